This design comes from an exercise in tuning for small area, a short achievable clock period and few clock cycles per item on the open sky130 flow, not from production work. RTL that was checked went through simulation tests only; none was proved equivalent to the original. Runs are listed by start time; runs that overlapped did not see each other's results, and the first one shown may already differ from the original design. Not every run is shown, and edits may drop behaviour that the tests do not exercise. Function not checked in run 1: the RTL went through the layout flow alone. Power and IR drop assume default switching activity.

<file path="design.v">
module le_div #(
    parameter RW = 24,     
    parameter NW = 51,     
    parameter K  = 3,
    parameter SK = 9,
    parameter CW = 6
) (
    input  wire          clk,
    input  wire          rst,
    input  wire          ld,
    input  wire [RW:0]   ld_r0,
    input  wire [NW-1:0] ld_nq,
    input  wire [RW-1:0] ld_d,
    input  wire [CW-1:0] ld_cnt,
    output reg           busy,
    output reg           ovf,
    output wire [NW-1:0] q
);
    reg [RW-1:0] r;
    reg [RW-1:0] d;
    reg [NW-1:0] nq;
    reg [CW-1:0] cnt;
    assign q = nq;
    reg [RW-1:0] rr [0:K];
    reg [NW-1:0] qq [0:K];
    reg [RW:0]   t;
    integer i;
    always @* begin
        rr[0] = r;
        qq[0] = nq;
        for (i = 0; i < K; i = i + 1) begin
            t = {rr[i], qq[i][NW-1]} - {1'b0, d};
            if (!t[RW]) rr[i+1] = t[RW-1:0];
            else        rr[i+1] = {rr[i][RW-2:0], qq[i][NW-1]};
            qq[i+1] = {qq[i][NW-2:0], !t[RW]};
        end
    end
    wire [RW+SK-1:0] rs   = {r, nq[NW-1 -: SK]};
    wire             skip = (cnt >= SK) && (rs < {{SK{1'b0}}, d});
    always @(posedge clk) begin
        if (rst) begin
            busy <= 1'b0;
        end else if (ld) begin
            ovf  <= (ld_r0 >= {1'b0, ld_d});
            busy <= (ld_r0 < {1'b0, ld_d}) && (ld_cnt != 0);
            r    <= ld_r0[RW-1:0];
            nq   <= ld_nq;
            d    <= ld_d;
            cnt  <= ld_cnt;
        end else if (busy) begin
            if (skip) begin
                r   <= rs[RW-1:0];
                nq  <= {nq[NW-SK-1:0], {SK{1'b0}}};
                cnt <= cnt - SK;
                if (cnt == SK) busy <= 1'b0;
            end else begin
                r   <= rr[K];
                nq  <= qq[K];
                cnt <= cnt - K;
                if (cnt == K) busy <= 1'b0;
            end
        end
    end
endmodule
module le_sqrt #(
    parameter K = 3
) (
    input  wire        clk,
    input  wire        rst,
    input  wire        ld,
    input  wire [47:0] ld_x,
    input  wire [4:0]  ld_cnt,
    output reg         busy,
    output reg  [23:0] y
);
    reg [25:0] r;
    reg [47:0] x;
    reg [4:0]  cnt;
    reg [25:0] rr [0:K];
    reg [23:0] yy [0:K];
    reg [47:0] xx [0:K];
    reg [27:0] r4;
    reg [27:0] t;
    integer i;
    always @* begin
        rr[0] = r;
        yy[0] = y;
        xx[0] = x;
        for (i = 0; i < K; i = i + 1) begin
            r4 = {rr[i], xx[i][47:46]};
            t  = r4 - {2'b00, yy[i], 2'b01};
            if (!t[27]) rr[i+1] = t[25:0];
            else        rr[i+1] = r4[25:0];
            yy[i+1] = {yy[i][22:0], !t[27]};
            xx[i+1] = {xx[i][45:0], 2'b00};
        end
    end
    wire skip = (cnt >= 5'd6) && (y == 24'd0) && (r == 26'd0) && (x[47:36] == 12'd0);
    always @(posedge clk) begin
        if (rst) begin
            busy <= 1'b0;
        end else if (ld) begin
            busy <= (ld_cnt != 0);
            r    <= 26'd0;
            y    <= 24'd0;
            x    <= ld_x;
            cnt  <= ld_cnt;
        end else if (busy) begin
            if (skip) begin
                x   <= {x[35:0], 12'd0};
                cnt <= cnt - 5'd6;
                if (cnt == 5'd6) busy <= 1'b0;
            end else begin
                r   <= rr[K];
                y   <= yy[K];
                x   <= xx[K];
                cnt <= cnt - K;
                if (cnt == K) busy <= 1'b0;
            end
        end
    end
endmodule
module loop_engine (
    input  wire               clk,
    input  wire               rst,
    input  wire               start,
    input  wire               restart,
    output wire               ready,
    output reg                done,
    input  wire signed [19:0] p_d,          
    input  wire signed [19:0] v_d,          
    input  wire signed [23:0] a_d,          
    input  wire signed [19:0] p_m,          
    input  wire signed [19:0] v_m,          
    input  wire        [1:0]  sigma,        
    input  wire signed [15:0] f_est,        
    input  wire signed [15:0] base,         
    input  wire               homed,
    input  wire        [15:0] force_cap,    
    input  wire               open_dir,
    input  wire        [23:0] scale,        
    input  wire        [23:0] vmax_hard,    
    input  wire signed [19:0] pos_min,      
    input  wire signed [19:0] pos_max,      
    input  wire        [15:0] mass,         
    input  wire        [23:0] kf,           
    input  wire        [15:0] ke_close,     
    input  wire        [15:0] ke_open,      
    input  wire        [23:0] nose_len,     
    input  wire        [19:0] nose_vmax,    
    input  wire        [23:0] nose_decel,   
    input  wire        [15:0] force_close,  
    input  wire        [15:0] force_open,   
    input  wire        [15:0] sel_hyst,     
    input  wire        [7:0]  sel_frames,   
    input  wire        [15:0] track_margin, 
    input  wire        [15:0] i_max,        
    input  wire        [15:0] id_ref,       
    input  wire        [23:0] pos_kp,       
    input  wire        [23:0] vel_kp,
    input  wire        [23:0] vel_ki,
    input  wire        [23:0] acc_ff,
    input  wire        [23:0] force_ki,
    output reg  signed [17:0] iq,           
    output reg         [23:0] v_ke,         
    output reg         [23:0] v_nose,       
    output reg         [2:0]  selected,     
    output reg         [2:0]  reported,     
    output reg                i_limited     
);
    localparam [5:0]
        S_IDLE = 6'd0,
        S_U3   = 6'd29, S_U4 = 6'd30, S_U1 = 6'd31, S_VKE = 6'd32,
        S_SELA = 6'd36, S_SELB = 6'd37, S_L1 = 6'd38, S_L5 = 6'd42,
        S_ADV  = 6'd43, S_FIN = 6'd44,
        S_A0   = 6'd48, S_A6 = 6'd54, S_A7 = 6'd56;
    reg  [5:0] st;
    reg        busy_f;                       
    assign ready = !busy_f;
    reg        sdn;                          
    reg        closing_r, act2_r, act3_r, act4_r, nose_on;
    reg signed [20:0] ra;                    
    reg signed [17:0] rfb;                   
    reg signed [16:0] rfe;                   
    reg        [19:0] rd;                    
    reg signed [20:0] rvm;                   
    wire sd_neg  = (sigma == 2'b11);
    wire sig_nz  = (sigma != 2'b00);
    wire closing = sig_nz && (sd_neg == !open_dir);
    wire opening = sig_nz && !closing;
    wire [15:0] fcap = (force_cap != 16'd0) ? force_cap : (closing_r ? force_close : force_open);
    wire [15:0] fcap0 = (force_cap != 16'd0) ? force_cap : (closing ? force_close : force_open);
    wire signed [20:0] d_raw = open_dir ? (pos_max - p_m) : (p_m - pos_min);
    reg  [53:0] MA;
    reg  [23:0] MB;
    reg  [50:0] PR;
    wire [50:0] prod = MA[26:0] * MB;
    reg  [51:0] WH;
    reg  [53:0] WL;
    wire [78:0] W2 = {WH[51:0], WL[53:27]};
    reg  [53:0] T;                           
    reg  [41:0] T2;
    reg  [68:0] XR;                          
    reg         sX1;                         
    reg         se;                          
    reg         sb_r;                        
    reg         vke_sat;
    reg  signed [59:0] AR;
    reg  signed [59:0] u1, u2, u3, u4;       
    reg  signed [33:0] I1, I2, I3, I4;       
    reg         ew_ld, en1_ld, en2_ld, e6_ld, es_ld;
    reg  [48:0] ew_r0;  reg [55:0] ew_nq;  reg [47:0] ew_d;
    reg  [24:0] en1_r0; reg [50:0] en1_nq; reg [23:0] en1_d; reg [5:0] en1_cnt;
    reg  [24:0] en2_r0; reg [50:0] en2_nq;
    reg  [10:0] e6_r0;  reg [35:0] e6_nq;
    reg  [47:0] es_x;   reg [4:0]  es_cnt;
    wire        ew_busy, en1_busy, en2_busy, e6_busy, es_busy;
    wire        ew_ovf, en1_ovf, en2_ovf, e6_ovf;
    wire [55:0] ew_q;   wire [50:0] en1_q; wire [50:0] en2_q; wire [35:0] e6_q;
    wire [23:0] es_y;
    le_div #(.RW(48), .NW(56), .K(2), .SK(8), .CW(6)) u_ew (
        .clk(clk), .rst(rst), .ld(ew_ld), .ld_r0(ew_r0), .ld_nq(ew_nq), .ld_d(ew_d),
        .ld_cnt(6'd56), .busy(ew_busy), .ovf(ew_ovf), .q(ew_q));
    le_div #(.RW(24), .NW(51), .K(3), .SK(9), .CW(6)) u_en1 (
        .clk(clk), .rst(rst), .ld(en1_ld), .ld_r0(en1_r0), .ld_nq(en1_nq), .ld_d(en1_d),
        .ld_cnt(en1_cnt), .busy(en1_busy), .ovf(en1_ovf), .q(en1_q));
    le_div #(.RW(24), .NW(51), .K(3), .SK(9), .CW(6)) u_en2 (
        .clk(clk), .rst(rst), .ld(en2_ld), .ld_r0(en2_r0), .ld_nq(en2_nq), .ld_d(kf),
        .ld_cnt(6'd51), .busy(en2_busy), .ovf(en2_ovf), .q(en2_q));
    le_div #(.RW(10), .NW(36), .K(3), .SK(9), .CW(6)) u_e6 (
        .clk(clk), .rst(rst), .ld(e6_ld), .ld_r0(e6_r0),
        .ld_nq(e6_nq), .ld_d(10'd625),
        .ld_cnt(6'd36), .busy(e6_busy), .ovf(e6_ovf), .q(e6_q));
    le_sqrt #(.K(3)) u_es (
        .clk(clk), .rst(rst), .ld(es_ld), .ld_x(es_x), .ld_cnt(es_cnt),
        .busy(es_busy), .y(es_y));
    wire signed [20:0] b_pos = p_d - p_m;
    wire signed [20:0] b_neg = p_m - p_d;
    wire               sb    = b_pos[20];
    wire        [19:0] b_abs = sb ? b_neg[19:0] : b_pos[19:0];
    wire        [23:0] ad_abs = a_d[23] ? (24'd0 - a_d) : a_d;
    wire        [17:0] fb_abs = rfb[17] ? (18'd0 - rfb) : rfb;
    wire signed [18:0] fc     = rfb - rfe;                  
    wire        [17:0] fc_abs = fc[18] ? (19'd0 - fc) : fc;
    wire        [23:0] dl     = {4'd0, rd} - nose_len;      
    wire        [16:0] im_p   = {1'b0, i_max} + {1'b0, id_ref};
    wire        [15:0] im_m   = (i_max >= id_ref) ? (i_max - id_ref) : 16'd0;
    wire signed [25:0] w2     = $signed({2'b00, v_ke})   - rvm;
    wire signed [25:0] w3     = $signed({2'b00, v_nose}) - rvm;
    wire        [24:0] w2_abs = w2[25] ? (26'd0 - w2) : w2;
    wire        [24:0] w3_abs = w3[25] ? (26'd0 - w3) : w3;
    wire [23:0] e_sel = closing_r ? ke_close : ke_open;
    wire [59:0] ff_y   = ew_ovf ? (60'd1 << 55) : {5'd0, ew_q[55:1]};
    wire        ff_c   = ew_ovf ? 1'b0 : ew_q[0];
    wire        sFF    = sdn ^ a_d[23];
    reg  [2:0]  s_r;
    reg  signed [59:0] us_r;
    reg  signed [33:0] out_r;
    reg  signed [34:0] top_r;
    reg         lim_r;
    reg  [2:0]  ps, pr;                      
    reg  [7:0]  run;
    reg  [7:0]  run_new_r;
    reg  [2:0]  r0_r;
    reg         r0_ok;                       
    reg  [2:0]  s_new;
    reg  signed [59:0] u_min;
    always @* begin
        s_new = 3'd1;
        u_min = u1;
        if (act2_r && u2 <= u_min) begin s_new = 3'd2; u_min = u2; end
        if (act3_r && u3 <= u_min) begin s_new = 3'd3; u_min = u3; end
        if (act4_r && u4 <= u_min) begin s_new = 3'd4; u_min = u4; end
    end
    reg  [15:0] ilim;                        
    wire signed [59:0] ilim_q = {28'd0, ilim, 16'd0};
    wire        lim_hi  = us_r > ilim_q;
    wire        lim_lo  = us_r < -ilim_q;
    wire signed [33:0] out_new = lim_hi ? ilim_q[33:0] : (lim_lo ? -ilim_q[33:0] : us_r[33:0]);
    wire        lim_new = lim_hi || lim_lo;
    wire [2:0]  r0 = (pr == 3'd5) ? ps : pr;
    reg         r0_act;
    always @* begin
        case (r0)
            3'd1:    r0_act = 1'b1;
            3'd2:    r0_act = act2_r;
            3'd3:    r0_act = act3_r;
            3'd4:    r0_act = act4_r;
            default: r0_act = 1'b0;
        endcase
    end
    reg signed [59:0] u_r0;
    always @* begin
        case (r0_r)
            3'd1:    u_r0 = u1;
            3'd2:    u_r0 = u2;
            3'd3:    u_r0 = u3;
            default: u_r0 = u4;
        endcase
    end
    wire signed [59:0] hyst_q = {28'd0, sel_hyst, 16'd0};
    wire [2:0]  r_new = lim_r ? 3'd5 :
                        (!r0_ok || (AR > hyst_q) || (run_new_r >= sel_frames)) ? s_r : r0_r;
    reg         ia_v, ia_mode, ia_min, ia_out;
    reg  [2:0]  ia_k;
    reg         ib_v;
    reg  [2:0]  ib_k;
    reg  signed [35:0] ib_d;
    reg  signed [59:0] ia_u;
    always @* begin
        case (ia_k)
            3'd1:    ia_u = u1;
            3'd2:    ia_u = u2;
            3'd3:    ia_u = u3;
            default: ia_u = u4;
        endcase
    end
    reg  [35:0] adv_q; reg adv_ovf; reg adv_s;
    always @* begin
        if (s_r == 3'd4) begin
            adv_q = en1_q[35:0]; adv_ovf = en1_ovf; adv_s = fc[18];
        end else begin
            adv_q = e6_q; adv_ovf = e6_ovf;
            adv_s = (s_r == 3'd1) ? sX1 : ((s_r == 3'd2) ? w2[25] : w3[25]);
        end
    end
    wire [59:0] ia_x   = ia_mode ? 60'd0 : (ia_out ? {{26{out_r[33]}}, out_r} : {{25{top_r[34]}}, top_r});
    wire [59:0] ia_y0  = ia_mode ? (adv_ovf ? (60'd1 << 35) : {25'd0, adv_q[35:1]}) : ia_u;
    wire        ia_sub = ia_mode ? adv_s : 1'b1;
    wire        ia_ci  = ia_mode ? (adv_ovf ? adv_s : (adv_s ^ adv_q[0])) : 1'b1;
    wire [60:0] ia_sum_u = {ia_x[59], ia_x} + {ia_sub ^ ia_y0[59], ia_sub ? ~ia_y0 : ia_y0} + {60'd0, ia_ci};
    wire signed [60:0] ia_sum = ia_sum_u;
    wire signed [35:0] ia_sat = (ia_sum > 61'sd34359738367) ? 36'sh7FFFFFFFF :
                                (ia_sum < -61'sd34359738368) ? -36'sh800000000 : ia_sum[35:0];
    wire signed [35:0] ia_d   = (ia_min && ia_sat > 36'sd0) ? 36'sd0 : ia_sat;
    reg  signed [33:0] ib_i;
    always @* begin
        case (ib_k)
            3'd1:    ib_i = I1;
            3'd2:    ib_i = I2;
            3'd3:    ib_i = I3;
            default: ib_i = I4;
        endcase
    end
    wire signed [36:0] ib_sum = ib_i + ib_d;
    wire signed [36:0] imax_q = {5'd0, i_max, 16'd0};
    wire signed [33:0] ib_new = (ib_sum > imax_q) ? imax_q[33:0] :
                                (ib_sum < -imax_q) ? -imax_q[33:0] : ib_sum[33:0];
    reg  [59:0] al_x, al_y;
    reg         al_sub, al_ci;
    wire [59:0] al_res = al_x + (al_sub ? ~al_y : al_y) + {59'd0, al_ci};
    reg         stall;
    reg  [2:0]  lk;                           
    always @* begin
        al_x = 60'd0; al_y = 60'd0; al_sub = 1'b0; al_ci = 1'b0;
        stall = 1'b0;
        ia_v = 1'b0; ia_mode = 1'b0; ia_min = 1'b0; ia_out = 1'b0; ia_k = s_r;
        lk = st[2:0] - S_L1[2:0] + 3'd1;
        case (st)
            6'd13: begin al_x = {{23{ra[20]}}, ra, 16'd0}; al_y = {9'd0, PR}; al_sub = sb_r; al_ci = sb_r; end
            6'd14: begin al_x = 60'd0; al_y = AR; al_sub = AR[59]; al_ci = AR[59]; end
            6'd20: begin al_x = {{26{I1[33]}}, I1}; al_y = {7'd0, XR[68:16]};
                         al_sub = sX1; al_ci = sX1 ^ XR[15]; end
            6'd26: begin stall = es_busy || en1_busy; end
            S_U3:  begin al_x = {{26{I3[33]}}, I3}; al_y = {9'd0, PR}; al_sub = w3[25]; al_ci = w3[25]; end
            S_U4:  begin al_x = {{26{I4[33]}}, I4}; al_y = {10'd0, en2_q[50:1]};
                         al_sub = rfb[17]; al_ci = rfb[17] ^ en2_q[0]; stall = en2_busy; end
            S_U1:  begin al_x = AR; al_y = ff_y; al_sub = sFF; al_ci = sFF ^ ff_c; stall = ew_busy; end
            S_VKE: begin stall = es_busy; end
            6'd35: begin al_x = {{26{I2[33]}}, I2}; al_y = {9'd0, PR}; al_sub = w2[25]; al_ci = w2[25]; end
            S_SELB: begin al_x = u_r0; al_y = us_r; al_sub = 1'b1; al_ci = 1'b1; end
            S_L1, S_L1 + 6'd1, S_L1 + 6'd2, S_L1 + 6'd3: begin
                ia_k = lk;
                if (lk != s_r) begin
                    ia_v = 1'b1;
                    case (lk)
                        3'd1:    ia_min = 1'b1;
                        3'd2:    ia_min = act2_r;
                        3'd3:    ia_min = act3_r;
                        default: ia_min = act4_r;
                    endcase
                end else if (lim_r) begin
                    ia_v = 1'b1; ia_out = 1'b1;
                end
            end
            S_ADV: begin
                stall = (s_r == 3'd4) ? en1_busy : e6_busy;
                ia_v = 1'b1; ia_mode = 1'b1;
            end
            S_A7: begin
                stall = e6_busy;
                ia_v = 1'b1; ia_mode = 1'b1;
            end
            default: ;
        endcase
    end
    wire signed [34:0] oq = {out_r[33], out_r} + (out_r[33] ? 35'sd32767 : 35'sd32768);
    wire signed [18:0] rq = oq[34:16];
    wire signed [18:0] iq_new = sdn ? -rq : rq;
    always @(posedge clk) begin
        done   <= 1'b0;
        ew_ld  <= 1'b0; en1_ld <= 1'b0; en2_ld <= 1'b0; e6_ld <= 1'b0; es_ld <= 1'b0;
        if (rst) begin
            st      <= S_IDLE;
            busy_f  <= 1'b0;
            ib_v    <= 1'b0;
            I1 <= 34'sd0; I2 <= 34'sd0; I3 <= 34'sd0; I4 <= 34'sd0;
            ps <= 3'd0; pr <= 3'd0; run <= 8'd0;
        end else if (!stall) begin
            PR <= prod;
            MA <= {27'd0, MA[53:27]};
            ib_v <= ia_v;
            ib_k <= ia_k;
            ib_d <= ia_d;
            if (ib_v) begin
                case (ib_k)
                    3'd1:    I1 <= ib_new;
                    3'd2:    I2 <= ib_new;
                    3'd3:    I3 <= ib_new;
                    default: I4 <= ib_new;
                endcase
            end
            if (st != S_IDLE) st <= st + 6'd1;
            case (st)
            S_IDLE: begin
                ib_v <= 1'b0;
                if (start) begin
                    busy_f  <= 1'b1;
                    st      <= 6'd1;
                    if (restart) begin
                        I1 <= 34'sd0; I2 <= 34'sd0; I3 <= 34'sd0; I4 <= 34'sd0;
                        ps <= 3'd0; pr <= 3'd0; run <= 8'd0;
                    end
                    sdn       <= sd_neg;
                    closing_r <= closing;
                    act2_r    <= closing || (opening && ke_open != 16'd0);
                    act3_r    <= closing;
                    act4_r    <= closing || (opening && force_open != 16'd0);
                    ra        <= v_d - v_m;
                    rfb       <= $signed({2'b00, fcap0}) + base;
                    rfe       <= sd_neg ? -f_est : f_est;
                    rd        <= d_raw[20] ? 20'd0 : d_raw[19:0];
                    rvm       <= sd_neg ? -v_m : v_m;
                    MA <= {38'd0, mass}; MB <= acc_ff;                   
                end
            end
            6'd1: begin
                nose_on <= homed && ({4'd0, rd} > nose_len);
                MA <= {38'd0, e_sel[15:0]}; MB <= scale;            
            end
            6'd2: begin MA <= {14'd0, PR[39:0]}; MB <= 24'd10000; end    
            6'd3: begin T <= {14'd0, PR[39:0]}; end                    
            6'd4: begin WH <= {1'b0, PR}; MA <= T; MB <= scale; end       
            6'd5: begin WH <= PR + (WH >> 27); WL <= {WH[26:0], WL[53:27]}; end    
            6'd6: begin
                MA <= W2[53:0]; MB <= ad_abs;                       
                WH <= {1'b0, PR};
            end
            6'd7: begin WH <= PR + (WH >> 27); WL <= {WH[26:0], WL[53:27]}; end    
            6'd8: begin
                en1_ld  <= 1'b1;
                en1_r0  <= {9'd0, W2[63:48]};
                en1_nq  <= {W2[47:0], 3'd0};
                en1_d   <= {6'd0, mass, 2'b00} + {8'd0, mass};
                en1_cnt <= 6'd48;
                WH <= {1'b0, PR};
                MA <= {30'd0, scale}; MB <= kf;                     
            end
            6'd9: begin
                WH <= PR + (WH >> 27); WL <= {WH[26:0], WL[53:27]};   
                MA <= {37'd0, im_p}; MB <= {8'd0, im_m};            
            end
            6'd10: begin
                ew_ld <= 1'b1;
                ew_r0 <= {25'd0, W2[78:55]};
                ew_nq <= {W2[54:0], 1'b0};
                ew_d  <= PR[47:0];
                MA <= {36'd0, fb_abs}; MB <= 24'd100000;            
            end
            6'd11: begin
                es_ld  <= 1'b1;                                     
                es_x   <= {4'd0, PR[31:0], 12'd0};
                es_cnt <= 5'd18;
                sb_r   <= sb;
                MA <= {34'd0, b_abs}; MB <= pos_kp;                 
            end
            6'd12: begin
                en2_ld <= 1'b1;
                en2_r0 <= 25'd0;
                en2_nq <= {PR[33:0], 17'd0};
                MA <= {34'd0, nose_vmax}; MB <= {4'd0, nose_vmax};   
            end
            6'd13: begin
                AR <= al_res;                                       
                MA <= {32'd0, dl[20:0], 1'b0}; MB <= nose_decel;    
            end
            6'd14: begin
                WH <= {1'b0, PR};
                AR <= al_res;                                       
                se <= AR[59];
            end
            6'd15: begin
                WH <= PR + WH;                                      
                MA <= AR[53:0]; MB <= vel_kp;                       
                sX1 <= sdn ^ se;
            end
            6'd16: begin T <= WH[53:0]; end
            6'd17: begin
                WH <= {1'b0, PR};
                MA <= {36'd0, fc_abs}; MB <= force_ki;              
            end
            6'd18: begin WH <= PR + (WH >> 27); WL <= {WH[26:0], WL[53:27]}; end    
            6'd19: begin
                T2 <= PR[41:0];
                XR <= W2[68:0];
                MA <= W2[53:0]; MB <= vel_ki;                       
                ilim <= es_y[15:0];
                if (nose_on) begin                                  
                    es_ld  <= 1'b1;
                    es_x   <= {2'd0, T[45:0]};
                    es_cnt <= 5'd24;
                end
            end
            6'd20: begin AR <= al_res; end                          
            6'd21: begin WH <= {1'b0, PR}; MA <= {39'd0, XR[68:54]}; end
            6'd22: begin
                WH <= PR + (WH >> 27); WL <= {WH[26:0], WL[53:27]};
                MA <= {12'd0, T2}; MB <= 24'd100000;                
            end
            6'd23: begin WH <= PR + (WH >> 27); WL <= {WH[26:0], WL[53:27]}; end    
            6'd24: begin
                e6_ld <= 1'b1;
                e6_r0 <= (|WH[51:29]) ? 11'h7FF : WH[28:18];        
                e6_nq <= {WH[17:0], WL[53:36]};                     
                WH <= {1'b0, PR};
            end
            6'd25: begin WH <= PR + (WH >> 27); WL <= {WH[26:0], WL[53:27]}; end    
            6'd26: begin
                if (nose_on)
                    v_nose <= (es_y > vmax_hard) ? vmax_hard : es_y;
                else
                    v_nose <= {4'd0, nose_vmax};
                if (!en1_ovf) begin                                 
                    es_ld  <= 1'b1;
                    es_x   <= en1_q[47:0];
                    es_cnt <= 5'd24;
                end
                vke_sat <= en1_ovf;
                en1_ld  <= 1'b1;
                en1_r0  <= W2[59:35];
                en1_nq  <= {W2[34:0], 1'b0, 15'd0};
                en1_d   <= kf;
                en1_cnt <= 6'd36;
            end
            6'd27: begin MA <= {29'd0, w3_abs}; MB <= vel_kp; end   
            S_U3:  begin u3 <= al_res; end
            S_U4:  begin u4 <= al_res; end
            S_U1:  begin u1 <= al_res; end
            S_VKE: begin v_ke <= vke_sat ? vmax_hard : ((es_y > vmax_hard) ? vmax_hard : es_y); end
            6'd33: begin MA <= {29'd0, w2_abs}; MB <= vel_kp; end   
            6'd35: begin u2 <= al_res; end
            S_SELA: begin
                s_r   <= s_new;
                us_r  <= u_min;
                r0_r  <= r0;
                r0_ok <= (r0 != 3'd0) && r0_act;
                run_new_r <= (s_new == ps) ? ((run == 8'hFF) ? 8'hFF : run + 8'd1) : 8'd1;
            end
            S_SELB: begin
                AR    <= al_res;                                    
                out_r <= out_new;
                lim_r <= lim_new;
                top_r <= {out_new[33], out_new} + $signed({3'd0, track_margin, 16'd0});
                ps    <= s_r;
                run   <= run_new_r;
            end
            S_L1: begin pr <= r_new; end
            S_L5: begin
                if (lim_r)                st <= S_FIN;
                else if (s_r == 3'd2 || s_r == 3'd3) st <= S_A0;
                else                      st <= S_ADV;
            end
            S_ADV: begin st <= S_FIN; end
            S_FIN: begin
                iq        <= iq_new[17:0];
                selected  <= s_r;
                reported  <= pr;
                i_limited <= lim_r;
                done      <= 1'b1;
                busy_f    <= 1'b0;
                st        <= S_IDLE;
            end
            S_A0: begin MA <= {29'd0, (s_r == 3'd2) ? w2_abs : w3_abs}; MB <= vel_kp; end
            S_A0 + 6'd2: begin MA <= {5'd0, PR[48:0]}; MB <= vel_ki; end      
            S_A0 + 6'd4: begin WH <= {1'b0, PR}; end
            S_A0 + 6'd5: begin WH <= PR + (WH >> 27); WL <= {WH[26:0], WL[53:27]}; end
            S_A6: begin
                e6_ld <= 1'b1;
                e6_r0 <= (|W2[78:67]) ? 11'h7FF : W2[66:56];        
                e6_nq <= W2[55:20];
            end
            S_A7: begin st <= S_FIN; end
            default: ;
            endcase
        end
    end
endmodule
</file>
<file path="run.sh">
#!/bin/bash
# synth_recipe.tcl (not shown) runs the flow's synth.tcl, then flattens the netlist and writes it again
# the make line also repeats each setting of config.mk as NAME=value (left out here)
make -C /OpenROAD-flow-scripts/flow DESIGN_CONFIG=/design/flow/config.mk WORK_HOME=/design/flow/orfs CLKGATE_MAP_FILE= SYNTH_SCRIPT=/design/flow/synth_recipe.tcl finish
</file>
<file path="config.mk">
export PLATFORM = sky130hd
export DESIGN_NAME = loop_engine
export DESIGN_NICKNAME = loop_engine
export VERILOG_FILES = /design/flow/design.v
export SDC_FILE = /design/flow/constraint.sdc
export NUM_CORES = 8
export LEC_CHECK = 0
export ABC_CLOCK_PERIOD_IN_PS = 8000
export CAP_MARGIN = 20
export CORE_MARGIN = 2
export CORE_UTILIZATION = 40
export PLACE_DENSITY = 0.6
export SLEW_MARGIN = 20
</file>
<file path="constraint.sdc">
create_clock -name core_clock -period 25.0 [get_ports {clk}]
set_input_delay 5.0000 -clock core_clock [delete_from_list [all_inputs] [get_ports {clk}]]
set_output_delay 5.0000 -clock core_clock [all_outputs]
set_load 0.01 [all_outputs]
</file>
==> impl_metrics.prom, run 1 <==
# TYPE chip_impl_metric gauge
chip_impl_metric{name="place_congestion",unit=""} 1.08
chip_impl_metric{name="setup_viol",unit=""} 0
chip_impl_metric{name="dieHeight",unit="microns"} 659
chip_impl_metric{name="area_of_the_multi_input_gates",unit="sq mm"} 0.103
chip_impl_info{name="cts_tree",value="done"} 1
chip_impl_metric{name="fmax",unit="MHz"} 75.6
chip_impl_metric{name="netlist_instances",unit=""} 18300
chip_impl_metric{name="cts_buffer_depth",unit=""} 4
chip_impl_metric{name="grt_max_degree",unit=""} 107
chip_impl_metric{name="timing.final.crit_period",unit="ps"} 13230
chip_impl_info{name="outcome",value="finished clean"} 1
chip_impl_metric{name="finalNetCount",unit=""} 21500
chip_impl_metric{name="final_tns_setup",unit="ps"} 0
chip_impl_metric{name="drt.antenna.violating_nets",unit=""} 0
chip_impl_metric{name="cts_resized",unit=""} 0
chip_impl_info{name="clockRootBuffer",value="sky130_fd_sc_hd__clkbuf_16"} 1
chip_impl_metric{name="cts_setup_buffers",unit=""} 0
chip_impl_metric{name="floorplan.core_area",unit="sq mm"} 0.427
chip_impl_metric{name="via_count",unit=""} 154000
chip_impl_metric{name="asyncSetResetFlopFracSynth",unit="%"} 0
chip_impl_info{name="timing.setup.critical_path_class",value="reg2reg"} 1
chip_impl_metric{name="port-buffer-count",unit=""} 686
chip_impl_metric{name="drt_first_pass_iters",unit=""} 13
chip_impl_metric{name="synth.ff_latch_count",unit=""} 2070
chip_impl_info{name="hold_class",value="reg2reg"} 1
chip_impl_metric{name="max_slew.worst_pin.slew",unit="ps"} 1340
chip_impl_metric{name="clk_pin_slew_worst_paths",unit="ps"} 60
chip_impl_info{name="synth_ff_type",value="sky130_fd_sc_hd__edfxtp_1"} 1
chip_impl_metric{name="layout-area-overhead-vs-synth",unit="%"} 13.5
chip_impl_metric{name="final_min_period_over_clock_period",unit="%"} 52.9
chip_impl_metric{name="die_width",unit="microns"} 659
chip_impl_metric{name="grt_pass1_wl",unit="microns"} 1100000
chip_impl_metric{name="clock_latency",unit="ps"} 1040
chip_impl_metric{name="cts-buffers-inserted",unit=""} 241
chip_impl_metric{name="grtUsageTotal",unit="%"} 35.8
chip_impl_metric{name="area.sequential",unit="sq mm"} 0.0605
chip_impl_metric{name="start_util",unit="%"} 40.2
chip_impl_metric{name="cts_htree_levels",unit=""} 4
chip_impl_metric{name="synth_sequential_area_ratio",unit="%"} 35.3
chip_impl_metric{name="timing.max_slew.rel_slack",unit="%"} 10.6
chip_impl_metric{name="cts_hold_repair.buffers",unit=""} 0
chip_impl_metric{name="grt.overflow.total",unit=""} 0
chip_impl_metric{name="final-max-slew-violation-count",unit=""} 0
chip_impl_metric{name="ys_warn_count",unit=""} 15
chip_impl_metric{name="first_global_vias",unit=""} 143000
chip_impl_info{name="critical_path_end_type",value="flip-flop"} 1
chip_impl_metric{name="clock-skew-final",unit="ps"} 95.6
chip_impl_info{name="cp_slowest_cell",value="sky130_fd_sc_hd__o41ai_1"} 1
chip_impl_metric{name="drt-total-wl",unit="microns"} 806000
chip_impl_metric{name="timing.hold.ws",unit="ps"} 419
chip_impl_metric{name="share_of_the_core_filled_with_cells_in_the_final_layout",unit="%"} 45.6
chip_impl_info{name="rsz0062_at_grt",value="no"} 1
chip_impl_metric{name="initialDrtViolationCount",unit=""} 22000
chip_impl_metric{name="cts_num_sinks",unit=""} 2070
chip_impl_metric{name="floorplan.die_area",unit="sq mm"} 0.434
chip_impl_metric{name="drive_above_1_share",unit="%"} 6.86
chip_impl_metric{name="hold_violations",unit=""} 0
chip_impl_metric{name="grt_antenna_before_repair",unit=""} 153
chip_impl_metric{name="worst-path-max-fanout",unit=""} 45
chip_impl_metric{name="critical_path_required",unit="ps"} 25670
chip_impl_metric{name="syn_nets",unit=""} 21000
chip_impl_metric{name="fillCellCount",unit=""} 41300
chip_impl_metric{name="arrival_time_of_data_at_the_critical_path_endpoint",unit="ps"} 13900
chip_impl_metric{name="synth_cell_type_count",unit=""} 121
chip_impl_metric{name="ratio_of_routed_vias_to_standard_cells",unit=""} 6.22
chip_impl_metric{name="worst_path_largest_cell_delay",unit="ps"} 700
chip_impl_metric{name="detailedPlacementHpwl",unit="microns"} 630000
chip_impl_metric{name="drc",unit=""} 0
chip_impl_metric{name="post_synthesis_average_cell_area",unit="sq um"} 9.38
chip_impl_metric{name="synth_edf_count",unit=""} 1901
chip_impl_metric{name="ioPinCount",unit=""} 687
chip_impl_metric{name="post_synth_instance_area",unit="sq mm"} 0.172
chip_impl_info{name="crit_start_category",value="flip-flop"} 1
chip_impl_metric{name="max-cap-violations",unit=""} 0
chip_impl_metric{name="placement_rows",unit=""} 240
chip_impl_metric{name="routed_wire_length_per_instance",unit="microns"} 32.5
## final timing paths
check                                   from    endpoint  slack [ps]  depth (start not counted)
worst max-delay path            u_en1.nq[50]  u_en1.r[5]       11770                         50
worst min-delay path                 ew_d[1]   u_ew.d[1]         420                          0
worst max register to register  u_en1.nq[50]  u_en1.r[5]       11770                         50
worst min register to register       ew_d[1]   u_ew.d[1]         420                          0
## synth_stat cells, types with 346 or more instances
cell type                  count  area share [%]
sky130_fd_sc_hd__a21o_1      426             1.9
sky130_fd_sc_hd__a21oi_1    1233             3.6
sky130_fd_sc_hd__a22oi_1     346             1.5
sky130_fd_sc_hd__and2_1      401             1.5
sky130_fd_sc_hd__clkbuf_1    721             1.6
sky130_fd_sc_hd__edfxtp_1   1901              33
sky130_fd_sc_hd__fa_1        576             6.7
sky130_fd_sc_hd__ha_1       1483              11
sky130_fd_sc_hd__inv_1      1454             3.2
sky130_fd_sc_hd__mux2i_1     480             2.8
sky130_fd_sc_hd__nand2_1    2190             4.8
sky130_fd_sc_hd__nand3_1     409             1.2
sky130_fd_sc_hd__nor2_1     1042             2.3
sky130_fd_sc_hd__o21ai_0    1123             3.3
sky130_fd_sc_hd__xnor2_1     646             3.3
## logic make-up (layout without fill, tap and decap cells)
group	Yosys count	count (layout)	synth area share [%]
and+or+nand+nor	5408	5408	14.8
AOI/OAI and AO/OA	4754	4754	17.9
buffers and inverters	2312	3009	5.11
DFF	2070	2070	35.3
adders and majority gates	2059	2059	17.5
xor gates and xnor gates	973	973	5.04
muxes	715	715	4.34
other	0	142	0
## cells in the final DEF (no fill, tap or decap), drive strengths merged, types with 576 or more instances in the layout
cell type / synthesis / routed
o21ai: 1201 / 1201
clkdlybuf4s50: 0 / 683
inv: 1455 / 1465
a21oi: 1237 / 1237
fa: 576 / 576
nand2: 2192 / 2192
ha: 1483 / 1483
nor2: 1044 / 1044
xnor2: 652 / 652
edfxtp: 1901 / 1901
## layout make-up
| class | count | area share, % |
|---|---|---|
| multi-input cells | 13900 | 52.9 |
| flip-flops and latches | 2070 | 31.1 |
| repair buffers | 1097 | 5.13 |
| well taps | 5687 | 3.66 |
| clock buffers | 281 | 3.25 |
| inverters | 1460 | 2.82 |
| clock inverters | 171 | 0.945 |
| diodes | 142 | 0.183 |
## flip-flops by register name, indices dropped and copies added, names as in the netlist, 51 cells and up
register	flops
us_r	60
XR	54
u_ew.nq	56
PR	51
u2	60
T	52
u1	60
AR	60
u_en2.nq	51
u4	60
u_en1.nq	51
u3	60
MA	54
WH	52
ew_nq	55
## layer usage
layer	global-route usage (%)	vias up	wire length, microns
met4	28.3	68	76800
li1	-	67200	-
met5	1.10	-	1040
met3	13.1	2231	104000
met1	44.1	75000	300000
met2	50.3	9795	325000
## worst max-delay path: cells and delay by family, from the launching register on
family                   cells  cell delay [ps]
buffers and inverters        5             1350
flip-flops                   1              450
XOR/XNOR                     2              310
AO/OA/AOI/OAI               31             7530
adder cells (fa/ha/maj)      4             1180
AND/OR/NAND/NOR              6             1220
multiplexers                 2              810
## stage by stage
stage                     instances  setup WS (ps)  area, sq um
after floorplan               18300          13460       172000
after global placement        24200          11970       186000
after detailed placement      24200          12040       186000
after CTS                     24700          11960       194000
after global routing          24700          10830       194000
final                         24800          11770       195000
Power of run 1 is not shown: default switching activity piles up to over one toggle a cycle in this logic, so the estimate is an artifact.
==> run 2: changes to the inputs <==
==> design.v (replaced) <==
module le_div #(
    parameter RW   = 24,   
    parameter NW   = 51,   
    parameter K    = 2,
    parameter SK   = 8,
    parameter CW   = 6,
    parameter DREG = 0
,
    parameter SL   = 3) (
    input  wire          clk,
    input  wire          rst,
    input  wire          ld,
    input  wire [RW:0]   ld_r0,
    input  wire [NW-1:0] ld_nq,
    input  wire [RW-1:0] ld_d,
    input  wire [CW-1:0] ld_cnt,
    output reg           busy,
    output reg           ovf,
    output wire [NW-1:0] q
);
    reg  [RW-1:0] r;
    reg  [RW-1:0] d_r;
    reg  [NW-1:0] nq;
    reg  [CW-1:0] cnt;
    wire [RW-1:0] d = DREG ? d_r : ld_d;
    assign q = nq;
    reg [RW-1:0] rr [0:K];
    reg [NW-1:0] qq [0:K];
    reg [RW:0]   t;
    integer i;
    always @* begin
        rr[0] = r;
        qq[0] = nq;
        for (i = 0; i < K; i = i + 1) begin
            t = {rr[i], qq[i][NW-1]} - {1'b0, d};
            if (!t[RW]) rr[i+1] = t[RW-1:0];
            else        rr[i+1] = {rr[i][RW-2:0], qq[i][NW-1]};
            qq[i+1] = {qq[i][NW-2:0], !t[RW]};
        end
    end
    localparam S1 = 2 * SK, S2 = SK, S3 = SK / 2;
    wire [RW+S1-1:0] rs1 = {r, nq[NW-1 -: S1]};
    wire [RW+S2-1:0] rs2 = {r, nq[NW-1 -: S2]};
    wire [RW+S3-1:0] rs3 = {r, nq[NW-1 -: S3]};
    wire sk1 = (SL >= 2) && (cnt >= S1) && (rs1 < {{S1{1'b0}}, d});
    wire sk2 = (cnt >= S2) && (rs2 < {{S2{1'b0}}, d});
    wire sk3 = (SL >= 3) && (S3 % K == 0) && (S3 > K) && (cnt >= S3) && (rs3 < {{S3{1'b0}}, d});
    always @(posedge clk) begin
        if (rst) begin
            busy <= 1'b0;
        end else if (ld) begin
            ovf  <= (ld_r0 >= {1'b0, ld_d});
            busy <= (ld_r0 < {1'b0, ld_d}) && (ld_cnt != 0);
            r    <= ld_r0[RW-1:0];
            nq   <= ld_nq;
            d_r  <= ld_d;
            cnt  <= ld_cnt;
        end else if (busy) begin
            if (sk1) begin
                r   <= rs1[RW-1:0];
                nq  <= {nq[NW-S1-1:0], {S1{1'b0}}};
                cnt <= cnt - S1;
                if (cnt == S1) busy <= 1'b0;
            end else if (sk2) begin
                r   <= rs2[RW-1:0];
                nq  <= {nq[NW-S2-1:0], {S2{1'b0}}};
                cnt <= cnt - S2;
                if (cnt == S2) busy <= 1'b0;
            end else if (sk3) begin
                r   <= rs3[RW-1:0];
                nq  <= {nq[NW-S3-1:0], {S3{1'b0}}};
                cnt <= cnt - S3;
                if (cnt == S3) busy <= 1'b0;
            end else begin
                r   <= rr[K];
                nq  <= qq[K];
                cnt <= cnt - K;
                if (cnt == K) busy <= 1'b0;
            end
        end
    end
endmodule
module le_div4 #(
    parameter RW = 48,
    parameter NW = 56,
    parameter SK = 8,
    parameter CW = 6
,
    parameter SL   = 3) (
    input  wire          clk,
    input  wire          rst,
    input  wire          ld,
    input  wire [RW:0]   ld_r0,
    input  wire [NW-1:0] ld_nq,
    input  wire [RW-1:0] ld_d,
    input  wire [RW+1:0] ld_d3,            
    input  wire [CW-1:0] ld_cnt,
    output reg           busy,
    output reg           ovf,
    output wire [NW-1:0] q
);
    reg  [RW-1:0] r;
    reg  [RW-1:0] d;
    reg  [RW+1:0] d3;
    reg  [NW-1:0] nq;
    reg  [CW-1:0] cnt;
    assign q = nq;
    wire [RW+1:0] r4 = {r, nq[NW-1:NW-2]};
    wire [RW+2:0] t1 = {1'b0, r4} - {3'b000, d};
    wire [RW+2:0] t2 = {1'b0, r4} - {2'b00, d, 1'b0};
    wire [RW+2:0] t3 = {1'b0, r4} - {1'b0, d3};
    reg  [RW-1:0] rn;
    reg  [1:0]    qd;
    always @* begin
        if (!t3[RW+2])      begin rn = t3[RW-1:0]; qd = 2'd3; end
        else if (!t2[RW+2]) begin rn = t2[RW-1:0]; qd = 2'd2; end
        else if (!t1[RW+2]) begin rn = t1[RW-1:0]; qd = 2'd1; end
        else                begin rn = r4[RW-1:0]; qd = 2'd0; end
    end
    localparam S1 = 2 * SK, S2 = SK, S3 = SK / 2;
    wire [RW+S1-1:0] rs1 = {r, nq[NW-1 -: S1]};
    wire [RW+S2-1:0] rs2 = {r, nq[NW-1 -: S2]};
    wire [RW+S3-1:0] rs3 = {r, nq[NW-1 -: S3]};
    wire sk1 = (SL >= 2) && (cnt >= S1) && (rs1 < {{S1{1'b0}}, d});
    wire sk2 = (cnt >= S2) && (rs2 < {{S2{1'b0}}, d});
    wire sk3 = (SL >= 3) && (cnt >= S3) && (rs3 < {{S3{1'b0}}, d});
    always @(posedge clk) begin
        if (rst) begin
            busy <= 1'b0;
        end else if (ld) begin
            ovf  <= (ld_r0 >= {1'b0, ld_d});
            busy <= (ld_r0 < {1'b0, ld_d}) && (ld_cnt != 0);
            r    <= ld_r0[RW-1:0];
            nq   <= ld_nq;
            d    <= ld_d;
            d3   <= ld_d3;
            cnt  <= ld_cnt;
        end else if (busy) begin
            if (sk1) begin
                r   <= rs1[RW-1:0];
                nq  <= {nq[NW-S1-1:0], {S1{1'b0}}};
                cnt <= cnt - S1;
                if (cnt == S1) busy <= 1'b0;
            end else if (sk2) begin
                r   <= rs2[RW-1:0];
                nq  <= {nq[NW-S2-1:0], {S2{1'b0}}};
                cnt <= cnt - S2;
                if (cnt == S2) busy <= 1'b0;
            end else if (sk3) begin
                r   <= rs3[RW-1:0];
                nq  <= {nq[NW-S3-1:0], {S3{1'b0}}};
                cnt <= cnt - S3;
                if (cnt == S3) busy <= 1'b0;
            end else begin
                r   <= rn;
                nq  <= {nq[NW-3:0], qd};
                cnt <= cnt - 2'd2;
                if (cnt == 2) busy <= 1'b0;
            end
        end
    end
endmodule
module le_divsqrt #(
    parameter RW = 24,
    parameter NW = 51,
    parameter SK = 8,
    parameter CW = 6
,
    parameter SL   = 3) (
    input  wire          clk,
    input  wire          rst,
    input  wire          ld,
    input  wire          ld_sq,
    input  wire [RW:0]   ld_r0,
    input  wire [NW-1:0] ld_nq,
    input  wire [RW-1:0] ld_d,
    input  wire [CW-1:0] ld_cnt,
    output wire          busy,
    output reg           ovf,
    output wire [NW-1:0] q,
    output reg  [23:0]   y
);
    reg  [RW-1:0] r;
    reg  [NW-1:0] nq;
    reg  [CW-1:0] cnt;
    reg           dbusy;
    reg           sq, nz, sv;
    reg  [25:0]   rs_;
    reg  [RW-1:0] d;
    assign q    = nq;
    assign busy = dbusy || sv;
    reg [RW-1:0] rr [0:2];
    reg [NW-1:0] qq [0:2];
    reg [RW:0]   t;
    integer i;
    always @* begin
        rr[0] = r;
        qq[0] = nq;
        for (i = 0; i < 2; i = i + 1) begin
            t = {rr[i], qq[i][NW-1]} - {1'b0, d};
            if (!t[RW]) rr[i+1] = t[RW-1:0];
            else        rr[i+1] = {rr[i][RW-2:0], qq[i][NW-1]};
            qq[i+1] = {qq[i][NW-2:0], !t[RW]};
        end
    end
    localparam S1 = 2 * SK, S2 = SK, S3 = SK / 2;
    wire [RW+S1-1:0] rs1 = {r, nq[NW-1 -: S1]};
    wire [RW+S2-1:0] rs2 = {r, nq[NW-1 -: S2]};
    wire [RW+S3-1:0] rs3 = {r, nq[NW-1 -: S3]};
    wire nsk = sq && nz;
    wire sk1 = (SL >= 2) && !nsk && (cnt >= S1) && (rs1 < {{S1{1'b0}}, d});
    wire sk2 = !nsk && (cnt >= S2) && (rs2 < {{S2{1'b0}}, d});
    wire sk3 = (SL >= 3) && !nsk && (cnt >= S3) && (rs3 < {{S3{1'b0}}, d});
    wire [27:0] s4 = {rs_, nq[1:0]};
    wire [27:0] st = s4 - {2'b00, y, 2'b01};
    always @(posedge clk) begin
        if (rst) begin
            dbusy <= 1'b0;
            sv    <= 1'b0;
        end else if (ld) begin
            ovf   <= (ld_r0 >= {1'b0, ld_d});
            dbusy <= (ld_r0 < {1'b0, ld_d}) && (ld_cnt != 0);
            r     <= ld_r0[RW-1:0];
            nq    <= ld_nq;
            cnt   <= ld_cnt;
            d     <= ld_d;
            sq    <= ld_sq;
            nz    <= 1'b0;
            sv    <= 1'b0;
            rs_   <= 26'd0;
            y     <= 24'd0;
        end else begin
            sv <= 1'b0;
            if (sv) begin
                if (!st[27]) begin rs_ <= st[25:0]; y <= {y[22:0], 1'b1}; end
                else         begin rs_ <= s4[25:0]; y <= {y[22:0], 1'b0}; end
            end
            if (dbusy) begin
                if (sk1) begin
                    r   <= rs1[RW-1:0];
                    nq  <= {nq[NW-S1-1:0], {S1{1'b0}}};
                    cnt <= cnt - S1;
                    if (cnt == S1) dbusy <= 1'b0;
                end else if (sk2) begin
                    r   <= rs2[RW-1:0];
                    nq  <= {nq[NW-S2-1:0], {S2{1'b0}}};
                    cnt <= cnt - S2;
                    if (cnt == S2) dbusy <= 1'b0;
                end else if (sk3) begin
                    r   <= rs3[RW-1:0];
                    nq  <= {nq[NW-S3-1:0], {S3{1'b0}}};
                    cnt <= cnt - S3;
                    if (cnt == S3) dbusy <= 1'b0;
                end else begin
                    r   <= rr[2];
                    nq  <= qq[2];
                    cnt <= cnt - 2'd2;
                    if (cnt == 2) dbusy <= 1'b0;
                    sv  <= sq;
                    if (qq[2][1:0] != 2'b00) nz <= 1'b1;
                end
            end
        end
    end
endmodule
module le_sqrt #(
    parameter K   = 2,
    parameter YW  = 24,    
    parameter RW  = 26,    
    parameter SKP = 6,
    parameter CW  = 5
) (
    input  wire            clk,
    input  wire            rst,
    input  wire            ld,
    input  wire [2*YW-1:0] ld_x,
    input  wire [CW-1:0]   ld_cnt,
    output reg             busy,
    output reg  [YW-1:0]   y
);
    localparam XW = 2 * YW;
    reg [RW-1:0] r;
    reg [XW-1:0] x;
    reg [CW-1:0] cnt;
    reg [RW-1:0] rr [0:K];
    reg [YW-1:0] yy [0:K];
    reg [XW-1:0] xx [0:K];
    reg [RW+1:0] r4;
    reg [RW+1:0] t;
    integer i;
    always @* begin
        rr[0] = r;
        yy[0] = y;
        xx[0] = x;
        for (i = 0; i < K; i = i + 1) begin
            r4 = {rr[i], xx[i][XW-1:XW-2]};
            t  = r4 - {{(RW-YW){1'b0}}, yy[i], 2'b01};
            if (!t[RW+1]) rr[i+1] = t[RW-1:0];
            else          rr[i+1] = r4[RW-1:0];
            yy[i+1] = {yy[i][YW-2:0], !t[RW+1]};
            xx[i+1] = {xx[i][XW-3:0], 2'b00};
        end
    end
    wire skip = (cnt >= SKP) && (y == {YW{1'b0}}) && (r == {RW{1'b0}}) &&
                (x[XW-1 -: 2*SKP] == {(2*SKP){1'b0}});
    always @(posedge clk) begin
        if (rst) begin
            busy <= 1'b0;
        end else if (ld) begin
            busy <= (ld_cnt != 0);
            r    <= {RW{1'b0}};
            y    <= {YW{1'b0}};
            x    <= ld_x;
            cnt  <= ld_cnt;
        end else if (busy) begin
            if (skip) begin
                x   <= {x[XW-2*SKP-1:0], {(2*SKP){1'b0}}};
                cnt <= cnt - SKP;
                if (cnt == SKP) busy <= 1'b0;
            end else begin
                r   <= rr[K];
                y   <= yy[K];
                x   <= xx[K];
                cnt <= cnt - K;
                if (cnt == K) busy <= 1'b0;
            end
        end
    end
endmodule
module loop_engine (
    input  wire               clk,
    input  wire               rst,
    input  wire               start,
    input  wire               restart,
    output wire               ready,
    output reg                done,
    input  wire signed [19:0] p_d,          
    input  wire signed [19:0] v_d,          
    input  wire signed [23:0] a_d,          
    input  wire signed [19:0] p_m,          
    input  wire signed [19:0] v_m,          
    input  wire        [1:0]  sigma,        
    input  wire signed [15:0] f_est,        
    input  wire signed [15:0] base,         
    input  wire               homed,
    input  wire        [15:0] force_cap,    
    input  wire               open_dir,
    input  wire        [23:0] scale,        
    input  wire        [23:0] vmax_hard,    
    input  wire signed [19:0] pos_min,      
    input  wire signed [19:0] pos_max,      
    input  wire        [15:0] mass,         
    input  wire        [23:0] kf,           
    input  wire        [15:0] ke_close,     
    input  wire        [15:0] ke_open,      
    input  wire        [23:0] nose_len,     
    input  wire        [19:0] nose_vmax,    
    input  wire        [23:0] nose_decel,   
    input  wire        [15:0] force_close,  
    input  wire        [15:0] force_open,   
    input  wire        [15:0] sel_hyst,     
    input  wire        [7:0]  sel_frames,   
    input  wire        [15:0] track_margin, 
    input  wire        [15:0] i_max,        
    input  wire        [15:0] id_ref,       
    input  wire        [23:0] pos_kp,       
    input  wire        [23:0] vel_kp,
    input  wire        [23:0] vel_ki,
    input  wire        [23:0] acc_ff,
    input  wire        [23:0] force_ki,
    output reg  signed [17:0] iq,           
    output reg         [23:0] v_ke,         
    output reg         [23:0] v_nose,       
    output wire        [2:0]  selected,     
    output wire        [2:0]  reported,     
    output wire               i_limited     
);
    localparam [5:0]
        S_IDLE = 6'd0,
        S_COL  = 6'd28,                      
        S_CL   = 6'd29,                      
        S_A0   = 6'd40,                      
        S_A6   = 6'd46,
        S_A8   = 6'd48;
    localparam SLN = 3, SLW = 3;               
    reg  [5:0] st;
    reg        stall;                        
    reg        busy_f;                       
    assign ready = !busy_f;
    reg        sdn;                          
    reg        closing_r, act2_r, act3_r, act4_r, nose_on, sFF;
    reg signed [20:0] ra;                    
    reg signed [20:0] rb;                    
    reg signed [17:0] rfb;                   
    reg signed [16:0] rfe;                   
    reg        [20:0] rd;                    
    reg signed [20:0] rvm;                   
    reg        [23:0] rad;                   
    reg        [15:0] rmq;                   
    wire sd_neg  = (sigma == 2'b11);
    wire sig_nz  = (sigma != 2'b00);
    wire closing = sig_nz && (sd_neg == !open_dir);
    wire opening = sig_nz && !closing;
    wire [15:0] fcap0 = (force_cap != 16'd0) ? force_cap : (closing ? force_close : force_open);
    wire signed [20:0] d_raw = open_dir ? (pos_max - p_m) : (p_m - pos_min);
    reg  [59:0] MA;
    reg  [23:0] MB;
    reg  [53:0] PR;
    wire [53:0] prod = MA[29:0] * MB;
    reg  [54:0] WH;
    reg  [59:0] WL;
    wire [84:0] W2 = {WH, WL[59:30]};
    reg  [58:0] T;                           
    reg         sX1;                         
    reg         se;                          
    reg         sw2, sw3;                    
    reg  signed [59:0] AR;                   
    reg  signed [35:0] us1, us2, us3, us4;   
    reg  signed [57:0] m;                    
    reg  [2:0]         sm;                   
    reg                mv;                   
    reg  signed [33:0] I1, I2, I3, I4;       
    reg  [2:0]  ps, pr;                      
    reg  [7:0]  run;
    reg         lim_r;
    reg  signed [33:0] out_r;
    reg  signed [34:0] top_r;
    reg  [15:0] ilim;                        
    assign selected  = ps;
    assign reported  = pr;
    assign i_limited = lim_r;
    reg         ew_ld, ds_ld, ds_sq, en2_ld, es1_ld, esi_ld;
    reg  [24:0] en2_r0; reg [51:0] en2_nq; reg [5:0] en2_cnt;
    reg  [48:0] ew_r0;  reg [55:0] ew_nq;
    reg  [24:0] ds_r0;  reg [50:0] ds_nq;  reg [23:0] ds_d;  reg [5:0] ds_cnt;
    wire        ew_busy, ds_busy, en2_busy, es1_busy, esi_busy;
    wire        ew_ovf, ds_ovf, en2_ovf;
    wire [55:0] ew_q;   wire [50:0] ds_q;  wire [51:0] en2_q;
    wire [23:0] ds_y, es1_y;
    wire [15:0] esi_y;
    le_div4 #(.RW(48), .NW(56), .SK(8), .CW(6), .SL(SLW)) u_ew (
        .clk(clk), .rst(rst), .ld(ew_ld), .ld_r0(ew_r0), .ld_nq(ew_nq), .ld_d(PR[47:0]), .ld_d3(al_res[49:0]),
        .ld_cnt(6'd56), .busy(ew_busy), .ovf(ew_ovf), .q(ew_q));
    le_divsqrt #(.RW(24), .NW(51), .SK(8), .CW(6), .SL(SLN)) u_ds (
        .clk(clk), .rst(rst), .ld(ds_ld), .ld_sq(ds_sq), .ld_r0(ds_r0), .ld_nq(ds_nq),
        .ld_d(ds_d), .ld_cnt(ds_cnt), .busy(ds_busy), .ovf(ds_ovf), .q(ds_q), .y(ds_y));
    le_div #(.RW(24), .NW(52), .K(2), .SK(8), .CW(6), .DREG(1), .SL(SLN)) u_en2 (
        .clk(clk), .rst(rst), .ld(en2_ld), .ld_r0(en2_r0), .ld_nq(en2_nq), .ld_d(kf),
        .ld_cnt(en2_cnt), .busy(en2_busy), .ovf(en2_ovf), .q(en2_q));
    le_sqrt #(.K(2), .YW(24), .RW(26), .SKP(6), .CW(5)) u_es1 (
        .clk(clk), .rst(rst), .ld(es1_ld), .ld_x({2'b00, WH[45:0]}), .ld_cnt(5'd24),
        .busy(es1_busy), .y(es1_y));
    le_sqrt #(.K(2), .YW(16), .RW(18), .SKP(6), .CW(5)) u_esi (
        .clk(clk), .rst(rst), .ld(esi_ld), .ld_x(PR[31:0]), .ld_cnt(5'd16),
        .busy(esi_busy), .y(esi_y));
    wire        [19:0] b_abs  = rb[20] ? (21'd0 - rb) : rb;
    wire        [17:0] fb_abs = rfb[17] ? (18'd0 - rfb) : rfb;
    wire signed [18:0] fc     = rfb - rfe;                  
    wire        [17:0] fc_abs = fc[18] ? (19'd0 - fc) : fc;
    wire        [16:0] im_p   = {1'b0, i_max} + {1'b0, id_ref};
    wire        [15:0] im_m   = (i_max >= id_ref) ? (i_max - id_ref) : 16'd0;
    wire signed [25:0] w2     = $signed({2'b00, v_ke})   - rvm;
    wire signed [25:0] w3     = $signed({2'b00, v_nose}) - rvm;
    wire        [24:0] w2_abs = w2[25] ? (26'd0 - w2) : w2;
    wire        [24:0] w3_abs = w3[25] ? (26'd0 - w3) : w3;
    wire        [15:0] ke_sel0 = closing ? ke_close : ke_open;
    wire [59:0] ff_y = ew_ovf ? (60'd1 << 55) : {5'd0, ew_q[55:1]};
    wire        ff_c = ew_ovf ? 1'b0 : ew_q[0];
    reg  [59:0] al_x, al_y;
    reg         al_sub, al_ci;
    wire [59:0] al_res = al_x + (al_sub ? ~al_y : al_y) + {59'd0, al_ci};
    wire signed [59:0] al_s = al_res;
    wire               al_ovf = (al_res[59:35] != {25{al_res[59]}});
    wire signed [35:0] al_sat = al_ovf ? {al_res[59], {35{~al_res[59]}}} : al_res[35:0];
    reg  vnd, vkd, ild, p2i, p3i, u1d, u2d, u3d, u4d;
    reg  [1:0] a2p, a3p;                     
    reg  [2:0] al_k;                         
    reg        al_act;
    reg        c_vn, c_vk, c_il, c_p2, c_p3, c_a1, c_a4, col_on;
    reg        a1l, a4l;                     
    always @* begin
        al_x = 60'd0; al_y = 60'd0; al_sub = 1'b0; al_ci = 1'b0; al_k = 3'd0;
        c_vn = 1'b0; c_vk = 1'b0; c_il = 1'b0; c_p2 = 1'b0; c_p3 = 1'b0; c_a1 = 1'b0; c_a4 = 1'b0; col_on = 1'b0;
        case (st)
            6'd14: begin al_x = {{23{ra[20]}}, ra, 16'd0}; al_y = {6'd0, PR}; al_sub = rb[20]; al_ci = rb[20]; end
            6'd15: begin al_x = 60'd0; al_y = AR; al_sub = AR[59]; al_ci = AR[59]; end
            6'd10: begin al_x = {5'd0, PR, 1'b0}; al_y = {6'd0, PR}; end      
            6'd21: begin al_x = {{26{I1[33]}}, I1}; al_y = {7'd0, W2[68:16]};
                         al_sub = sX1; al_ci = sX1 ^ W2[15]; end
            6'd22, 6'd23, 6'd24, 6'd25, 6'd26, S_COL: begin
                col_on = 1'b1;
                c_il = !ild && !esi_busy;
                c_vn = !vnd && (!nose_on || !es1_busy);
                c_vk = !vkd && !ds_busy;
                c_a1 = !a1l && (vkd || c_vk) && (st == 6'd26 || st == S_COL);
                c_p2 = vkd && !p2i && (st >= 6'd24);
                c_p3 = vnd && !p3i && !c_p2 && (st >= 6'd24);
                if (a3p[1]) begin
                    al_x = {{26{I3[33]}}, I3}; al_y = {6'd0, PR}; al_sub = sw3; al_ci = sw3; al_k = 3'd3;
                end else if (a2p[1]) begin
                    al_x = {{26{I2[33]}}, I2}; al_y = {6'd0, PR}; al_sub = sw2; al_ci = sw2; al_k = 3'd2;
                end else if (!u4d && !en2_busy) begin
                    al_x = {{26{I4[33]}}, I4}; al_y = {9'd0, en2_q[51:1]};
                    al_sub = rfb[17]; al_ci = rfb[17] ^ en2_q[0]; al_k = 3'd4;
                    c_a4 = 1'b1;
                end else if (!u1d && !ew_busy) begin
                    al_x = AR; al_y = ff_y; al_sub = sFF; al_ci = sFF ^ ff_c; al_k = 3'd1;
                end
            end
            default: ;
        endcase
        case (al_k)
            3'd1:    al_act = 1'b1;
            3'd2:    al_act = act2_r;
            3'd3:    al_act = act3_r;
            3'd4:    al_act = act4_r;
            default: al_act = 1'b0;
        endcase
    end
    wire signed [59:0] m_ext = {{2{m[57]}}, m};
    wire al_lt = al_s < m_ext;
    wire al_eq = al_s == m_ext;
    wire take  = al_act && (!mv || al_lt || (al_eq && al_k > sm));
    wire col_end = (u1d || al_k == 3'd1) && (u2d || al_k == 3'd2) && (u3d || al_k == 3'd3) &&
                   (u4d || al_k == 3'd4) && (ild || c_il);
    wire signed [35:0] us_s   = usel(sm, us1, us2, us3, us4);
    wire signed [35:0] ilim_q = {4'd0, ilim, 16'd0};
    wire        lim_hi  = us_s > ilim_q;
    wire        lim_lo  = us_s < -ilim_q;
    wire signed [33:0] out_new = lim_hi ? ilim_q[33:0] : (lim_lo ? -ilim_q[33:0] : us_s[33:0]);
    wire        lim_new = lim_hi || lim_lo;
    wire [7:0]  run_new = (sm == ps) ? ((run == 8'hFF) ? 8'hFF : run + 8'd1) : 8'd1;
    wire [2:0]  r0 = (pr == 3'd5) ? ps : pr;
    reg         r0_act;
    reg  signed [35:0] u_r0;
    always @* begin
        case (r0)
            3'd1:    begin r0_act = 1'b1;   u_r0 = us1; end
            3'd2:    begin r0_act = act2_r; u_r0 = us2; end
            3'd3:    begin r0_act = act3_r; u_r0 = us3; end
            3'd4:    begin r0_act = act4_r; u_r0 = us4; end
            default: begin r0_act = 1'b0;   u_r0 = us1; end
        endcase
    end
    wire signed [36:0] hyst_d = u_r0 - us_s;
    wire signed [36:0] hyst_q = {5'd0, sel_hyst, 16'd0};
    wire [2:0]  r_new = lim_new ? 3'd5 :
                        ((r0 == 3'd0) || !r0_act || (hyst_d > hyst_q) || (run_new >= sel_frames)) ? sm : r0;
    reg  [2:0]  tst;                         
    reg  [2:0]  t_s;                         
    reg         t_lim, t_a2, t_a3, t_a4, t_sadv, t_adv, t_a23, a23l;
    reg  [15:0] t_im;                        
    reg         ia_v, ia_mode, ia_min, ia_out;
    reg  [2:0]  ia_k;
    reg         ib_v;
    reg  [2:0]  ib_k;
    reg  signed [35:0] ib_d;
    function signed [35:0] usel;
        input [2:0] k;
        input signed [35:0] a1, a2, a3, a4;
        case (k)
            3'd1:    usel = a1;
            3'd2:    usel = a2;
            3'd3:    usel = a3;
            default: usel = a4;
        endcase
    endfunction
    function signed [33:0] isel;
        input [2:0] k;
        input signed [33:0] a1, a2, a3, a4;
        case (k)
            3'd1:    isel = a1;
            3'd2:    isel = a2;
            3'd3:    isel = a3;
            default: isel = a4;
        endcase
    endfunction
    function signed [35:0] sat36;
        input [37:0] x;
        sat36 = (x[37:35] != {3{x[37]}}) ? {x[37], {35{~x[37]}}} : x[35:0];
    endfunction
    wire [35:0] adv_q   = (t_s == 3'd4) ? en2_q[35:0] : ds_q[35:0];
    wire        adv_ovf = (t_s == 3'd4) ? en2_ovf : ds_ovf;
    wire        adv_rdy = (t_s == 3'd4) ? !en2_busy : (!ds_busy && (!t_a23 || a23l));
    wire        adv_s   = t_sadv;
    wire [37:0] xo     = {{4{out_r[33]}}, out_r};
    wire [37:0] xt     = {{3{top_r[34]}}, top_r};
    wire signed [35:0] ia_u = usel(ia_k, us1, us2, us3, us4);
    wire [37:0] ia_x   = ia_mode ? 38'd0 : (ia_out ? xo : xt);
    wire [37:0] ia_y   = ia_mode ? (adv_ovf ? (38'd1 << 35) : {3'd0, adv_q[35:1]}) : {{2{ia_u[35]}}, ia_u};
    wire        ia_sub = ia_mode ? adv_s : 1'b1;
    wire        ia_ci  = ia_mode ? (adv_ovf ? adv_s : (adv_s ^ adv_q[0])) : 1'b1;
    wire [37:0] ia_sum = ia_x + (ia_sub ? ~ia_y : ia_y) + {37'd0, ia_ci};
    wire signed [35:0] ia_sat = sat36(ia_sum);
    wire signed [35:0] ia_d   = (ia_min && ia_sat > 36'sd0) ? 36'sd0 : ia_sat;
    wire signed [36:0] imax_q = {5'd0, t_im, 16'd0};
    wire signed [33:0] ib_i   = isel(ib_k, I1, I2, I3, I4);
    wire signed [36:0] ib_sum = ib_i + ib_d;
    wire signed [33:0] ib_new = (ib_sum > imax_q) ? imax_q[33:0] :
                                (ib_sum < -imax_q) ? -imax_q[33:0] : ib_sum[33:0];
    function act_of;
        input [2:0] k;
        input a2, a3, a4;
        case (k)
            3'd1:    act_of = 1'b1;
            3'd2:    act_of = a2;
            3'd3:    act_of = a3;
            default: act_of = a4;
        endcase
    endfunction
    always @* begin
        ia_v = 1'b0; ia_mode = 1'b0; ia_min = 1'b0; ia_out = 1'b0; ia_k = t_s;
        if (tst >= 3'd1 && tst <= 3'd4) begin
            ia_k = tst;
            if (tst != t_s) begin
                ia_v = 1'b1; ia_min = act_of(tst, t_a2, t_a3, t_a4);
            end else if (t_lim) begin
                ia_v = 1'b1; ia_out = 1'b1;
            end
        end else if (tst == 3'd5 && adv_rdy) begin
            ia_v = 1'b1; ia_mode = 1'b1;
        end
    end
    wire tail_adv_pend = (tst != 3'd0) && t_adv;
    wire restart_now   = (st == S_IDLE) && start && restart;
    always @(posedge clk) begin
        if (rst) begin
            tst  <= 3'd0;
            ib_v <= 1'b0;
            I1 <= 34'sd0; I2 <= 34'sd0; I3 <= 34'sd0; I4 <= 34'sd0;
        end else if (restart_now) begin
            tst  <= 3'd0;
            ib_v <= 1'b0;
            I1 <= 34'sd0; I2 <= 34'sd0; I3 <= 34'sd0; I4 <= 34'sd0;
        end else begin
            ib_v <= ia_v; ib_k <= ia_k; ib_d <= ia_d;
            if (ib_v) begin
                case (ib_k)
                    3'd1:    I1 <= ib_new;
                    3'd2:    I2 <= ib_new;
                    3'd3:    I3 <= ib_new;
                    default: I4 <= ib_new;
                endcase
            end
            if (st == S_CL && !stall) tst <= 3'd1;
            else if (tst >= 3'd1 && tst <= 3'd3) tst <= tst + 3'd1;
            else if (tst == 3'd4) tst <= t_adv ? 3'd5 : 3'd0;
            else if (tst == 3'd5 && adv_rdy) tst <= 3'd0;
        end
    end
    always @* begin
        ew_ld = 1'b0; ds_ld = 1'b0; ds_sq = 1'b0; en2_ld = 1'b0;
        es1_ld = 1'b0; esi_ld = 1'b0;
        ew_r0 = {19'd0, W2[84:55]};
        ew_nq = {W2[54:0], 1'b0};
        ds_r0 = {9'd0, W2[63:48]};
        ds_nq = {W2[47:0], 3'd0};
        ds_d  = {6'd0, mass, 2'b00} + {8'd0, mass};
        ds_cnt = 6'd48;
        en2_r0 = 25'd0;
        en2_nq = {PR[34:0], 17'd0};
        en2_cnt = 6'd52;
        stall = 1'b0;
        if (c_a1) begin                                      
            ds_ld  = 1'b1;
            ds_r0  = (|WH[54:36]) ? 25'h1FFFFFF : {1'b0, WH[35:12]};    
            ds_nq  = {WH[11:0], WL[59:36], 15'd0};                      
            ds_d   = 24'd625;
            ds_cnt = 6'd36;
        end
        if (c_a4) begin                                      
            en2_ld  = 1'b1;
            en2_r0  = {1'b0, T[58:35]};
            en2_nq  = {T[34:0], 1'b0, 16'd0};
            en2_cnt = 6'd36;
        end
        case (st)
            6'd6:  begin                                     
                stall = tail_adv_pend && (t_s != 3'd4);      
                ds_ld = !stall; ds_sq = 1'b1;
            end
            6'd7:  begin
                stall = tail_adv_pend && (t_s == 3'd4);      
                en2_ld = !stall;
            end
            6'd10: ew_ld = 1'b1;
            6'd11: esi_ld = 1'b1;
            6'd14: es1_ld = nose_on;
            S_A6: begin
                ds_ld  = 1'b1;
                ds_r0  = (|W2[84:80]) ? 25'h1FFFFFF : {1'b0, W2[79:56]};    
                ds_nq  = {W2[55:20], 15'd0};
                ds_d   = 24'd625;
                ds_cnt = 6'd36;
            end
            S_A8: stall = (tst != 3'd0);                      
            default: ;
        endcase
    end
    wire [34:0] iq_c   = ((out_new != 34'sd0) && (out_new[33] ^ sdn)) ? 35'd32767 : 35'd32768;
    wire [34:0] iq_sum = iq_c + (sdn ? ~{out_new[33], out_new} : {out_new[33], out_new}) + {34'd0, sdn};
    wire signed [18:0] iq_new = iq_sum[34:16];
    always @(posedge clk) begin
        done <= 1'b0;
        if (rst) begin
            st     <= S_IDLE;
            busy_f <= 1'b0;
            ps <= 3'd0; pr <= 3'd0; run <= 8'd0;
        end else if (!stall) begin
            PR <= prod;
            MA <= {30'd0, MA[59:30]};
            if (st != S_IDLE && st != S_COL) st <= st + 6'd1;
            if (col_on) begin
                if (c_il) begin ild <= 1'b1; ilim <= esi_y; end
                if (c_vn) begin
                    vnd <= 1'b1;
                    if (nose_on) v_nose <= (es1_y > vmax_hard) ? vmax_hard : es1_y;
                    else         v_nose <= {4'd0, nose_vmax};
                end
                if (c_vk) begin
                    vkd  <= 1'b1;
                    v_ke <= ds_ovf ? vmax_hard : ((ds_y > vmax_hard) ? vmax_hard : ds_y);
                end
                a2p <= {a2p[0], c_p2};
                a3p <= {a3p[0], c_p3};
                if (c_p2) begin p2i <= 1'b1; MA <= {35'd0, w2_abs}; MB <= vel_kp; sw2 <= w2[25]; end
                if (c_p3) begin p3i <= 1'b1; MA <= {35'd0, w3_abs}; MB <= vel_kp; sw3 <= w3[25]; end
                case (al_k)
                    3'd1: begin u1d <= 1'b1; us1 <= al_sat; end
                    3'd2: begin u2d <= 1'b1; us2 <= al_sat; end
                    3'd3: begin u3d <= 1'b1; us3 <= al_sat; end
                    3'd4: begin u4d <= 1'b1; us4 <= al_sat; end
                    default: ;
                endcase
                if (c_a1) a1l <= 1'b1;
                if (take) begin mv <= 1'b1; m <= al_s[57:0]; sm <= al_k; end
            end
            case (st)
            S_IDLE: begin
                if (start) begin
                    busy_f <= 1'b1;
                    st     <= 6'd1;
                    if (restart) begin
                        ps <= 3'd0; pr <= 3'd0; run <= 8'd0;
                    end
                    sdn       <= sd_neg;
                    closing_r <= closing;
                    act2_r    <= closing || (opening && ke_open != 16'd0);
                    act3_r    <= closing;
                    act4_r    <= closing || (opening && force_open != 16'd0);
                    sFF       <= sd_neg ^ a_d[23];
                    ra        <= v_d - v_m;
                    rb        <= p_d - p_m;
                    rfb       <= $signed({2'b00, fcap0}) + base;
                    rfe       <= sd_neg ? -f_est : f_est;
                    rd        <= d_raw[20] ? 21'd0 : d_raw;
                    rvm       <= sd_neg ? -v_m : v_m;
                    rad       <= a_d[23] ? (24'd0 - a_d) : a_d;
                    rmq       <= track_margin;
                    MA <= {44'd0, ke_sel0}; MB <= scale;                
                end
            end
            6'd1: begin
                nose_on <= homed && ({3'd0, rd} > nose_len);
                rd      <= rd - nose_len[20:0];                      
                MA <= {44'd0, mass}; MB <= 24'd10000;                
            end
            6'd2: begin MA <= {20'd0, PR[39:0]}; MB <= scale; end       
            6'd3: begin T <= {29'd0, PR[29:0]}; end                   
            6'd4: begin
                WH <= {1'b0, PR};
                MA <= {30'd0, T[29:0]}; MB <= acc_ff;                
            end
            6'd5: begin
                WH <= PR + (WH >> 30); WL <= {WH[29:0], WL[59:30]};   
                MA <= {42'd0, fb_abs}; MB <= 24'd100000;             
            end
            6'd6: begin MA <= {6'd0, PR[53:0]}; MB <= rad; end         
            6'd8: begin
                WH <= {1'b0, PR};
                MA <= {36'd0, scale}; MB <= kf;                      
            end
            6'd9: begin
                WH <= PR + (WH >> 30); WL <= {WH[29:0], WL[59:30]};   
                MA <= {43'd0, im_p}; MB <= {8'd0, im_m};             
            end
            6'd10: begin MA <= {40'd0, nose_vmax}; MB <= {4'd0, nose_vmax}; end    
            6'd11: begin MA <= {38'd0, rd[20:0], 1'b0}; MB <= nose_decel; end     
            6'd12: begin
                WH <= {1'b0, PR};
                MA <= {40'd0, b_abs}; MB <= pos_kp;                  
            end
            6'd13: begin
                WH <= PR + WH;                                       
                MA <= {42'd0, fc_abs}; MB <= force_ki;               
            end
            6'd14: begin AR <= al_res; end                           
            6'd15: begin
                AR <= al_res;                                        
                se <= AR[59];
                MA <= {18'd0, PR[41:0]}; MB <= 24'd100000;           
            end
            6'd16: begin sX1 <= sdn ^ se; end
            6'd17: begin
                WH <= {1'b0, PR};
                MA <= AR[59:0]; MB <= vel_kp;                        
            end
            6'd18: begin WH <= PR + (WH >> 30); WL <= {WH[29:0], WL[59:30]}; end
            6'd19: begin
                T <= W2[58:0];                                       
                WH <= {1'b0, PR};
            end
            6'd20: begin WH <= PR + (WH >> 30); WL <= {WH[29:0], WL[59:30]}; end    
            6'd21: begin
                vnd <= 1'b0; vkd <= 1'b0; ild <= 1'b0; p2i <= 1'b0; p3i <= 1'b0;
                u1d <= 1'b0; u2d <= 1'b0; u3d <= 1'b0; u4d <= 1'b0; mv <= 1'b0;
                a2p <= 2'b00; a3p <= 2'b00; a1l <= 1'b0;
                AR <= al_res;                                        
                MA <= W2[59:0]; MB <= vel_ki;                        
            end
            6'd23: begin WH <= {1'b0, PR}; MA <= {51'd0, W2[68:60]}; end
            6'd24: begin WH <= PR + (WH >> 30); WL <= {WH[29:0], WL[59:30]}; end
            6'd25: begin WH <= PR + (WH >> 30); WL <= {WH[29:0], WL[59:30]}; end
            6'd26: begin
                if (col_end) st <= S_CL; else st <= S_COL;
            end
            S_COL: begin
                if (col_end) st <= S_CL;
            end
            S_CL: begin
                out_r <= out_new;
                lim_r <= lim_new;
                top_r <= {out_new[33], out_new} + $signed({3'd0, rmq, 16'd0});
                ps    <= sm;
                pr    <= r_new;
                run   <= run_new;
                iq    <= iq_new[17:0];
                done  <= !(!lim_new && (sm == 3'd2 || sm == 3'd3));    
                t_s    <= sm;
                t_lim  <= lim_new;
                t_a2   <= act2_r; t_a3 <= act3_r; t_a4 <= act4_r;
                t_im   <= i_max;
                t_sadv <= (sm == 3'd4) ? fc[18] : (sm == 3'd1) ? sX1 : (sm == 3'd2) ? sw2 : sw3;
                t_adv  <= !lim_new;
                t_a23  <= !lim_new && (sm == 3'd2 || sm == 3'd3);
                a23l   <= 1'b0;
                if (!lim_new && (sm == 3'd2 || sm == 3'd3)) st <= S_A0;
                else begin
                    busy_f <= 1'b0;
                    st     <= S_IDLE;
                end
            end
            S_A0: begin MA <= {35'd0, (ps == 3'd2) ? w2_abs : w3_abs}; MB <= vel_kp; end    
            S_A0 + 6'd2: begin MA <= {11'd0, PR[48:0]}; MB <= vel_ki; end      
            S_A0 + 6'd4: begin WH <= {1'b0, PR}; end
            S_A0 + 6'd5: begin WH <= PR + (WH >> 30); WL <= {WH[29:0], WL[59:30]}; end
            S_A6: a23l <= 1'b1;
            S_A8: begin done <= 1'b1; busy_f <= 1'b0; st <= S_IDLE; end
            default: ;
            endcase
        end
    end
endmodule
--- a/config.mk
+++ b/config.mk
@@ -7,3 +7,3 @@
 export LEC_CHECK = 0
-export ABC_CLOCK_PERIOD_IN_PS = 8000
+export ABC_CLOCK_PERIOD_IN_PS = 7000
 export CAP_MARGIN = 20
==> impl_metrics.prom, run 2 <==
# TYPE chip_impl_metric gauge
chip_impl_info{name="outcome",value="finished clean"} 1
chip_impl_metric{name="final_tns_setup",unit="ps"} 0
chip_impl_metric{name="critical_path_required",unit="ps"} 25640
chip_impl_metric{name="routed_wire_length_per_instance",unit="microns"} 33.3
chip_impl_metric{name="hold_violations",unit=""} 0
chip_impl_metric{name="cts_htree_levels",unit=""} 4
chip_impl_metric{name="post_synth_xor_area_fraction",unit="%"} 5.21
chip_impl_metric{name="via_count",unit=""} 165000
chip_impl_metric{name="max_slew.worst_pin.slew",unit="ps"} 1380
chip_impl_metric{name="grtUsageTotal",unit="%"} 38.7
chip_impl_metric{name="synth_edf_count",unit=""} 1570
chip_impl_metric{name="final-max-slew-violation-count",unit=""} 0
chip_impl_metric{name="max-cap-violations",unit=""} 0
chip_impl_metric{name="final_area",unit="sq mm"} 0.193
chip_impl_info{name="critPathMostFrequentCell",value="sky130_fd_sc_hd__a21o_1"} 1
chip_impl_metric{name="synth_top_area_share",unit="%"} 27.7
chip_impl_metric{name="asyncSetResetFlopFracSynth",unit="%"} 0
chip_impl_info{name="crit_start_category",value="flip-flop"} 1
chip_impl_metric{name="cts-buffers-inserted",unit=""} 218
chip_impl_metric{name="worst-path-max-fanout",unit=""} 62
chip_impl_info{name="final_common_cell",value="sky130_fd_sc_hd__nand2_1"} 1
chip_impl_metric{name="grt_pass1_wl",unit="microns"} 1190000
chip_impl_metric{name="finalNetCount",unit=""} 22900
chip_impl_metric{name="synth_mux_area_share",unit="%"} 2.94
chip_impl_metric{name="arrival_time_of_data_at_the_critical_path_endpoint",unit="ps"} 12040
chip_impl_metric{name="fillCellCount",unit=""} 41200
chip_impl_metric{name="floorplan.core_area",unit="sq mm"} 0.424
chip_impl_metric{name="fmax",unit="MHz"} 87.7
chip_impl_metric{name="drt_first_pass_iters",unit=""} 14
chip_impl_metric{name="cts_buffer_depth",unit=""} 4
chip_impl_metric{name="drc",unit=""} 0
chip_impl_metric{name="clk_pin_slew_worst_paths",unit="ps"} 60
chip_impl_metric{name="grt_antenna_before_repair",unit=""} 135
chip_impl_metric{name="adder_and_majority_cell_fraction_of_the_synthesized_area",unit="%"} 19.4
chip_impl_metric{name="die_width",unit="microns"} 656
chip_impl_metric{name="drt-total-wl",unit="microns"} 865000
chip_impl_metric{name="timing.max_slew.rel_slack",unit="%"} 8.31
chip_impl_metric{name="worst_path_largest_cell_delay",unit="ps"} 820
chip_impl_metric{name="synth_sequential_area_ratio",unit="%"} 29.7
chip_impl_metric{name="final_min_period_over_clock_period",unit="%"} 45.6
chip_impl_metric{name="clock_latency",unit="ps"} 1030
chip_impl_metric{name="start_util",unit="%"} 40.2
chip_impl_metric{name="setup_viol",unit=""} 0
chip_impl_info{name="clockRootBuffer",value="sky130_fd_sc_hd__clkbuf_16"} 1
chip_impl_metric{name="placement_rows",unit=""} 239
chip_impl_metric{name="cts_hold_repair.buffers",unit=""} 0
chip_impl_metric{name="synth_cell_type_count",unit=""} 105
chip_impl_info{name="mostFrequentLayoutCells",value="sky130_fd_sc_hd__nand2_1, sky130_fd_sc_hd__a21oi_1, sky130_fd_sc_hd__inv_1, sky130_fd_sc_hd__ha_1, sky130_fd_sc_hd__edfxtp_1"} 1
chip_impl_info{name="rsz0062_at_grt",value="no"} 1
chip_impl_metric{name="netlist_instances",unit=""} 19600
chip_impl_metric{name="syn_nets",unit=""} 22400
chip_impl_metric{name="synth.ff_latch_count",unit=""} 1738
chip_impl_metric{name="drt.antenna.violating_nets",unit=""} 0
chip_impl_metric{name="ys_warn_count",unit=""} 16
chip_impl_info{name="synth_top_cells_by_count",value="sky130_fd_sc_hd__nand2_1, sky130_fd_sc_hd__a21oi_1, sky130_fd_sc_hd__inv_1"} 1
chip_impl_metric{name="floorplan.die_area",unit="sq mm"} 0.431
chip_impl_info{name="top_regs",value="AR: 60 flops, MA: 60 flops, T: 59 flops"} 1
chip_impl_metric{name="first_global_vias",unit=""} 153000
chip_impl_info{name="hold_class",value="reg2reg"} 1
chip_impl_info{name="synth.largest_area_cell",value="sky130_fd_sc_hd__edfxtp_1"} 1
chip_impl_info{name="yosys-top-cells-area",value="sky130_fd_sc_hd__edfxtp_1, sky130_fd_sc_hd__ha_1, sky130_fd_sc_hd__fa_1, sky130_fd_sc_hd__nand2_1, sky130_fd_sc_hd__a21oi_1"} 1
chip_impl_metric{name="synth_simple_gate_area_share",unit="%"} 16.1
chip_impl_metric{name="ratio_of_routed_vias_to_standard_cells",unit=""} 6.37
chip_impl_info{name="cts_tree",value="done"} 1
chip_impl_metric{name="post_synth_instance_area",unit="sq mm"} 0.170
chip_impl_info{name="cp_slowest_cell",value="sky130_fd_sc_hd__a311oi_1"} 1
chip_impl_info{name="critical_path_end_type",value="flip-flop"} 1
chip_impl_metric{name="cts_num_sinks",unit=""} 1738
chip_impl_metric{name="port-buffer-count",unit=""} 686
chip_impl_metric{name="post_synthesis_average_cell_area",unit="sq um"} 8.71
chip_impl_metric{name="layout-area-overhead-vs-synth",unit="%"} 13.4
chip_impl_metric{name="ioPinCount",unit=""} 687
chip_impl_metric{name="detailed_place.area",unit="sq mm"} 0.185
chip_impl_metric{name="cts_resized",unit=""} 0
chip_impl_info{name="synthMostInstantiatedCell",value="sky130_fd_sc_hd__nand2_1"} 1
chip_impl_metric{name="drive_above_1_share",unit="%"} 6.09
chip_impl_metric{name="cts_setup_buffers",unit=""} 0
chip_impl_info{name="synth_ff_type",value="sky130_fd_sc_hd__edfxtp_1"} 1
chip_impl_metric{name="grt.overflow.total",unit=""} 0
chip_impl_metric{name="grt_max_degree",unit=""} 95
chip_impl_metric{name="timing.final.crit_period",unit="ps"} 11410
chip_impl_metric{name="clock-skew-final",unit="ps"} 94.0
chip_impl_info{name="largest_family_of_logic_cells_by_synthesized_area",value="compound AO/OA/AOI/OAI gates"} 1
chip_impl_metric{name="synth-compound-area-share",unit="%"} 20.9
chip_impl_metric{name="place_congestion",unit=""} 1.08
chip_impl_info{name="timing.setup.critical_path_class",value="reg2reg"} 1
chip_impl_metric{name="dieHeight",unit="microns"} 656
chip_impl_metric{name="initialDrtViolationCount",unit=""} 24000
chip_impl_metric{name="detailedPlacementHpwl",unit="microns"} 663000
-- run 2: cell count changes after synthesis, moves of 141 or more --
cell | previous run | this run
sky130_fd_sc_hd__edfxtp_1 | 1901 | 1570
sky130_fd_sc_hd__mux2_2 | 234 | 93
sky130_fd_sc_hd__a22oi_1 | 346 | 187
sky130_fd_sc_hd__nand2_1 | 2190 | 2371
sky130_fd_sc_hd__nor2_1 | 1042 | 1286
sky130_fd_sc_hd__inv_1 | 1454 | 1641
sky130_fd_sc_hd__a21oi_1 | 1233 | 1649
-- run 2: final cells by class --
type                       instances  area (sq um)  share of cell area [%]
multi-input combinational      15200        111000                    57.3
timing repair buffer            1215         10900                    5.64
antenna                          110           275                   0.143
tap                             5663          7090                    3.67
clock buffer                     288          6000                    3.11
sequential                      1738         50500                    26.1
clock inverter                   113          1560                   0.808
inverter                        1650          6200                    3.21
-- run 2: per-layer routing --
layer  global-route usage [%]  up-vias  share of wire, %
met3                     12.8     2522                12
met5                    0.377        -             0.073
li1                         -    71500                 -
met2                     55.7    11000                41
met4                     29.9       66               9.3
met1                     47.5    80300                37
-- run 2: worst paths after layout --
check,from,to,slack (ps),depth (start not counted)
setup / recovery,st[0],mv,13590,37
hold reg to reg,I2[15],I2[15],460,2
setup reg to reg,st[0],mv,13590,37
hold / removal,I2[15],I2[15],460,2
-- run 2: through the flow --
step	std cells	hold slack (ps)	util (%)	worst slack, ps
6_report	26000	455	45.6	13590
5_1_grt	25900	488	45.5	13170
4_1_cts	25900	454	45.5	13960
3_5_place_dp	25500	447	43.7	14020
3_3_place_gp	25500	443	43.7	14170
2_1_floorplan	19600	424	-	12680
-- run 2: worst max-delay path: cells and delay by family (launching register included) --
| family | cells | cell delay (ps) |
|---|---|---|
| adders and majority gates | 4 | 1570 |
| and+or+nand+nor | 10 | 2350 |
| buffers and inverters | 4 | 1600 |
| DFF | 1 | 360 |
| xor gates and xnor gates | 2 | 810 |
| muxes | 1 | 140 |
| AOI/OAI and AO/OA | 16 | 4160 |
-- run 2: logic make-up (layout without fill, tap and decap cells) --
logic type,Yosys count,after routing
AO/OA/AOI/OAI,5510,5510
adder cells (fa/ha/maj),2251,2251
XOR/XNOR,1013,1013
AND/OR/NAND/NOR,5941,5941
buffers and inverters,2615,3266
multiplexers,487,487
flip-flops,1738,1738
other,0,110
Testbench counts for the RTL of run 2, summed over its fixed seeds: cycles 65,532, frames 1,920.
Power of run 2 is not shown: the default activity estimate is doubtful for this run.
--- run 3: outline of the changes from run 2 ---
design.v: 863 -> 2263 lines; modules unchanged: 1
  le_div: edited, 82 -> 100 lines
  le_div4: edited, 80 -> 98 lines
  le_divsqrt: edited, 103 -> 103 lines
  le_mul_s31x24: new, 1306 lines, shown in part
  loop_engine: edited, 534 -> 592 lines
==> module le_div as of run 3 <==
module le_div #(
    parameter RW   = 24,   
    parameter NW   = 51,   
    parameter K    = 2,
    parameter SK   = 8,
    parameter CW   = 6,
    parameter DREG = 0
,
    parameter SL   = 3,
    parameter EXT  = 0     
) (
    input  wire          clk,
    input  wire          rst,
    input  wire          ld,
    input  wire [RW:0]   ld_r0,
    input  wire [NW-1:0] ld_nq,
    input  wire [RW-1:0] ld_d,
    input  wire [CW-1:0] ld_cnt,
    input  wire          ld_ext,
    output wire          busy,
    output wire          busy_nx,          
    output reg           ovf,
    output wire [NW-1:0] q
);
    reg  [RW-1:0] r;
    reg  [RW-1:0] d_r;
    reg           busy_r, ext_p;
    assign busy = busy_r || (ovf && ext_p);
    reg  [NW-1:0] nq;
    reg  [CW-1:0] cnt;
    wire [RW-1:0] d = DREG ? d_r : ld_d;
    assign q = nq;
    reg [RW-1:0] rr [0:K];
    reg [NW-1:0] qq [0:K];
    reg [RW:0]   t;
    integer i;
    always @* begin
        rr[0] = r;
        qq[0] = nq;
        for (i = 0; i < K; i = i + 1) begin
            t = {rr[i], qq[i][NW-1]} - {1'b0, d};
            if (!t[RW]) rr[i+1] = t[RW-1:0];
            else        rr[i+1] = {rr[i][RW-2:0], qq[i][NW-1]};
            qq[i+1] = {qq[i][NW-2:0], !t[RW]};
        end
    end
    localparam S1 = 2 * SK, S2 = SK, S3 = SK / 2;
    wire [RW+S1-1:0] rs1 = {r, nq[NW-1 -: S1]};
    wire [RW+S2-1:0] rs2 = {r, nq[NW-1 -: S2]};
    wire [RW+S3-1:0] rs3 = {r, nq[NW-1 -: S3]};
    wire sk1 = (SL == 2 || SL == 3) && (cnt >= S1) && (rs1 < {{S1{1'b0}}, d});
    wire sk2 = (cnt >= S2) && (rs2 < {{S2{1'b0}}, d});
    wire sk3 = (SL >= 3) && (S3 % K == 0) && (S3 > K) && (cnt >= S3) && (rs3 < {{S3{1'b0}}, d});
    wire fin = (sk1 && cnt == S1) || (!sk1 && sk2 && cnt == S2) || (!sk1 && !sk2 && sk3 && cnt == S3) ||
               (!sk1 && !sk2 && !sk3 && cnt == K);
    assign busy_nx = (ovf && ext_p) ? ((r >> EXT) < d) : (busy_r && !fin);
    always @(posedge clk) begin
        if (rst) begin
            busy_r <= 1'b0;
            ext_p  <= 1'b0;
        end else if (ld) begin
            ovf    <= (ld_r0 >= {1'b0, ld_d});
            busy_r <= (ld_r0 < {1'b0, ld_d}) && (ld_cnt != 0);
            ext_p  <= ld_ext;
            r      <= ld_r0[RW-1:0];
            nq     <= ld_nq;
            d_r    <= ld_d;
            cnt    <= ld_cnt;
        end else if (ovf && ext_p) begin
            ext_p  <= 1'b0;
            r      <= r >> EXT;
            nq     <= {r[EXT-1:0], nq[NW-1:EXT]};
            cnt    <= cnt + EXT;
            ovf    <= ((r >> EXT) >= d);
            busy_r <= ((r >> EXT) < d);
        end else if (busy_r) begin
            if (sk1) begin
                r   <= rs1[RW-1:0];
                nq  <= {nq[NW-S1-1:0], {S1{1'b0}}};
                cnt <= cnt - S1;
                if (cnt == S1) busy_r <= 1'b0;
            end else if (sk2) begin
                r   <= rs2[RW-1:0];
                nq  <= {nq[NW-S2-1:0], {S2{1'b0}}};
                cnt <= cnt - S2;
                if (cnt == S2) busy_r <= 1'b0;
            end else if (sk3) begin
                r   <= rs3[RW-1:0];
                nq  <= {nq[NW-S3-1:0], {S3{1'b0}}};
                cnt <= cnt - S3;
                if (cnt == S3) busy_r <= 1'b0;
            end else begin
                r   <= rr[K];
                nq  <= qq[K];
                cnt <= cnt - K;
                if (cnt == K) busy_r <= 1'b0;
            end
        end
    end
endmodule
==> module le_div4 as of run 3 <==
module le_div4 #(
    parameter RW = 48,
    parameter NW = 56,
    parameter SK = 8,
    parameter CW = 6
,
    parameter SL   = 3,
    parameter EXT  = 0
) (
    input  wire          clk,
    input  wire          rst,
    input  wire          ld,
    input  wire [RW:0]   ld_r0,
    input  wire [NW-1:0] ld_nq,
    input  wire [RW-1:0] ld_d,
    input  wire [RW+1:0] ld_d3,            
    input  wire [CW-1:0] ld_cnt,
    input  wire          ld_ext,
    output wire          busy,
    output wire          busy_nx,
    output reg           ovf,
    output wire [NW-1:0] q
);
    reg  [RW-1:0] r;
    reg  [RW-1:0] d;
    reg  [RW+1:0] d3;
    reg           busy_r, ext_p;
    assign busy = busy_r || (ovf && ext_p);
    reg  [NW-1:0] nq;
    reg  [CW-1:0] cnt;
    assign q = nq;
    wire [RW+1:0] r4 = {r, nq[NW-1:NW-2]};
    wire [RW+2:0] t1 = {1'b0, r4} - {3'b000, d};
    wire [RW+2:0] t2 = {1'b0, r4} - {2'b00, d, 1'b0};
    wire [RW+2:0] t3 = {1'b0, r4} - {1'b0, d3};
    reg  [RW-1:0] rn;
    reg  [1:0]    qd;
    always @* begin
        if (!t3[RW+2])      begin rn = t3[RW-1:0]; qd = 2'd3; end
        else if (!t2[RW+2]) begin rn = t2[RW-1:0]; qd = 2'd2; end
        else if (!t1[RW+2]) begin rn = t1[RW-1:0]; qd = 2'd1; end
        else                begin rn = r4[RW-1:0]; qd = 2'd0; end
    end
    localparam S1 = 2 * SK, S2 = SK, S3 = SK / 2;
    wire [RW+S1-1:0] rs1 = {r, nq[NW-1 -: S1]};
    wire [RW+S2-1:0] rs2 = {r, nq[NW-1 -: S2]};
    wire [RW+S3-1:0] rs3 = {r, nq[NW-1 -: S3]};
    wire sk1 = (SL == 2 || SL == 3) && (cnt >= S1) && (rs1 < {{S1{1'b0}}, d});
    wire sk2 = (cnt >= S2) && (rs2 < {{S2{1'b0}}, d});
    wire sk3 = (SL >= 3) && (cnt >= S3) && (rs3 < {{S3{1'b0}}, d});
    wire fin = (sk1 && cnt == S1) || (!sk1 && sk2 && cnt == S2) || (!sk1 && !sk2 && sk3 && cnt == S3) ||
               (!sk1 && !sk2 && !sk3 && cnt == 2);
    assign busy_nx = (ovf && ext_p) ? ((r >> EXT) < d) : (busy_r && !fin);
    always @(posedge clk) begin
        if (rst) begin
            busy_r <= 1'b0;
            ext_p  <= 1'b0;
        end else if (ld) begin
            ovf    <= (ld_r0 >= {1'b0, ld_d});
            busy_r <= (ld_r0 < {1'b0, ld_d}) && (ld_cnt != 0);
            ext_p  <= ld_ext;
            r      <= ld_r0[RW-1:0];
            nq     <= ld_nq;
            d      <= ld_d;
            d3     <= ld_d3;
            cnt    <= ld_cnt;
        end else if (ovf && ext_p) begin
            ext_p  <= 1'b0;
            r      <= r >> EXT;
            nq     <= {r[EXT-1:0], nq[NW-1:EXT]};
            cnt    <= cnt + EXT;
            ovf    <= ((r >> EXT) >= d);
            busy_r <= ((r >> EXT) < d);
        end else if (busy_r) begin
            if (sk1) begin
                r   <= rs1[RW-1:0];
                nq  <= {nq[NW-S1-1:0], {S1{1'b0}}};
                cnt <= cnt - S1;
                if (cnt == S1) busy_r <= 1'b0;
            end else if (sk2) begin
                r   <= rs2[RW-1:0];
                nq  <= {nq[NW-S2-1:0], {S2{1'b0}}};
                cnt <= cnt - S2;
                if (cnt == S2) busy_r <= 1'b0;
            end else if (sk3) begin
                r   <= rs3[RW-1:0];
                nq  <= {nq[NW-S3-1:0], {S3{1'b0}}};
                cnt <= cnt - S3;
                if (cnt == S3) busy_r <= 1'b0;
            end else begin
                r   <= rn;
                nq  <= {nq[NW-3:0], qd};
                cnt <= cnt - 2'd2;
                if (cnt == 2) busy_r <= 1'b0;
            end
        end
    end
endmodule
==> module le_divsqrt, changes in run 3 <==
@@ -48,3 +48,3 @@
     wire nsk = sq && nz;
-    wire sk1 = (SL >= 2) && !nsk && (cnt >= S1) && (rs1 < {{S1{1'b0}}, d});
+    wire sk1 = (SL == 2 || SL == 3) && !nsk && (cnt >= S1) && (rs1 < {{S1{1'b0}}, d});
     wire sk2 = !nsk && (cnt >= S2) && (rs2 < {{S2{1'b0}}, d});
==> module le_mul_s31x24 as of run 3, first 53 of 1306 lines <==
module le_mul_s31x24 (
    input  wire [30:0] a,
    input  wire [23:0] b,
    output wire [54:0] p
);
    wire [26:0] bx = {2'b00, b, 1'b0};
    wire one0, two0, neg0;
    wire [31:0] pp0;
    wire sn0;
    wire one1, two1, neg1;
    wire [31:0] pp1;
    wire sn1;
    wire one2, two2, neg2;
    wire [31:0] pp2;
    wire sn2;
    wire one3, two3, neg3;
    wire [31:0] pp3;
    wire sn3;
    wire one4, two4, neg4;
    wire [31:0] pp4;
    wire sn4;
    wire one5, two5, neg5;
    wire [31:0] pp5;
    wire sn5;
    wire one6, two6, neg6;
    wire [31:0] pp6;
    wire sn6;
    wire one7, two7, neg7;
    wire [31:0] pp7;
    wire sn7;
    wire one8, two8, neg8;
    wire [31:0] pp8;
    wire sn8;
    wire one9, two9, neg9;
    wire [31:0] pp9;
    wire sn9;
    wire one10, two10, neg10;
    wire [31:0] pp10;
    wire sn10;
    wire one11, two11, neg11;
    wire [31:0] pp11;
    wire sn11;
    wire one12, two12, neg12;
    wire [31:0] pp12;
    wire t1, t2, t3, t4, t5, t6, t7, t8, t9, t10, t11, t12, t13, t14, t15, t16;
    wire t17, t18, t19, t20, t21, t22, t23, t24, t25, t26, t27, t28, t29, t30, t31, t32;
    wire t33, t34, t35, t36, t37, t38, t39, t40, t41, t42, t43, t44, t45, t46, t47, t48;
    wire t49, t50, t51, t52, t53, t54, t55, t56, t57, t58, t59, t60, t61, t62, t63, t64;
    wire t65, t66, t67, t68, t69, t70, t71, t72, t73, t74, t75, t76, t77, t78, t79, t80;
    wire t81, t82, t83, t84, t85, t86, t87, t88, t89, t90, t91, t92, t93, t94, t95, t96;
    wire t97, t98, t99, t100, t101, t102, t103, t104, t105, t106, t107, t108, t109, t110, t111, t112;
    wire t113, t114, t115, t116, t117, t118, t119, t120, t121, t122, t123, t124, t125, t126, t127, t128;
    wire t129, t130, t131, t132, t133, t134, t135, t136, t137, t138, t139, t140, t141, t142, t143, t144;
==> module loop_engine as of run 3 <==
module loop_engine (
    input  wire               clk,
    input  wire               rst,
    input  wire               start,
    input  wire               restart,
    output wire               ready,
    output reg                done,
    input  wire signed [19:0] p_d,          
    input  wire signed [19:0] v_d,          
    input  wire signed [23:0] a_d,          
    input  wire signed [19:0] p_m,          
    input  wire signed [19:0] v_m,          
    input  wire        [1:0]  sigma,        
    input  wire signed [15:0] f_est,        
    input  wire signed [15:0] base,         
    input  wire               homed,
    input  wire        [15:0] force_cap,    
    input  wire               open_dir,
    input  wire        [23:0] scale,        
    input  wire        [23:0] vmax_hard,    
    input  wire signed [19:0] pos_min,      
    input  wire signed [19:0] pos_max,      
    input  wire        [15:0] mass,         
    input  wire        [23:0] kf,           
    input  wire        [15:0] ke_close,     
    input  wire        [15:0] ke_open,      
    input  wire        [23:0] nose_len,     
    input  wire        [19:0] nose_vmax,    
    input  wire        [23:0] nose_decel,   
    input  wire        [15:0] force_close,  
    input  wire        [15:0] force_open,   
    input  wire        [15:0] sel_hyst,     
    input  wire        [7:0]  sel_frames,   
    input  wire        [15:0] track_margin, 
    input  wire        [15:0] i_max,        
    input  wire        [15:0] id_ref,       
    input  wire        [23:0] pos_kp,       
    input  wire        [23:0] vel_kp,
    input  wire        [23:0] vel_ki,
    input  wire        [23:0] acc_ff,
    input  wire        [23:0] force_ki,
    output wire signed [17:0] iq,           
    output reg         [23:0] v_ke,         
    output reg         [23:0] v_nose,       
    output wire        [2:0]  selected,     
    output wire        [2:0]  reported,     
    output wire               i_limited     
);
    localparam [5:0]
        S_IDLE = 6'd0,
        S_COL  = 6'd28,                      
        S_CL   = 6'd29,                      
        S_A0   = 6'd40,                      
        S_A6   = 6'd47,
        S_A8   = 6'd49;
    localparam SLW = 1, SLD = 3, SLE = 4;      
    reg  [5:0] st;
    reg        stall;                        
    reg        busy_f;                       
    assign ready = !busy_f;
    reg        sdn;                          
    reg        closing_r, act2_r, act3_r, act4_r, nose_on, sFF;
    reg signed [20:0] ra;                    
    reg signed [20:0] rnvm;                  
    reg signed [17:0] rfb;                   
    reg        [15:0] rfcap;                 
    reg signed [18:0] rfc;                   
    reg        [20:0] rd;                    
    wire sd_neg  = (sigma == 2'b11);
    wire sig_nz  = (sigma != 2'b00);
    wire closing = sig_nz && (sd_neg == !open_dir);
    wire opening = sig_nz && !closing;
    wire [15:0] fcap0 = (force_cap != 16'd0) ? force_cap : (closing ? force_close : force_open);
    wire signed [20:0] d_raw = $signed(open_dir ? pos_max : p_m) - $signed(open_dir ? p_m : pos_min);
    reg  [59:0] MA;
    reg  [23:0] MB;
    reg         msig;                        
    reg  [55:0] PR;
    wire        [30:0] ma_s = {msig & MA[29], MA[29:0]};
    wire        [54:0] prod55;
    wire        [55:0] prod = {prod55[54], prod55};
    le_mul_s31x24 u_mul (.a(ma_s), .b(MB), .p(prod55));
    reg  [54:0] WH;
    reg  [29:0] WL;
    wire [84:0] W2 = {WH, WL};
    wire [54:0] wh_sum = PR[54:0] + ((st == 6'd12) ? WH : {30'd0, WH[54:30]});
    reg  [58:0] T;                           
    reg         sX1;                         
    reg         se;                          
    reg         sw2, sw3;                    
    reg  signed [59:0] AR;                   
    reg  signed [35:0] us1, us2, us3, us4;   
    reg  signed [57:0] m;                    
    reg  [2:0]         sm;                   
    reg                mv;                   
    reg  signed [33:0] I1, I2, I3, I4;       
    reg  [2:0]  ps, pr;                      
    reg  [7:0]  run;
    reg         lim_r;
    reg  signed [33:0] out_r;
    reg  signed [34:0] top_r;
    reg  [15:0] ilim;                        
    assign selected  = ps;
    assign reported  = pr;
    assign i_limited = lim_r;
    reg         ew_ld, ds_ld, ds_sq, en2_ld, es1_ld, esi_ld;
    reg  [24:0] en2_r0; reg [51:0] en2_nq; reg [5:0] en2_cnt; reg en2_ext;
    reg  [48:0] ew_r0;  reg [55:0] ew_nq;
    reg  [19:0] ds_r0;  reg [50:0] ds_nq;  reg [18:0] ds_d;  reg [5:0] ds_cnt;
    wire        ew_busy, ds_busy, en2_busy, es1_busy, esi_busy;
    wire        ew_bnx, en2_bnx;
    wire        ew_ovf, ds_ovf, en2_ovf;
    wire [55:0] ew_q;   wire [50:0] ds_q;  wire [51:0] en2_q;
    wire [23:0] ds_y, es1_y;
    wire [15:0] esi_y;
    le_div4 #(.RW(48), .NW(56), .SK(8), .CW(6), .SL(SLW), .EXT(24)) u_ew (
        .clk(clk), .rst(rst), .ld(ew_ld), .ld_r0(ew_r0), .ld_nq(ew_nq), .ld_d(PR[47:0]), .ld_d3(al_res[49:0]),
        .ld_cnt(6'd32), .ld_ext(1'b1), .busy(ew_busy), .busy_nx(ew_bnx), .ovf(ew_ovf), .q(ew_q));
    le_divsqrt #(.RW(19), .NW(51), .SK(8), .CW(6), .SL(SLD)) u_ds (
        .clk(clk), .rst(rst), .ld(ds_ld), .ld_sq(ds_sq), .ld_r0(ds_r0), .ld_nq(ds_nq),
        .ld_d(ds_d), .ld_cnt(ds_cnt), .busy(ds_busy), .ovf(ds_ovf), .q(ds_q), .y(ds_y));
    le_div #(.RW(24), .NW(52), .K(2), .SK(8), .CW(6), .DREG(1), .SL(SLE), .EXT(20)) u_en2 (
        .clk(clk), .rst(rst), .ld(en2_ld), .ld_r0(en2_r0), .ld_nq(en2_nq), .ld_d(kf),
        .ld_cnt(en2_cnt), .ld_ext(en2_ext), .busy(en2_busy), .busy_nx(en2_bnx), .ovf(en2_ovf), .q(en2_q));
    le_sqrt #(.K(2), .YW(24), .RW(26), .SKP(6), .CW(5)) u_es1 (
        .clk(clk), .rst(rst), .ld(es1_ld), .ld_x({2'b00, WH[45:0]}), .ld_cnt(5'd24),
        .busy(es1_busy), .y(es1_y));
    le_sqrt #(.K(2), .YW(16), .RW(18), .SKP(6), .CW(5)) u_esi (
        .clk(clk), .rst(rst), .ld(esi_ld), .ld_x(PR[31:0]), .ld_cnt(5'd16),
        .busy(esi_busy), .y(esi_y));
    wire        [23:0] ad_abs = a_d[23] ? (24'd0 - a_d) : a_d;
    wire signed [20:0] b_d    = p_d - p_m;
    wire        [17:0] fb_abs = rfb[17] ? (18'd0 - rfb) : rfb;
    wire signed [18:0] fc     = rfc;
    wire        [17:0] fc_abs = fc[18] ? (19'd0 - fc) : fc;
    wire        [16:0] im_p   = {1'b0, i_max} + {1'b0, id_ref};
    wire        [16:0] im_t   = {1'b0, i_max} - {1'b0, id_ref};
    wire        [15:0] im_m   = im_t[16] ? 16'd0 : im_t[15:0];
    wire        [24:0] dln    = {4'd0, rd} - {1'b0, nose_len};
    wire        w_ke   = (st == S_A0) ? (ps == 3'd2) : c_p2;
    wire [23:0] w_v    = w_ke ? v_ke : v_nose;
    wire [25:0] w      = {2'b00, w_v} + {{5{rnvm[20]}}, rnvm};
    wire        [15:0] ke_sel0 = closing ? ke_close : ke_open;
    wire [59:0] ff_y = ew_ovf ? (60'd1 << 55) : {5'd0, ew_q[55:1]};
    wire        ff_c = ew_ovf ? 1'b0 : ew_q[0];
    reg  [59:0] al_x, al_y;
    reg         al_sub, al_ci;
    wire [59:0] al_res = al_x + (al_sub ? ~al_y : al_y) + {59'd0, al_ci};
    wire signed [59:0] al_s = al_res;
    wire               al_ovf = (al_res[59:35] != {25{al_res[59]}});
    wire signed [35:0] al_sat = al_ovf ? {al_res[59], {35{~al_res[59]}}} : al_res[35:0];
    reg  vnd, vkd, ild, p2i, p3i, u1d, u2d, u3d, u4d;
    reg  [1:0] a2p, a3p;                     
    reg  [2:0] al_k;                         
    reg        al_act;
    reg        c_vn, c_vk, c_il, c_p2, c_p3, c_a1, c_a4, col_on;
    reg        a1l, a4l;                     
    reg  s10, s14, s15, s21, sa2, col_r, c24_r, c26_r;
    reg  op1, op2, op3, op4;                 
    always @* begin
        al_x = 60'd0; al_y = 60'd0; al_sub = 1'b0; al_ci = 1'b0; al_k = 3'd0;
        c_vn = 1'b0; c_vk = 1'b0; c_il = 1'b0; c_p2 = 1'b0; c_p3 = 1'b0; c_a1 = 1'b0; c_a4 = 1'b0; col_on = 1'b0;
        if (s14) begin al_x = {{23{ra[20]}}, ra, 16'd0}; al_y = {{4{PR[55]}}, PR}; end
        if (s15) begin al_x = 60'd0; al_y = AR; al_sub = AR[59]; al_ci = AR[59]; end
        if (s10) begin al_x = {5'd0, PR, 1'b0}; al_y = {6'd0, PR}; end      
        if (sa2) begin al_x = 60'd0; al_y = {{4{PR[55]}}, PR}; al_sub = PR[55]; al_ci = PR[55]; end
        if (s21) begin al_x = {{26{I1[33]}}, I1}; al_y = {7'd0, W2[68:16]};
                       al_sub = sX1; al_ci = sX1 ^ W2[15]; end
        if (col_r) begin
                col_on = 1'b1;
                c_il = !ild && !esi_busy;
                c_vn = !vnd && (!nose_on || !es1_busy);
                c_vk = !vkd && !ds_busy;
                c_a1 = !a1l && (vkd || c_vk) && c26_r;
                c_p2 = vkd && !p2i && c24_r;
                c_p3 = vnd && !p3i && !c_p2 && c24_r;
                if (op3) begin
                    al_x = {{26{I3[33]}}, I3}; al_y = {{4{PR[55]}}, PR}; al_k = 3'd3;
                end
                if (op2) begin
                    al_x = {{26{I2[33]}}, I2}; al_y = {{4{PR[55]}}, PR}; al_k = 3'd2;
                end
                if (op4) begin
                    al_x = {{26{I4[33]}}, I4}; al_y = {9'd0, en2_q[51:1]};
                    al_sub = rfb[17]; al_ci = rfb[17] ^ en2_q[0]; al_k = 3'd4;
                    c_a4 = 1'b1;
                end
                if (op1) begin
                    al_x = AR; al_y = ff_y; al_sub = sFF; al_ci = sFF ^ ff_c; al_k = 3'd1;
                end
        end
        case (al_k)
            3'd1:    al_act = 1'b1;
            3'd2:    al_act = act2_r;
            3'd3:    al_act = act3_r;
            3'd4:    al_act = act4_r;
            default: al_act = 1'b0;
        endcase
    end
    wire [59:0] m_ext = {{2{m[57]}}, m};
    wire [59:0] cs_a  = al_x;
    wire [59:0] cs_b  = al_sub ? ~al_y : al_y;
    wire [59:0] cs_c  = ~m_ext;
    wire [59:0] cs_s  = cs_a ^ cs_b ^ cs_c;
    wire [59:0] cs_k  = {(cs_a[58:0] & cs_b[58:0]) | (cs_a[58:0] & cs_c[58:0]) | (cs_b[58:0] & cs_c[58:0]), al_ci};
    wire [59:0] dm    = cs_s + cs_k + 60'd1;              
    wire al_lt = dm[59];
    wire al_eq = (dm == 60'd0);
    wire take  = al_act && (!mv || al_lt || (al_eq && al_k > sm));
    wire col_end = (u1d || al_k == 3'd1) && (u2d || al_k == 3'd2) && (u3d || al_k == 3'd3) &&
                   (u4d || al_k == 3'd4) && (ild || c_il);
    wire signed [35:0] us_s   = usel(sm, us1, us2, us3, us4);
    wire signed [35:0] ilim_q = {4'd0, ilim, 16'd0};
    wire        lim_hi  = us_s > ilim_q;
    wire        lim_lo  = us_s < -ilim_q;
    wire signed [33:0] out_new = lim_hi ? ilim_q[33:0] : (lim_lo ? -ilim_q[33:0] : us_s[33:0]);
    wire        lim_new = lim_hi || lim_lo;
    wire [7:0]  run_new = (sm == ps) ? ((run == 8'hFF) ? 8'hFF : run + 8'd1) : 8'd1;
    reg  [2:0]  r0;
    reg  [3:0]  r0h;                         
    reg         r0_ok;                       
    wire signed [35:0] u_r0 = ({36{r0h[0]}} & us1) | ({36{r0h[1]}} & us2) |
                              ({36{r0h[2]}} & us3) | ({36{r0h[3]}} & us4);
    wire [37:0] hy_a = {{2{u_r0[35]}}, u_r0};
    wire [37:0] hy_b = ~{{2{us_s[35]}}, us_s};
    wire [37:0] hy_c = ~{6'd0, sel_hyst, 16'd0};
    wire [37:0] hy_s = hy_a ^ hy_b ^ hy_c;
    wire [37:0] hy_k = {(hy_a[36:0] & hy_b[36:0]) | (hy_a[36:0] & hy_c[36:0]) | (hy_b[36:0] & hy_c[36:0]), 1'b1};
    wire [37:0] hy_t = hy_s + hy_k;
    wire        hyst_gt = !hy_t[37];
    wire [2:0]  r_new = lim_new ? 3'd5 :
                        (!r0_ok || hyst_gt || (run_new >= sel_frames)) ? sm : r0;
    reg  [5:1]  th;                          
    reg         t_s4;                        
    reg  [4:1]  t_lose, t_act;               
    reg  [2:0]  t_s;                         
    reg         t_lim, t_a2, t_a3, t_a4, t_sadv, t_adv, t_a23, a23l;
    reg  [15:0] t_im;                        
    reg  [15:0] t_mq;                        
    reg         tgo;                         
    reg         ia_v, ia_mode, ia_min, ia_out;
    reg  [2:0]  ia_k;
    reg         ib_v;
    reg  [2:0]  ib_k;
    reg  signed [35:0] ib_d;
    function signed [35:0] usel;
        input [2:0] k;
        input signed [35:0] a1, a2, a3, a4;
        case (k)
            3'd1:    usel = a1;
            3'd2:    usel = a2;
            3'd3:    usel = a3;
            default: usel = a4;
        endcase
    endfunction
    function signed [33:0] isel;
        input [2:0] k;
        input signed [33:0] a1, a2, a3, a4;
        case (k)
            3'd1:    isel = a1;
            3'd2:    isel = a2;
            3'd3:    isel = a3;
            default: isel = a4;
        endcase
    endfunction
    function signed [35:0] sat36;
        input [37:0] x;
        sat36 = (x[37:35] != {3{x[37]}}) ? {x[37], {35{~x[37]}}} : x[35:0];
    endfunction
    wire [35:0] adv_q   = t_s4 ? en2_q[35:0] : ds_q[35:0];
    wire        adv_ovf = t_s4 ? en2_ovf : ds_ovf;
    wire        adv_rdy = t_s4 ? !en2_busy : (!ds_busy && (!t_a23 || a23l));
    wire        adv_s   = t_sadv;
    wire [37:0] xo     = {{4{out_r[33]}}, out_r};
    wire [37:0] xt     = {{3{top_r[34]}}, top_r};
    wire signed [35:0] ia_u = ({36{th[1]}} & us1) | ({36{th[2]}} & us2) |
                              ({36{th[3]}} & us3) | ({36{th[4]}} & us4);
    wire [37:0] ia_x   = ia_mode ? 38'd0 : (ia_out ? xo : xt);
    wire [37:0] ia_y   = ia_mode ? (adv_ovf ? (38'd1 << 35) : {3'd0, adv_q[35:1]}) : {{2{ia_u[35]}}, ia_u};
    wire        ia_sub = ia_mode ? adv_s : 1'b1;
    wire        ia_ci  = ia_mode ? (adv_ovf ? adv_s : (adv_s ^ adv_q[0])) : 1'b1;
    wire [37:0] ia_sum = ia_x + (ia_sub ? ~ia_y : ia_y) + {37'd0, ia_ci};
    wire signed [35:0] ia_sat = sat36(ia_sum);
    wire signed [35:0] ia_d   = (ia_min && ia_sat > 36'sd0) ? 36'sd0 : ia_sat;
    wire signed [36:0] imax_q = {5'd0, t_im, 16'd0};
    wire signed [33:0] ib_i   = isel(ib_k, I1, I2, I3, I4);
    wire signed [36:0] ib_sum = ib_i + ib_d;
    reg                ic_v;
    reg  [2:0]         ic_k;
    reg  signed [36:0] ic_sum;
    wire signed [33:0] ic_new = (ic_sum > imax_q) ? imax_q[33:0] :
                                (ic_sum < -imax_q) ? -imax_q[33:0] : ic_sum[33:0];
    function act_of;
        input [2:0] k;
        input a2, a3, a4;
        case (k)
            3'd1:    act_of = 1'b1;
            3'd2:    act_of = a2;
            3'd3:    act_of = a3;
            default: act_of = a4;
        endcase
    endfunction
    wire [4:1] th_l = th[4:1];
    always @* begin
        ia_k    = th[1] ? 3'd1 : th[2] ? 3'd2 : th[3] ? 3'd3 : th[4] ? 3'd4 : t_s;
        ia_v    = (|(th_l & (t_lose | {4{t_lim}}))) || (th[5] && adv_rdy);
        ia_min  = |(th_l & t_lose & t_act);
        ia_out  = |(th_l & ~t_lose);
        ia_mode = th[5];
    end
    wire tail_adv_pend = ((|th) || tgo) && t_adv;
    wire restart_now   = (st == S_IDLE) && start && restart;
    always @(posedge clk) begin
        if (rst) begin
            th   <= 5'd0;
            tgo  <= 1'b0;
            ib_v <= 1'b0;
            ic_v <= 1'b0;
            I1 <= 34'sd0; I2 <= 34'sd0; I3 <= 34'sd0; I4 <= 34'sd0;
        end else if (restart_now) begin
            th   <= 5'd0;
            tgo  <= 1'b0;
            ib_v <= 1'b0;
            ic_v <= 1'b0;
            I1 <= 34'sd0; I2 <= 34'sd0; I3 <= 34'sd0; I4 <= 34'sd0;
        end else begin
            ib_v <= ia_v; ib_k <= ia_k; ib_d <= ia_d;
            ic_v <= ib_v; ic_k <= ib_k; ic_sum <= ib_sum;
            if (ic_v) begin
                case (ic_k)
                    3'd1:    I1 <= ic_new;
                    3'd2:    I2 <= ic_new;
                    3'd3:    I3 <= ic_new;
                    default: I4 <= ic_new;
                endcase
            end
            th <= {th[5] && !adv_rdy || th[4] && t_adv, th[3:1], tgo};
            tgo <= (st == S_CL);
            if (tgo) top_r <= {out_r[33], out_r} + $signed({3'd0, t_mq, 16'd0});
        end
    end
    always @* begin
        ew_ld = 1'b0; ds_ld = 1'b0; ds_sq = 1'b0; en2_ld = 1'b0;
        es1_ld = 1'b0; esi_ld = 1'b0;
        ew_r0 = {3'd0, W2[76:31]};
        ew_nq = {W2[30:0], 1'b0, 24'd0};
        ds_r0 = {4'd0, W2[63:48]};
        ds_nq = {W2[47:0], 3'd0};
        ds_d  = T[18:0];                                     
        ds_cnt = 6'd48;
        en2_r0 = {6'd0, PR[33:15]};
        en2_nq = {PR[14:0], 17'd0, 20'd0};
        en2_cnt = 6'd32;
        en2_ext = 1'b1;
        stall = 1'b0;
        if (c_a1) begin                                      
            ds_ld  = 1'b1;
            ds_r0  = (|WH[54:31]) ? 20'hFFFFF : {1'b0, WH[30:12]};      
            ds_nq  = {WH[11:0], WL[29:6], 15'd0};                       
            ds_d   = 19'd625;
            ds_cnt = 6'd36;
        end
        if (c_a4) begin                                      
            en2_ld  = 1'b1;
            en2_r0  = {1'b0, T[58:35]};
            en2_nq  = {T[34:0], 1'b0, 16'd0};
            en2_cnt = 6'd36;
            en2_ext = 1'b0;
        end
        case (st)
            6'd6:  begin                                     
                stall = tail_adv_pend && (t_s != 3'd4);      
                ds_ld = !stall; ds_sq = 1'b1;
            end
            6'd7:  begin
                stall = tail_adv_pend && (t_s == 3'd4);      
                en2_ld = !stall;
            end
            6'd10: ew_ld = 1'b1;
            6'd13: es1_ld = nose_on;
            6'd16: esi_ld = 1'b1;
            S_A6: begin
                ds_ld  = 1'b1;
                ds_r0  = (|W2[84:75]) ? 20'hFFFFF : {1'b0, W2[74:56]};      
                ds_nq  = {W2[55:20], 15'd0};
                ds_d   = 19'd625;
                ds_cnt = 6'd36;
            end
            S_A8: stall = (|th) || tgo || ib_v || ic_v;       
            default: ;
        endcase
    end
    wire [34:0] iq_c   = ((out_r != 34'sd0) && (out_r[33] ^ sdn)) ? 35'd32767 : 35'd32768;
    wire [34:0] iq_sum = iq_c + (sdn ? ~{out_r[33], out_r} : {out_r[33], out_r}) + {34'd0, sdn};
    assign iq = iq_sum[33:16];
    wire col_nx = (st == 6'd21) || (col_r && !(col_end && (st == 6'd26 || st == S_COL)));
    wire u4_nx  = !(u4d || op4) && !en2_bnx;      
    wire u1_nx  = !(u1d || op1) && !ew_bnx;
    always @(posedge clk) begin
        if (rst) begin
            s10 <= 1'b0; s14 <= 1'b0; s15 <= 1'b0; s21 <= 1'b0; sa2 <= 1'b0;
            col_r <= 1'b0; c24_r <= 1'b0; c26_r <= 1'b0;
            op1 <= 1'b0; op2 <= 1'b0; op3 <= 1'b0; op4 <= 1'b0;
        end else begin
            s10 <= (st == 6'd9);
            s14 <= (st == 6'd13);
            s15 <= (st == 6'd14);
            s21 <= (st == 6'd20);
            sa2 <= (st == S_A0 + 6'd1);
            col_r <= col_nx;
            op3 <= col_nx && a3p[0];
            op2 <= col_nx && !a3p[0] && a2p[0];
            op4 <= col_nx && !a3p[0] && !a2p[0] && u4_nx;
            op1 <= col_nx && !a3p[0] && !a2p[0] && !u4_nx && u1_nx;
            c24_r <= (st == 6'd23) || (c24_r && col_r && !(col_end && (st == 6'd26 || st == S_COL)));
            c26_r <= (st == 6'd25) || (c26_r && col_r && !(col_end && (st == 6'd26 || st == S_COL)));
        end
    end
    always @(posedge clk) begin
        done <= 1'b0;
        if (rst) begin
            st     <= S_IDLE;
            busy_f <= 1'b0;
            ps <= 3'd0; pr <= 3'd0; run <= 8'd0;
            a2p <= 2'b00; a3p <= 2'b00;
        end else if (!stall) begin
            PR <= prod;
            MA <= {30'd0, MA[59:30]};
            msig <= 1'b0;
            if (st != S_IDLE && st != S_COL) st <= st + 6'd1;
            if (col_on) begin
                if (c_il) begin ild <= 1'b1; ilim <= esi_y; end
                if (c_vn) begin
                    vnd <= 1'b1;
                    if (nose_on) v_nose <= (es1_y > vmax_hard) ? vmax_hard : es1_y;
                    else         v_nose <= {4'd0, nose_vmax};
                end
                if (c_vk) begin
                    vkd  <= 1'b1;
                    v_ke <= ds_ovf ? vmax_hard : ((ds_y > vmax_hard) ? vmax_hard : ds_y);
                end
                a2p <= {a2p[0], c_p2};
                a3p <= {a3p[0], c_p3};
                if (c_p2) begin p2i <= 1'b1; MA <= {{34{w[25]}}, w}; msig <= 1'b1; MB <= vel_kp; sw2 <= w[25]; end
                if (c_p3) begin p3i <= 1'b1; MA <= {{34{w[25]}}, w}; msig <= 1'b1; MB <= vel_kp; sw3 <= w[25]; end
                case (al_k)
                    3'd1: begin u1d <= 1'b1; us1 <= al_sat; end
                    3'd2: begin u2d <= 1'b1; us2 <= al_sat; end
                    3'd3: begin u3d <= 1'b1; us3 <= al_sat; end
                    3'd4: begin u4d <= 1'b1; us4 <= al_sat; end
                    default: ;
                endcase
                if (c_a1) a1l <= 1'b1;
                if (take) begin mv <= 1'b1; m <= al_s[57:0]; sm <= al_k; end
            end
            case (st)
            S_IDLE: begin
                if (start) begin
                    busy_f <= 1'b1;
                    st     <= 6'd1;
                    if (restart) begin
                        ps <= 3'd0; pr <= 3'd0; run <= 8'd0;
                    end
                    sdn       <= sd_neg;
                    closing_r <= closing;
                    act2_r    <= closing || (opening && ke_open != 16'd0);
                    act3_r    <= closing;
                    act4_r    <= closing || (opening && force_open != 16'd0);
                    sFF       <= sd_neg ^ a_d[23];
                    ra        <= v_d - v_m;
                    rnvm      <= sd_neg ? {v_m[19], v_m} : -{v_m[19], v_m};
                    rfcap     <= fcap0;
                    rd        <= d_raw[20] ? 21'd0 : d_raw;
                    MA <= {44'd0, ke_sel0}; MB <= scale;                
                end
            end
            6'd1: begin
                nose_on <= homed && !dln[24] && (dln != 25'd0);
                rd      <= dln[20:0];                                
                rfb     <= $signed({2'b00, rfcap}) + base;
                MA <= {44'd0, mass}; MB <= 24'd10000;                
            end
            6'd2: begin
                r0  <= (pr == 3'd5) ? ps : pr;
                r0h <= {((pr == 3'd5) ? ps : pr) == 3'd4, ((pr == 3'd5) ? ps : pr) == 3'd3,
                        ((pr == 3'd5) ? ps : pr) == 3'd2, ((pr == 3'd5) ? ps : pr) == 3'd1};
                r0_ok <= act_of((pr == 3'd5) ? ps : pr, act2_r, act3_r, act4_r) && (((pr == 3'd5) ? ps : pr) != 3'd0);
                MA <= {20'd0, PR[39:0]}; MB <= scale;                
                rfc <= {rfb[17], rfb} + (sdn ? {{3{f_est[15]}}, f_est} : ~{{3{f_est[15]}}, f_est}) + {18'd0, !sdn};
            end
            6'd3: begin T <= {29'd0, PR[29:0]}; end                   
            6'd4: begin
                WH <= PR[54:0];
                MA <= {30'd0, T[29:0]}; MB <= acc_ff;                
            end
            6'd5: begin
                WH <= wh_sum; WL <= WH[29:0];   
                MA <= {42'd0, fb_abs}; MB <= 24'd100000;             
                T  <= {35'd0, {6'd0, mass, 2'b00} + {8'd0, mass}};   
            end
            6'd6: begin MA <= {6'd0, PR[53:0]}; MB <= ad_abs; end      
            6'd7: begin T <= {43'd0, im_m}; end
            6'd8: begin
                WH <= PR[54:0];
                MA <= {36'd0, scale}; MB <= kf;                      
            end
            6'd9: begin
                WH <= wh_sum; WL <= WH[29:0];   
                MA <= {40'd0, nose_vmax}; MB <= {4'd0, nose_vmax};   
            end
            6'd10: begin MA <= {38'd0, rd[20:0], 1'b0}; MB <= nose_decel; end     
            6'd11: begin WH <= PR[54:0]; end
            6'd12: begin
                WH <= wh_sum;                                        
                MA <= {{39{b_d[20]}}, b_d}; msig <= 1'b1; MB <= pos_kp;   
            end
            6'd13: begin
                MA <= {42'd0, fc_abs}; MB <= force_ki;               
            end
            6'd14: begin
                AR <= al_res;                                        
                MA <= {43'd0, im_p}; MB <= {8'd0, T[15:0]};          
            end
            6'd15: begin
                AR <= al_res;                                        
                se <= AR[59];
                MA <= {18'd0, PR[41:0]}; MB <= 24'd100000;           
            end
            6'd16: begin sX1 <= sdn ^ se; end
            6'd17: begin
                WH <= PR[54:0];
                MA <= AR[59:0]; MB <= vel_kp;                        
            end
            6'd18: begin WH <= wh_sum; WL <= WH[29:0]; end
            6'd19: begin
                T <= W2[58:0];                                       
                WH <= PR[54:0];
            end
            6'd20: begin WH <= wh_sum; WL <= WH[29:0]; end    
            6'd21: begin
                vnd <= 1'b0; vkd <= 1'b0; ild <= 1'b0; p2i <= 1'b0; p3i <= 1'b0;
                u1d <= 1'b0; u2d <= 1'b0; u3d <= 1'b0; u4d <= 1'b0; mv <= 1'b0;
                a2p <= 2'b00; a3p <= 2'b00; a1l <= 1'b0;
                AR <= al_res;                                        
                MA <= W2[59:0]; MB <= vel_ki;                        
            end
            6'd23: begin WH <= PR[54:0]; MA <= {51'd0, W2[68:60]}; end
            6'd24: begin WH <= wh_sum; WL <= WH[29:0]; end
            6'd25: begin WH <= wh_sum; WL <= WH[29:0]; end
            6'd26: begin
                if (col_end) st <= S_CL; else st <= S_COL;
            end
            S_COL: begin
                if (col_end) st <= S_CL;
            end
            S_CL: begin
                out_r <= out_new;
                lim_r <= lim_new;
                ps    <= sm;
                pr    <= r_new;
                run   <= run_new;
                done  <= !(!lim_new && (sm == 3'd2 || sm == 3'd3));    
                t_s    <= sm;
                t_s4   <= (sm == 3'd4);
                t_lose <= {sm != 3'd4, sm != 3'd3, sm != 3'd2, sm != 3'd1};
                t_act  <= {act4_r, act3_r, act2_r, 1'b1};
                t_lim  <= lim_new;
                t_a2   <= act2_r; t_a3 <= act3_r; t_a4 <= act4_r;
                t_im   <= i_max;
                t_mq   <= track_margin;
                t_sadv <= (sm == 3'd4) ? fc[18] : (sm == 3'd1) ? sX1 : (sm == 3'd2) ? sw2 : sw3;
                t_adv  <= !lim_new;
                t_a23  <= !lim_new && (sm == 3'd2 || sm == 3'd3);
                a23l   <= 1'b0;
                if (!lim_new && (sm == 3'd2 || sm == 3'd3)) st <= S_A0;
                else begin
                    busy_f <= 1'b0;
                    st     <= S_IDLE;
                end
            end
            S_A0: begin MA <= {{34{w[25]}}, w}; msig <= 1'b1; MB <= vel_kp; end    
            S_A0 + 6'd2: begin AR <= al_res; end                             
            S_A0 + 6'd3: begin MA <= AR[59:0]; MB <= vel_ki; end                
            S_A0 + 6'd5: begin WH <= PR[54:0]; end
            S_A0 + 6'd6: begin WH <= wh_sum; WL <= WH[29:0]; end
            S_A6: a23l <= 1'b1;
            S_A8: begin done <= 1'b1; busy_f <= 1'b0; st <= S_IDLE; end
            default: ;
            endcase
        end
    end
endmodule
--- a/config.mk
+++ b/config.mk
@@ -7,3 +7,2 @@
 export LEC_CHECK = 0
-export ABC_CLOCK_PERIOD_IN_PS = 7000
 export CAP_MARGIN = 20
==> impl_metrics.prom, run 3 <==
# TYPE chip_impl_metric gauge
chip_impl_info{name="outcome",value="finished clean"} 1
chip_impl_metric{name="drt_first_pass_iters",unit=""} 10
chip_impl_info{name="hold_class",value="reg2reg"} 1
chip_impl_metric{name="cts_buffer_depth",unit=""} 4
chip_impl_info{name="cts_tree",value="done"} 1
chip_impl_metric{name="arrival_time_of_data_at_the_critical_path_endpoint",unit="ps"} 6200
chip_impl_metric{name="worst-path-max-fanout",unit=""} 14
chip_impl_info{name="synth_ff_type",value="sky130_fd_sc_hd__edfxtp_1"} 1
chip_impl_metric{name="grt_max_degree",unit=""} 187
chip_impl_metric{name="synth.ff_latch_count",unit=""} 1775
chip_impl_info{name="crit_start_category",value="flip-flop"} 1
chip_impl_metric{name="preCtsSetupSlack",unit="ps"} 14340
chip_impl_metric{name="final_min_period_over_clock_period",unit="%"} 44.8
chip_impl_metric{name="final_tns_setup",unit="ps"} 0
chip_impl_info{name="yosys-top-cells-area",value="sky130_fd_sc_hd__edfxtp_1, sky130_fd_sc_hd__ha_1, sky130_fd_sc_hd__a21oi_1, sky130_fd_sc_hd__fa_1, sky130_fd_sc_hd__o21ai_0"} 1
chip_impl_metric{name="netlist_instances",unit=""} 20300
chip_impl_metric{name="cp.buffers_inverters",unit=""} 2
chip_impl_metric{name="placement_rows",unit=""} 240
chip_impl_info{name="mostFrequentLayoutCells",value="sky130_fd_sc_hd__nand2_1, sky130_fd_sc_hd__a21oi_1, sky130_fd_sc_hd__nor2_1, sky130_fd_sc_hd__o21ai_0, sky130_fd_sc_hd__edfxtp_1"} 1
chip_impl_metric{name="final-max-slew-violation-count",unit=""} 0
chip_impl_metric{name="drive_above_1_share",unit="%"} 6.30
chip_impl_metric{name="share_of_the_core_filled_with_cells_in_the_final_layout",unit="%"} 45.3
chip_impl_metric{name="synth_cell_type_count",unit=""} 116
chip_impl_metric{name="clk_pin_slew_worst_paths",unit="ps"} 60
chip_impl_info{name="clockRootBuffer",value="sky130_fd_sc_hd__clkbuf_16"} 1
chip_impl_metric{name="grtUsageTotal",unit="%"} 41.9
chip_impl_metric{name="cts_htree_levels",unit=""} 4
chip_impl_metric{name="drt-total-wl",unit="microns"} 946000
chip_impl_info{name="timing.setup.critical_path_class",value="reg2out"} 1
chip_impl_metric{name="cts_num_sinks",unit=""} 1775
chip_impl_metric{name="cts_resized",unit=""} 0
chip_impl_metric{name="routed_wire_length_per_instance",unit="microns"} 35.8
chip_impl_metric{name="floorplan.core_area",unit="sq mm"} 0.427
chip_impl_metric{name="post_synth_instance_area",unit="sq mm"} 0.171
chip_impl_info{name="synth.largest_area_cell",value="sky130_fd_sc_hd__edfxtp_1"} 1
chip_impl_info{name="grt_busiest_layer",value="met2"} 1
chip_impl_metric{name="reg2reg_setup_slack",unit="ps"} 15000
chip_impl_metric{name="grt_antenna_before_repair",unit=""} 195
chip_impl_info{name="timing.critical_path.cells",value="or4_1 -> or3_1 -> nor4_1 -> nor2b_1 -> buf_4 -> ha_1 -> o21a_1 -> o2111ai_1 -> nand2_1 -> a21oi_1 -> nor2b_1 -> o21ai_0 -> a41oi_2 -> o21ai_2 -> a21boi_2 -> nand2b_2 -> nand4b_4 -> or3_1 -> a21oi_1 -> xnor2_1 -> clkdlybuf4s50_1"} 1
chip_impl_metric{name="finalNetCount",unit=""} 22800
chip_impl_metric{name="drt.antenna.violating_nets",unit=""} 0
chip_impl_info{name="crit_start",value="out_r[33]"} 1
chip_impl_metric{name="synth_edf_count",unit=""} 1587
chip_impl_metric{name="synth_top_area_share",unit="%"} 27.8
chip_impl_metric{name="layout-area-overhead-vs-synth",unit="%"} 12.8
chip_impl_metric{name="asyncSetResetFlopFracSynth",unit="%"} 0
chip_impl_metric{name="global_route.usage.met2",unit="%"} 59.8
chip_impl_metric{name="reg2regPathDepth",unit=""} 28
chip_impl_metric{name="via_count",unit=""} 174000
chip_impl_metric{name="grt.overflow.total",unit=""} 0
chip_impl_info{name="regToRegEndpoint",value="m[24]"} 1
chip_impl_metric{name="fmax",unit="MHz"} 89.3
chip_impl_metric{name="max-cap-violations",unit=""} 0
chip_impl_metric{name="grt_pass1_wl",unit="microns"} 1280000
chip_impl_metric{name="ratio_of_routed_vias_to_standard_cells",unit=""} 6.59
chip_impl_metric{name="global_route.usage.met3",unit="%"} 14.0
chip_impl_info{name="final_common_cell",value="sky130_fd_sc_hd__nand2_1"} 1
chip_impl_info{name="critical_path.reg2reg.startpoint",value="op4"} 1
chip_impl_info{name="synthMostInstantiatedCell",value="sky130_fd_sc_hd__nand2_1"} 1
chip_impl_metric{name="synth_sequential_area_ratio",unit="%"} 30.0
chip_impl_metric{name="cts-buffers-inserted",unit=""} 224
chip_impl_info{name="cp_slowest_cell",value="sky130_fd_sc_hd__clkdlybuf4s50_1"} 1
chip_impl_metric{name="cts_setup_buffers",unit=""} 0
chip_impl_metric{name="ioPinCount",unit=""} 687
chip_impl_metric{name="max_slew.worst_pin.slew",unit="ps"} 1370
chip_impl_info{name="synth_top_cells_by_count",value="sky130_fd_sc_hd__nand2_1, sky130_fd_sc_hd__nor2_1, sky130_fd_sc_hd__a21oi_1"} 1
chip_impl_metric{name="worst_path_largest_cell_delay",unit="ps"} 560
chip_impl_info{name="critical_path_end_type",value="primary output"} 1
chip_impl_info{name="top_regs",value="AR: 60 flops, MA: 60 flops, T: 59 flops"} 1
chip_impl_metric{name="ys_warn_count",unit=""} 16
chip_impl_metric{name="drc",unit=""} 0
chip_impl_metric{name="syn_nets",unit=""} 22800
chip_impl_metric{name="floorplan.die_area",unit="sq mm"} 0.433
chip_impl_metric{name="final.setup.worst_slack",unit="ps"} 13800
chip_impl_metric{name="fillCellCount",unit=""} 42000
chip_impl_metric{name="place_congestion",unit=""} 1.11
chip_impl_metric{name="dieHeight",unit="microns"} 658
chip_impl_metric{name="post_synthesis_average_cell_area",unit="sq um"} 8.42
chip_impl_metric{name="clock-skew-final",unit="ps"} 111
chip_impl_metric{name="hold_violations",unit=""} 0
chip_impl_info{name="cpLargestDelayFamily",value="simple AND/OR/NAND/NOR gates"} 1
chip_impl_metric{name="globalRouteMet1Util",unit="%"} 50.4
chip_impl_metric{name="port-buffer-count",unit=""} 686
chip_impl_metric{name="start_util",unit="%"} 40.1
chip_impl_info{name="cp-endpoint",value="iq[17]"} 1
chip_impl_metric{name="timing.max_slew.rel_slack",unit="%"} 8.86
chip_impl_metric{name="critical_path_required",unit="ps"} 20000
chip_impl_metric{name="clock_latency",unit="ps"} 1060
chip_impl_metric{name="timing.final.crit_period",unit="ps"} 11200
chip_impl_info{name="rsz0062_at_grt",value="no"} 1
chip_impl_metric{name="first_global_vias",unit=""} 156000
chip_impl_metric{name="initialDrtViolationCount",unit=""} 27000
chip_impl_metric{name="die_width",unit="microns"} 658
chip_impl_metric{name="cp.depth",unit=""} 21
chip_impl_metric{name="cts_hold_repair.buffers",unit=""} 0
chip_impl_metric{name="setup_viol",unit=""} 0
chip_impl_metric{name="detailedPlacementHpwl",unit="microns"} 719000
-- run 3: cell count changes after synthesis, moves of 114 or more --
cell	change
sky130_fd_sc_hd__inv_1	-173
sky130_fd_sc_hd__a22oi_1	+346
sky130_fd_sc_hd__ha_1	-211
sky130_fd_sc_hd__nor2_1	+403
sky130_fd_sc_hd__clkbuf_1	+343
sky130_fd_sc_hd__fa_1	-228
sky130_fd_sc_hd__a221oi_1	+114
sky130_fd_sc_hd__o22ai_1	+260
sky130_fd_sc_hd__o21ai_0	+392
sky130_fd_sc_hd__and2_1	-311
sky130_fd_sc_hd__nand2_1	-423
-- run 3: stage by stage --
step / instance area [sq um] / hold WS, ps / cells
after floorplan: 171000 / 423 / 20300
after global placement: 185000 / 429 / 25800
after detailed placement: 185000 / 438 / 25800
after CTS: 192000 / 450 / 26300
after global routing: 193000 / 468 / 26300
final: 193000 / 449 / 26400
-- run 3: metal layers --
layer / vias to the layer above / wire length [microns]
li1: 74700 / -
met1: 84300 / 342000
met2: 12300 / 389000
met3: 3006 / 117000
met4: 70 / 96300
met5: - / 800
-- run 3: worst min path at each step --
stage | startpoint | end | slack (ps) | cells past startpoint
finish | ib_v | ic_v | 450 | 1
global route | ib_v | ic_v | 470 | 1
CTS | ib_v | ic_v | 450 | 1
detailed placement | ib_v | ic_v | 440 | 1
global placement | ib_v | ic_v | 430 | 1
floorplan | ib_v | ic_v | 420 | 1
-- run 3: logic make-up (layout without fill, tap and decap cells) --
group	Yosys count	in the layout	synth area share, %
compound gates	6750	6750	25.3
other cells	0	160	0
flops	1775	1775	30.0
simple gates	5562	5562	14.7
buf+inv	2873	3131	6.36
mux	504	504	3.02
fa+ha+maj	1896	1896	15.5
xor+xnor	974	974	4.99
-- run 3: cell type report --
type	count	area (sq um)	share of cell area [%]
clock inverters	134	1400	0.724
inverters	1477	5550	2.88
diodes	160	400	0.207
well taps	5687	7120	3.69
clock buffers	285	6080	3.15
repair buffers	1235	11200	5.78
multi-input cells	15700	110000	56.9
flip-flops and latches	1775	51400	26.6
Testbench counts for the RTL of run 3, summed over its fixed seeds: cycles 64,871, frames 1,920.
Power of run 3 is left out: the tool's default activity adds up to more than one toggle a clock period on the data nets, which glitch-free logic cannot reach.
==> run 4: changes to the inputs <==
--- a/design.v
+++ b/design.v
@@ -1 +1,15 @@
+module le_csadd #(
+    parameter W = 60
+) (
+    input  wire [W-1:0] a,
+    input  wire [W-1:0] b,
+    input  wire         ci,
+    output wire [W-1:0] s
+);
+    localparam H = W / 2;
+    wire [H:0]       lo  = {1'b0, a[H-1:0]} + {1'b0, b[H-1:0]} + {{H{1'b0}}, ci};
+    wire [W-H-1:0]   hi0 = a[W-1:H] + b[W-1:H];
+    wire [W-H-1:0]   hi1 = a[W-1:H] + b[W-1:H] + {{(W-H-1){1'b0}}, 1'b1};
+    assign s = {lo[H] ? hi1 : hi0, lo[H-1:0]};
+endmodule
 module le_div #(
@@ -115,3 +129,2 @@
     input  wire [RW-1:0] ld_d,
-    input  wire [RW+1:0] ld_d3,            
     input  wire [CW-1:0] ld_cnt,
@@ -125,3 +138,2 @@
     reg  [RW-1:0] d;
-    reg  [RW+1:0] d3;
     reg           busy_r, ext_p;
@@ -134,3 +146,8 @@
     wire [RW+2:0] t2 = {1'b0, r4} - {2'b00, d, 1'b0};
-    wire [RW+2:0] t3 = {1'b0, r4} - {1'b0, d3};
+    wire [RW+2:0] c3a = {1'b0, r4};
+    wire [RW+2:0] c3b = ~{3'b000, d};
+    wire [RW+2:0] c3c = ~{2'b00, d, 1'b0};
+    wire [RW+2:0] c3s = c3a ^ c3b ^ c3c;
+    wire [RW+2:0] c3k = {(c3a[RW+1:0] & c3b[RW+1:0]) | (c3a[RW+1:0] & c3c[RW+1:0]) | (c3b[RW+1:0] & c3c[RW+1:0]), 1'b1};
+    wire [RW+2:0] t3 = c3s + c3k + {{(RW+2){1'b0}}, 1'b1};
     reg  [RW-1:0] rn;
@@ -164,3 +181,2 @@
             d      <= ld_d;
-            d3     <= ld_d3;
             cnt    <= ld_cnt;
@@ -1712,3 +1728,3 @@
     input  wire        [23:0] force_ki,
-    output wire signed [17:0] iq,           
+    output reg  signed [17:0] iq,           
     output reg         [23:0] v_ke,         
@@ -1735,2 +1751,3 @@
     reg signed [20:0] rnvm;                  
+    reg        [15:0] rhy;                   
     reg signed [17:0] rfb;                   
@@ -1744,3 +1761,5 @@
     wire [15:0] fcap0 = (force_cap != 16'd0) ? force_cap : (closing ? force_close : force_open);
-    wire signed [20:0] d_raw = $signed(open_dir ? pos_max : p_m) - $signed(open_dir ? p_m : pos_min);
+    wire signed [20:0] d_op  = pos_max - p_m;
+    wire signed [20:0] d_cl  = p_m - pos_min;
+    wire signed [20:0] d_raw = open_dir ? d_op : d_cl;
     reg  [59:0] MA;
@@ -1787,3 +1806,3 @@
     le_div4 #(.RW(48), .NW(56), .SK(8), .CW(6), .SL(SLW), .EXT(24)) u_ew (
-        .clk(clk), .rst(rst), .ld(ew_ld), .ld_r0(ew_r0), .ld_nq(ew_nq), .ld_d(PR[47:0]), .ld_d3(al_res[49:0]),
+        .clk(clk), .rst(rst), .ld(ew_ld), .ld_r0(ew_r0), .ld_nq(ew_nq), .ld_d(PR[47:0]),
         .ld_cnt(6'd32), .ld_ext(1'b1), .busy(ew_busy), .busy_nx(ew_bnx), .ovf(ew_ovf), .q(ew_q));
@@ -1818,3 +1837,5 @@
     reg         al_sub, al_ci;
-    wire [59:0] al_res = al_x + (al_sub ? ~al_y : al_y) + {59'd0, al_ci};
+    wire [59:0] al_yy  = al_sub ? ~al_y : al_y;
+    wire [59:0] al_res;
+    le_csadd #(.W(60)) u_aladd (.a(al_x), .b(al_yy), .ci(al_ci), .s(al_res));
     wire signed [59:0] al_s = al_res;
@@ -1828,3 +1849,3 @@
     reg        a1l, a4l;                     
-    reg  s10, s14, s15, s21, sa2, col_r, c24_r, c26_r;
+    reg  s14, s15, s21, sa2, col_r, c24_r, c26_r;
     reg  op1, op2, op3, op4;                 
@@ -1835,3 +1856,2 @@
         if (s15) begin al_x = 60'd0; al_y = AR; al_sub = AR[59]; al_ci = AR[59]; end
-        if (s10) begin al_x = {5'd0, PR, 1'b0}; al_y = {6'd0, PR}; end      
         if (sa2) begin al_x = 60'd0; al_y = {{4{PR[55]}}, PR}; al_sub = PR[55]; al_ci = PR[55]; end
@@ -1876,5 +1896,8 @@
     wire [59:0] cs_k  = {(cs_a[58:0] & cs_b[58:0]) | (cs_a[58:0] & cs_c[58:0]) | (cs_b[58:0] & cs_c[58:0]), al_ci};
-    wire [59:0] dm    = cs_s + cs_k + 60'd1;              
+    wire [59:0] dm;                                       
+    le_csadd #(.W(60)) u_dmadd (.a(cs_s), .b(cs_k), .ci(1'b1), .s(dm));
     wire al_lt = dm[59];
-    wire al_eq = (dm == 60'd0);
+    wire [59:0] eq_e  = al_x ^ al_yy ^ m_ext;
+    wire [59:0] eq_g  = (al_x & al_yy) | ((al_x ^ al_yy) & ~m_ext);
+    wire al_eq = (eq_e == {eq_g[58:0], al_ci});
     wire take  = al_act && (!mv || al_lt || (al_eq && al_k > sm));
@@ -1884,4 +1907,6 @@
     wire signed [35:0] ilim_q = {4'd0, ilim, 16'd0};
-    wire        lim_hi  = us_s > ilim_q;
-    wire        lim_lo  = us_s < -ilim_q;
+    wire [20:0] cl_d2   = {us_s[35], us_s[35:16]} + {5'd0, ilim};
+    wire [20:0] cl_d1x  = {us_s[35], us_s[35:16]} - {5'd0, ilim};
+    wire        lim_hi  = !cl_d1x[20] && ((cl_d1x != 21'd0) || (us_s[15:0] != 16'd0));
+    wire        lim_lo  = cl_d2[20];
     wire signed [33:0] out_new = lim_hi ? ilim_q[33:0] : (lim_lo ? -ilim_q[33:0] : us_s[33:0]);
@@ -1896,3 +1921,3 @@
     wire [37:0] hy_b = ~{{2{us_s[35]}}, us_s};
-    wire [37:0] hy_c = ~{6'd0, sel_hyst, 16'd0};
+    wire [37:0] hy_c = ~{6'd0, rhy, 16'd0};
     wire [37:0] hy_s = hy_a ^ hy_b ^ hy_c;
@@ -1961,4 +1986,7 @@
     reg  signed [36:0] ic_sum;
-    wire signed [33:0] ic_new = (ic_sum > imax_q) ? imax_q[33:0] :
-                                (ic_sum < -imax_q) ? -imax_q[33:0] : ic_sum[33:0];
+    wire [21:0] ic_d1  = {ic_sum[36], ic_sum[36:16]} - {6'd0, t_im};
+    wire [21:0] ic_d2  = {ic_sum[36], ic_sum[36:16]} + {6'd0, t_im};
+    wire        ic_hi  = !ic_d1[21] && ((ic_d1 != 22'd0) || (ic_sum[15:0] != 16'd0));
+    wire        ic_lo  = ic_d2[21];
+    wire signed [33:0] ic_new = ic_hi ? imax_q[33:0] : (ic_lo ? -imax_q[33:0] : ic_sum[33:0]);
     function act_of;
@@ -2063,5 +2091,8 @@
     end
-    wire [34:0] iq_c   = ((out_r != 34'sd0) && (out_r[33] ^ sdn)) ? 35'd32767 : 35'd32768;
-    wire [34:0] iq_sum = iq_c + (sdn ? ~{out_r[33], out_r} : {out_r[33], out_r}) + {34'd0, sdn};
-    assign iq = iq_sum[33:16];
+    wire [34:0] iq_c   = ((us_s != 36'sd0) && (us_s[35] ^ sdn)) ? 35'd32767 : 35'd32768;
+    wire [34:0] iq_sum = iq_c + (sdn ? ~us_s[34:0] : us_s[34:0]) + {34'd0, sdn};
+    wire [17:0] iq_lp  = {2'b00, ilim};
+    wire [17:0] iq_ln  = 18'd0 - {2'b00, ilim};
+    wire [17:0] iq_new = (lim_hi ^ sdn && (lim_hi || lim_lo)) ? iq_lp :
+                         (lim_hi || lim_lo) ? iq_ln : iq_sum[33:16];
     wire col_nx = (st == 6'd21) || (col_r && !(col_end && (st == 6'd26 || st == S_COL)));
@@ -2071,3 +2102,3 @@
         if (rst) begin
-            s10 <= 1'b0; s14 <= 1'b0; s15 <= 1'b0; s21 <= 1'b0; sa2 <= 1'b0;
+            s14 <= 1'b0; s15 <= 1'b0; s21 <= 1'b0; sa2 <= 1'b0;
             col_r <= 1'b0; c24_r <= 1'b0; c26_r <= 1'b0;
@@ -2075,3 +2106,2 @@
         end else begin
-            s10 <= (st == 6'd9);
             s14 <= (st == 6'd13);
@@ -2142,2 +2172,3 @@
                     rnvm      <= sd_neg ? {v_m[19], v_m} : -{v_m[19], v_m};
+                    rhy       <= sel_hyst;
                     rfcap     <= fcap0;
@@ -2163,2 +2194,3 @@
             6'd4: begin
+                AR <= {36'd0, ad_abs};                               
                 WH <= PR[54:0];
@@ -2171,3 +2203,3 @@
             end
-            6'd6: begin MA <= {6'd0, PR[53:0]}; MB <= ad_abs; end      
+            6'd6: begin MA <= {6'd0, PR[53:0]}; MB <= AR[23:0]; end    
             6'd7: begin T <= {43'd0, im_m}; end
@@ -2182,6 +2214,6 @@
             6'd10: begin MA <= {38'd0, rd[20:0], 1'b0}; MB <= nose_decel; end     
-            6'd11: begin WH <= PR[54:0]; end
+            6'd11: begin WH <= PR[54:0]; AR <= {{39{b_d[20]}}, b_d}; end
             6'd12: begin
                 WH <= wh_sum;                                        
-                MA <= {{39{b_d[20]}}, b_d}; msig <= 1'b1; MB <= pos_kp;   
+                MA <= {{39{AR[20]}}, AR[20:0]}; msig <= 1'b1; MB <= pos_kp;   
             end
@@ -2229,2 +2261,3 @@
                 lim_r <= lim_new;
+                iq    <= iq_new;
                 ps    <= sm;
==> impl_metrics.prom, run 4 <==
# TYPE chip_impl_metric gauge
chip_impl_metric{name="floorplan.core_area",unit="sq mm"} 0.434
chip_impl_metric{name="grt_pass1_wl",unit="microns"} 1290000
chip_impl_metric{name="ratio_of_routed_vias_to_standard_cells",unit=""} 6.58
chip_impl_metric{name="first_global_vias",unit=""} 159000
chip_impl_metric{name="final_tns_setup",unit="ps"} 0
chip_impl_metric{name="drt.antenna.violating_nets",unit=""} 0
chip_impl_metric{name="cts-buffers-inserted",unit=""} 224
chip_impl_metric{name="max-cap-violations",unit=""} 0
chip_impl_info{name="top_regs",value="AR: 60 flops, MA: 60 flops, T: 59 flops"} 1
chip_impl_metric{name="cts_hold_repair.buffers",unit=""} 0
chip_impl_metric{name="cts_setup_buffers",unit=""} 0
chip_impl_metric{name="setup_viol",unit=""} 0
chip_impl_metric{name="reg2reg_setup_slack",unit="ps"} 15450
chip_impl_metric{name="clock_latency",unit="ps"} 1050
chip_impl_info{name="synth.largest_area_cell",value="sky130_fd_sc_hd__edfxtp_1"} 1
chip_impl_metric{name="drt_first_pass_iters",unit=""} 14
chip_impl_metric{name="place_congestion",unit=""} 1.09
chip_impl_metric{name="timing.final.crit_period",unit="ps"} 9550
chip_impl_metric{name="final-max-slew-violation-count",unit=""} 0
chip_impl_metric{name="layout-area-overhead-vs-synth",unit="%"} 12.9
chip_impl_metric{name="worst-path-max-fanout",unit=""} 60
chip_impl_metric{name="detailedPlacementHpwl",unit="microns"} 732000
chip_impl_info{name="critical_path.reg2reg.startpoint",value="MB[3]"} 1
chip_impl_metric{name="worst_path_largest_cell_delay",unit="ps"} 850
chip_impl_metric{name="cts_buffer_depth",unit=""} 4
chip_impl_metric{name="synth_top_area_share",unit="%"} 27.1
chip_impl_info{name="critPathMostFrequentCell",value="sky130_fd_sc_hd__fa_1"} 1
chip_impl_info{name="crit_start_category",value="flip-flop"} 1
chip_impl_info{name="cp_slowest_cell",value="sky130_fd_sc_hd__and2_2"} 1
chip_impl_metric{name="clk_pin_slew_worst_paths",unit="ps"} 70
chip_impl_metric{name="floorplan.die_area",unit="sq mm"} 0.441
chip_impl_metric{name="drc",unit=""} 0
chip_impl_metric{name="timing.max_slew.rel_slack",unit="%"} 10.3
chip_impl_info{name="cp-endpoint",value="PR[53]"} 1
chip_impl_info{name="final_common_cell",value="sky130_fd_sc_hd__nand2_1"} 1
chip_impl_info{name="outcome",value="finished clean"} 1
chip_impl_metric{name="share_of_the_core_filled_with_cells_in_the_final_layout",unit="%"} 45.3
chip_impl_metric{name="grt_max_degree",unit=""} 124
chip_impl_metric{name="drt-total-wl",unit="microns"} 951000
chip_impl_metric{name="critical_path_required",unit="ps"} 25710
chip_impl_metric{name="synth.ff_latch_count",unit=""} 1758
chip_impl_metric{name="arrival_time_of_data_at_the_critical_path_endpoint",unit="ps"} 10260
chip_impl_metric{name="post_synth_instance_area",unit="sq mm"} 0.174
chip_impl_metric{name="max_slew.worst_pin.slew",unit="ps"} 1330
chip_impl_metric{name="cts_num_sinks",unit=""} 1758
chip_impl_metric{name="placed_cells_incl_taps",unit=""} 26300
chip_impl_metric{name="fillCellCount",unit=""} 42900
chip_impl_metric{name="synth_sequential_area_ratio",unit="%"} 29.2
chip_impl_info{name="synth_top_cells_by_count",value="sky130_fd_sc_hd__nand2_1, sky130_fd_sc_hd__o21ai_0, sky130_fd_sc_hd__a21oi_1"} 1
chip_impl_info{name="cts_tree",value="done"} 1
chip_impl_metric{name="start_util",unit="%"} 40.1
chip_impl_info{name="hold_class",value="reg2reg"} 1
chip_impl_info{name="synthMostInstantiatedCell",value="sky130_fd_sc_hd__nand2_1"} 1
chip_impl_metric{name="final_min_period_over_clock_period",unit="%"} 38.2
chip_impl_metric{name="post_synthesis_average_cell_area",unit="sq um"} 8.45
chip_impl_metric{name="placement_rows",unit=""} 242
chip_impl_metric{name="drive_above_1_share",unit="%"} 6.36
chip_impl_metric{name="synth_edf_count",unit=""} 1571
chip_impl_metric{name="ioPinCount",unit=""} 687
chip_impl_info{name="synth_ff_type",value="sky130_fd_sc_hd__edfxtp_1"} 1
chip_impl_info{name="regToRegEndpoint",value="PR[53]"} 1
chip_impl_metric{name="grt.overflow.total",unit=""} 0
chip_impl_metric{name="syn_nets",unit=""} 23200
chip_impl_info{name="yosys-top-cells-area",value="sky130_fd_sc_hd__edfxtp_1, sky130_fd_sc_hd__ha_1, sky130_fd_sc_hd__fa_1, sky130_fd_sc_hd__o21ai_0, sky130_fd_sc_hd__a21oi_1"} 1
chip_impl_info{name="critical_path_end_type",value="flip-flop"} 1
chip_impl_metric{name="clock-skew-final",unit="ps"} 113
chip_impl_metric{name="finalNetCount",unit=""} 23300
chip_impl_metric{name="cp.depth",unit=""} 26
chip_impl_metric{name="timing.hold.ws",unit="ps"} 451
chip_impl_metric{name="netlist_instances",unit=""} 20600
chip_impl_info{name="clockRootBuffer",value="sky130_fd_sc_hd__clkbuf_16"} 1
chip_impl_metric{name="final-instance-count-excl-fill",unit=""} 26900
chip_impl_metric{name="cp.buffers_inverters",unit=""} 4
chip_impl_metric{name="grtUsageTotal",unit="%"} 41.2
chip_impl_info{name="timing.setup.critical_path_class",value="reg2reg"} 1
chip_impl_metric{name="initialDrtViolationCount",unit=""} 28100
chip_impl_metric{name="routed_wire_length_per_instance",unit="microns"} 35.4
chip_impl_metric{name="fmax",unit="MHz"} 105
chip_impl_info{name="mostFrequentLayoutCells",value="sky130_fd_sc_hd__nand2_1, sky130_fd_sc_hd__o21ai_0, sky130_fd_sc_hd__a21oi_1, sky130_fd_sc_hd__edfxtp_1, sky130_fd_sc_hd__nor2_1"} 1
chip_impl_metric{name="dieHeight",unit="microns"} 664
chip_impl_metric{name="hold_violations",unit=""} 0
chip_impl_metric{name="grt_antenna_before_repair",unit=""} 186
chip_impl_metric{name="cts_resized",unit=""} 0
chip_impl_metric{name="ys_warn_count",unit=""} 16
chip_impl_metric{name="via_count",unit=""} 177000
chip_impl_metric{name="port-buffer-count",unit=""} 686
chip_impl_metric{name="synth_cell_type_count",unit=""} 100
chip_impl_info{name="cpLargestDelayFamily",value="adder cells"} 1
chip_impl_metric{name="die_width",unit="microns"} 664
chip_impl_info{name="crit_start",value="MB[3]"} 1
chip_impl_metric{name="cts_htree_levels",unit=""} 4
chip_impl_info{name="rsz0062_at_grt",value="no"} 1
chip_impl_metric{name="reg2regPathDepth",unit=""} 26
chip_impl_metric{name="asyncSetResetFlopFracSynth",unit="%"} 0
run 4: logic make-up after synthesis:
family | after synthesis | share of synthesized area [%]
AO/OA/AOI/OAI | 6902 | 25.6
XOR/XNOR | 1004 | 5.05
adder cells (fa/ha/maj) | 1964 | 16.3
buffers and inverters | 2838 | 6.15
flip-flops | 1758 | 29.2
multiplexers | 481 | 2.83
AND/OR/NAND/NOR | 5686 | 14.9
run 4: worst min-delay path by stage:
| stage | startpoint | end | slack (ps) | cells after the start |
|---|---|---|---|---|
| after floorplan | ib_k[1] | ic_k[1] | 420 | 0 |
| after global placement | I3[8] | I3[8] | 440 | 2 |
| after detailed placement | I3[14] | I3[14] | 440 | 2 |
| after CTS | I3[6] | I3[6] | 450 | 2 |
| after global routing | I3[8] | I3[8] | 460 | 2 |
| final | I3[6] | I3[6] | 450 | 2 |
run 4: per-layer routing:
metal	vias to the layer above	global-route usage, %	routed length, microns
met5	-	0.456	725
met4	76	29.8	80600
met1	86600	52.5	363000
li1	75800	-	-
met2	12000	57.2	379000
met3	2292	14.8	128000
run 4: area by class of cell:
cell class	instances	area (sq um)	area share [%]
multi-input cells	16000	114000	57.8
flip-flops and latches	1758	50900	25.9
repair buffers	1257	11200	5.69
well taps	5734	7170	3.64
clock buffers	265	5900	3.00
inverters	1505	5660	2.87
clock inverters	156	1930	0.979
diodes	143	358	0.182
run 4: metrics by stage:
stage / cell area, sq um / setup slack (ps)
floorplan: 174000 / 13310
global placement: 188000 / 15400
detailed placement: 189000 / 15320
CTS: 196000 / 15840
global route: 197000 / 15270
finish: 197000 / 15450
run 4: worst min-delay path, stage by stage (launching register included):
cell                      delay, ps
sky130_fd_sc_hd__dfxtp_1        300
sky130_fd_sc_hd__nand2_1         50
sky130_fd_sc_hd__a21oi_1         50
Testbench counts for the RTL of run 4, summed over its fixed seeds: cycles 64,871, frames 1,920.
Power of run 4 is not shown: the default activity estimate is doubtful for this run.
==> run 5: changes to the inputs <==
--- a/config.mk
+++ b/config.mk
@@ -10,2 +10,3 @@
 export CORE_UTILIZATION = 40
+export CTS_BUF_LIST = sky130_fd_sc_hd__clkbuf_8
 export PLACE_DENSITY = 0.6
==> impl_metrics.prom, run 5 <==
# TYPE chip_impl_metric gauge
chip_impl_metric{name="preCtsSetupSlack",unit="ps"} 15320
chip_impl_metric{name="final.setup.worst_slack",unit="ps"} 15530
chip_impl_metric{name="ioPinCount",unit=""} 687
chip_impl_metric{name="floorplan.die_area",unit="sq mm"} 0.441
chip_impl_metric{name="clock_latency",unit="ps"} 1240
chip_impl_metric{name="dieHeight",unit="microns"} 664
chip_impl_info{name="mostFrequentLayoutCells",value="sky130_fd_sc_hd__nand2_1, sky130_fd_sc_hd__o21ai_0, sky130_fd_sc_hd__a21oi_1, sky130_fd_sc_hd__inv_1, sky130_fd_sc_hd__edfxtp_1"} 1
chip_impl_metric{name="synth_cell_type_count",unit=""} 100
chip_impl_metric{name="cts_buffer_depth",unit=""} 4
chip_impl_metric{name="hold_violations",unit=""} 0
chip_impl_metric{name="start_util",unit="%"} 40.1
chip_impl_info{name="critical_path_end_type",value="flip-flop"} 1
chip_impl_metric{name="clk_pin_slew_worst_paths",unit="ps"} 60
chip_impl_metric{name="ratio_of_routed_vias_to_standard_cells",unit=""} 6.55
chip_impl_info{name="rsz0062_at_grt",value="no"} 1
chip_impl_metric{name="fillCellCount",unit=""} 43100
chip_impl_metric{name="share_of_the_core_filled_with_cells_in_the_final_layout",unit="%"} 45.2
chip_impl_info{name="synth.largest_area_cell",value="sky130_fd_sc_hd__edfxtp_1"} 1
chip_impl_metric{name="grt_max_degree",unit=""} 124
chip_impl_metric{name="cts_resized",unit=""} 0
chip_impl_info{name="hold_class",value="reg2reg"} 1
chip_impl_metric{name="max-cap-violations",unit=""} 0
chip_impl_metric{name="max_slew.worst_pin.slew",unit="ps"} 1350
chip_impl_metric{name="post_synth_instance_area",unit="sq mm"} 0.174
chip_impl_metric{name="initialDrtViolationCount",unit=""} 27500
chip_impl_info{name="clockRootBuffer",value="sky130_fd_sc_hd__clkbuf_8"} 1
chip_impl_info{name="synth_ff_type",value="sky130_fd_sc_hd__edfxtp_1"} 1
chip_impl_info{name="crit_start_category",value="flip-flop"} 1
chip_impl_info{name="timing.setup.critical_path_class",value="reg2reg"} 1
chip_impl_metric{name="clock-skew-final",unit="ps"} 138
chip_impl_metric{name="grtUsageTotal",unit="%"} 41.2
chip_impl_metric{name="global_route.usage.met3",unit="%"} 14.9
chip_impl_metric{name="syn_nets",unit=""} 23200
chip_impl_info{name="top_regs",value="AR: 60 flops, MA: 60 flops, T: 59 flops"} 1
chip_impl_info{name="synthMostInstantiatedCell",value="sky130_fd_sc_hd__nand2_1"} 1
chip_impl_metric{name="arrival_time_of_data_at_the_critical_path_endpoint",unit="ps"} 10420
chip_impl_metric{name="ys_warn_count",unit=""} 16
chip_impl_metric{name="grt.overflow.total",unit=""} 0
chip_impl_metric{name="fmax",unit="MHz"} 106
chip_impl_metric{name="grt_pass1_wl",unit="microns"} 1290000
chip_impl_metric{name="finalNetCount",unit=""} 23500
chip_impl_metric{name="final_tns_setup",unit="ps"} 0
chip_impl_metric{name="via_count",unit=""} 177000
chip_impl_info{name="outcome",value="failed layout checks"} 1
chip_impl_metric{name="worst-path-max-fanout",unit=""} 56
chip_impl_info{name="yosys-top-cells-area",value="sky130_fd_sc_hd__edfxtp_1, sky130_fd_sc_hd__ha_1, sky130_fd_sc_hd__fa_1, sky130_fd_sc_hd__o21ai_0, sky130_fd_sc_hd__a21oi_1"} 1
chip_impl_metric{name="port-buffer-count",unit=""} 686
chip_impl_info{name="grt_busiest_layer",value="met2"} 1
chip_impl_metric{name="synth_top_area_share",unit="%"} 27.1
chip_impl_metric{name="drt.antenna.violating_nets",unit=""} 1
chip_impl_metric{name="asyncSetResetFlopFracSynth",unit="%"} 0
chip_impl_metric{name="routed_wire_length_per_instance",unit="microns"} 35.1
chip_impl_metric{name="synth_sequential_area_ratio",unit="%"} 29.2
chip_impl_metric{name="drt_first_pass_iters",unit=""} 13
chip_impl_metric{name="global_route.usage.met2",unit="%"} 57.3
chip_impl_metric{name="final-max-slew-violation-count",unit=""} 0
chip_impl_metric{name="cts_num_sinks",unit=""} 1758
chip_impl_metric{name="cts_hold_repair.buffers",unit=""} 0
chip_impl_metric{name="setup_viol",unit=""} 0
chip_impl_metric{name="critical_path_required",unit="ps"} 25950
chip_impl_metric{name="globalRouteMet1Util",unit="%"} 52.3
chip_impl_info{name="cts_tree",value="done"} 1
chip_impl_metric{name="detailedPlacementHpwl",unit="microns"} 732000
chip_impl_metric{name="die_width",unit="microns"} 664
chip_impl_metric{name="floorplan.core_area",unit="sq mm"} 0.434
chip_impl_metric{name="timing.max_slew.rel_slack",unit="%"} 9.46
chip_impl_metric{name="place_congestion",unit=""} 1.09
chip_impl_metric{name="post_synthesis_average_cell_area",unit="sq um"} 8.45
chip_impl_metric{name="drive_above_1_share",unit="%"} 6.93
chip_impl_metric{name="synth_edf_count",unit=""} 1571
chip_impl_metric{name="cts_htree_levels",unit=""} 5
chip_impl_metric{name="final_min_period_over_clock_period",unit="%"} 37.9
chip_impl_metric{name="layout-area-overhead-vs-synth",unit="%"} 12.7
chip_impl_metric{name="drc",unit=""} 0
chip_impl_metric{name="timing.final.crit_period",unit="ps"} 9470
chip_impl_info{name="so.violations",value="antenna violations"} 1
chip_impl_metric{name="synth.ff_latch_count",unit=""} 1758
chip_impl_metric{name="placement_rows",unit=""} 242
chip_impl_metric{name="drt-total-wl",unit="microns"} 952000
chip_impl_metric{name="first_global_vias",unit=""} 160000
chip_impl_info{name="synth_top_cells_by_count",value="sky130_fd_sc_hd__nand2_1, sky130_fd_sc_hd__o21ai_0, sky130_fd_sc_hd__a21oi_1"} 1
chip_impl_metric{name="netlist_instances",unit=""} 20600
chip_impl_metric{name="cts_setup_buffers",unit=""} 0
chip_impl_metric{name="grt_antenna_before_repair",unit=""} 197
chip_impl_metric{name="cts-buffers-inserted",unit=""} 350
chip_impl_info{name="final_common_cell",value="sky130_fd_sc_hd__nand2_1"} 1
run 5: cell types whose count changed in the layout (fill, tap and decap cells not counted), sizes merged:
cell      delta
clkbuf     +108
inv         +96
clkinv      +16
diode       +16
clkinvlp     -5
bufinv       +2
run 5: cell families (layout without fill, tap and decap cells):
family          after synthesis  in the layout  synth area share (%)
flops                      1758           1758                  29.2
fa+ha+maj                  1964           1964                  16.3
xor+xnor                   1004           1004                  5.05
simple gates               5686           5686                  14.9
other cells                   0            159                     0
mux                         481            481                  2.83
compound gates             6902           6902                  25.6
buf+inv                    2838           3400                  6.15
run 5: final timing paths:
kind / start / end / slack, ps / depth (start not counted)
max: col_r / us4[2] / 15530 / 22
min: I3[6] / I3[6] / 450 / 2
max reg2reg: col_r / us4[2] / 15530 / 22
min reg2reg: I3[6] / I3[6] / 450 / 2
run 5: critical path, stage by stage, from the launching register on:
cell and delay [ps]:
sky130_fd_sc_hd__dfxtp_4 740, sky130_fd_sc_hd__buf_4 620, sky130_fd_sc_hd__a31oi_1 240, sky130_fd_sc_hd__o21ai_4 150, sky130_fd_sc_hd__buf_4 780, sky130_fd_sc_hd__xnor2_1 310, sky130_fd_sc_hd__ha_1 310, sky130_fd_sc_hd__fa_1 430
sky130_fd_sc_hd__a211o_1 360, sky130_fd_sc_hd__a211o_1 360, sky130_fd_sc_hd__a21oi_1 490, sky130_fd_sc_hd__a211o_1 200, sky130_fd_sc_hd__o311ai_0 140, sky130_fd_sc_hd__buf_4 210, sky130_fd_sc_hd__a2111oi_0 900, sky130_fd_sc_hd__and3_1 340
sky130_fd_sc_hd__nand4_1 140, sky130_fd_sc_hd__nor3b_1 300, sky130_fd_sc_hd__xnor2_1 310, sky130_fd_sc_hd__inv_1 560, sky130_fd_sc_hd__a41oi_4 340, sky130_fd_sc_hd__buf_4 580, sky130_fd_sc_hd__o21bai_1 290
run 5: layer usage:
metal | vias up | wire, microns
li1 | 76200 | -
met1 | 86500 | 362000
met2 | 12200 | 381000
met3 | 2475 | 128000
met4 | 64 | 80500
met5 | - | 722
run 5: per-stage QoR:
step | std cells | hold slack (ps) | instance area [sq um]
6_report | 27100 | 453 | 196000
5_1_grt | 27000 | 464 | 196000
2_1_floorplan | 20600 | 424 | 174000
3_3_place_gp | 26300 | 439 | 188000
4_1_cts | 26900 | 452 | 196000
3_5_place_dp | 26300 | 444 | 189000
run 5: layout make-up:
| type | count | area, sq um | area share [%] |
|---|---|---|---|
| Tap cell | 5734 | 7170 | 3.65 |
| Inverter | 1505 | 5660 | 2.88 |
| Clock buffer | 373 | 5130 | 2.61 |
| Antenna cell | 159 | 398 | 0.203 |
| Timing Repair Buffer | 1257 | 11200 | 5.70 |
| Sequential cell | 1758 | 50900 | 25.9 |
| Clock inverter | 265 | 2220 | 1.13 |
| Multi-Input combinational cell | 16000 | 114000 | 57.9 |
Power of run 5 is not shown: the default activity estimate is doubtful for this run.
==> run 6: changes to the inputs <==
--- a/design.v
+++ b/design.v
@@ -42,2 +42,3 @@
     assign busy = busy_r || (ovf && ext_p);
+    wire [RW+NW-1:0] rnq_x = {r, nq} >> EXT;       
     reg  [NW-1:0] nq;
@@ -85,3 +86,3 @@
             r      <= r >> EXT;
-            nq     <= {r[EXT-1:0], nq[NW-1:EXT]};
+            nq     <= rnq_x[NW-1:0];
             cnt    <= cnt + EXT;
@@ -140,2 +141,3 @@
     assign busy = busy_r || (ovf && ext_p);
+    wire [RW+NW-1:0] rnq_x = {r, nq} >> EXT;       
     reg  [NW-1:0] nq;
@@ -185,3 +187,3 @@
             r      <= r >> EXT;
-            nq     <= {r[EXT-1:0], nq[NW-1:EXT]};
+            nq     <= rnq_x[NW-1:0];
             cnt    <= cnt + EXT;
@@ -1685,3 +1687,6 @@
     wire [54:0] rb = {t743, t741, t739, t737, t735, t733, t731, t729, t727, t725, t723, t721, t719, t717, t715, t713, t711, t709, t707, t705, t703, t701, t699, t697, t695, t693, t691, t689, t687, t685, t683, t681, t679, t677, t675, t673, t671, t669, t667, t665, t663, t661, t659, t657, t655, t653, t651, t649, t647, t645, t643, t641, t639, 1'b0, neg0};
-    assign p = ra + rb;
+    wire [27:0] plo = {1'b0, ra[26:0]} + {1'b0, rb[26:0]};
+    wire [27:0] phi0 = ra[54:27] + rb[54:27];
+    wire [27:0] phi1 = ra[54:27] + rb[54:27] + 1'b1;
+    assign p = {plo[27] ? phi1 : phi0, plo[26:0]};
 endmodule
@@ -1748,5 +1753,6 @@
     reg        sdn;                          
-    reg        closing_r, act2_r, act3_r, act4_r, nose_on, sFF;
+    reg        closing_r, act2_r, act3_r, act4_r, nose_on, sFF, rdn;
     reg signed [20:0] ra;                    
     reg signed [20:0] rnvm;                  
+    reg signed [20:0] rb;                    
     reg        [15:0] rhy;                   
@@ -1811,3 +1817,3 @@
         .ld_d(ds_d), .ld_cnt(ds_cnt), .busy(ds_busy), .ovf(ds_ovf), .q(ds_q), .y(ds_y));
-    le_div #(.RW(24), .NW(52), .K(2), .SK(8), .CW(6), .DREG(1), .SL(SLE), .EXT(20)) u_en2 (
+    le_div4 #(.RW(24), .NW(52), .SK(8), .CW(6), .SL(SLE), .EXT(20)) u_en2 (
         .clk(clk), .rst(rst), .ld(en2_ld), .ld_r0(en2_r0), .ld_nq(en2_nq), .ld_d(kf),
@@ -1852,9 +1858,19 @@
     always @* begin
-        al_x = 60'd0; al_y = 60'd0; al_sub = 1'b0; al_ci = 1'b0; al_k = 3'd0;
-        c_vn = 1'b0; c_vk = 1'b0; c_il = 1'b0; c_p2 = 1'b0; c_p3 = 1'b0; c_a1 = 1'b0; c_a4 = 1'b0; col_on = 1'b0;
-        if (s14) begin al_x = {{23{ra[20]}}, ra, 16'd0}; al_y = {{4{PR[55]}}, PR}; end
-        if (s15) begin al_x = 60'd0; al_y = AR; al_sub = AR[59]; al_ci = AR[59]; end
-        if (sa2) begin al_x = 60'd0; al_y = {{4{PR[55]}}, PR}; al_sub = PR[55]; al_ci = PR[55]; end
-        if (s21) begin al_x = {{26{I1[33]}}, I1}; al_y = {7'd0, W2[68:16]};
-                       al_sub = sX1; al_ci = sX1 ^ W2[15]; end
+        al_x = ({60{s14}} & {{23{ra[20]}}, ra, 16'd0}) |
+               ({60{s21}} & {{26{I1[33]}}, I1}) |
+               ({60{op3}} & {{26{I3[33]}}, I3}) |
+               ({60{op2}} & {{26{I2[33]}}, I2}) |
+               ({60{op4}} & {{26{I4[33]}}, I4}) |
+               ({60{op1}} & AR);
+        al_y = ({60{s14 | sa2 | op3 | op2}} & {{4{PR[55]}}, PR}) |
+               ({60{s15}} & AR) |
+               ({60{s21}} & {7'd0, W2[68:16]}) |
+               ({60{op4}} & {9'd0, en2_q[51:1]}) |
+               ({60{op1}} & ff_y);
+        al_sub = (s15 & AR[59]) | (sa2 & PR[55]) | (s21 & sX1) | (op4 & rfb[17]) | (op1 & sFF);
+        al_ci  = (s15 & AR[59]) | (sa2 & PR[55]) | (s21 & (sX1 ^ W2[15])) |
+                 (op4 & (rfb[17] ^ en2_q[0])) | (op1 & (sFF ^ ff_c));
+        al_k   = op1 ? 3'd1 : op2 ? 3'd2 : op3 ? 3'd3 : op4 ? 3'd4 : 3'd0;
+        c_a4   = op4;
+        c_vn = 1'b0; c_vk = 1'b0; c_il = 1'b0; c_p2 = 1'b0; c_p3 = 1'b0; c_a1 = 1'b0; col_on = 1'b0;
         if (col_r) begin
@@ -1867,16 +1883,2 @@
                 c_p3 = vnd && !p3i && !c_p2 && c24_r;
-                if (op3) begin
-                    al_x = {{26{I3[33]}}, I3}; al_y = {{4{PR[55]}}, PR}; al_k = 3'd3;
-                end
-                if (op2) begin
-                    al_x = {{26{I2[33]}}, I2}; al_y = {{4{PR[55]}}, PR}; al_k = 3'd2;
-                end
-                if (op4) begin
-                    al_x = {{26{I4[33]}}, I4}; al_y = {9'd0, en2_q[51:1]};
-                    al_sub = rfb[17]; al_ci = rfb[17] ^ en2_q[0]; al_k = 3'd4;
-                    c_a4 = 1'b1;
-                end
-                if (op1) begin
-                    al_x = AR; al_y = ff_y; al_sub = sFF; al_ci = sFF ^ ff_c; al_k = 3'd1;
-                end
         end
@@ -1903,2 +1905,4 @@
     wire take  = al_act && (!mv || al_lt || (al_eq && al_k > sm));
+    wire cl_fast = (st == 6'd26 || st == S_COL) && col_end && !take && (al_k != r0) && !c_il;
+    wire do_cl   = (st == S_CL) || cl_fast;
     wire col_end = (u1d || al_k == 3'd1) && (u2d || al_k == 3'd2) && (u3d || al_k == 3'd3) &&
@@ -2036,3 +2040,3 @@
             th <= {th[5] && !adv_rdy || th[4] && t_adv, th[3:1], tgo};
-            tgo <= (st == S_CL);
+            tgo <= do_cl && !stall;
             if (tgo) top_r <= {out_r[33], out_r} + $signed({3'd0, t_mq, 16'd0});
@@ -2172,2 +2176,3 @@
                     rnvm      <= sd_neg ? {v_m[19], v_m} : -{v_m[19], v_m};
+                    rb        <= p_d - p_m;
                     rhy       <= sel_hyst;
@@ -2179,3 +2184,3 @@
             6'd1: begin
-                nose_on <= homed && !dln[24] && (dln != 25'd0);
+                rdn     <= dln[24] || !homed;                        
                 rd      <= dln[20:0];                                
@@ -2185,2 +2190,3 @@
             6'd2: begin
+                nose_on <= !rdn && (rd != 21'd0);
                 r0  <= (pr == 3'd5) ? ps : pr;
@@ -2204,3 +2210,3 @@
             6'd6: begin MA <= {6'd0, PR[53:0]}; MB <= AR[23:0]; end    
-            6'd7: begin T <= {43'd0, im_m}; end
+            6'd7: begin T <= {42'd0, im_t}; end                         
             6'd8: begin
@@ -2214,3 +2220,3 @@
             6'd10: begin MA <= {38'd0, rd[20:0], 1'b0}; MB <= nose_decel; end     
-            6'd11: begin WH <= PR[54:0]; AR <= {{39{b_d[20]}}, b_d}; end
+            6'd11: begin WH <= PR[54:0]; AR <= {{39{rb[20]}}, rb}; end
             6'd12: begin
@@ -2224,3 +2230,3 @@
                 AR <= al_res;                                        
-                MA <= {43'd0, im_p}; MB <= {8'd0, T[15:0]};          
+                MA <= {43'd0, im_p}; MB <= T[16] ? 24'd0 : {8'd0, T[15:0]};    
             end
@@ -2258,3 +2264,5 @@
             end
-            S_CL: begin
+            default: ;
+            endcase
+            if (do_cl) begin
                 out_r <= out_new;
@@ -2284,2 +2292,3 @@
             end
+            case (st)
             S_A0: begin MA <= {{34{w[25]}}, w}; msig <= 1'b1; MB <= vel_kp; end    
--- a/config.mk
+++ b/config.mk
@@ -10,3 +10,2 @@
 export CORE_UTILIZATION = 40
-export CTS_BUF_LIST = sky130_fd_sc_hd__clkbuf_8
 export PLACE_DENSITY = 0.6
==> impl_metrics.prom, run 6 <==
# TYPE chip_impl_metric gauge
chip_impl_metric{name="drc",unit=""} 0
chip_impl_metric{name="initialDrtViolationCount",unit=""} 26500
chip_impl_metric{name="start_util",unit="%"} 40.1
chip_impl_info{name="cts_tree",value="done"} 1
chip_impl_metric{name="final_tns_setup",unit="ps"} 0
chip_impl_info{name="top_regs",value="AR: 60 flops, MA: 60 flops, T: 59 flops"} 1
chip_impl_metric{name="reg2regPathDepth",unit=""} 27
chip_impl_metric{name="hold_violations",unit=""} 0
chip_impl_info{name="rsz0062_at_grt",value="no"} 1
chip_impl_info{name="yosys-top-cells-area",value="sky130_fd_sc_hd__edfxtp_1, sky130_fd_sc_hd__ha_1, sky130_fd_sc_hd__fa_1, sky130_fd_sc_hd__a21oi_1, sky130_fd_sc_hd__nand2_1"} 1
chip_impl_metric{name="synth_edf_count",unit=""} 1593
chip_impl_metric{name="grt.overflow.total",unit=""} 0
chip_impl_metric{name="grt_pass1_wl",unit="microns"} 1300000
chip_impl_info{name="outcome",value="finished clean"} 1
chip_impl_info{name="regToRegEndpoint",value="t_im[5]"} 1
chip_impl_metric{name="routed_wire_length_per_instance",unit="microns"} 35.5
chip_impl_metric{name="setup_viol",unit=""} 0
chip_impl_metric{name="grt_antenna_before_repair",unit=""} 167
chip_impl_metric{name="critical_path_required",unit="ps"} 25600
chip_impl_metric{name="arrival_time_of_data_at_the_critical_path_endpoint",unit="ps"} 10040
chip_impl_info{name="timing.setup.critical_path_class",value="reg2reg"} 1
chip_impl_metric{name="netlist_instances",unit=""} 20800
chip_impl_info{name="critical_path.reg2reg.startpoint",value="op2"} 1
chip_impl_metric{name="via_count",unit=""} 178000
chip_impl_metric{name="place_congestion",unit=""} 1.11
chip_impl_info{name="synth_top_cells_by_count",value="sky130_fd_sc_hd__nand2_1, sky130_fd_sc_hd__a21oi_1, sky130_fd_sc_hd__edfxtp_1"} 1
chip_impl_metric{name="floorplan.core_area",unit="sq mm"} 0.441
chip_impl_info{name="clockRootBuffer",value="sky130_fd_sc_hd__clkbuf_16"} 1
chip_impl_metric{name="ioPinCount",unit=""} 687
chip_impl_metric{name="die_width",unit="microns"} 669
chip_impl_info{name="mostFrequentLayoutCells",value="sky130_fd_sc_hd__nand2_1, sky130_fd_sc_hd__a21oi_1, sky130_fd_sc_hd__edfxtp_1, sky130_fd_sc_hd__inv_1, sky130_fd_sc_hd__ha_1"} 1
chip_impl_metric{name="grt_max_degree",unit=""} 184
chip_impl_metric{name="port-buffer-count",unit=""} 686
chip_impl_metric{name="share_of_the_core_filled_with_cells_in_the_final_layout",unit="%"} 45.2
chip_impl_metric{name="synth.ff_latch_count",unit=""} 1780
chip_impl_metric{name="drt.antenna.violating_nets",unit=""} 0
chip_impl_metric{name="synth_cell_type_count",unit=""} 115
chip_impl_metric{name="cts_htree_levels",unit=""} 4
chip_impl_metric{name="finalNetCount",unit=""} 23500
chip_impl_metric{name="clock-skew-final",unit="ps"} 125
chip_impl_metric{name="dieHeight",unit="microns"} 669
chip_impl_info{name="synthMostInstantiatedCell",value="sky130_fd_sc_hd__nand2_1"} 1
chip_impl_metric{name="timing.final.crit_period",unit="ps"} 9440
chip_impl_metric{name="final-instance-count-excl-fill",unit=""} 27200
chip_impl_metric{name="synth_top_area_share",unit="%"} 27.1
chip_impl_metric{name="ratio_of_routed_vias_to_standard_cells",unit=""} 6.54
chip_impl_info{name="synth.largest_area_cell",value="sky130_fd_sc_hd__edfxtp_1"} 1
chip_impl_metric{name="drt-total-wl",unit="microns"} 964000
chip_impl_metric{name="worst-path-max-fanout",unit=""} 53
chip_impl_metric{name="syn_nets",unit=""} 23400
chip_impl_metric{name="detailedPlacementHpwl",unit="microns"} 749000
chip_impl_metric{name="floorplan.die_area",unit="sq mm"} 0.447
chip_impl_info{name="hold_class",value="reg2reg"} 1
chip_impl_metric{name="asyncSetResetFlopFracSynth",unit="%"} 0
chip_impl_metric{name="drive_above_1_share",unit="%"} 6.50
chip_impl_metric{name="final-max-slew-violation-count",unit=""} 0
chip_impl_metric{name="cts_resized",unit=""} 0
chip_impl_info{name="cp-endpoint",value="t_im[5]"} 1
chip_impl_metric{name="cts_hold_repair.buffers",unit=""} 0
chip_impl_metric{name="placement_rows",unit=""} 244
chip_impl_metric{name="clock_latency",unit="ps"} 1030
chip_impl_info{name="synth_ff_type",value="sky130_fd_sc_hd__edfxtp_1"} 1
chip_impl_metric{name="clk_pin_slew_worst_paths",unit="ps"} 60
chip_impl_info{name="crit_start_category",value="flip-flop"} 1
chip_impl_metric{name="drt_first_pass_iters",unit=""} 14
chip_impl_metric{name="layout-area-overhead-vs-synth",unit="%"} 12.8
chip_impl_metric{name="cts-buffers-inserted",unit=""} 226
chip_impl_metric{name="fmax",unit="MHz"} 106
chip_impl_metric{name="final_min_period_over_clock_period",unit="%"} 37.8
chip_impl_metric{name="timing.max_slew.rel_slack",unit="%"} 8.43
chip_impl_metric{name="post_synth_instance_area",unit="sq mm"} 0.177
chip_impl_metric{name="post_synthesis_average_cell_area",unit="sq um"} 8.50
chip_impl_metric{name="ys_warn_count",unit=""} 14
chip_impl_metric{name="synth_sequential_area_ratio",unit="%"} 29.2
chip_impl_info{name="critical_path_end_type",value="flip-flop"} 1
chip_impl_metric{name="max-cap-violations",unit=""} 0
chip_impl_metric{name="fillCellCount",unit=""} 43700
chip_impl_metric{name="grtUsageTotal",unit="%"} 41.4
chip_impl_metric{name="first_global_vias",unit=""} 161000
chip_impl_metric{name="max_slew.worst_pin.slew",unit="ps"} 1370
chip_impl_metric{name="cts_num_sinks",unit=""} 1780
chip_impl_metric{name="placed_cells_incl_taps",unit=""} 26600
chip_impl_metric{name="reg2reg_setup_slack",unit="ps"} 15560
chip_impl_metric{name="cts_buffer_depth",unit=""} 4
chip_impl_metric{name="cts_setup_buffers",unit=""} 0
chip_impl_metric{name="final.setup.worst_slack",unit="ps"} 15560
chip_impl_info{name="final_common_cell",value="sky130_fd_sc_hd__nand2_1"} 1
chip_impl_metric{name="preCtsSetupSlack",unit="ps"} 15070
chip_impl_info{name="crit_start",value="op2"} 1
[run 6: cell count changes after synthesis, sizes merged, moves of 71 or more]
cell   change
a21oi    +100
a22oi    -156
inv       +71
maj3      +97
nand2    +153
nor2     -188
o21ai    -304
o311a     +80
xor2      +80
[run 6: per-layer routing]
metal / vias up / share of wire [%] / GRT usage [%] / wire length, microns
met3: 2768 / 12 / 12.7 / 113000
met4: 62 / 9.5 / 33.2 / 91800
met1: 86700 / 38 / 51.3 / 363000
met5: - / 0.064 / 0.315 / 620
met2: 11700 / 41 / 59.4 / 397000
li1: 76600 / - / - / -
[run 6: final cells by class]
cell class / count / area, sq um / area share, %
Inverter: 1579 / 5940 / 2.98
Multi-Input combinational cell: 16100 / 115000 / 57.7
Timing Repair Buffer: 1268 / 11300 / 5.66
Clock inverter: 149 / 1660 / 0.831
Sequential cell: 1780 / 51600 / 25.9
Clock buffer: 272 / 6100 / 3.06
Tap cell: 5904 / 7390 / 3.71
Antenna cell: 171 / 428 / 0.215
[run 6: stage by stage]
| step | hold WS, ps | cell area [sq um] |
|---|---|---|
| 4_1_cts | 452 | 199000 |
| 3_3_place_gp | 434 | 191000 |
| 6_report | 455 | 199000 |
| 2_1_floorplan | 424 | 177000 |
| 3_5_place_dp | 438 | 191000 |
| 5_1_grt | 462 | 199000 |
[run 6: logic make-up (layout without fill, tap and decap cells)]
| kind of cell | after synthesis | count (layout) | share of synthesized area, % |
|---|---|---|---|
| other | 0 | 171 | 0 |
| XOR/XNOR | 1072 | 1072 | 5.32 |
| AO/OA/AOI/OAI | 6659 | 6659 | 24.5 |
| AND/OR/NAND/NOR | 5788 | 5788 | 15.0 |
| multiplexers | 443 | 443 | 2.58 |
| buffers and inverters | 2931 | 3268 | 6.27 |
| flip-flops | 1780 | 1780 | 29.2 |
| adder cells (fa/ha/maj) | 2112 | 2112 | 17.1 |
[run 6: critical path, stage by stage (launching register included)]
cell	delay [ps]
sky130_fd_sc_hd__dfxtp_2	310
sky130_fd_sc_hd__buf_4	280
sky130_fd_sc_hd__or4_2	1080
sky130_fd_sc_hd__buf_4	410
sky130_fd_sc_hd__nand2_1	120
sky130_fd_sc_hd__nand3_1	520
sky130_fd_sc_hd__xor2_1	560
sky130_fd_sc_hd__inv_1	110
sky130_fd_sc_hd__fa_1	450
sky130_fd_sc_hd__inv_1	80
sky130_fd_sc_hd__ha_1	180
sky130_fd_sc_hd__fa_1	220
sky130_fd_sc_hd__a21oi_1	90
sky130_fd_sc_hd__o21ai_0	160
sky130_fd_sc_hd__a21oi_1	110
sky130_fd_sc_hd__o211ai_1	310
sky130_fd_sc_hd__a41oi_1	290
sky130_fd_sc_hd__o21ai_0	310
sky130_fd_sc_hd__a211oi_1	120
sky130_fd_sc_hd__a211oi_1	450
sky130_fd_sc_hd__mux2i_1	290
sky130_fd_sc_hd__a31oi_1	120
sky130_fd_sc_hd__o31ai_1	280
sky130_fd_sc_hd__buf_4	230
sky130_fd_sc_hd__o2bb2ai_4	170
sky130_fd_sc_hd__nor2b_4	210
sky130_fd_sc_hd__buf_4	590
sky130_fd_sc_hd__buf_4	800
[run 6: worst min path at each step]
stage,start,to,depth (start not counted),slack [ps]
after global placement,out_r[3],top_r[3],0,430
final,out_r[13],top_r[13],0,450
after floorplan,WH[0],WL[0],0,420
after detailed placement,out_r[3],top_r[3],0,440
after global routing,out_r[2],top_r[2],0,460
after CTS,out_r[3],top_r[3],0,450
Testbench counts for the RTL of run 6, summed over its fixed seeds: cycles 64,183, frames 1,920.
Power of run 6 is not shown: default switching activity piles up to over one toggle a cycle in this logic, so the estimate is an artifact.
==> run 7: changes to the inputs <==
--- a/design.v
+++ b/design.v
@@ -14,103 +14,2 @@
 endmodule
-module le_div #(
-    parameter RW   = 24,   
-    parameter NW   = 51,   
-    parameter K    = 2,
-    parameter SK   = 8,
-    parameter CW   = 6,
-    parameter DREG = 0
-,
-    parameter SL   = 3,
-    parameter EXT  = 0     
-) (
-    input  wire          clk,
-    input  wire          rst,
-    input  wire          ld,
-    input  wire [RW:0]   ld_r0,
-    input  wire [NW-1:0] ld_nq,
-    input  wire [RW-1:0] ld_d,
-    input  wire [CW-1:0] ld_cnt,
-    input  wire          ld_ext,
-    output wire          busy,
-    output wire          busy_nx,          
-    output reg           ovf,
-    output wire [NW-1:0] q
-);
-    reg  [RW-1:0] r;
-    reg  [RW-1:0] d_r;
-    reg           busy_r, ext_p;
-    assign busy = busy_r || (ovf && ext_p);
-    wire [RW+NW-1:0] rnq_x = {r, nq} >> EXT;       
-    reg  [NW-1:0] nq;
-    reg  [CW-1:0] cnt;
-    wire [RW-1:0] d = DREG ? d_r : ld_d;
-    assign q = nq;
-    reg [RW-1:0] rr [0:K];
-    reg [NW-1:0] qq [0:K];
-    reg [RW:0]   t;
-    integer i;
-    always @* begin
-        rr[0] = r;
-        qq[0] = nq;
-        for (i = 0; i < K; i = i + 1) begin
-            t = {rr[i], qq[i][NW-1]} - {1'b0, d};
-            if (!t[RW]) rr[i+1] = t[RW-1:0];
-            else        rr[i+1] = {rr[i][RW-2:0], qq[i][NW-1]};
-            qq[i+1] = {qq[i][NW-2:0], !t[RW]};
-        end
-    end
-    localparam S1 = 2 * SK, S2 = SK, S3 = SK / 2;
-    wire [RW+S1-1:0] rs1 = {r, nq[NW-1 -: S1]};
-    wire [RW+S2-1:0] rs2 = {r, nq[NW-1 -: S2]};
-    wire [RW+S3-1:0] rs3 = {r, nq[NW-1 -: S3]};
-    wire sk1 = (SL == 2 || SL == 3) && (cnt >= S1) && (rs1 < {{S1{1'b0}}, d});
-    wire sk2 = (cnt >= S2) && (rs2 < {{S2{1'b0}}, d});
-    wire sk3 = (SL >= 3) && (S3 % K == 0) && (S3 > K) && (cnt >= S3) && (rs3 < {{S3{1'b0}}, d});
-    wire fin = (sk1 && cnt == S1) || (!sk1 && sk2 && cnt == S2) || (!sk1 && !sk2 && sk3 && cnt == S3) ||
-               (!sk1 && !sk2 && !sk3 && cnt == K);
-    assign busy_nx = (ovf && ext_p) ? ((r >> EXT) < d) : (busy_r && !fin);
-    always @(posedge clk) begin
-        if (rst) begin
-            busy_r <= 1'b0;
-            ext_p  <= 1'b0;
-        end else if (ld) begin
-            ovf    <= (ld_r0 >= {1'b0, ld_d});
-            busy_r <= (ld_r0 < {1'b0, ld_d}) && (ld_cnt != 0);
-            ext_p  <= ld_ext;
-            r      <= ld_r0[RW-1:0];
-            nq     <= ld_nq;
-            d_r    <= ld_d;
-            cnt    <= ld_cnt;
-        end else if (ovf && ext_p) begin
-            ext_p  <= 1'b0;
-            r      <= r >> EXT;
-            nq     <= rnq_x[NW-1:0];
-            cnt    <= cnt + EXT;
-            ovf    <= ((r >> EXT) >= d);
-            busy_r <= ((r >> EXT) < d);
-        end else if (busy_r) begin
-            if (sk1) begin
-                r   <= rs1[RW-1:0];
-                nq  <= {nq[NW-S1-1:0], {S1{1'b0}}};
-                cnt <= cnt - S1;
-                if (cnt == S1) busy_r <= 1'b0;
-            end else if (sk2) begin
-                r   <= rs2[RW-1:0];
-                nq  <= {nq[NW-S2-1:0], {S2{1'b0}}};
-                cnt <= cnt - S2;
-                if (cnt == S2) busy_r <= 1'b0;
-            end else if (sk3) begin
-                r   <= rs3[RW-1:0];
-                nq  <= {nq[NW-S3-1:0], {S3{1'b0}}};
-                cnt <= cnt - S3;
-                if (cnt == S3) busy_r <= 1'b0;
-            end else begin
-                r   <= rr[K];
-                nq  <= qq[K];
-                cnt <= cnt - K;
-                if (cnt == K) busy_r <= 1'b0;
-            end
-        end
-    end
-endmodule
 module le_div4 #(
@@ -245,16 +144,21 @@
     assign busy = dbusy || sv;
-    reg [RW-1:0] rr [0:2];
-    reg [NW-1:0] qq [0:2];
-    reg [RW:0]   t;
-    integer i;
+    wire [RW+1:0] r4  = {r, nq[NW-1:NW-2]};
+    wire [RW+2:0] t1  = {1'b0, r4} - {3'b000, d};
+    wire [RW+2:0] t2  = {1'b0, r4} - {2'b00, d, 1'b0};
+    wire [RW+2:0] c3a = {1'b0, r4};
+    wire [RW+2:0] c3b = ~{3'b000, d};
+    wire [RW+2:0] c3c = ~{2'b00, d, 1'b0};
+    wire [RW+2:0] c3s = c3a ^ c3b ^ c3c;
+    wire [RW+2:0] c3k = {(c3a[RW+1:0] & c3b[RW+1:0]) | (c3a[RW+1:0] & c3c[RW+1:0]) | (c3b[RW+1:0] & c3c[RW+1:0]), 1'b1};
+    wire [RW+2:0] t3  = c3s + c3k + {{(RW+2){1'b0}}, 1'b1};
+    reg  [RW-1:0] rn;
+    reg  [1:0]    qd;
     always @* begin
-        rr[0] = r;
-        qq[0] = nq;
-        for (i = 0; i < 2; i = i + 1) begin
-            t = {rr[i], qq[i][NW-1]} - {1'b0, d};
-            if (!t[RW]) rr[i+1] = t[RW-1:0];
-            else        rr[i+1] = {rr[i][RW-2:0], qq[i][NW-1]};
-            qq[i+1] = {qq[i][NW-2:0], !t[RW]};
-        end
+        if (!t3[RW+2])      begin rn = t3[RW-1:0]; qd = 2'd3; end
+        else if (!t2[RW+2]) begin rn = t2[RW-1:0]; qd = 2'd2; end
+        else if (!t1[RW+2]) begin rn = t1[RW-1:0]; qd = 2'd1; end
+        else                begin rn = r4[RW-1:0]; qd = 2'd0; end
     end
+    wire [RW-1:0] rr2 = rn;
+    wire [NW-1:0] qq2 = {nq[NW-3:0], qd};
     localparam S1 = 2 * SK, S2 = SK, S3 = SK / 2;
@@ -308,4 +212,4 @@
                 end else begin
-                    r   <= rr[2];
-                    nq  <= qq[2];
+                    r   <= rr2;
+                    nq  <= qq2;
                     cnt <= cnt - 2'd2;
@@ -313,3 +217,3 @@
                     sv  <= sq;
-                    if (qq[2][1:0] != 2'b00) nz <= 1'b1;
+                    if (qd != 2'b00) nz <= 1'b1;
                 end
@@ -383,8 +287,7 @@
 endmodule
-module le_mul_s31x24 (
+module le_mul_s31x24e (
     input  wire [30:0] a,
-    input  wire [23:0] b,
+    input  wire [38:0] d,      
     output wire [54:0] p
 );
-    wire [26:0] bx = {2'b00, b, 1'b0};
     wire one0, two0, neg0;
@@ -474,5 +377,5 @@
     wire t737, t738, t739, t740, t741, t742, t743, t744;
-    assign one0 = bx[0] ^ bx[1];
-    assign two0 = (bx[2] & ~bx[1] & ~bx[0]) | (~bx[2] & bx[1] & bx[0]);
-    assign neg0 = bx[2];
+    assign one0 = d[0];
+    assign two0 = d[13];
+    assign neg0 = d[26];
     assign pp0[0] = ((one0 & a[0]) | (two0 & 1'b0)) ^ neg0;
@@ -510,5 +413,5 @@
     assign sn0 = ~pp0[31];
-    assign one1 = bx[2] ^ bx[3];
-    assign two1 = (bx[4] & ~bx[3] & ~bx[2]) | (~bx[4] & bx[3] & bx[2]);
-    assign neg1 = bx[4];
+    assign one1 = d[1];
+    assign two1 = d[14];
+    assign neg1 = d[27];
     assign pp1[0] = ((one1 & a[0]) | (two1 & 1'b0)) ^ neg1;
@@ -546,5 +449,5 @@
     assign sn1 = ~pp1[31];
-    assign one2 = bx[4] ^ bx[5];
-    assign two2 = (bx[6] & ~bx[5] & ~bx[4]) | (~bx[6] & bx[5] & bx[4]);
-    assign neg2 = bx[6];
+    assign one2 = d[2];
+    assign two2 = d[15];
+    assign neg2 = d[28];
     assign pp2[0] = ((one2 & a[0]) | (two2 & 1'b0)) ^ neg2;
@@ -582,5 +485,5 @@
     assign sn2 = ~pp2[31];
-    assign one3 = bx[6] ^ bx[7];
-    assign two3 = (bx[8] & ~bx[7] & ~bx[6]) | (~bx[8] & bx[7] & bx[6]);
-    assign neg3 = bx[8];
+    assign one3 = d[3];
+    assign two3 = d[16];
+    assign neg3 = d[29];
     assign pp3[0] = ((one3 & a[0]) | (two3 & 1'b0)) ^ neg3;
@@ -618,5 +521,5 @@
     assign sn3 = ~pp3[31];
-    assign one4 = bx[8] ^ bx[9];
-    assign two4 = (bx[10] & ~bx[9] & ~bx[8]) | (~bx[10] & bx[9] & bx[8]);
-    assign neg4 = bx[10];
+    assign one4 = d[4];
+    assign two4 = d[17];
+    assign neg4 = d[30];
     assign pp4[0] = ((one4 & a[0]) | (two4 & 1'b0)) ^ neg4;
@@ -654,5 +557,5 @@
     assign sn4 = ~pp4[31];
-    assign one5 = bx[10] ^ bx[11];
-    assign two5 = (bx[12] & ~bx[11] & ~bx[10]) | (~bx[12] & bx[11] & bx[10]);
-    assign neg5 = bx[12];
+    assign one5 = d[5];
+    assign two5 = d[18];
+    assign neg5 = d[31];
     assign pp5[0] = ((one5 & a[0]) | (two5 & 1'b0)) ^ neg5;
@@ -690,5 +593,5 @@
     assign sn5 = ~pp5[31];
-    assign one6 = bx[12] ^ bx[13];
-    assign two6 = (bx[14] & ~bx[13] & ~bx[12]) | (~bx[14] & bx[13] & bx[12]);
-    assign neg6 = bx[14];
+    assign one6 = d[6];
+    assign two6 = d[19];
+    assign neg6 = d[32];
     assign pp6[0] = ((one6 & a[0]) | (two6 & 1'b0)) ^ neg6;
@@ -726,5 +629,5 @@
     assign sn6 = ~pp6[31];
-    assign one7 = bx[14] ^ bx[15];
-    assign two7 = (bx[16] & ~bx[15] & ~bx[14]) | (~bx[16] & bx[15] & bx[14]);
-    assign neg7 = bx[16];
+    assign one7 = d[7];
+    assign two7 = d[20];
+    assign neg7 = d[33];
     assign pp7[0] = ((one7 & a[0]) | (two7 & 1'b0)) ^ neg7;
@@ -762,5 +665,5 @@
     assign sn7 = ~pp7[31];
-    assign one8 = bx[16] ^ bx[17];
-    assign two8 = (bx[18] & ~bx[17] & ~bx[16]) | (~bx[18] & bx[17] & bx[16]);
-    assign neg8 = bx[18];
+    assign one8 = d[8];
+    assign two8 = d[21];
+    assign neg8 = d[34];
     assign pp8[0] = ((one8 & a[0]) | (two8 & 1'b0)) ^ neg8;
@@ -798,5 +701,5 @@
     assign sn8 = ~pp8[31];
-    assign one9 = bx[18] ^ bx[19];
-    assign two9 = (bx[20] & ~bx[19] & ~bx[18]) | (~bx[20] & bx[19] & bx[18]);
-    assign neg9 = bx[20];
+    assign one9 = d[9];
+    assign two9 = d[22];
+    assign neg9 = d[35];
     assign pp9[0] = ((one9 & a[0]) | (two9 & 1'b0)) ^ neg9;
@@ -834,5 +737,5 @@
     assign sn9 = ~pp9[31];
-    assign one10 = bx[20] ^ bx[21];
-    assign two10 = (bx[22] & ~bx[21] & ~bx[20]) | (~bx[22] & bx[21] & bx[20]);
-    assign neg10 = bx[22];
+    assign one10 = d[10];
+    assign two10 = d[23];
+    assign neg10 = d[36];
     assign pp10[0] = ((one10 & a[0]) | (two10 & 1'b0)) ^ neg10;
@@ -870,5 +773,5 @@
     assign sn10 = ~pp10[31];
-    assign one11 = bx[22] ^ bx[23];
-    assign two11 = (bx[24] & ~bx[23] & ~bx[22]) | (~bx[24] & bx[23] & bx[22]);
-    assign neg11 = bx[24];
+    assign one11 = d[11];
+    assign two11 = d[24];
+    assign neg11 = d[37];
     assign pp11[0] = ((one11 & a[0]) | (two11 & 1'b0)) ^ neg11;
@@ -906,5 +809,5 @@
     assign sn11 = ~pp11[31];
-    assign one12 = bx[24] ^ bx[25];
-    assign two12 = (bx[26] & ~bx[25] & ~bx[24]) | (~bx[26] & bx[25] & bx[24]);
-    assign neg12 = bx[26];
+    assign one12 = d[12];
+    assign two12 = d[25];
+    assign neg12 = d[38];
     assign pp12[0] = ((one12 & a[0]) | (two12 & 1'b0)) ^ neg12;
@@ -1754,2 +1657,3 @@
     reg        closing_r, act2_r, act3_r, act4_r, nose_on, sFF, rdn;
+    reg        xql;                          
     reg signed [20:0] ra;                    
@@ -1771,3 +1675,16 @@
     reg  [59:0] MA;
-    reg  [23:0] MB;
+    reg  [38:0] MBD;                         
+    function [38:0] benc;
+        input [23:0] b;
+        reg [26:0] bx;
+        integer i;
+        begin
+            bx = {2'b00, b, 1'b0};
+            for (i = 0; i < 13; i = i + 1) begin
+                benc[i]      = bx[2*i] ^ bx[2*i+1];
+                benc[13 + i] = (bx[2*i+2] & ~bx[2*i+1] & ~bx[2*i]) | (~bx[2*i+2] & bx[2*i+1] & bx[2*i]);
+                benc[26 + i] = bx[2*i+2];
+            end
+        end
+    endfunction
     reg         msig;                        
@@ -1777,3 +1694,3 @@
     wire        [55:0] prod = {prod55[54], prod55};
-    le_mul_s31x24 u_mul (.a(ma_s), .b(MB), .p(prod55));
+    le_mul_s31x24e u_mul (.a(ma_s), .d(MBD), .p(prod55));
     reg  [54:0] WH;
@@ -1834,3 +1751,3 @@
     wire        [15:0] im_m   = im_t[16] ? 16'd0 : im_t[15:0];
-    wire        [24:0] dln    = {4'd0, rd} - {1'b0, nose_len};
+    wire        [24:0] dln    = {4'd0, rd[20] ? 21'd0 : rd} - {1'b0, nose_len};
     wire        w_ke   = (st == S_A0) ? (ps == 3'd2) : c_p2;
@@ -1845,5 +1762,11 @@
     wire [59:0] al_res;
-    le_csadd #(.W(60)) u_aladd (.a(al_x), .b(al_yy), .ci(al_ci), .s(al_res));
+    wire [30:0] al_lo  = {1'b0, al_x[29:0]} + {1'b0, al_yy[29:0]} + {30'd0, al_ci};
+    wire [29:0] al_hi0 = al_x[59:30] + al_yy[59:30];
+    wire [29:0] al_hi1 = al_x[59:30] + al_yy[59:30] + 30'd1;
+    wire [29:0] al_hi  = al_lo[30] ? al_hi1 : al_hi0;
+    assign al_res = {al_hi, al_lo[29:0]};
+    wire        al_ovf0 = (al_hi0[29:5] != {25{al_hi0[29]}});
+    wire        al_ovf1 = (al_hi1[29:5] != {25{al_hi1[29]}});
     wire signed [59:0] al_s = al_res;
-    wire               al_ovf = (al_res[59:35] != {25{al_res[59]}});
+    wire               al_ovf = al_lo[30] ? al_ovf1 : al_ovf0;
     wire signed [35:0] al_sat = al_ovf ? {al_res[59], {35{~al_res[59]}}} : al_res[35:0];
@@ -1907,2 +1830,3 @@
     wire do_cl   = (st == S_CL) || cl_fast;
+    wire do_cl_d = (st == S_CL) || ((st == 6'd26 || st == S_COL) && col_end);
     wire col_end = (u1d || al_k == 3'd1) && (u2d || al_k == 3'd2) && (u3d || al_k == 3'd3) &&
@@ -1917,4 +1841,6 @@
     wire        lim_new = lim_hi || lim_lo;
-    wire [7:0]  run_new = (sm == ps) ? ((run == 8'hFF) ? 8'hFF : run + 8'd1) : 8'd1;
+    wire [7:0]  run_new = (sm == ps0) ? ((run0 == 8'hFF) ? 8'hFF : run0 + 8'd1) : 8'd1;
     reg  [2:0]  r0;
+    reg  [2:0]  ps0;                         
+    reg  [7:0]  run0;
     reg  [3:0]  r0h;                         
@@ -2014,2 +1940,3 @@
     wire tail_adv_pend = ((|th) || tgo) && t_adv;
+    wire ds_blk        = tail_adv_pend && (t_s != 3'd4);
     wire restart_now   = (st == S_IDLE) && start && restart;
@@ -2073,7 +2000,11 @@
         case (st)
-            6'd6:  begin                                     
-                stall = tail_adv_pend && (t_s != 3'd4);      
-                ds_ld = !stall; ds_sq = 1'b1;
+            6'd6:  begin
+                ds_ld = !ds_blk; ds_sq = 1'b1;
+            end
+            6'd8:  begin
+                stall = !xql && ds_blk;
+                ds_ld = !xql && !ds_blk; ds_sq = 1'b1;
             end
             6'd7:  begin
+                ds_ld = !xql && !ds_blk; ds_sq = 1'b1;
                 stall = tail_adv_pend && (t_s == 3'd4);      
@@ -2102,4 +2033,5 @@
     wire col_nx = (st == 6'd21) || (col_r && !(col_end && (st == 6'd26 || st == S_COL)));
-    wire u4_nx  = !(u4d || op4) && !en2_bnx;      
-    wire u1_nx  = !(u1d || op1) && !ew_bnx;
+    wire col_clr = (st == 6'd21);
+    wire u4_nx  = !((u4d && !col_clr) || op4) && !en2_bnx;    
+    wire u1_nx  = !((u1d && !col_clr) || op1) && !ew_bnx;
     always @(posedge clk) begin
@@ -2130,2 +2062,4 @@
             a2p <= 2'b00; a3p <= 2'b00;
+            vnd <= 1'b0; vkd <= 1'b0; ild <= 1'b0; p2i <= 1'b0; p3i <= 1'b0;
+            u1d <= 1'b0; u2d <= 1'b0; u3d <= 1'b0; u4d <= 1'b0; mv <= 1'b0; a1l <= 1'b0;
         end else if (!stall) begin
@@ -2135,2 +2069,4 @@
             if (st != S_IDLE && st != S_COL) st <= st + 6'd1;
+            if (st == S_IDLE) xql <= 1'b0;
+            else if (ds_ld && ds_sq) xql <= 1'b1;
             if (col_on) begin
@@ -2148,4 +2084,4 @@
                 a3p <= {a3p[0], c_p3};
-                if (c_p2) begin p2i <= 1'b1; MA <= {{34{w[25]}}, w}; msig <= 1'b1; MB <= vel_kp; sw2 <= w[25]; end
-                if (c_p3) begin p3i <= 1'b1; MA <= {{34{w[25]}}, w}; msig <= 1'b1; MB <= vel_kp; sw3 <= w[25]; end
+                if (c_p2) begin p2i <= 1'b1; MA <= {{34{w[25]}}, w}; msig <= 1'b1; MBD <= benc(vel_kp); sw2 <= w[25]; end
+                if (c_p3) begin p3i <= 1'b1; MA <= {{34{w[25]}}, w}; msig <= 1'b1; MBD <= benc(vel_kp); sw3 <= w[25]; end
                 case (al_k)
@@ -2174,3 +2110,3 @@
                     sFF       <= sd_neg ^ a_d[23];
-                    ra        <= v_d - v_m;
+                    ra        <= {v_d[19], v_d};                     
                     rnvm      <= sd_neg ? {v_m[19], v_m} : -{v_m[19], v_m};
@@ -2179,4 +2115,4 @@
                     rfcap     <= fcap0;
-                    rd        <= d_raw[20] ? 21'd0 : d_raw;
-                    MA <= {44'd0, ke_sel0}; MB <= scale;                
+                    rd        <= d_raw;                              
+                    MA <= {44'd0, ke_sel0}; MBD <= benc(scale);                
                 end
@@ -2185,7 +2121,10 @@
                 rdn     <= dln[24] || !homed;                        
+                ra      <= sdn ? (ra - rnvm) : (ra + rnvm);          
                 rd      <= dln[20:0];                                
                 rfb     <= $signed({2'b00, rfcap}) + base;
-                MA <= {44'd0, mass}; MB <= 24'd10000;                
+                MA <= {44'd0, mass}; MBD <= benc(24'd10000);                
             end
             6'd2: begin
+                ps0  <= ps;
+                run0 <= run;
                 nose_on <= !rdn && (rd != 21'd0);
@@ -2195,3 +2134,3 @@
                 r0_ok <= act_of((pr == 3'd5) ? ps : pr, act2_r, act3_r, act4_r) && (((pr == 3'd5) ? ps : pr) != 3'd0);
-                MA <= {20'd0, PR[39:0]}; MB <= scale;                
+                MA <= {20'd0, PR[39:0]}; MBD <= benc(scale);                
                 rfc <= {rfb[17], rfb} + (sdn ? {{3{f_est[15]}}, f_est} : ~{{3{f_est[15]}}, f_est}) + {18'd0, !sdn};
@@ -2202,3 +2141,3 @@
                 WH <= PR[54:0];
-                MA <= {30'd0, T[29:0]}; MB <= acc_ff;                
+                MA <= {30'd0, T[29:0]}; MBD <= benc(acc_ff);                
             end
@@ -2206,16 +2145,16 @@
                 WH <= wh_sum; WL <= WH[29:0];   
-                MA <= {42'd0, fb_abs}; MB <= 24'd100000;             
+                MA <= {42'd0, fb_abs}; MBD <= benc(24'd100000);             
                 T  <= {35'd0, {6'd0, mass, 2'b00} + {8'd0, mass}};   
             end
-            6'd6: begin MA <= {6'd0, PR[53:0]}; MB <= AR[23:0]; end    
-            6'd7: begin T <= {42'd0, im_t}; end                         
+            6'd6: begin MA <= {6'd0, PR[53:0]}; MBD <= benc(AR[23:0]); end    
             6'd8: begin
                 WH <= PR[54:0];
-                MA <= {36'd0, scale}; MB <= kf;                      
+                MA <= {36'd0, scale}; MBD <= benc(kf);                      
             end
             6'd9: begin
+                T  <= {42'd0, im_t};                                 
                 WH <= wh_sum; WL <= WH[29:0];   
-                MA <= {40'd0, nose_vmax}; MB <= {4'd0, nose_vmax};   
+                MA <= {40'd0, nose_vmax}; MBD <= benc({4'd0, nose_vmax});   
             end
-            6'd10: begin MA <= {38'd0, rd[20:0], 1'b0}; MB <= nose_decel; end     
+            6'd10: begin MA <= {38'd0, rd[20:0], 1'b0}; MBD <= benc(nose_decel); end     
             6'd11: begin WH <= PR[54:0]; AR <= {{39{rb[20]}}, rb}; end
@@ -2223,6 +2162,6 @@
                 WH <= wh_sum;                                        
-                MA <= {{39{AR[20]}}, AR[20:0]}; msig <= 1'b1; MB <= pos_kp;   
+                MA <= {{39{AR[20]}}, AR[20:0]}; msig <= 1'b1; MBD <= benc(pos_kp);   
             end
             6'd13: begin
-                MA <= {42'd0, fc_abs}; MB <= force_ki;               
+                MA <= {42'd0, fc_abs}; MBD <= benc(force_ki);               
             end
@@ -2230,3 +2169,3 @@
                 AR <= al_res;                                        
-                MA <= {43'd0, im_p}; MB <= T[16] ? 24'd0 : {8'd0, T[15:0]};    
+                MA <= {43'd0, im_p}; MBD <= benc(T[16] ? 24'd0 : {8'd0, T[15:0]});    
             end
@@ -2235,3 +2174,3 @@
                 se <= AR[59];
-                MA <= {18'd0, PR[41:0]}; MB <= 24'd100000;           
+                MA <= {18'd0, PR[41:0]}; MBD <= benc(24'd100000);           
             end
@@ -2240,3 +2179,3 @@
                 WH <= PR[54:0];
-                MA <= AR[59:0]; MB <= vel_kp;                        
+                MA <= AR[59:0]; MBD <= benc(vel_kp);                        
             end
@@ -2253,3 +2192,3 @@
                 AR <= al_res;                                        
-                MA <= W2[59:0]; MB <= vel_ki;                        
+                MA <= W2[59:0]; MBD <= benc(vel_ki);                        
             end
@@ -2266,3 +2205,3 @@
             endcase
-            if (do_cl) begin
+            if (do_cl_d) begin
                 out_r <= out_new;
@@ -2273,3 +2212,2 @@
                 run   <= run_new;
-                done  <= !(!lim_new && (sm == 3'd2 || sm == 3'd3));    
                 t_s    <= sm;
@@ -2285,2 +2223,5 @@
                 t_a23  <= !lim_new && (sm == 3'd2 || sm == 3'd3);
+            end
+            if (do_cl) begin
+                done  <= !(!lim_new && (sm == 3'd2 || sm == 3'd3));    
                 a23l   <= 1'b0;
@@ -2293,5 +2234,5 @@
             case (st)
-            S_A0: begin MA <= {{34{w[25]}}, w}; msig <= 1'b1; MB <= vel_kp; end    
+            S_A0: begin MA <= {{34{w[25]}}, w}; msig <= 1'b1; MBD <= benc(vel_kp); end    
             S_A0 + 6'd2: begin AR <= al_res; end                             
-            S_A0 + 6'd3: begin MA <= AR[59:0]; MB <= vel_ki; end                
+            S_A0 + 6'd3: begin MA <= AR[59:0]; MBD <= benc(vel_ki); end                
             S_A0 + 6'd5: begin WH <= PR[54:0]; end
==> impl_metrics.prom, run 7 <==
# TYPE chip_impl_metric gauge
chip_impl_metric{name="dieHeight",unit="microns"} 669
chip_impl_metric{name="final-max-slew-violation-count",unit=""} 0
chip_impl_metric{name="power_per_cell_area",unit="mW/mm^2"} 156
chip_impl_metric{name="cts_buffer_depth",unit=""} 4
chip_impl_metric{name="timing.max_slew.rel_slack",unit="%"} 7.06
chip_impl_metric{name="cts_hold_repair.buffers",unit=""} 0
chip_impl_metric{name="via_count",unit=""} 178000
chip_impl_info{name="synth_top_cells_by_count",value="sky130_fd_sc_hd__nand2_1, sky130_fd_sc_hd__edfxtp_1, sky130_fd_sc_hd__nor2_1"} 1
chip_impl_info{name="synthMostInstantiatedCell",value="sky130_fd_sc_hd__nand2_1"} 1
chip_impl_metric{name="adder_and_majority_cell_fraction_of_the_synthesized_area",unit="%"} 16.7
chip_impl_info{name="synth_ff_type",value="sky130_fd_sc_hd__edfxtp_1"} 1
chip_impl_info{name="timing.setup.critical_path_class",value="reg2reg"} 1
chip_impl_info{name="top_regs",value="AR: 60 flops, MA: 60 flops, T: 59 flops"} 1
chip_impl_metric{name="placement_rows",unit=""} 244
chip_impl_metric{name="clock-skew-final",unit="ps"} 178
chip_impl_metric{name="drc",unit=""} 0
chip_impl_metric{name="ioPinCount",unit=""} 687
chip_impl_info{name="cts_tree",value="done"} 1
chip_impl_metric{name="grt_antenna_before_repair",unit=""} 239
chip_impl_metric{name="routed_wire_length_per_instance",unit="microns"} 36.6
chip_impl_metric{name="die_width",unit="microns"} 669
chip_impl_metric{name="synth_top_area_share",unit="%"} 27.3
chip_impl_info{name="hold_start",value="run[4]"} 1
chip_impl_metric{name="cts_num_sinks",unit=""} 1807
chip_impl_metric{name="cts_resized",unit=""} 0
chip_impl_metric{name="hold_violations",unit=""} 0
chip_impl_metric{name="maximum_vdd_drop",unit="mV"} 1.02
chip_impl_metric{name="synth_mux_area_share",unit="%"} 3.05
chip_impl_info{name="final_common_cell",value="sky130_fd_sc_hd__nand2_1"} 1
chip_impl_metric{name="initialDrtViolationCount",unit=""} 28300
chip_impl_info{name="hold_class",value="reg2reg"} 1
chip_impl_info{name="mostFrequentLayoutCells",value="sky130_fd_sc_hd__nand2_1, sky130_fd_sc_hd__edfxtp_1, sky130_fd_sc_hd__nor2_1, sky130_fd_sc_hd__inv_1, sky130_fd_sc_hd__ha_1"} 1
chip_impl_metric{name="synth_cell_type_count",unit=""} 109
chip_impl_metric{name="drt.antenna.violating_nets",unit=""} 0
chip_impl_metric{name="reg2regPathDepth",unit=""} 22
chip_impl_metric{name="post_synth_instance_area",unit="sq mm"} 0.177
chip_impl_metric{name="layout-area-overhead-vs-synth",unit="%"} 13.2
chip_impl_metric{name="ys_warn_count",unit=""} 12
chip_impl_metric{name="drt-total-wl",unit="microns"} 988000
chip_impl_metric{name="fmax",unit="MHz"} 113
chip_impl_metric{name="final_min_period_over_clock_period",unit="%"} 35.5
chip_impl_metric{name="final_tns_setup",unit="ps"} 0
chip_impl_info{name="clockRootBuffer",value="sky130_fd_sc_hd__clkbuf_16"} 1
chip_impl_metric{name="grt_pass1_wl",unit="microns"} 1330000
chip_impl_info{name="rsz0062_at_grt",value="no"} 1
chip_impl_metric{name="timing.hold.ws",unit="ps"} 365
chip_impl_metric{name="synth.ff_latch_count",unit=""} 1807
chip_impl_metric{name="grt_max_degree",unit=""} 104
chip_impl_info{name="yosys-top-cells-area",value="sky130_fd_sc_hd__edfxtp_1, sky130_fd_sc_hd__ha_1, sky130_fd_sc_hd__fa_1, sky130_fd_sc_hd__xnor2_1, sky130_fd_sc_hd__nand2_1"} 1
chip_impl_metric{name="max_slew.worst_pin.slew",unit="ps"} 1390
chip_impl_info{name="regToRegEndpoint",value="m[23]"} 1
chip_impl_metric{name="share_of_the_core_filled_with_cells_in_the_final_layout",unit="%"} 45.4
chip_impl_metric{name="max-cap-violations",unit=""} 0
chip_impl_metric{name="hold_path_depth",unit=""} 0
chip_impl_metric{name="cts_setup_buffers",unit=""} 0
chip_impl_metric{name="drt_first_pass_iters",unit=""} 15
chip_impl_metric{name="synth_simple_gate_area_share",unit="%"} 15.1
chip_impl_metric{name="start_util",unit="%"} 40.1
chip_impl_metric{name="finalNetCount",unit=""} 23300
chip_impl_info{name="synth.largest_area_cell",value="sky130_fd_sc_hd__edfxtp_1"} 1
chip_impl_metric{name="synth-compound-area-share",unit="%"} 22.2
chip_impl_metric{name="syn_nets",unit=""} 23000
chip_impl_metric{name="cts-buffers-inserted",unit=""} 230
chip_impl_metric{name="timing.final.crit_period",unit="ps"} 8880
chip_impl_metric{name="cts_htree_levels",unit=""} 4
chip_impl_metric{name="drive_above_1_share",unit="%"} 6.49
chip_impl_metric{name="detailedPlacementHpwl",unit="microns"} 760000
chip_impl_metric{name="post_synthesis_average_cell_area",unit="sq um"} 8.70
chip_impl_metric{name="grtUsageTotal",unit="%"} 42.5
chip_impl_metric{name="synth_edf_count",unit=""} 1609
chip_impl_metric{name="arrival_time_of_data_at_the_critical_path_endpoint",unit="ps"} 9410
chip_impl_info{name="critical_path_end_type",value="flip-flop"} 1
chip_impl_metric{name="worst-path-max-fanout",unit=""} 58
chip_impl_metric{name="floorplan.core_area",unit="sq mm"} 0.441
chip_impl_metric{name="post_synth_xor_area_fraction",unit="%"} 7.72
chip_impl_metric{name="setup_viol",unit=""} 0
chip_impl_metric{name="port-buffer-count",unit=""} 686
chip_impl_metric{name="ratio_of_routed_vias_to_standard_cells",unit=""} 6.60
chip_impl_info{name="hold_end",value="run0[4]"} 1
chip_impl_metric{name="netlist_instances",unit=""} 20300
chip_impl_info{name="largest_family_of_logic_cells_by_synthesized_area",value="compound AO/OA/AOI/OAI gates"} 1
chip_impl_info{name="crit_start_category",value="flip-flop"} 1
chip_impl_metric{name="first_global_vias",unit=""} 161000
chip_impl_metric{name="reg2reg_setup_slack",unit="ps"} 16120
chip_impl_metric{name="synth_sequential_area_ratio",unit="%"} 29.6
chip_impl_metric{name="clk_pin_slew_worst_paths",unit="ps"} 70
chip_impl_metric{name="floorplan.die_area",unit="sq mm"} 0.447
chip_impl_metric{name="grt.overflow.total",unit=""} 0
chip_impl_info{name="outcome",value="finished clean"} 1
chip_impl_metric{name="critical_path_required",unit="ps"} 25540
chip_impl_metric{name="clock_latency",unit="ps"} 1090
chip_impl_metric{name="power.leakage",unit="nW"} 81.3
chip_impl_metric{name="asyncSetResetFlopFracSynth",unit="%"} 0
chip_impl_info{name="critical_path.reg2reg.startpoint",value="op1"} 1
chip_impl_metric{name="place_congestion",unit=""} 1.12
run 7: cell count changes after synthesis, moves of 82 or more:
| cell | before | now |
|---|---|---|
| sky130_fd_sc_hd__o311a_1 | 90 | 7 |
| sky130_fd_sc_hd__xnor2_1 | 670 | 916 |
| sky130_fd_sc_hd__o21ai_0 | 1400 | 1222 |
| sky130_fd_sc_hd__a21oi_1 | 1761 | 1401 |
| sky130_fd_sc_hd__a221oi_1 | 188 | 101 |
| sky130_fd_sc_hd__maj3_1 | 128 | 2 |
| sky130_fd_sc_hd__xor2_1 | 401 | 641 |
| sky130_fd_sc_hd__clkbuf_1 | 1092 | 997 |
| sky130_fd_sc_hd__o22ai_1 | 335 | 131 |
| sky130_fd_sc_hd__inv_1 | 1567 | 1485 |
| sky130_fd_sc_hd__buf_1 | 247 | 146 |
| sky130_fd_sc_hd__nor2_1 | 1414 | 1522 |
| sky130_fd_sc_hd__a22oi_1 | 536 | 788 |
run 7: metal layers:
metal / GRT usage (%) / up-vias / share of wire [%]
li1: - / 74700 / -
met1: 50.2 / 86500 / 36
met2: 59.8 / 13000 / 41
met3: 16.6 / 3587 / 13
met4: 36.8 / 82 / 10
met5: 1.13 / - / 0.089
run 7: kinds of logic (layout without fill, tap and decap cells):
logic type                 count (synthesis)  count (layout)
adders and majority gates               2025            2025
buffers and inverters                   2647            3171
AOI/OAI and AO/OA                       5940            5940
DFF                                     1807            1807
other                                      0             219
muxes                                    509             509
xor gates and xnor gates                1558            1558
and+or+nand+nor                         5834            5834
run 7: worst max-delay path by stage:
stage	to	startpoint
floorplan	u_ew.cnt[1]	rst
global placement	rd[18]	p_m[1]
detailed placement	rd[18]	p_m[1]
CTS	m[23]	op1
global route	m[23]	op1
finish	m[23]	op1
run 7: where the power goes:
group	internal (mW)	switching, mW
registers	4.48	0.275
logic	9.21	13.6
clock network	2.03	1.57
run 7: per-stage QoR:
| stage | std cells | area [sq um] | setup slack (ps) | total power [mW] |
|---|---|---|---|---|
| 6_report | 27000 | 200000 | 16120 | 31.1 |
| 5_1_grt | 26800 | 200000 | 15880 | 33.3 |
| 4_1_cts | 26700 | 199000 | 16320 | 30.4 |
| 3_5_place_dp | 26300 | 192000 | 15620 | 26.8 |
| 3_3_place_gp | 26300 | 192000 | 15580 | 26.7 |
| 2_1_floorplan | 20300 | 177000 | 14310 | 21.2 |
run 7: layout make-up:
cell class | count | area, sq um
clock buffers | 287 | 6230
clock inverters | 141 | 1550
repair buffers | 1252 | 11200
diodes | 219 | 548
flip-flops and latches | 1807 | 52300
fillers | 43400 | 241000
multi-input cells | 15900 | 115000
well taps | 5904 | 7390
inverters | 1491 | 5610
run 7: critical path, stage by stage (launching register included):
cell	delay, ps
sky130_fd_sc_hd__dfxtp_2	840
sky130_fd_sc_hd__a222oi_1	240
sky130_fd_sc_hd__nand2_4	360
sky130_fd_sc_hd__buf_4	680
sky130_fd_sc_hd__xor2_1	360
sky130_fd_sc_hd__fa_1	500
sky130_fd_sc_hd__ha_1	240
sky130_fd_sc_hd__fa_1	410
sky130_fd_sc_hd__xnor2_1	160
sky130_fd_sc_hd__nor3_1	230
sky130_fd_sc_hd__nand4_1	130
sky130_fd_sc_hd__nor4_1	540
sky130_fd_sc_hd__nand4_1	190
sky130_fd_sc_hd__a2111oi_0	380
sky130_fd_sc_hd__nand4_1	140
sky130_fd_sc_hd__nor4_1	290
sky130_fd_sc_hd__nand4_1	540
sky130_fd_sc_hd__mux2i_1	310
sky130_fd_sc_hd__or2_2	350
sky130_fd_sc_hd__nand3_1	80
sky130_fd_sc_hd__o21ai_0	160
sky130_fd_sc_hd__a211oi_4	340
sky130_fd_sc_hd__buf_4	780
Testbench counts for the RTL of run 7, summed over its fixed seeds: cycles 63,666, frames 1,920.

## static timing again, ports no longer ideal
No port has a modelled driver above. Below, the same layouts with a new extraction and two added sets of constraints.
Step 1 sets driving cells, clkbuf_16 on the clock port and buf_2 on the other inputs (assumed; they add their load-dependent delay and slew).
Step 2 moves the port delays by t, midway between the first and last clock arrival at a register: inputs arrive t later, outputs are due t later. That takes back most of the time a late clock gives input paths.
Three values: ideal ports, drivers, drivers and shift; two values: the first two.
run | t, ns | setup WS [ns] | hold WS [ns] | clock arrival spread, ns
run 1 | 1.121 | 11.768 / 11.768 / 11.768 | 0.419 / 0.419 / 0.419 | 0.096 / 0.096
run 2 | 1.108 | 13.594 / 13.594 / 13.594 | 0.455 / 0.455 / 0.455 | 0.100 / 0.100
run 3 | 1.134 | 13.802 / 13.675 / 14.170 | 0.449 / 0.449 / 0.449 | 0.116 / 0.116
run 4 | 1.118 | 15.447 / 15.447 / 15.060 | 0.451 / 0.451 / 0.451 | 0.114 / 0.114
run 5 | 1.294 | 15.532 / 15.532 / 15.102 | 0.453 / 0.453 / 0.453 | 0.138 / 0.138
run 6 | 1.106 | 15.561 / 15.561 / 14.985 | 0.455 / 0.455 / 0.455 | 0.129 / 0.128
run 7 | 1.131 | 16.123 / 16.123 / 15.484 | 0.365 / 0.365 / 0.365 | 0.178 / 0.177
For run 7, which loses most, drivers alone change the setup slack by 0.000 ns; drivers and shift together by -0.639 ns.
